Source: an optimization exercise on an open RTL-to-GDS flow (aim: small area, a short achievable clock period and few clock cycles per item). Production flows keep margins and buffers that such runs may drop.
Where RTL was checked, it was by simulation tests only, not by an equivalence proof against the original.
Runs are listed by start time; runs that overlapped did not see each other's results, and the first one shown may already differ from the original design.
The series may have gaps, and a smaller design here may also do less where the tests do not look.
The RTL of run 2 was laid out without a check of its function.
Power is estimated from default activity; no workload was simulated.

===== design/flow/design.v =====
module cmac16 (
    input  wire         clk,
    input  wire         rst,         
    input  wire         in_valid,
    output wire         in_ready,
    input  wire [5:0]   in_op,       
    input  wire [3:0]   in_lane,     
    input  wire [4:0]   in_shift,    
    input  wire         in_sat,      
    input  wire [255:0] in_x,        
    input  wire [255:0] in_w,        
    output reg          resp_valid,
    output reg          resp_ovf,
    output reg  [255:0] resp_data
);
    localparam OP_CMAC   = 6'h30;
    localparam OP_CMACZ  = 6'h31;
    localparam OP_CMACJ  = 6'h32;
    localparam OP_CMACJZ = 6'h33;
    localparam OP_CMACE  = 6'h34;
    localparam OP_CMACEZ = 6'h35;
    localparam OP_NARROW = 6'h38;
    localparam OP_NARROWS = 6'h39;
    assign in_ready = 1'b1;
    wire fire = in_valid & in_ready;
    wire is_mac    = (in_op >= OP_CMAC) && (in_op <= OP_CMACEZ);
    wire is_narrow = (in_op == OP_NARROW) || (in_op == OP_NARROWS);
    wire op_conj   = (in_op == OP_CMACJ) || (in_op == OP_CMACJZ);
    wire op_elem   = (in_op == OP_CMACE) || (in_op == OP_CMACEZ);
    wire op_repl   = (in_op == OP_CMACZ) || (in_op == OP_CMACJZ) || (in_op == OP_CMACEZ);
    reg  signed [31:0] acc_i [0:15];
    reg  signed [31:0] acc_q [0:15];
    wire [15:0] wsel = in_w[in_lane*16 +: 16];
    wire signed [31:0] nxt_i [0:15];
    wire signed [31:0] nxt_q [0:15];
    wire [15:0] mac_ovf_i, mac_ovf_q;
    wire [255:0] nar_data;
    wire [31:0]  nar_ovf;
    genvar g;
    generate
        for (g = 0; g < 16; g = g + 1) begin : lane
            wire signed [7:0] xi = in_x[16*g +: 8];
            wire signed [7:0] xq = in_x[16*g+8 +: 8];
            wire [15:0] wl = op_elem ? in_w[16*g +: 16] : wsel;
            wire signed [7:0] wi = wl[7:0];
            wire signed [7:0] wq = wl[15:8];
            wire signed [15:0] p_ii = xi * wi;
            wire signed [15:0] p_qq = xq * wq;
            wire signed [15:0] p_iq = xi * wq;
            wire signed [15:0] p_qi = xq * wi;
            wire signed [16:0] pi = op_conj ? (p_ii + p_qq) : (p_ii - p_qq);
            wire signed [16:0] pq = op_conj ? (p_qi - p_iq) : (p_iq + p_qi);
            wire signed [32:0] si = acc_i[g] + pi;
            wire signed [32:0] sq = acc_q[g] + pq;
            wire oi = si[32] != si[31];
            wire oq = sq[32] != sq[31];
            wire signed [31:0] fi = (oi && in_sat) ? (si[32] ? 32'sh80000000 : 32'sh7fffffff) : si[31:0];
            wire signed [31:0] fq = (oq && in_sat) ? (sq[32] ? 32'sh80000000 : 32'sh7fffffff) : sq[31:0];
            assign nxt_i[g] = op_repl ? {{15{pi[16]}}, pi} : fi;
            assign nxt_q[g] = op_repl ? {{15{pq[16]}}, pq} : fq;
            assign mac_ovf_i[g] = !op_repl && oi;
            assign mac_ovf_q[g] = !op_repl && oq;
            wire signed [31:0] shi = acc_i[g] >>> in_shift;
            wire signed [31:0] shq = acc_q[g] >>> in_shift;
            wire ni = ~((&shi[31:7]) | ~(|shi[31:7]));
            wire nq = ~((&shq[31:7]) | ~(|shq[31:7]));
            assign nar_data[16*g +: 8]   = (ni && in_sat) ? (shi[31] ? 8'h80 : 8'h7f) : shi[7:0];
            assign nar_data[16*g+8 +: 8] = (nq && in_sat) ? (shq[31] ? 8'h80 : 8'h7f) : shq[7:0];
            assign nar_ovf[2*g]   = ni;
            assign nar_ovf[2*g+1] = nq;
            always @(posedge clk) begin
                if (rst) begin
                    acc_i[g] <= 32'sd0;
                    acc_q[g] <= 32'sd0;
                end else if (fire && is_mac) begin
                    acc_i[g] <= nxt_i[g];
                    acc_q[g] <= nxt_q[g];
                end
            end
        end
    endgenerate
    always @(posedge clk) begin
        if (rst) begin
            resp_valid <= 1'b0;
            resp_ovf   <= 1'b0;
            resp_data  <= 256'd0;
        end else begin
            resp_valid <= fire;
            if (fire) begin
                if (is_mac)
                    resp_ovf <= |{mac_ovf_i, mac_ovf_q};
                else if (is_narrow)
                    resp_ovf <= |nar_ovf;
                else
                    resp_ovf <= 1'b0;
                resp_data <= is_narrow ? nar_data : 256'd0;
            end
        end
    end
endmodule

===== design/flow/constraint.sdc =====
create_clock -name core_clock -period 14.0 [get_ports {clk}]
set_input_delay 2.8000 -clock core_clock [delete_from_list [all_inputs] [get_ports {clk}]]
set_output_delay 2.8000 -clock core_clock [all_outputs]
set_load 0.01 [all_outputs]

===== design/flow/config.mk =====
export PLATFORM = sky130hd
export DESIGN_NAME = cmac16
export DESIGN_NICKNAME = cmac16
export VERILOG_FILES = /design/flow/design.v
export SDC_FILE = /design/flow/constraint.sdc
export NUM_CORES = 8
export LEC_CHECK = 0
export CAP_MARGIN = 20
export CORE_MARGIN = 2
export CORE_UTILIZATION = 25
export PLACE_DENSITY = 0.35
export SLEW_MARGIN = 20

===== design/flow/run.sh =====
#!/bin/bash
# synth_recipe.tcl (not shown) runs the flow's synth.tcl, then flattens the netlist and writes it again
# the make line also repeats each setting of config.mk as NAME=value (left out here)
make -C /OpenROAD-flow-scripts/flow DESIGN_CONFIG=/design/flow/config.mk WORK_HOME=/design/flow/orfs CLKGATE_MAP_FILE= SYNTH_SCRIPT=/design/flow/synth_recipe.tcl finish

==> summary.txt, run 1 <==
Outcome
  • Outcome: timing/DRC/antenna clean

Timing
  • Final period util: 0.982
  • Fmax achieved: 72.7 MHz
  • Final setup violation count: 0
  • Max Slew Vio Count: 0
  • RSZ-0062 raised after global routing: yes
  • Setup slack after layout: 0.253 ns
  • Final setup skew: 0.0887 ns
  • Slew @ Worst Pin: 1.37 ns
  • Relative slew margins: 0.0881
  • Min Clock Period, post-route: 13.75 ns
  • Final Hold Viols: 0
  • Hold WS: 0.464 ns

Global routing
  • GRT Overall Usage: 0.264
  • Total gr overflow: 0
  • Vias in the first global route: 353000
  • First-pass GRT wire length: 2730000 um
  • Largest net degree at the start of global routing: 128
  • Initial antenna violation count: 348

Layout
  • Fin util: 0.320
  • # nets final: 58200
  • Final Cell Area: 0.455 mm^2
  • Share of cells above drive strength 1: 0.211
  • Fill cells: 151000
  • Layout Area Growth over Synthesis: 27.8%

Critical path
  • WP data arrival: 14.65 ns
  • CP Capture Type: flop
  • Setup Crit Path Kind: in2reg
  • Max stage delay on crit path: 0.53 ns
  • CP max FO: 14
  • Slowest cell on crit path: fa_1
  • Critical path data required time: 14.90 ns
  • Critical path startpoint category: primary input

Clock network
  • H-tree Lvls: 4
  • CTS root buf: clkbuf_16
  • CTS tree: done
  • Max Buffers Root-to-Sink: 4
  • Clk sinks: 1282
  • Clk pin slew, worst setup/hold paths: 0.06 ns
  • Worst-skew pair later-pin latency: 1.07 ns
  • Total CTS buffers: 207

Yosys
  • Synth async-reset ratio: 0
  • Synth Flop Type: dfxtp_1
  • EDFF count, synth: 0
  • Seq/Total Area, Yosys: 0.0721
  • Synthesized instance count: 44000
  • Yosys cell types: 107
  • #FFs+latches synth: 1282
  • Synthesized area: 0.356 mm^2
  • Syn_area_per_cell: 8.09 um^2
  • Ys Warns: 3

Hold path
  • Worst hold path class: reg2reg

Die
  • Core ar.: 1.42 mm^2
  • Row count: 438
  • Die area: 1.43 mm^2
  • Die Ht: 1200 um
  • Starting Density: 0.251
  • I/O pin cnt: 790
  • Die Width: 1200 um

Place
  • Post-DP Area: 0.446 mm^2
  • Gpl congestion: 0.948
  • DP Wirelength: 1630000 um
  • Dpl ws: -1.83 ns
  • Count of buffers from port buffering: 788

Detailed routing
  • Vias: 355000
  • DR vias/cell: 5.08
  • Avg WL per Cell: 28.0 um
  • First-pass DRT Iterations: 7
  • DRT iter0 DRCs: 31500
  • DRC viols: 0
  • Drt total wl: 1950000 um
  • Post-route ant nets: 0

Run
  • Max-Cap Viols: 0
-- Yosys cell counts, types with 248 or more instances --
library cell	number	area share
inv_1	5733	0.060
nand2_1	3988	0.042
fa_1	3584	0.20
ha_1	3424	0.12
a21oi_1	3377	0.047
nor2_1	2574	0.027
xnor2_1	2034	0.050
o21ai_0	1993	0.028
clkbuf_1	1660	0.017
and2_1	1615	0.028
dfxtp_1	1282	0.072
nor2b_1	1277	0.022
mux2i_1	1123	0.032
a21o_1	1101	0.023
xor2_1	842	0.021
mux4_2	777	0.049
nor3_1	555	0.0078
a211oi_1	497	0.010
mux2_2	466	0.015
or2_2	417	0.0073
o21bai_1	399	0.0084
nand3_1	381	0.0054
a22oi_1	316	0.0067
nand2b_1	312	0.0055
buf_2	308	0.0043
o21a_1	286	0.0060
o22ai_1	255	0.0045
a31oi_1	249	0.0044
o211ai_1	248	0.0052
-- registers in the layout, summed over array words and instances, names as in the netlist --
register,count
acc_i,512
acc_q,512
resp_data,256
resp_ovf,1
resp_valid,1
-- cell type report --
class | instances | area [um^2] | share of cell area
tap | 18900 | 23700 | 0.0520
multi-input combinational | 34700 | 303000 | 0.664
antenna | 130 | 325 | 0.000714
timing repair buffer | 8730 | 74300 | 0.163
clock inverter | 84 | 1270 | 0.00279
inverter | 5738 | 21600 | 0.0474
clock buffer | 292 | 6020 | 0.0132
sequential | 1282 | 25700 | 0.0564
-- worst max-delay path: cells and delay by family --
family                   cells  cell delay (ns)
XOR/XNOR                     3             0.69
multiplexers                 2             0.95
AO/OA/AOI/OAI               17             2.82
adder cells (fa/ha/maj)      7             2.87
buffers and inverters       15             2.33
AND/OR/NAND/NOR             10             2.06
-- path summary, 6_finish.rpt --
check | endpoint | slack, ns | from | cells after the start
min | resp_data[21] | 0.46 | resp_data[21] | 2
min reg2reg | resp_data[21] | 0.46 | resp_data[21] | 2
max reg2reg | resp_ovf | 7.95 | acc_i[10][29] | 16
max | resp_ovf | 0.25 | in_w[75] | 54
-- what timing repair did --
action,in CTS,in global routing
hold buffers,0,0
pin swaps,5,62
resized for setup,14,360
setup buffers,6,24
setup endpoints to repair,124,973
gates cloned,0,3
-- logic make-up (layout without fill, tap and decap cells) --
| group | after synthesis | count (layout) | synth area share |
|---|---|---|---|
| flops | 1282 | 1282 | 0.0721 |
| other cells | 1 | 131 | 0.0000105 |
| simple gates | 12000 | 12100 | 0.164 |
| fa+ha+maj | 7009 | 7009 | 0.322 |
| buf+inv | 8061 | 14800 | 0.0889 |
| xor+xnor | 2876 | 2876 | 0.0707 |
| mux | 2385 | 2385 | 0.0968 |
| compound gates | 10400 | 10400 | 0.186 |
-- layout by cell type (no fill, tap or decap), drive strengths merged, types with 148 or more instances in the layout --
master	synthesis	layout
a211oi	497	497
a21o	1101	1101
a21oi	3377	3377
a22oi	316	316
a31oi	249	249
and2	1617	1617
and3	151	151
buf	661	7951
clkbuf	1662	295
clkdlybuf4s50	0	775
dfxtp	1282	1282
fa	3584	3584
ha	3424	3424
inv	5735	5740
mux2	466	466
mux2i	1123	1123
mux4	796	796
nand2	3988	3988
nand2b	312	312
nand3	381	381
nand4	165	165
nor2	2575	2575
nor2b	1277	1277
nor3	556	556
o211ai	248	248
o21a	286	286
o21ai	2003	2003
o21bai	399	399
o221ai	198	198
o22ai	256	256
o31ai	148	148
or2	418	419
or3	192	192
xnor2	2034	2034
xor2	842	842
-- per-layer routing --
layer | vias up | GRT usage | wire (um)
met5 | - | 0 | 694
met4 | 106 | 0.0668 | 59500
met3 | 1721 | 0.0592 | 151000
met2 | 11200 | 0.386 | 795000
met1 | 178000 | 0.388 | 947000
li1 | 163000 | - | -
-- stage by stage --
stage                     cells  setup TNS [ns]
after detailed placement  69300         -850.07
after global placement    69300         -832.77
final                     69900               0
after CTS                 69700               0
after global routing      69800           -1.30
after floorplan           44000          -0.750
Testbench counts, summed over its fixed seeds: cycles 24,401, items 24,393.
Power of run 1 is left out: the tool's default activity adds up to more than one toggle a clock period on the data nets, which glitch-free logic cannot reach.
==> run 2, diff against run 1 <==
==> design/flow/design.v (replaced) <==
module cmac16 (
    input  wire         clk,
    input  wire         rst,         
    input  wire         in_valid,
    output wire         in_ready,
    input  wire [5:0]   in_op,       
    input  wire [3:0]   in_lane,     
    input  wire [4:0]   in_shift,    
    input  wire         in_sat,      
    input  wire [255:0] in_x,        
    input  wire [255:0] in_w,        
    output reg          resp_valid,
    output reg          resp_ovf,
    output reg  [255:0] resp_data
);
    localparam OP_CMAC   = 6'h30;
    localparam OP_CMACZ  = 6'h31;
    localparam OP_CMACJ  = 6'h32;
    localparam OP_CMACJZ = 6'h33;
    localparam OP_CMACE  = 6'h34;
    localparam OP_CMACEZ = 6'h35;
    localparam OP_NARROW = 6'h38;
    localparam OP_NARROWS = 6'h39;
    assign in_ready = 1'b1;
    wire fire = in_valid & ~rst;
    wire is_mac    = (in_op >= OP_CMAC) && (in_op <= OP_CMACEZ);
    wire is_narrow = (in_op == OP_NARROW) || (in_op == OP_NARROWS);
    wire op_conj   = (in_op == OP_CMACJ) || (in_op == OP_CMACJZ);
    wire op_elem   = (in_op == OP_CMACE) || (in_op == OP_CMACEZ);
    wire op_repl   = (in_op == OP_CMACZ) || (in_op == OP_CMACJZ) || (in_op == OP_CMACEZ);
    reg         v0, nar0, repl0, conj0, sat0;
    reg [4:0]   shift0;
    reg [255:0] x0, w0;
    wire [15:0] wsel = in_w[in_lane*16 +: 16];
    integer l;
    always @(posedge clk) begin
        v0     <= fire;
        nar0   <= fire & is_narrow;
        repl0  <= fire & is_mac & op_repl;
        conj0  <= op_conj;
        sat0   <= in_sat;
        shift0 <= in_shift;
        x0     <= in_x & {256{fire & is_mac}};
        for (l = 0; l < 16; l = l + 1)
            w0[16*l +: 16] <= op_elem ? in_w[16*l +: 16] : wsel;
    end
    reg         v1, nar1, repl1, sat1;
    reg [4:0]   shift1;
    reg [16:0]  p_i [0:15];
    reg [16:0]  p_q [0:15];
    always @(posedge clk) begin
        v1     <= v0 & ~rst;
        nar1   <= nar0;
        repl1  <= repl0;
        sat1   <= sat0;
        shift1 <= shift0;
    end
    reg         rst1, rst2;
    reg  signed [31:0] acc_i [0:15];
    reg  signed [31:0] acc_q [0:15];
    wire [31:0] mac_ovf;
    wire [31:0] nar_ovf;
    wire [255:0] nar_data;
    always @(posedge clk) begin
        rst1 <= rst;
        rst2 <= rst1;
    end
    wire kill = repl1 | rst2;
    genvar g;
    generate
        for (g = 0; g < 16; g = g + 1) begin : lane
            wire [7:0] xi = x0[16*g +: 8];
            wire [7:0] xq = x0[16*g+8 +: 8];
            wire [7:0] wi = w0[16*g +: 8];
            wire [7:0] wq = w0[16*g+8 +: 8];
            wire [3:0] i_one, i_two, i_neg, q_one, q_two, q_neg;
            genvar k;
            for (k = 0; k < 4; k = k + 1) begin : booth
                wire i_hi = xi[2*k+1];
                wire i_md = xi[2*k];
                wire i_lo = (k == 0) ? 1'b0 : xi[2*k-1];
                wire q_hi = xq[2*k+1];
                wire q_md = xq[2*k];
                wire q_lo = (k == 0) ? 1'b0 : xq[2*k-1];
                assign i_one[k] = i_md ^ i_lo;
                assign i_two[k] = (i_hi & ~i_md & ~i_lo) | (~i_hi & i_md & i_lo);
                assign i_neg[k] = i_hi;
                assign q_one[k] = q_md ^ q_lo;
                assign q_two[k] = (q_hi & ~q_md & ~q_lo) | (~q_hi & q_md & q_lo);
                assign q_neg[k] = q_hi;
            end
            wire [16:0] pi, pq;
            cmac16_cdot u_i (
                .a_one(i_one), .a_two(i_two), .a_neg(i_neg),
                .b_one(q_one), .b_two(q_two), .b_neg(q_neg ^ {4{~conj0}}),
                .wa(wi), .wb(wq), .p(pi));
            cmac16_cdot u_q (
                .a_one(q_one), .a_two(q_two), .a_neg(q_neg),
                .b_one(i_one), .b_two(i_two), .b_neg(i_neg ^ {4{conj0}}),
                .wa(wi), .wb(wq), .p(pq));
            always @(posedge clk) begin
                p_i[g] <= pi;
                p_q[g] <= pq;
            end
            wire signed [31:0] ai = kill ? 32'sd0 : acc_i[g];
            wire signed [31:0] aq = kill ? 32'sd0 : acc_q[g];
            wire signed [32:0] si = ai + $signed(p_i[g]);
            wire signed [32:0] sq = aq + $signed(p_q[g]);
            wire oi = si[32] != si[31];
            wire oq = sq[32] != sq[31];
            assign mac_ovf[2*g]   = oi;
            assign mac_ovf[2*g+1] = oq;
            always @(posedge clk) begin
                acc_i[g] <= (oi && sat1) ? (si[32] ? 32'sh80000000 : 32'sh7fffffff) : si[31:0];
                acc_q[g] <= (oq && sat1) ? (sq[32] ? 32'sh80000000 : 32'sh7fffffff) : sq[31:0];
            end
            wire signed [31:0] shi = acc_i[g] >>> shift1;
            wire signed [31:0] shq = acc_q[g] >>> shift1;
            wire ni = ~((&shi[31:7]) | ~(|shi[31:7]));
            wire nq = ~((&shq[31:7]) | ~(|shq[31:7]));
            assign nar_data[16*g +: 8]   = (ni && sat1) ? (shi[31] ? 8'h80 : 8'h7f) : shi[7:0];
            assign nar_data[16*g+8 +: 8] = (nq && sat1) ? (shq[31] ? 8'h80 : 8'h7f) : shq[7:0];
            assign nar_ovf[2*g]   = ni;
            assign nar_ovf[2*g+1] = nq;
        end
    endgenerate
    always @(posedge clk) begin
        resp_valid <= v1 & ~rst;
        resp_ovf   <= nar1 ? |nar_ovf : |mac_ovf;
        resp_data  <= nar_data;
    end
endmodule
module cmac16_cdot (
    input  wire [3:0]  a_one, a_two, a_neg,   
    input  wire [3:0]  b_one, b_two, b_neg,   
    input  wire [7:0]  wa, wb,
    output wire [16:0] p
);
    wire [8:0] ar0;
    assign ar0[0] = ((a_one[0] & wa[0]) | (a_two[0] & 1'b0)) ^ a_neg[0];
    assign ar0[1] = ((a_one[0] & wa[1]) | (a_two[0] & wa[0])) ^ a_neg[0];
    assign ar0[2] = ((a_one[0] & wa[2]) | (a_two[0] & wa[1])) ^ a_neg[0];
    assign ar0[3] = ((a_one[0] & wa[3]) | (a_two[0] & wa[2])) ^ a_neg[0];
    assign ar0[4] = ((a_one[0] & wa[4]) | (a_two[0] & wa[3])) ^ a_neg[0];
    assign ar0[5] = ((a_one[0] & wa[5]) | (a_two[0] & wa[4])) ^ a_neg[0];
    assign ar0[6] = ((a_one[0] & wa[6]) | (a_two[0] & wa[5])) ^ a_neg[0];
    assign ar0[7] = ((a_one[0] & wa[7]) | (a_two[0] & wa[6])) ^ a_neg[0];
    assign ar0[8] = ((a_one[0] & wa[7]) | (a_two[0] & wa[7])) ^ a_neg[0];
    wire [8:0] ar1;
    assign ar1[0] = ((a_one[1] & wa[0]) | (a_two[1] & 1'b0)) ^ a_neg[1];
    assign ar1[1] = ((a_one[1] & wa[1]) | (a_two[1] & wa[0])) ^ a_neg[1];
    assign ar1[2] = ((a_one[1] & wa[2]) | (a_two[1] & wa[1])) ^ a_neg[1];
    assign ar1[3] = ((a_one[1] & wa[3]) | (a_two[1] & wa[2])) ^ a_neg[1];
    assign ar1[4] = ((a_one[1] & wa[4]) | (a_two[1] & wa[3])) ^ a_neg[1];
    assign ar1[5] = ((a_one[1] & wa[5]) | (a_two[1] & wa[4])) ^ a_neg[1];
    assign ar1[6] = ((a_one[1] & wa[6]) | (a_two[1] & wa[5])) ^ a_neg[1];
    assign ar1[7] = ((a_one[1] & wa[7]) | (a_two[1] & wa[6])) ^ a_neg[1];
    assign ar1[8] = ((a_one[1] & wa[7]) | (a_two[1] & wa[7])) ^ a_neg[1];
    wire [8:0] ar2;
    assign ar2[0] = ((a_one[2] & wa[0]) | (a_two[2] & 1'b0)) ^ a_neg[2];
    assign ar2[1] = ((a_one[2] & wa[1]) | (a_two[2] & wa[0])) ^ a_neg[2];
    assign ar2[2] = ((a_one[2] & wa[2]) | (a_two[2] & wa[1])) ^ a_neg[2];
    assign ar2[3] = ((a_one[2] & wa[3]) | (a_two[2] & wa[2])) ^ a_neg[2];
    assign ar2[4] = ((a_one[2] & wa[4]) | (a_two[2] & wa[3])) ^ a_neg[2];
    assign ar2[5] = ((a_one[2] & wa[5]) | (a_two[2] & wa[4])) ^ a_neg[2];
    assign ar2[6] = ((a_one[2] & wa[6]) | (a_two[2] & wa[5])) ^ a_neg[2];
    assign ar2[7] = ((a_one[2] & wa[7]) | (a_two[2] & wa[6])) ^ a_neg[2];
    assign ar2[8] = ((a_one[2] & wa[7]) | (a_two[2] & wa[7])) ^ a_neg[2];
    wire [8:0] ar3;
    assign ar3[0] = ((a_one[3] & wa[0]) | (a_two[3] & 1'b0)) ^ a_neg[3];
    assign ar3[1] = ((a_one[3] & wa[1]) | (a_two[3] & wa[0])) ^ a_neg[3];
    assign ar3[2] = ((a_one[3] & wa[2]) | (a_two[3] & wa[1])) ^ a_neg[3];
    assign ar3[3] = ((a_one[3] & wa[3]) | (a_two[3] & wa[2])) ^ a_neg[3];
    assign ar3[4] = ((a_one[3] & wa[4]) | (a_two[3] & wa[3])) ^ a_neg[3];
    assign ar3[5] = ((a_one[3] & wa[5]) | (a_two[3] & wa[4])) ^ a_neg[3];
    assign ar3[6] = ((a_one[3] & wa[6]) | (a_two[3] & wa[5])) ^ a_neg[3];
    assign ar3[7] = ((a_one[3] & wa[7]) | (a_two[3] & wa[6])) ^ a_neg[3];
    assign ar3[8] = ((a_one[3] & wa[7]) | (a_two[3] & wa[7])) ^ a_neg[3];
    wire [8:0] br0;
    assign br0[0] = ((b_one[0] & wb[0]) | (b_two[0] & 1'b0)) ^ b_neg[0];
    assign br0[1] = ((b_one[0] & wb[1]) | (b_two[0] & wb[0])) ^ b_neg[0];
    assign br0[2] = ((b_one[0] & wb[2]) | (b_two[0] & wb[1])) ^ b_neg[0];
    assign br0[3] = ((b_one[0] & wb[3]) | (b_two[0] & wb[2])) ^ b_neg[0];
    assign br0[4] = ((b_one[0] & wb[4]) | (b_two[0] & wb[3])) ^ b_neg[0];
    assign br0[5] = ((b_one[0] & wb[5]) | (b_two[0] & wb[4])) ^ b_neg[0];
    assign br0[6] = ((b_one[0] & wb[6]) | (b_two[0] & wb[5])) ^ b_neg[0];
    assign br0[7] = ((b_one[0] & wb[7]) | (b_two[0] & wb[6])) ^ b_neg[0];
    assign br0[8] = ((b_one[0] & wb[7]) | (b_two[0] & wb[7])) ^ b_neg[0];
    wire [8:0] br1;
    assign br1[0] = ((b_one[1] & wb[0]) | (b_two[1] & 1'b0)) ^ b_neg[1];
    assign br1[1] = ((b_one[1] & wb[1]) | (b_two[1] & wb[0])) ^ b_neg[1];
    assign br1[2] = ((b_one[1] & wb[2]) | (b_two[1] & wb[1])) ^ b_neg[1];
    assign br1[3] = ((b_one[1] & wb[3]) | (b_two[1] & wb[2])) ^ b_neg[1];
    assign br1[4] = ((b_one[1] & wb[4]) | (b_two[1] & wb[3])) ^ b_neg[1];
    assign br1[5] = ((b_one[1] & wb[5]) | (b_two[1] & wb[4])) ^ b_neg[1];
    assign br1[6] = ((b_one[1] & wb[6]) | (b_two[1] & wb[5])) ^ b_neg[1];
    assign br1[7] = ((b_one[1] & wb[7]) | (b_two[1] & wb[6])) ^ b_neg[1];
    assign br1[8] = ((b_one[1] & wb[7]) | (b_two[1] & wb[7])) ^ b_neg[1];
    wire [8:0] br2;
    assign br2[0] = ((b_one[2] & wb[0]) | (b_two[2] & 1'b0)) ^ b_neg[2];
    assign br2[1] = ((b_one[2] & wb[1]) | (b_two[2] & wb[0])) ^ b_neg[2];
    assign br2[2] = ((b_one[2] & wb[2]) | (b_two[2] & wb[1])) ^ b_neg[2];
    assign br2[3] = ((b_one[2] & wb[3]) | (b_two[2] & wb[2])) ^ b_neg[2];
    assign br2[4] = ((b_one[2] & wb[4]) | (b_two[2] & wb[3])) ^ b_neg[2];
    assign br2[5] = ((b_one[2] & wb[5]) | (b_two[2] & wb[4])) ^ b_neg[2];
    assign br2[6] = ((b_one[2] & wb[6]) | (b_two[2] & wb[5])) ^ b_neg[2];
    assign br2[7] = ((b_one[2] & wb[7]) | (b_two[2] & wb[6])) ^ b_neg[2];
    assign br2[8] = ((b_one[2] & wb[7]) | (b_two[2] & wb[7])) ^ b_neg[2];
    wire [8:0] br3;
    assign br3[0] = ((b_one[3] & wb[0]) | (b_two[3] & 1'b0)) ^ b_neg[3];
    assign br3[1] = ((b_one[3] & wb[1]) | (b_two[3] & wb[0])) ^ b_neg[3];
    assign br3[2] = ((b_one[3] & wb[2]) | (b_two[3] & wb[1])) ^ b_neg[3];
    assign br3[3] = ((b_one[3] & wb[3]) | (b_two[3] & wb[2])) ^ b_neg[3];
    assign br3[4] = ((b_one[3] & wb[4]) | (b_two[3] & wb[3])) ^ b_neg[3];
    assign br3[5] = ((b_one[3] & wb[5]) | (b_two[3] & wb[4])) ^ b_neg[3];
    assign br3[6] = ((b_one[3] & wb[6]) | (b_two[3] & wb[5])) ^ b_neg[3];
    assign br3[7] = ((b_one[3] & wb[7]) | (b_two[3] & wb[6])) ^ b_neg[3];
    assign br3[8] = ((b_one[3] & wb[7]) | (b_two[3] & wb[7])) ^ b_neg[3];
    wire s0, c0;
    assign s0 = a_neg[0] ^ b_neg[0] ^ ar0[0];
    assign c0 = (a_neg[0] & b_neg[0]) | (a_neg[0] & ar0[0]) | (b_neg[0] & ar0[0]);
    wire s1, c1;
    assign s1 = ar0[1] ^ br0[1];
    assign c1 = ar0[1] & br0[1];
    wire s2, c2;
    assign s2 = a_neg[1] ^ b_neg[1] ^ ar0[2];
    assign c2 = (a_neg[1] & b_neg[1]) | (a_neg[1] & ar0[2]) | (b_neg[1] & ar0[2]);
    wire s3, c3;
    assign s3 = ar1[0] ^ br0[2] ^ br1[0];
    assign c3 = (ar1[0] & br0[2]) | (ar1[0] & br1[0]) | (br0[2] & br1[0]);
    wire s4, c4;
    assign s4 = c1 ^ s2 ^ s3;
    assign c4 = (c1 & s2) | (c1 & s3) | (s2 & s3);
    wire s5, c5;
    assign s5 = ar0[3] ^ ar1[1] ^ br0[3];
    assign c5 = (ar0[3] & ar1[1]) | (ar0[3] & br0[3]) | (ar1[1] & br0[3]);
    wire s6, c6;
    assign s6 = br1[1] ^ c2 ^ c3;
    assign c6 = (br1[1] & c2) | (br1[1] & c3) | (c2 & c3);
    wire s7, c7;
    assign s7 = s5 ^ s6 ^ c4;
    assign c7 = (s5 & s6) | (s5 & c4) | (s6 & c4);
    wire s8, c8;
    assign s8 = a_neg[2] ^ b_neg[2] ^ ar0[4];
    assign c8 = (a_neg[2] & b_neg[2]) | (a_neg[2] & ar0[4]) | (b_neg[2] & ar0[4]);
    wire s9, c9;
    assign s9 = ar1[2] ^ ar2[0] ^ br0[4];
    assign c9 = (ar1[2] & ar2[0]) | (ar1[2] & br0[4]) | (ar2[0] & br0[4]);
    wire s10, c10;
    assign s10 = br1[2] ^ br2[0] ^ c5;
    assign c10 = (br1[2] & br2[0]) | (br1[2] & c5) | (br2[0] & c5);
    wire s11, c11;
    assign s11 = s8 ^ s9 ^ c6;
    assign c11 = (s8 & s9) | (s8 & c6) | (s9 & c6);
    wire s12, c12;
    assign s12 = s10 ^ s11 ^ c7;
    assign c12 = (s10 & s11) | (s10 & c7) | (s11 & c7);
    wire s13, c13;
    assign s13 = ar0[5] ^ ar1[3] ^ ar2[1];
    assign c13 = (ar0[5] & ar1[3]) | (ar0[5] & ar2[1]) | (ar1[3] & ar2[1]);
    wire s14, c14;
    assign s14 = br0[5] ^ br1[3] ^ br2[1];
    assign c14 = (br0[5] & br1[3]) | (br0[5] & br2[1]) | (br1[3] & br2[1]);
    wire s15, c15;
    assign s15 = c8 ^ c9 ^ s13;
    assign c15 = (c8 & c9) | (c8 & s13) | (c9 & s13);
    wire s16, c16;
    assign s16 = s14 ^ c10 ^ s15;
    assign c16 = (s14 & c10) | (s14 & s15) | (c10 & s15);
    wire s17, c17;
    assign s17 = c11 ^ s16;
    assign c17 = c11 & s16;
    wire s18, c18;
    assign s18 = a_neg[3] ^ b_neg[3] ^ ar0[6];
    assign c18 = (a_neg[3] & b_neg[3]) | (a_neg[3] & ar0[6]) | (b_neg[3] & ar0[6]);
    wire s19, c19;
    assign s19 = ar1[4] ^ ar2[2] ^ ar3[0];
    assign c19 = (ar1[4] & ar2[2]) | (ar1[4] & ar3[0]) | (ar2[2] & ar3[0]);
    wire s20, c20;
    assign s20 = br0[6] ^ br1[4] ^ br2[2];
    assign c20 = (br0[6] & br1[4]) | (br0[6] & br2[2]) | (br1[4] & br2[2]);
    wire s21, c21;
    assign s21 = br3[0] ^ c13 ^ c14;
    assign c21 = (br3[0] & c13) | (br3[0] & c14) | (c13 & c14);
    wire s22, c22;
    assign s22 = s18 ^ s19 ^ s20;
    assign c22 = (s18 & s19) | (s18 & s20) | (s19 & s20);
    wire s23, c23;
    assign s23 = s21 ^ c15 ^ s22;
    assign c23 = (s21 & c15) | (s21 & s22) | (c15 & s22);
    wire s24, c24;
    assign s24 = c16 ^ s23 ^ c17;
    assign c24 = (c16 & s23) | (c16 & c17) | (s23 & c17);
    wire s25, c25;
    assign s25 = ar0[7] ^ ar1[5] ^ ar2[3];
    assign c25 = (ar0[7] & ar1[5]) | (ar0[7] & ar2[3]) | (ar1[5] & ar2[3]);
    wire s26, c26;
    assign s26 = ar3[1] ^ br0[7] ^ br1[5];
    assign c26 = (ar3[1] & br0[7]) | (ar3[1] & br1[5]) | (br0[7] & br1[5]);
    wire s27, c27;
    assign s27 = br2[3] ^ br3[1] ^ c18;
    assign c27 = (br2[3] & br3[1]) | (br2[3] & c18) | (br3[1] & c18);
    wire s28, c28;
    assign s28 = c19 ^ c20 ^ s25;
    assign c28 = (c19 & c20) | (c19 & s25) | (c20 & s25);
    wire s29, c29;
    assign s29 = s26 ^ c21 ^ s27;
    assign c29 = (s26 & c21) | (s26 & s27) | (c21 & s27);
    wire s30, c30;
    assign s30 = c22 ^ s28 ^ c23;
    assign c30 = (c22 & s28) | (c22 & c23) | (s28 & c23);
    wire s31, c31;
    assign s31 = s29 ^ s30 ^ c24;
    assign c31 = (s29 & s30) | (s29 & c24) | (s30 & c24);
    wire s32, c32;
    assign s32 = ~ar0[8] ^ ar1[6] ^ ar2[4];
    assign c32 = (~ar0[8] & ar1[6]) | (~ar0[8] & ar2[4]) | (ar1[6] & ar2[4]);
    wire s33, c33;
    assign s33 = ar3[2] ^ ~br0[8] ^ br1[6];
    assign c33 = (ar3[2] & ~br0[8]) | (ar3[2] & br1[6]) | (~br0[8] & br1[6]);
    wire s34, c34;
    assign s34 = br2[4] ^ br3[2] ^ c25;
    assign c34 = (br2[4] & br3[2]) | (br2[4] & c25) | (br3[2] & c25);
    wire s35, c35;
    assign s35 = c26 ^ s32 ^ s33;
    assign c35 = (c26 & s32) | (c26 & s33) | (s32 & s33);
    wire s36, c36;
    assign s36 = c27 ^ s34 ^ c28;
    assign c36 = (c27 & s34) | (c27 & c28) | (s34 & c28);
    wire s37, c37;
    assign s37 = s35 ^ c29 ^ s36;
    assign c37 = (s35 & c29) | (s35 & s36) | (c29 & s36);
    wire s38, c38;
    assign s38 = c30 ^ s37;
    assign c38 = c30 & s37;
    wire s39, c39;
    assign s39 = 1'b1 ^ ar1[7] ^ ar2[5];
    assign c39 = (1'b1 & ar1[7]) | (1'b1 & ar2[5]) | (ar1[7] & ar2[5]);
    wire s40, c40;
    assign s40 = ar3[3] ^ br1[7] ^ br2[5];
    assign c40 = (ar3[3] & br1[7]) | (ar3[3] & br2[5]) | (br1[7] & br2[5]);
    wire s41, c41;
    assign s41 = br3[3] ^ c32 ^ c33;
    assign c41 = (br3[3] & c32) | (br3[3] & c33) | (c32 & c33);
    wire s42, c42;
    assign s42 = s39 ^ s40 ^ c34;
    assign c42 = (s39 & s40) | (s39 & c34) | (s40 & c34);
    wire s43, c43;
    assign s43 = s41 ^ c35 ^ s42;
    assign c43 = (s41 & c35) | (s41 & s42) | (c35 & s42);
    wire s44, c44;
    assign s44 = c36 ^ s43 ^ c37;
    assign c44 = (c36 & s43) | (c36 & c37) | (s43 & c37);
    wire s45, c45;
    assign s45 = 1'b1 ^ ~ar1[8] ^ ar2[6];
    assign c45 = (1'b1 & ~ar1[8]) | (1'b1 & ar2[6]) | (~ar1[8] & ar2[6]);
    wire s46, c46;
    assign s46 = ar3[4] ^ ~br1[8] ^ br2[6];
    assign c46 = (ar3[4] & ~br1[8]) | (ar3[4] & br2[6]) | (~br1[8] & br2[6]);
    wire s47, c47;
    assign s47 = br3[4] ^ c39 ^ c40;
    assign c47 = (br3[4] & c39) | (br3[4] & c40) | (c39 & c40);
    wire s48, c48;
    assign s48 = s45 ^ s46 ^ c41;
    assign c48 = (s45 & s46) | (s45 & c41) | (s46 & c41);
    wire s49, c49;
    assign s49 = s47 ^ c42 ^ s48;
    assign c49 = (s47 & c42) | (s47 & s48) | (c42 & s48);
    wire s50, c50;
    assign s50 = c43 ^ s49;
    assign c50 = c43 & s49;
    wire s51, c51;
    assign s51 = ar2[7] ^ ar3[5] ^ br2[7];
    assign c51 = (ar2[7] & ar3[5]) | (ar2[7] & br2[7]) | (ar3[5] & br2[7]);
    wire s52, c52;
    assign s52 = br3[5] ^ c45 ^ c46;
    assign c52 = (br3[5] & c45) | (br3[5] & c46) | (c45 & c46);
    wire s53, c53;
    assign s53 = s51 ^ c47 ^ s52;
    assign c53 = (s51 & c47) | (s51 & s52) | (c47 & s52);
    wire s54, c54;
    assign s54 = c48 ^ s53 ^ c49;
    assign c54 = (c48 & s53) | (c48 & c49) | (s53 & c49);
    wire s55, c55;
    assign s55 = 1'b1 ^ ~ar2[8] ^ ar3[6];
    assign c55 = (1'b1 & ~ar2[8]) | (1'b1 & ar3[6]) | (~ar2[8] & ar3[6]);
    wire s56, c56;
    assign s56 = ~br2[8] ^ br3[6] ^ c51;
    assign c56 = (~br2[8] & br3[6]) | (~br2[8] & c51) | (br3[6] & c51);
    wire s57, c57;
    assign s57 = s55 ^ c52 ^ s56;
    assign c57 = (s55 & c52) | (s55 & s56) | (c52 & s56);
    wire s58, c58;
    assign s58 = c53 ^ s57;
    assign c58 = c53 & s57;
    wire s59, c59;
    assign s59 = ar3[7] ^ br3[7] ^ c55;
    assign c59 = (ar3[7] & br3[7]) | (ar3[7] & c55) | (br3[7] & c55);
    wire s60, c60;
    assign s60 = c56 ^ s59 ^ c57;
    assign c60 = (c56 & s59) | (c56 & c57) | (s59 & c57);
    wire s61, c61;
    assign s61 = 1'b1 ^ ~ar3[8] ^ ~br3[8];
    assign c61 = (1'b1 & ~ar3[8]) | (1'b1 & ~br3[8]) | (~ar3[8] & ~br3[8]);
    wire s62, c62;
    assign s62 = s61 ^ c59;
    assign c62 = s61 & c59;
    wire [16:0] ra = {1'b1, c61, c60, c58, c54, c50, c44, c38, c31, s31, s24, c12, s12, s7, s4, c0, br0[0]};
    wire [16:0] rb = {1'b0, c62, s62, s60, s58, s54, s50, s44, s38, 1'b0, 1'b0, s17, 1'b0, 1'b0, 1'b0, s1, s0};
    assign p = ra + rb;
endmodule
--- a/design/flow/config.mk
+++ b/design/flow/config.mk
@@ -8,5 +8,5 @@
 export CAP_MARGIN = 20
 export CORE_MARGIN = 2
-export CORE_UTILIZATION = 25
-export PLACE_DENSITY = 0.35
+export CORE_UTILIZATION = 40
+export PLACE_DENSITY = 0.5
 export SLEW_MARGIN = 20
==> run 2 against run 1 <==
Synthesized area shrank 9.5%. Global-route usage grew 7.0 points. Cell area shrank 23%. Largest cell class unchanged. Still clean. Count of clock-buffer cells in the layout grew 124. Clock skew shrank 0.032 ns. Critical path depth shrank 33. Critical endpoint is now resp_ovf. Non-clock buffer count shrank 7030. Cell count shrank 27%. Sequential share of layout area grew 7.9 points.
==> summary.txt, run 2 <==
Clock network
  • Worst-skew pair later-pin latency: 1.07 ns (about the same)
  • Clk pin slew, worst setup/hold paths: 0.06 ns (about the same)
  • Max Buffers Root-to-Sink: 4 (unchanged)
  • Total CTS buffers: 333 (+61%)
  • CTS resizes: 0 (-14)
  • CTS root buf: clkbuf_16
  • Post-CTS Hold Buffers: 0 (unchanged)
  • H-tree Lvls: 5 (+1)
  • Post CTS Setup Buffer Count: 0 (-6)
  • CTS tree: done
  • Clk sinks: 2359 (+84%)

Timing
  • Setup slack after layout: 6.08 ns (+5.82 ns)
  • Relative slew margins: 0.0921 (+0.00400)
  • Slew @ Worst Pin: 1.36 ns (-0.0106 ns)
  • Min Clock Period, post-route: 7.92 ns (-5.82 ns)
  • Final Hold Viols: 0 (unchanged)
  • RSZ-0062 raised after global routing: no
  • Final setup skew: 0.0571 ns (-0.0316 ns)
  • Final period util: 0.566 (-0.416)
  • Final setup violation count: 0 (unchanged)
  • Hold WS: 0.333 ns (-0.132 ns)
  • Fmax achieved: 126 MHz (+74%)
  • Setup TNS: 0 ns (unchanged)
  • Max Slew Vio Count: 0 (unchanged)

Global routing
  • Initial antenna violation count: 279 (-20%)
  • First-pass GRT wire length: 2040000 um (-25%)
  • GRT Overall Usage: 0.334 (+0.0704)
  • Total gr overflow: 0 (unchanged)
  • Largest net degree at the start of global routing: 180 (+41%)
  • Vias in the first global route: 284000 (-20%)

Yosys
  • Top-area cell type share of the netlist area: 0.147 (-0.0549)
  • Seq/Total Area, Yosys: 0.147 (+0.0745)
  • Syn_area_per_cell: 7.79 um^2 (-3.7%)
  • Synthesized instance count: 41400 (-6.1%)
  • Synth async-reset ratio: 0 (unchanged)
  • #FFs+latches synth: 2359 (+84%)
  • Top post-synthesis cells by area: dfxtp_1, fa_1, ha_1
  • Count leader, synth: nand2_1
  • Cell taking the most area after synthesis: dfxtp_1
  • EDFF count, synth: 0 (unchanged)
  • Synth Flop Type: dfxtp_1
  • Top post-synthesis cells by count: nand2_1, o21ai_0, a21oi_1, inv_1, clkbuf_1
  • Ys Warns: 5 (+2)
  • Synthesized area: 0.322 mm^2 (-9.5%)
  • Yosys cell types: 104 (-2.8%)

Place
  • Dpl ws: 6.24 ns (+8.07 ns)
  • Gpl congestion: 0.967 (+2.0%)
  • Count of buffers from port buffering: 788 (unchanged)
  • DP Wirelength: 1090000 um (-33%)

Critical path
  • WP data arrival: 8.83 ns (-5.82 ns)
  • CP Capture Type: flop
  • Reg2reg setup slack: 6.08 ns (-1.87 ns)
  • Cell repeated most along the worst path: buf_4
  • Setup Crit Path Kind: reg2reg
  • Slowest cell on crit path: nor3_1
  • Worst Path Buf+Inv: 5 (-10)
  • Max stage delay on crit path: 0.98 ns (+0.45 ns)
  • Critical path data required time: 14.91 ns (about the same)
  • Crit-path cells: nor2_4 -> buf_4 -> buf_4 -> buf_4 -> nand2_1 -> inv_1 -> ha_1 -> a211oi_1 -> o21ai_0 -> a31oi_1 -> o31ai_1 -> a31o_2 -> a21oi_1 -> o21ai_0 -> xnor2_1 -> xnor2_1 -> buf_4 -> nor3_1 -> and4b_1 -> nand4_1 -> o41a_1
  • CP max FO: 41 (+27)
  • Top delay family on crit path: simple AND/OR/NAND/NOR gates
  • Critical path startpoint category: flop

Die
  • Core ar.: 0.803 mm^2 (-44%)
  • I/O pin cnt: 790 (unchanged)
  • Starting Density: 0.402 (+0.151)
  • Die area: 0.813 mm^2 (-43%)
  • Row count: 329 (-25%)
  • Die Width: 902 um (-25%)
  • Die Ht: 902 um (-25%)

Layout
  • Top Registers: acc_i: 512 flops, acc_q: 512 flops
  • Fin util: 0.435 (+0.114)
  • # nets final: 43700 (-25%)
  • Commonest cells after routing, fill and taps aside: nand2_1, o21ai_0, a21oi_1, inv_1, nor2_1
  • Most common cell after layout, fill and taps aside: nand2_1
  • Share of cells above drive strength 1: 0.0815 (-0.129)
  • Layout Area Growth over Synthesis: 8.20%

Detailed routing
  • Avg WL per Cell: 27.9 um (-0.18%)
  • Post-route ant nets: 0 (unchanged)
  • DRT iter0 DRCs: 37000 (+18%)
  • First-pass DRT Iterations: 7 (unchanged)
  • DR vias/cell: 6.08 (+20%)
  • Vias: 310000 (-13%)
  • DRC viols: 0 (unchanged)
  • Drt total wl: 1420000 um (-27%)

Power and ir drop
  • PD cells: 185 mW/mm^2
  • Largest vdd supply drop: 162 uV
  • Leakage power: 145 nW

Outcome
  • Outcome: timing/DRC/antenna clean

Run
  • Max-Cap Viols: 0 (unchanged)

Hold path
  • Worst hold path class: reg2reg
## run 2: cell types whose count changed after synthesis, sizes merged, moves of 647 or more
cell / previous run / this run
o21ai: 2003 / 3652
dfxtp: 1282 / 2359
clkbuf: 1662 / 2594
fa: 3584 / 1728
xnor2: 2034 / 1387
inv: 5735 / 2695
ha: 3424 / 1696
## run 2: path summary, 6_finish.rpt
kind | start | to | cells after the start
worst max-delay path | rst2 | resp_ovf | 21
worst min-delay path | shift0[4] | shift1[4] | 0
worst max register to register | rst2 | resp_ovf | 21
worst min register to register | shift0[4] | shift1[4] | 0
## run 2: cell families after synthesis
logic type / Yosys count / share of synthesized area
compound gates: 12300 / 0.232
mux: 2534 / 0.115
xor+xnor: 2850 / 0.0774
other cells: 1 / 0.0000116
buf+inv: 6395 / 0.0788
simple gates: 11000 / 0.161
flops: 2359 / 0.147
fa+ha+maj: 3931 / 0.189
## run 2: stage by stage
stage | power (mW) | cell area (um^2) | cells
CTS | 63.6 | 348000 | 50600
global route | 68.7 | 348000 | 50800
global placement | 53.8 | 336000 | 50000
detailed placement | 54.1 | 336000 | 50000
floorplan | 39.3 | 322000 | 41400
finish | 64.5 | 349000 | 51000
## run 2: layout make-up
class	instances	area, um^2
Fill cell	80900	454000
Multi-Input combinational cell	32600	250000
Sequential cell	2359	47400
Timing Repair Buffer	1700	15200
Tap cell	10600	13300
Inverter	2711	10200
Clock buffer	416	9230
Clock inverter	193	2240
Antenna cell	403	1010
## run 2: power by group
part	internal, mW	switching, mW	total (mW)
sequential	9.82	5.14	15.0
clock	5.29	3.90	9.19
combinational	16.2	24.1	40.3
## run 2: per-layer routing
metal	track usage	part of all wire	up-vias
li1	-	-	142000
met3	0.0881	0.11	1775
met1	0.504	0.46	152000
met5	0	0.00060	-
met2	0.448	0.38	14400
met4	0.124	0.043	128
==> run 3, diff against run 2 <==
--- a/design/flow/design.v
+++ b/design/flow/design.v
@@ -29,5 +29,5 @@
     wire op_elem   = (in_op == OP_CMACE) || (in_op == OP_CMACEZ);
     wire op_repl   = (in_op == OP_CMACZ) || (in_op == OP_CMACJZ) || (in_op == OP_CMACEZ);
-    reg         v0, nar0, repl0, conj0, sat0;
+    reg         v0, nar0, repl0, sat0;
     reg [4:0]   shift0;
     reg [255:0] x0, w0;
@@ -38,5 +38,4 @@
         nar0   <= fire & is_narrow;
         repl0  <= fire & is_mac & op_repl;
-        conj0  <= op_conj;
         sat0   <= in_sat;
         shift0 <= in_shift;
@@ -45,18 +44,18 @@
             w0[16*l +: 16] <= op_elem ? in_w[16*l +: 16] : wsel;
     end
-    reg         v1, nar1, repl1, sat1;
-    reg [4:0]   shift1;
-    reg [16:0]  p_i [0:15];
-    reg [16:0]  p_q [0:15];
+    reg         v1, nar1;
+    reg [16:0]  ps_i [0:15], pc_i [0:15];    
+    reg [16:0]  ps_q [0:15], pc_q [0:15];
+    reg         sat0_1;
+    reg [4:0]   shift0_1;
     always @(posedge clk) begin
-        v1     <= v0 & ~rst;
-        nar1   <= nar0;
-        repl1  <= repl0;
-        sat1   <= sat0;
-        shift1 <= shift0;
+        v1       <= v0 & ~rst;
+        nar1     <= nar0;
+        sat0_1   <= sat0;
+        shift0_1 <= shift0;
     end
-    reg         rst1, rst2;
-    reg  signed [31:0] acc_i [0:15];
-    reg  signed [31:0] acc_q [0:15];
+    reg         rst1;
+    wire [31:0] acc_i [0:15];
+    wire [31:0] acc_q [0:15];
     wire [31:0] mac_ovf;
     wire [31:0] nar_ovf;
@@ -64,7 +63,15 @@
     always @(posedge clk) begin
         rst1 <= rst;
-        rst2 <= rst1;
     end
-    wire kill = repl1 | rst2;
+    reg         v2, nar2, sat2;
+    reg [4:0]   shift2;
+    reg [31:0]  mac_ovf2;
+    always @(posedge clk) begin
+        v2       <= v1 & ~rst;
+        nar2     <= nar1;
+        sat2     <= sat0_1;
+        shift2   <= shift0_1;
+        mac_ovf2 <= mac_ovf;
+    end
     genvar g;
     generate
@@ -74,4 +81,11 @@
             wire [7:0] wi = w0[16*g +: 8];
             wire [7:0] wq = w0[16*g+8 +: 8];
+            reg       conj0;             
+            reg       kill1, sat1;       
+            always @(posedge clk) begin
+                conj0  <= op_conj;
+                kill1  <= repl0 | rst1;
+                sat1   <= sat0;
+            end
             wire [3:0] i_one, i_two, i_neg, q_one, q_two, q_neg;
             genvar k;
@@ -90,50 +104,89 @@
                 assign q_neg[k] = q_hi;
             end
-            wire [16:0] pi, pq;
+            wire [16:0] psi, pci, psq, pcq;
             cmac16_cdot u_i (
                 .a_one(i_one), .a_two(i_two), .a_neg(i_neg),
                 .b_one(q_one), .b_two(q_two), .b_neg(q_neg ^ {4{~conj0}}),
-                .wa(wi), .wb(wq), .p(pi));
+                .wa(wi), .wb(wq), .ps(psi), .pc(pci));
             cmac16_cdot u_q (
                 .a_one(q_one), .a_two(q_two), .a_neg(q_neg),
                 .b_one(i_one), .b_two(i_two), .b_neg(i_neg ^ {4{conj0}}),
-                .wa(wi), .wb(wq), .p(pq));
+                .wa(wi), .wb(wq), .ps(psq), .pc(pcq));
             always @(posedge clk) begin
-                p_i[g] <= pi;
-                p_q[g] <= pq;
+                ps_i[g] <= psi;
+                pc_i[g] <= pci;
+                ps_q[g] <= psq;
+                pc_q[g] <= pcq;
             end
-            wire signed [31:0] ai = kill ? 32'sd0 : acc_i[g];
-            wire signed [31:0] aq = kill ? 32'sd0 : acc_q[g];
-            wire signed [32:0] si = ai + $signed(p_i[g]);
-            wire signed [32:0] sq = aq + $signed(p_q[g]);
-            wire oi = si[32] != si[31];
-            wire oq = sq[32] != sq[31];
-            assign mac_ovf[2*g]   = oi;
-            assign mac_ovf[2*g+1] = oq;
-            always @(posedge clk) begin
-                acc_i[g] <= (oi && sat1) ? (si[32] ? 32'sh80000000 : 32'sh7fffffff) : si[31:0];
-                acc_q[g] <= (oq && sat1) ? (sq[32] ? 32'sh80000000 : 32'sh7fffffff) : sq[31:0];
-            end
-            wire signed [31:0] shi = acc_i[g] >>> shift1;
-            wire signed [31:0] shq = acc_q[g] >>> shift1;
-            wire ni = ~((&shi[31:7]) | ~(|shi[31:7]));
-            wire nq = ~((&shq[31:7]) | ~(|shq[31:7]));
-            assign nar_data[16*g +: 8]   = (ni && sat1) ? (shi[31] ? 8'h80 : 8'h7f) : shi[7:0];
-            assign nar_data[16*g+8 +: 8] = (nq && sat1) ? (shq[31] ? 8'h80 : 8'h7f) : shq[7:0];
-            assign nar_ovf[2*g]   = ni;
-            assign nar_ovf[2*g+1] = nq;
+            cmac16_acc u_ai (.clk(clk), .kill(kill1), .sat(sat1), .ps(ps_i[g]), .pc(pc_i[g]), .acc(acc_i[g]), .ovf(mac_ovf[2*g]));
+            cmac16_acc u_aq (.clk(clk), .kill(kill1), .sat(sat1), .ps(ps_q[g]), .pc(pc_q[g]), .acc(acc_q[g]), .ovf(mac_ovf[2*g+1]));
+            cmac16_nar u_ni (.a(acc_i[g]), .s(shift2), .sat(sat2), .y(nar_data[16*g +: 8]), .ovf(nar_ovf[2*g]));
+            cmac16_nar u_nq (.a(acc_q[g]), .s(shift2), .sat(sat2), .y(nar_data[16*g+8 +: 8]), .ovf(nar_ovf[2*g+1]));
         end
     endgenerate
     always @(posedge clk) begin
-        resp_valid <= v1 & ~rst;
-        resp_ovf   <= nar1 ? |nar_ovf : |mac_ovf;
+        resp_valid <= v2 & ~rst;
+        resp_ovf   <= nar2 ? |nar_ovf : |mac_ovf2;
         resp_data  <= nar_data;
     end
 endmodule
+module cmac16_acc (
+    input  wire        clk,
+    input  wire        kill,
+    input  wire        sat,
+    input  wire [16:0] ps, pc,
+    output reg  [31:0] acc,
+    output wire        ovf
+);
+    wire [31:0] a = kill ? 32'd0 : acc;
+    wire [17:0] lo = a[15:0] + ps + pc;
+    wire up = lo[17];
+    wire dn = ~lo[17] & ~lo[16];
+    wire [15:0] hi = a[31:16];
+    wire [15:0] ones, zeros;    
+    genvar i;
+    for (i = 0; i < 16; i = i + 1) begin : g
+        if (i == 0) begin : b0
+            assign ones[0] = 1'b1;
+            assign zeros[0] = 1'b1;
+        end else begin : bi
+            assign ones[i] = &hi[i-1:0];
+            assign zeros[i] = ~|hi[i-1:0];
+        end
+    end
+    wire [15:0] hn = hi ^ (({16{up}} & ones) | ({16{dn}} & zeros));
+    assign ovf = (up & ones[15] & ~hi[15]) | (dn & zeros[15] & hi[15]);
+    wire cl = ovf & sat;
+    always @(posedge clk)
+        acc <= cl ? {hi[15], {31{~hi[15]}}} : {hn, lo[15:0]};
+endmodule
+module cmac16_nar (
+    input  wire [31:0] a,
+    input  wire [4:0]  s,
+    input  wire        sat,
+    output wire [7:0]  y,
+    output wire        ovf
+);
+    wire        sg = a[31];
+    wire [38:0] ae = {{7{sg}}, a};
+    wire [22:0] t16 = s[4] ? ae[38:16] : ae[22:0];
+    wire [14:0] t8  = s[3] ? t16[22:8] : t16[14:0];
+    wire [10:0] t4  = s[2] ? t8[14:4]  : t8[10:0];
+    wire [8:0]  t2  = s[1] ? t4[10:2]  : t4[8:0];
+    wire [7:0]  t1  = s[0] ? t2[8:1]   : t2[7:0];
+    wire [30:7] d = a[30:7] ^ {24{sg}};
+    wire [30:7] ge;
+    genvar i;
+    for (i = 7; i <= 30; i = i + 1) begin : g
+        assign ge[i] = (s <= i - 7);
+    end
+    assign ovf = |(d & ge);
+    assign y = (ovf && sat) ? {sg, {7{~sg}}} : t1;
+endmodule
 module cmac16_cdot (
     input  wire [3:0]  a_one, a_two, a_neg,   
     input  wire [3:0]  b_one, b_two, b_neg,   
     input  wire [7:0]  wa, wb,
-    output wire [16:0] p
+    output wire [16:0] ps, pc
 );
     wire [8:0] ar0;
@@ -406,6 +459,5 @@
     assign s62 = s61 ^ c59;
     assign c62 = s61 & c59;
-    wire [16:0] ra = {1'b1, c61, c60, c58, c54, c50, c44, c38, c31, s31, s24, c12, s12, s7, s4, c0, br0[0]};
-    wire [16:0] rb = {1'b0, c62, s62, s60, s58, s54, s50, s44, s38, 1'b0, 1'b0, s17, 1'b0, 1'b0, 1'b0, s1, s0};
-    assign p = ra + rb;
+    assign ps = {1'b0, c61, c60, c58, c54, c50, c44, c38, c31, s31, s24, c12, s12, s7, s4, c0, br0[0]};
+    assign pc = {1'b0, c62, s62, s60, s58, s54, s50, s44, s38, 1'b0, 1'b0, s17, 1'b0, 1'b0, 1'b0, s1, s0};
 endmodule
==> design/flow/flow/run.sh (new file) <==
#!/bin/bash
# Layout flow: the standard ORFS flow (standard.sh), unchanged, run in two
# parts. Floorplan and placement run as standard; from clock tree synthesis
# on, the timing repair steps are asked for a setup slack of SETUP_MARGIN ns
# (flow/setup_margin) at the design's own clock period and constraints, so
# that they keep shortening the worst path after the design meets the clock.
# (config.mk's SETUP_SLACK_MARGIN stops at 5 ns.) Each tool's full output is
# in orfs/logs/; standard.sh's own output goes to standard_*.log here.
set -euo pipefail
cd "$(dirname "$0")/.."
MARGIN=$(cat flow/setup_margin)
bash standard.sh SETUP_SLACK_MARGIN=0 place > standard_place.log 2>&1
bash standard.sh SETUP_SLACK_MARGIN="$MARGIN" finish > standard_finish.log 2>&1
==> design/flow/flow/setup_margin (new file) <==
9
==> design/flow/standard.sh (new file) <==
#!/bin/bash
# synth_recipe.tcl (not shown) runs the flow's synth.tcl, then flattens the netlist and writes it again
# the make line also repeats each setting of config.mk as NAME=value (left out here)
make -C /OpenROAD-flow-scripts/flow DESIGN_CONFIG=/design/flow/config.mk WORK_HOME=/design/flow/orfs CLKGATE_MAP_FILE= SYNTH_SCRIPT=/design/flow/synth_recipe.tcl "${@:-finish}"
--- a/design/flow/config.mk
+++ b/design/flow/config.mk
@@ -11,2 +11,3 @@
 export PLACE_DENSITY = 0.5
 export SLEW_MARGIN = 20
+export TNS_END_PERCENT = 0
removed: design/flow/run.sh
==> run 3 against run 2 <==
Still clean on timing, DRC and antenna. Global-route usage increased by 1.4 points. Cell count is 5.6% lower. Core utilization increased by 1.4 points. Flip-flop and latch count up 359. Sequential share of layout area grew 2.9 points. Worst hold slack got worse by 0.0096 ns. Fmax is 25% higher. Cell area fell by 5.3%.
==> summary.txt, run 3 <==
Outcome
  • Outcome: timing/DRC/antenna clean

Timing
  • Max Slew Vio Count: 0 (unchanged)
  • Relative slew margins: 0.122 (+0.0294)
  • Final period util: 0.452 (-0.114)
  • Final setup violation count: 0 (unchanged)
  • Final setup skew: 0.0700 ns (+0.0129 ns)
  • Slew @ Worst Pin: 1.30 ns (-0.0532 ns)
  • Fmax achieved: 158 MHz (+25%)
  • Setup TNS: 0 ns (unchanged)
  • Final Hold Viols: 0 (unchanged)
  • RSZ-0062 raised after global routing: yes
  • Min Clock Period, post-route: 6.32 ns (-1.60 ns)

Power and ir drop
  • Psw: 26.9 mW (-19%)
  • Clk pwr share: 0.179 (+0.037)
  • Logic pwr share: 0.555 (-0.070)
  • Sequential Power Share: 0.265 (+0.033)
  • Net Sw Frac: 0.481 (-0.0335)
  • Internal power: 29.1 mW (-7.2%)
  • Largest vdd supply drop: 114 uV (-30%)
  • Leakage power: 135 nW (-7.0%)
  • PD cells: 170 mW/mm^2 (-8.3%)

Detailed routing
  • DRT iter0 DRCs: 34900 (-5.6%)
  • Avg WL per Cell: 28.4 um (+1.9%)
  • DRC viols: 0 (unchanged)
  • Drt total wl: 1370000 um (-3.9%)
  • DR vias/cell: 6.08 (about the same)
  • First-pass DRT Iterations: 10 (+3)
  • Vias: 293000 (-5.6%)
  • Post-route ant nets: 0 (unchanged)

Clock network
  • Clk sinks: 2718 (+15%)
  • Worst-skew pair later-pin latency: 1.11 ns (+0.04 ns)
  • Max Buffers Root-to-Sink: 4 (unchanged)
  • H-tree Lvls: 5 (unchanged)
  • CTS tree: done
  • Clk pin slew, worst setup/hold paths: 0.06 ns (about the same)
  • CTS root buf: clkbuf_16
  • Total CTS buffers: 348 (+4.5%)
  • Post-CTS Hold Buffers: 0 (unchanged)

Critical path
  • CP Capture Type: flop
  • Reg2reg end: resp_data[175]
  • WP data arrival: 7.17 ns (-1.66 ns)
  • Max stage delay on crit path: 0.90 ns (-0.08 ns)
  • Slowest cell on crit path: o21ai_4
  • Crit-path cells: buf_4 -> and2_2 -> buf_6 -> o21ai_4 -> buf_4 -> a22oi_1 -> nand3_1 -> o21ai_0 -> o211ai_1 -> nand2_1 -> nor2_2 -> a21o_1
  • Reg2reg setup slack: 7.68 ns (+1.60 ns)
  • Worst Path Buf+Inv: 3 (-2)
  • Cell repeated most along the worst path: buf_4
  • Top delay family on crit path: compound AO/OA/AOI/OAI gates
  • CP Depth: 12 (-43%)
  • Critical path startpoint category: flop
  • Reg2Reg Launch Point: shift2[2]
  • Critical path data required time: 14.85 ns (-0.06 ns)
  • CP max FO: 39 (-4.9%)
  • Reg2reg path depth: 12 (-43%)
  • Setup Crit Path Kind: reg2reg

Hold path
  • Worst hold path class: reg2reg
  • Worst hold endpoint: shift0_1[0]
  • Min-delay src: shift0[0]
  • Hold depth: 0 (unchanged)

Global routing
  • Largest net degree at the start of global routing: 157 (-13%)
  • First-pass GRT wire length: 1940000 um (-4.9%)
  • Vias in the first global route: 268000 (-5.8%)
  • Initial antenna violation count: 254 (-9.0%)
  • Total gr overflow: 0 (unchanged)
  • GRT Overall Usage: 0.348 (+0.0140)

Die
  • Die Ht: 863 um (-4.3%)
  • Core ar.: 0.736 mm^2 (-8.3%)
  • I/O pin cnt: 790 (unchanged)
  • Die Width: 863 um (-4.3%)
  • Row count: 315 (-4.3%)
  • Die area: 0.745 mm^2 (-8.4%)
  • Starting Density: 0.401 (about the same)

Place
  • Gpl congestion: 0.965 (-0.29%)
  • DP Wirelength: 1010000 um (-7.2%)
  • Count of buffers from port buffering: 788 (unchanged)
  • Cell count after placement: 46600 (-6.6%)

Yosys
  • Synthesized instance count: 38800 (-6.3%)
  • Top post-synthesis cells by area: dfxtp_1, fa_1, a21oi_1
  • EDFF count, synth: 0 (unchanged)
  • Count leader, synth: nand2_1
  • Syn_area_per_cell: 7.62 um^2 (-2.2%)
  • Synthesized area: 0.295 mm^2 (-8.4%)
  • Top-area cell type share of the netlist area: 0.184 (+0.0378)
  • #FFs+latches synth: 2718 (+15%)
  • Synth Flop Type: dfxtp_1
  • Synth async-reset ratio: 0 (unchanged)
  • Cell taking the most area after synthesis: dfxtp_1
  • Ys Warns: 10 (+5)
  • Yosys cell types: 121 (+16%)
  • Seq/Total Area, Yosys: 0.184 (+0.0378)
  • Top post-synthesis cells by count: nand2_1, a21oi_1, o21ai_0, nor2_1, clkbuf_1

Layout
  • Commonest cells after routing, fill and taps aside: nand2_1, a21oi_1, o21ai_0, nor2_1, dfxtp_1
  • Fill cells: 73900 (-8.6%)
  • Most common cell after layout, fill and taps aside: nand2_1
  • Top Registers: lane.u_ai.acc: 512 flops, lane.u_aq.acc: 512 flops
  • Layout Area Growth over Synthesis: 11.8%
  • # nets final: 40900 (-6.2%)
  • Post-route insts no fill: 48100 (-5.6%)
  • Share of cells above drive strength 1: 0.0837 (+0.00227)

Run
  • Max-Cap Viols: 0 (unchanged)
-- run 3: how the worst max path moves through the flow --
stage,start,slack (ns),to
3_5_place_dp,lane[15].kill1,5.56,lane[1].u_aq.acc[6]
6_report,shift2[2],7.68,resp_data[175]
3_3_place_gp,lane[15].kill1,5.83,lane[1].u_aq.acc[14]
4_1_cts,lane[15].kill1,8.09,lane[14].u_ai.acc[21]
5_1_grt,lane[15].kill1,7.73,lane[13].u_ai.acc[29]
2_1_floorplan,lane[15].kill1,5.93,lane[11].u_ai.acc[13]
-- run 3: layer usage --
layer,global-route usage,up-vias,part of all wire
met2,0.482,15000,0.40
met1,0.484,142000,0.43
met3,0.121,2582,0.12
met5,0.00133,-,0.0011
met4,0.154,184,0.050
li1,-,133000,-
-- run 3: stage by stage --
step                      setup slack [ns]  total power, mW  utilization  hold WS [ns]  cell area (um^2)
final                                 7.68             56.0        0.449         0.323            330000
after global routing                  7.73             59.3        0.448         0.320            330000
after CTS                             8.09             54.9        0.446         0.316            328000
after detailed placement              5.56             43.7        0.420         0.313            309000
after global placement                5.83             43.5        0.420         0.310            309000
after floorplan                       5.93             33.5            -         0.310            295000
-- run 3: power by group through the flow --
stage               Combinational, mW  Clock (mW)  Sequential (mW)
CTS                              30.1        10.2             14.6
global placement                 28.7           0             14.8
global route                     33.9        10.5             15.0
detailed placement               28.9           0             14.7
floorplan                        21.9           0             11.7
finish                           31.1        10.0             14.9
-- run 3: logic make-up after synthesis --
kind of cell | count (synthesis) | synth area share
mux | 1361 | 0.0540
compound gates | 11800 | 0.246
flops | 2718 | 0.184
fa+ha+maj | 3489 | 0.187
simple gates | 10700 | 0.168
xor+xnor | 2885 | 0.0856
other cells | 1 | 0.0000127
buf+inv | 5824 | 0.0747
-- run 3: final cells by class --
class                   instances  area [um^2]  share of cell area
well taps                    9827        12300              0.0372
repair buffers               1946        18700              0.0567
multi-input cells           30200       222000               0.673
diodes                        488         1220             0.00370
flip-flops and latches       2718        54500               0.165
clock inverters               185         2650             0.00803
inverters                    2259         8520              0.0258
repair inverters                4         42.5            0.000129
clock buffers                 456         9850              0.0298
-- run 3: timing repair --
action	4_1_cts	5_1_grt
pin swaps	123	44
cloned	54	4
hold endpoints to repair	0	0
setup buffers	221	48
resized for setup	633	133
setup endpoints to repair	1799	1960
Testbench counts for the RTL of run 3, summed over its fixed seeds: cycles 24,425, items 24,393.
==> run 4, diff against run 3 <==
--- a/design/flow/design.v
+++ b/design/flow/design.v
@@ -47,11 +47,7 @@
     reg [16:0]  ps_i [0:15], pc_i [0:15];    
     reg [16:0]  ps_q [0:15], pc_q [0:15];
-    reg         sat0_1;
-    reg [4:0]   shift0_1;
     always @(posedge clk) begin
-        v1       <= v0 & ~rst;
-        nar1     <= nar0;
-        sat0_1   <= sat0;
-        shift0_1 <= shift0;
+        v1     <= v0 & ~rst;
+        nar1   <= nar0;
     end
     reg         rst1;
@@ -64,14 +60,5 @@
         rst1 <= rst;
     end
-    reg         v2, nar2, sat2;
-    reg [4:0]   shift2;
-    reg [31:0]  mac_ovf2;
-    always @(posedge clk) begin
-        v2       <= v1 & ~rst;
-        nar2     <= nar1;
-        sat2     <= sat0_1;
-        shift2   <= shift0_1;
-        mac_ovf2 <= mac_ovf;
-    end
+    wire clear = rst | rst1 | repl0;
     genvar g;
     generate
@@ -81,10 +68,14 @@
             wire [7:0] wi = w0[16*g +: 8];
             wire [7:0] wq = w0[16*g+8 +: 8];
-            reg       conj0;             
-            reg       kill1, sat1;       
+            reg [3:0] nq0, ni0;
+            always @(posedge clk) begin
+                nq0 <= {in_x[16*g+15], in_x[16*g+13], in_x[16*g+11], in_x[16*g+9]} ^ {4{~op_conj}};
+                ni0 <= {in_x[16*g+7], in_x[16*g+5], in_x[16*g+3], in_x[16*g+1]} ^ {4{op_conj}};
+            end
+            reg       sat1;              
+            reg [4:0] shift1;            
             always @(posedge clk) begin
-                conj0  <= op_conj;
-                kill1  <= repl0 | rst1;
                 sat1   <= sat0;
+                shift1 <= shift0;
             end
             wire [3:0] i_one, i_two, i_neg, q_one, q_two, q_neg;
@@ -107,9 +98,9 @@
             cmac16_cdot u_i (
                 .a_one(i_one), .a_two(i_two), .a_neg(i_neg),
-                .b_one(q_one), .b_two(q_two), .b_neg(q_neg ^ {4{~conj0}}),
+                .b_one(q_one), .b_two(q_two), .b_neg(nq0),
                 .wa(wi), .wb(wq), .ps(psi), .pc(pci));
             cmac16_cdot u_q (
                 .a_one(q_one), .a_two(q_two), .a_neg(q_neg),
-                .b_one(i_one), .b_two(i_two), .b_neg(i_neg ^ {4{conj0}}),
+                .b_one(i_one), .b_two(i_two), .b_neg(ni0),
                 .wa(wi), .wb(wq), .ps(psq), .pc(pcq));
             always @(posedge clk) begin
@@ -119,13 +110,13 @@
                 pc_q[g] <= pcq;
             end
-            cmac16_acc u_ai (.clk(clk), .kill(kill1), .sat(sat1), .ps(ps_i[g]), .pc(pc_i[g]), .acc(acc_i[g]), .ovf(mac_ovf[2*g]));
-            cmac16_acc u_aq (.clk(clk), .kill(kill1), .sat(sat1), .ps(ps_q[g]), .pc(pc_q[g]), .acc(acc_q[g]), .ovf(mac_ovf[2*g+1]));
-            cmac16_nar u_ni (.a(acc_i[g]), .s(shift2), .sat(sat2), .y(nar_data[16*g +: 8]), .ovf(nar_ovf[2*g]));
-            cmac16_nar u_nq (.a(acc_q[g]), .s(shift2), .sat(sat2), .y(nar_data[16*g+8 +: 8]), .ovf(nar_ovf[2*g+1]));
+            cmac16_acc u_ai (.clk(clk), .clear(clear), .sat(sat1), .ps(ps_i[g]), .pc(pc_i[g]), .acc(acc_i[g]), .ovf(mac_ovf[2*g]));
+            cmac16_acc u_aq (.clk(clk), .clear(clear), .sat(sat1), .ps(ps_q[g]), .pc(pc_q[g]), .acc(acc_q[g]), .ovf(mac_ovf[2*g+1]));
+            cmac16_nar u_ni (.a(acc_i[g]), .s(shift1), .sat(sat1), .y(nar_data[16*g +: 8]), .ovf(nar_ovf[2*g]));
+            cmac16_nar u_nq (.a(acc_q[g]), .s(shift1), .sat(sat1), .y(nar_data[16*g+8 +: 8]), .ovf(nar_ovf[2*g+1]));
         end
     endgenerate
     always @(posedge clk) begin
-        resp_valid <= v2 & ~rst;
-        resp_ovf   <= nar2 ? |nar_ovf : |mac_ovf2;
+        resp_valid <= v1 & ~rst;
+        resp_ovf   <= nar1 ? |nar_ovf : |mac_ovf;
         resp_data  <= nar_data;
     end
@@ -133,5 +124,5 @@
 module cmac16_acc (
     input  wire        clk,
-    input  wire        kill,
+    input  wire        clear,
     input  wire        sat,
     input  wire [16:0] ps, pc,
@@ -139,9 +130,8 @@
     output wire        ovf
 );
-    wire [31:0] a = kill ? 32'd0 : acc;
-    wire [17:0] lo = a[15:0] + ps + pc;
+    wire [17:0] lo = acc[15:0] + ps + pc;
     wire up = lo[17];
     wire dn = ~lo[17] & ~lo[16];
-    wire [15:0] hi = a[31:16];
+    wire [15:0] hi = acc[31:16];
     wire [15:0] ones, zeros;    
     genvar i;
@@ -159,5 +149,5 @@
     wire cl = ovf & sat;
     always @(posedge clk)
-        acc <= cl ? {hi[15], {31{~hi[15]}}} : {hn, lo[15:0]};
+        acc <= clear ? 32'd0 : cl ? {hi[15], {31{~hi[15]}}} : {hn, lo[15:0]};
 endmodule
 module cmac16_nar (
--- a/design/flow/config.mk
+++ b/design/flow/config.mk
@@ -11,3 +11,4 @@
 export PLACE_DENSITY = 0.5
 export SLEW_MARGIN = 20
+export SYNTH_HIERARCHICAL = 1
 export TNS_END_PERCENT = 0
==> run 4 against run 3 <==
Die area shrank 4.4%. Flip-flop and latch count grew 310. Synthesized area shrank 4.4%. Global-route usage shrank 7.3 points. Combinational power grew 19%. Sequential power grew 4%. Worst hold slack gained 0.0027 ns. Total power grew 13%. Sequential share of layout area grew 3.7 points. Register-to-register slack gained 1.1 ns. Fmax grew 22%. Cell area shrank 9.1%.
==> summary.txt, run 4 <==
Yosys
  • #FFs+latches synth: 3028 (+11%)
  • Synth Flop Type: dfxtp_1
  • Ys Warns: 16 (+6)
  • Count leader, synth: dfxtp_1
  • Simple-gate area share of the yosys netlist: 0.0980 (-0.0702)
  • Top post-synthesis cells by area: dfxtp_1, fa_1, xnor2_1
  • Xor and xnor fraction of the mapped netlist area: 0.114 (+0.0286)
  • Seq/Total Area, Yosys: 0.215 (+0.0305)
  • Synthesized area: 0.282 mm^2 (-4.4%)
  • Top-area cell type share of the netlist area: 0.215 (+0.0305)
  • Yosys cell types: 99 (-18%)
  • Syn_area_per_cell: 9.64 um^2 (+27%)
  • Cell taking the most area after synthesis: dfxtp_1
  • EDFF count, synth: 0 (unchanged)
  • Combinational family with the most area after synthesis: adder cells
  • Adder-Cell Fraction of Synth Area: 0.195 (+0.00807)
  • Post-synthesis compound-gate area fraction: 0.184 (-0.0620)
  • Top post-synthesis cells by count: dfxtp_1, inv_1, xnor2_1, fa_1, a22oi_1
  • Synth async-reset ratio: 0 (unchanged)
  • Synthesized instance count: 29300 (-24%)
  • Post-synthesis mux area share: 0.0831 (+0.0292)

Clock network
  • Clk sinks: 3028 (+11%)
  • Max Buffers Root-to-Sink: 4 (unchanged)
  • Total CTS buffers: 387 (+11%)
  • H-tree Lvls: 5 (unchanged)
  • CTS root buf: clkbuf_16
  • Clk pin slew, worst setup/hold paths: 0.06 ns (about the same)
  • Worst-skew pair later-pin latency: 1.09 ns (-0.02 ns)
  • CTS tree: done

Timing
  • Relative slew margins: 0.213 (+0.0920)
  • Min Clock Period, post-route: 5.19 ns (-1.13 ns)
  • Slew @ Worst Pin: 1.15 ns (-0.157 ns)
  • Final setup skew: 0.0879 ns (+0.0179 ns)
  • Final Hold Viols: 0 (unchanged)
  • RSZ-0062 raised after global routing: yes
  • Final period util: 0.371 (-0.0808)
  • Final setup violation count: 0 (unchanged)
  • Setup TNS: 0 ns (unchanged)
  • Max Slew Vio Count: 0 (unchanged)
  • Fmax achieved: 193 MHz (+22%)

Run
  • Max-Cap Viols: 0 (unchanged)

Power and ir drop
  • Clk pwr share: 0.173 (-0.006)
  • Leakage power: 119 nW (-12%)
  • Sequential Power Share: 0.244 (-0.021)
  • Logic pwr share: 0.583 (+0.028)
  • Psw: 29.7 mW (+10%)
  • Net Sw Frac: 0.469 (-0.0113)
  • Largest vdd supply drop: 152 uV (+34%)
  • PD cells: 211 mW/mm^2 (+24%)
  • Internal power: 33.6 mW (+15%)

Place
  • Gpl congestion: 0.961 (-0.38%)
  • Post-DP Area: 0.286 mm^2 (-7.7%)
  • Count of buffers from port buffering: 788 (unchanged)
  • DP Wirelength: 772000 um (-24%)

Global routing
  • GRT Overall Usage: 0.275 (-0.0730)
  • Initial antenna violation count: 123 (-52%)
  • Vias in the first global route: 215000 (-19%)
  • First-pass GRT wire length: 1480000 um (-23%)
  • Total gr overflow: 0 (unchanged)
  • Largest net degree at the start of global routing: 218 (+39%)

Detailed routing
  • DR vias/cell: 5.76 (-5.3%)
  • DRC viols: 0 (unchanged)
  • DRT iter0 DRCs: 19800 (-43%)
  • Post-route ant nets: 0 (unchanged)
  • Vias: 218000 (-26%)
  • Drt total wl: 1010000 um (-26%)
  • Avg WL per Cell: 26.8 um (-5.9%)
  • First-pass DRT Iterations: 9 (-1)

Die
  • I/O pin cnt: 790 (unchanged)
  • Die Ht: 844 um (-2.2%)
  • Die Width: 844 um (-2.2%)
  • Starting Density: 0.401 (about the same)
  • Die area: 0.712 mm^2 (-4.4%)
  • Row count: 308 (-2.2%)
  • Core ar.: 0.703 mm^2 (-4.4%)

Critical path
  • CP max FO: 112 (+190%)
  • CP Capture Type: flop
  • Setup Crit Path Kind: reg2reg
  • Critical path startpoint category: flop
  • Critical path data required time: 14.93 ns (+0.08 ns)
  • WP data arrival: 6.12 ns (-1.05 ns)

Layout
  • Share of cells above drive strength 1: 0.118 (+0.0338)
  • Commonest cells after routing, fill and taps aside: dfxtp_1, xnor2_1, inv_1, fa_1, a22oi_1
  • Final Cell Area: 0.300 mm^2 (-9.1%)
  • Layout Area Growth over Synthesis: 6.39%
  • Most common cell after layout, fill and taps aside: dfxtp_1
  • Top Registers: lane.u_ai.acc: 512 flops, lane.u_aq.acc: 512 flops
  • # nets final: 31600 (-23%)

Outcome
  • Outcome: timing/DRC/antenna clean

Hold path
  • Worst hold path class: reg2reg
-- run 4: changes by cell type in the layout (fill, tap and decap cells not counted), moves of 571 or more --
cell     delta
nand2_1  -2509
a21oi_1  -2486
a22oi_1  +1102
nor2b_1  -1127
xnor2_1   +943
o21ai_0  -1842
maj3_1    -577
nor2_1   -2032
o22ai_1   -571
-- run 4: cell families after synthesis --
kind of cell / after synthesis
AOI/OAI and AO/OA: 7203
xor gates and xnor gates: 3680
adders and majority gates: 3072
buffers and inverters: 5704
DFF: 3028
muxes: 1600
other: 33
and+or+nand+nor: 4940
-- run 4: repair_timing --
action | CTS | global route
setup buffers | 2 | 2
endpoints found under the setup margin | 738 | 487
pin swaps | 0 | 2
hold buffers | 0 | 0
gates resized for setup | 51 | 30
cloned | 0 | 0
-- run 4: cell type report --
cell class                      count  area (um^2)
Antenna cell                      163          408
Clock buffer                      503        10800
Inverter                         2464         9250
Fill cell                       68200       403000
Sequential cell                  3028        60700
Clock inverter                    210         3020
Timing Repair Buffer             1372        12600
Tap cell                         9300        11600
Multi-Input combinational cell  20700       192000
-- run 4: modules after synthesis (local to each module, per instance) --
module       times used  cells  cell area, um^2  flops+latches
cmac16                1   3724            52200           2004
cmac16_nar           32    172             1510              0
cmac16_cdot          32    337             3030              0
cmac16_acc           32    289             2650             32
-- run 4: final timing paths --
kind,depth (start not counted),end,startpoint,slack (ns)
worst max-delay path,13,resp_ovf,lane[15].shift1[2],8.81
worst min register to register,0,lane[15].shift1[4],shift0[4],0.33
worst max register to register,13,resp_ovf,lane[15].shift1[2],8.81
worst min-delay path,0,lane[15].shift1[4],shift0[4],0.33
-- run 4: power groups by stage --
stage | Combinational, mW | Sequential, mW | Clock [mW]
floorplan | 29.7 | 13.5 | 0
finish | 36.9 | 15.5 | 10.9
CTS | 36.7 | 15.4 | 11.2
detailed placement | 36.4 | 15.6 | 0
global placement | 36.3 | 15.6 | 0
global route | 40.8 | 15.8 | 11.5
-- run 4: worst max-delay path, cell delays in order, from the launching register on --
cell and delay, ns:
dfxtp_4 0.71, buf_6 0.48, buf_12 0.48, buf_6 0.56
and2_1 0.23, o21ai_0 0.09, a32oi_1 0.23, o21ai_1 0.15
or4_1 0.70, buf_4 0.30, nor4_2 0.37, nand4_1 0.16
nor4_1 0.25, a21oi_1 0.10
-- run 4: stage by stage --
step           worst slack [ns]   util  power [mW]  hold slack, ns  instances
6_report                   8.81  0.427        63.2           0.326      37800
5_1_grt                    8.67  0.427        68.2           0.331      37700
4_1_cts                    8.82  0.426        63.4           0.327      37600
3_5_place_dp               6.90  0.406        52.0           0.314      36900
3_3_place_gp               6.94  0.406        51.9           0.314      36900
2_1_floorplan              7.22      -        43.2           0.310      29500
-- run 4: metal layers --
layer	wire length (um)	track usage
met1	415000	0.353
met2	445000	0.424
met3	90200	0.0750
met4	61100	0.142
met5	239	0
Testbench counts for the RTL of run 4, summed over its fixed seeds: cycles 24,417, items 24,393.
==> run 5, diff against run 4 <==
--- a/design/flow/design.v
+++ b/design/flow/design.v
@@ -26,30 +26,19 @@
     wire is_mac    = (in_op >= OP_CMAC) && (in_op <= OP_CMACEZ);
     wire is_narrow = (in_op == OP_NARROW) || (in_op == OP_NARROWS);
-    wire op_conj   = (in_op == OP_CMACJ) || (in_op == OP_CMACJZ);
-    wire op_elem   = (in_op == OP_CMACE) || (in_op == OP_CMACEZ);
-    wire op_repl   = (in_op == OP_CMACZ) || (in_op == OP_CMACJZ) || (in_op == OP_CMACEZ);
-    reg         v0, nar0, repl0, sat0;
+    reg         v0, nar0, sat0;
     reg [4:0]   shift0;
-    reg [255:0] x0, w0;
     wire [15:0] wsel = in_w[in_lane*16 +: 16];
-    integer l;
     always @(posedge clk) begin
         v0     <= fire;
         nar0   <= fire & is_narrow;
-        repl0  <= fire & is_mac & op_repl;
         sat0   <= in_sat;
         shift0 <= in_shift;
-        x0     <= in_x & {256{fire & is_mac}};
-        for (l = 0; l < 16; l = l + 1)
-            w0[16*l +: 16] <= op_elem ? in_w[16*l +: 16] : wsel;
     end
-    reg         v1, nar1;
+    reg         v1;
     reg [16:0]  ps_i [0:15], pc_i [0:15];    
     reg [16:0]  ps_q [0:15], pc_q [0:15];
     always @(posedge clk) begin
         v1     <= v0 & ~rst;
-        nar1   <= nar0;
     end
-    reg         rst1;
     wire [31:0] acc_i [0:15];
     wire [31:0] acc_q [0:15];
@@ -57,41 +46,44 @@
     wire [31:0] nar_ovf;
     wire [255:0] nar_data;
-    always @(posedge clk) begin
-        rst1 <= rst;
-    end
-    wire clear = rst | rst1 | repl0;
+    wire [15:0]  lane_ovf;
     genvar g;
     generate
         for (g = 0; g < 16; g = g + 1) begin : lane
-            wire [7:0] xi = x0[16*g +: 8];
-            wire [7:0] xq = x0[16*g+8 +: 8];
-            wire [7:0] wi = w0[16*g +: 8];
-            wire [7:0] wq = w0[16*g+8 +: 8];
-            reg [3:0] nq0, ni0;
-            always @(posedge clk) begin
-                nq0 <= {in_x[16*g+15], in_x[16*g+13], in_x[16*g+11], in_x[16*g+9]} ^ {4{~op_conj}};
-                ni0 <= {in_x[16*g+7], in_x[16*g+5], in_x[16*g+3], in_x[16*g+1]} ^ {4{op_conj}};
-            end
-            reg       sat1;              
-            reg [4:0] shift1;            
-            always @(posedge clk) begin
-                sat1   <= sat0;
-                shift1 <= shift0;
-            end
-            wire [3:0] i_one, i_two, i_neg, q_one, q_two, q_neg;
+            wire       mac, elem, conj, clear, sat1, nar1_l;
+            wire [4:0] shift1;
+            wire [30:7] ge1;
+            cmac16_ctl u_c (
+                .clk(clk), .rst(rst), .valid(in_valid), .op(in_op),
+                .sat0(sat0), .shift0(shift0), .nar0(nar0), .nar1(nar1_l),
+                .mac(mac), .elem(elem), .conj(conj),
+                .clear(clear), .sat1(sat1), .shift1(shift1), .ge1(ge1));
+            wire [15:0] xg = in_x[16*g +: 16] & {16{mac}};
+            wire [3:0] ei_one, ei_two, eq_one, eq_two;
             genvar k;
             for (k = 0; k < 4; k = k + 1) begin : booth
-                wire i_hi = xi[2*k+1];
-                wire i_md = xi[2*k];
-                wire i_lo = (k == 0) ? 1'b0 : xi[2*k-1];
-                wire q_hi = xq[2*k+1];
-                wire q_md = xq[2*k];
-                wire q_lo = (k == 0) ? 1'b0 : xq[2*k-1];
-                assign i_one[k] = i_md ^ i_lo;
-                assign i_two[k] = (i_hi & ~i_md & ~i_lo) | (~i_hi & i_md & i_lo);
-                assign i_neg[k] = i_hi;
-                assign q_one[k] = q_md ^ q_lo;
-                assign q_two[k] = (q_hi & ~q_md & ~q_lo) | (~q_hi & q_md & q_lo);
-                assign q_neg[k] = q_hi;
+                wire i_hi = xg[2*k+1];
+                wire i_md = xg[2*k];
+                wire i_lo = (k == 0) ? 1'b0 : xg[2*k-1];
+                wire q_hi = xg[8+2*k+1];
+                wire q_md = xg[8+2*k];
+                wire q_lo = (k == 0) ? 1'b0 : xg[8+2*k-1];
+                assign ei_one[k] = i_md ^ i_lo;
+                assign ei_two[k] = (i_hi & ~i_md & ~i_lo) | (~i_hi & i_md & i_lo);
+                assign eq_one[k] = q_md ^ q_lo;
+                assign eq_two[k] = (q_hi & ~q_md & ~q_lo) | (~q_hi & q_md & q_lo);
+            end
+            reg [3:0] i_one, i_two, i_neg, q_one, q_two, q_neg;
+            reg [7:0] wi, wq;
+            reg [3:0] nq0, ni0;
+            always @(posedge clk) begin
+                i_one <= ei_one;
+                i_two <= ei_two;
+                i_neg <= {xg[7], xg[5], xg[3], xg[1]};
+                q_one <= eq_one;
+                q_two <= eq_two;
+                q_neg <= {xg[15], xg[13], xg[11], xg[9]};
+                {wq, wi} <= elem ? in_w[16*g +: 16] : wsel;
+                nq0 <= {in_x[16*g+15], in_x[16*g+13], in_x[16*g+11], in_x[16*g+9]} ^ {4{~conj}};
+                ni0 <= {in_x[16*g+7], in_x[16*g+5], in_x[16*g+3], in_x[16*g+1]} ^ {4{conj}};
             end
             wire [16:0] psi, pci, psq, pcq;
@@ -112,14 +104,51 @@
             cmac16_acc u_ai (.clk(clk), .clear(clear), .sat(sat1), .ps(ps_i[g]), .pc(pc_i[g]), .acc(acc_i[g]), .ovf(mac_ovf[2*g]));
             cmac16_acc u_aq (.clk(clk), .clear(clear), .sat(sat1), .ps(ps_q[g]), .pc(pc_q[g]), .acc(acc_q[g]), .ovf(mac_ovf[2*g+1]));
-            cmac16_nar u_ni (.a(acc_i[g]), .s(shift1), .sat(sat1), .y(nar_data[16*g +: 8]), .ovf(nar_ovf[2*g]));
-            cmac16_nar u_nq (.a(acc_q[g]), .s(shift1), .sat(sat1), .y(nar_data[16*g+8 +: 8]), .ovf(nar_ovf[2*g+1]));
+            cmac16_nar u_ni (.a(acc_i[g]), .s(shift1), .ge(ge1), .sat(sat1), .y(nar_data[16*g +: 8]), .ovf(nar_ovf[2*g]));
+            cmac16_nar u_nq (.a(acc_q[g]), .s(shift1), .ge(ge1), .sat(sat1), .y(nar_data[16*g+8 +: 8]), .ovf(nar_ovf[2*g+1]));
+            assign lane_ovf[g] = mac_ovf[2*g] | mac_ovf[2*g+1]
+                               | (nar1_l & (nar_ovf[2*g] | nar_ovf[2*g+1]));
         end
     endgenerate
     always @(posedge clk) begin
         resp_valid <= v1 & ~rst;
-        resp_ovf   <= nar1 ? |nar_ovf : |mac_ovf;
+        resp_ovf   <= |lane_ovf;
         resp_data  <= nar_data;
     end
 endmodule
+module cmac16_ctl (
+    input  wire       clk,
+    input  wire       rst,
+    input  wire       valid,
+    input  wire [5:0] op,
+    input  wire       sat0,
+    input  wire [4:0] shift0,
+    input  wire       nar0,
+    output reg        nar1,
+    output wire       mac,      
+    output wire       elem,     
+    output wire       conj,     
+    output wire       clear,
+    output reg        sat1,
+    output reg  [4:0] shift1,
+    output wire [30:7] ge1      
+);
+    assign mac  = valid & ~rst & (op >= 6'h30) & (op <= 6'h35);
+    assign elem = (op == 6'h34) || (op == 6'h35);
+    assign conj = (op == 6'h32) || (op == 6'h33);
+    wire   repl = (op == 6'h31) || (op == 6'h33) || (op == 6'h35);
+    reg repl0, rst1;
+    always @(posedge clk) begin
+        repl0  <= mac & repl;
+        rst1   <= rst;
+        sat1   <= sat0;
+        shift1 <= shift0;
+        nar1   <= nar0;
+    end
+    assign clear = rst | rst1 | repl0;
+    genvar i;
+    for (i = 7; i <= 30; i = i + 1) begin : g
+        assign ge1[i] = (shift1 <= i - 7);
+    end
+endmodule
 module cmac16_acc (
     input  wire        clk,
@@ -154,4 +183,5 @@
     input  wire [31:0] a,
     input  wire [4:0]  s,
+    input  wire [30:7] ge,      
     input  wire        sat,
     output wire [7:0]  y,
@@ -166,9 +196,4 @@
     wire [7:0]  t1  = s[0] ? t2[8:1]   : t2[7:0];
     wire [30:7] d = a[30:7] ^ {24{sg}};
-    wire [30:7] ge;
-    genvar i;
-    for (i = 7; i <= 30; i = i + 1) begin : g
-        assign ge[i] = (s <= i - 7);
-    end
     assign ovf = |(d & ge);
     assign y = (ovf && sat) ? {sg, {7{~sg}}} : t1;
==> design/flow/flow/run.sh (replaced) <==
#!/bin/bash
# Layout flow: the standard ORFS flow (standard.sh), unchanged, run in two
# parts. Floorplan and placement run as standard; from clock tree synthesis
# on, the timing repair steps are asked for a setup slack of SETUP_MARGIN ns
# (flow/setup_margin) at the design's own clock period and constraints, so
# that they keep shortening the worst paths after the design meets the clock.
# (config.mk's SETUP_SLACK_MARGIN stops at 5 ns.) Sizing may change a cell's
# footprint (MATCH_CELL_FOOTPRINT=0), and ports are buffered with buf_4.
# Each tool's full output is in orfs/logs/; standard.sh's own output goes to
# standard_*.log here.
set -euo pipefail
cd "$(dirname "$0")/.."
MARGIN=$(cat flow/setup_margin)
KNOBS=(MATCH_CELL_FOOTPRINT=0 "BUFFER_PORTS_ARGS=-buffer_cell sky130_fd_sc_hd__buf_4")
bash standard.sh "${KNOBS[@]}" SETUP_SLACK_MARGIN=0 place > standard_place.log 2>&1
bash standard.sh "${KNOBS[@]}" SETUP_SLACK_MARGIN="$MARGIN" finish > standard_finish.log 2>&1
==> design/flow/flow/setup_margin (replaced) <==
9.5
--- a/design/flow/config.mk
+++ b/design/flow/config.mk
@@ -12,3 +12,3 @@
 export SLEW_MARGIN = 20
 export SYNTH_HIERARCHICAL = 1
-export TNS_END_PERCENT = 0
+export TNS_END_PERCENT = 100
==> run 5 against run 4 <==
Clock skew is 0.014 ns lower. Sequential share of layout area is 1.4 points higher. Global-route usage is 0.63 points higher. Fmax is 8.0% higher. Non-clock buffer count is 23 lower. Core utilization is 0.22 points lower. Clock power is 6% higher. Register-to-register slack better by 0.38 ns. Cell count is 4.5% higher. Die area is 2.7% higher. Largest cell class unchanged.
==> summary.txt, run 5 <==
Yosys
  • Synth async-reset ratio: 0 (unchanged)
  • Cell taking the most area after synthesis: dfxtp_1
  • Synth Flop Type: dfxtp_1
  • Syn_area_per_cell: 9.49 um^2 (-1.6%)
  • Top post-synthesis cells by area: dfxtp_1, fa_1, xnor2_1
  • Count leader, synth: dfxtp_1
  • Seq/Total Area, Yosys: 0.227 (+0.0125)
  • Synthesized instance count: 30500 (+4.4%)
  • Synthesized area: 0.290 mm^2 (+2.7%)
  • Top-area cell type share of the netlist area: 0.227 (+0.0125)
  • Top post-synthesis cells by count: dfxtp_1, inv_1, fa_1, a22oi_1, xnor2_1
  • EDFF count, synth: 0 (unchanged)
  • #FFs+latches synth: 3291 (+8.7%)
  • Ys Warns: 17 (+1)
  • Yosys cell types: 102 (+3.0%)

Outcome
  • Outcome: timing/DRC/antenna clean

Timing
  • Min Clock Period, post-route: 4.81 ns (-0.384 ns)
  • Final setup skew: 0.0736 ns (-0.0142 ns)
  • Final setup violation count: 0 (unchanged)
  • Setup TNS: 0 ns (unchanged)
  • Hold WS: 0.456 ns (+0.130 ns)
  • Fmax achieved: 208 MHz (+8.0%)
  • Max Slew Vio Count: 0 (unchanged)
  • RSZ-0062 raised after global routing: yes
  • Final Hold Viols: 0 (unchanged)
  • Final period util: 0.343 (-0.0274)
  • Slew @ Worst Pin: 1.17 ns (+0.0273 ns)
  • Relative slew margins: 0.207 (-0.00624)

Critical path
  • Top delay family on crit path: simple AND/OR/NAND/NOR gates
  • Reg2reg end: resp_ovf
  • WP data arrival: 5.71 ns (-0.41 ns)
  • Worst setup startpoint: ps_i[7][1]
  • Crit-path cells: fa_1 -> ha_1 -> inv_1 -> fa_1 -> nor2b_1 -> o31ai_1 -> a211o_1 -> and3_2 -> o22ai_4 -> nor2b_2 -> nand2_1 -> o21ai_1 -> nor4_2 -> nand4_1 -> nor2_1 -> nand2_1
  • Reg2reg path depth: 16 (+3)
  • Reg2reg setup slack: 9.19 ns (+0.38 ns)
  • Slowest cell on crit path: nand4_1
  • Reg2Reg Launch Point: ps_i[7][1]
  • CP max FO: 6 (-95%)
  • Worst Path Buf+Inv: 1 (-3)
  • Critical path startpoint category: flop
  • Critical path data required time: 14.90 ns (-0.03 ns)
  • Setup Crit Path Kind: reg2reg
  • CP Capture Type: flop
  • Max stage delay on crit path: 0.56 ns (-0.15 ns)

Detailed routing
  • DRC viols: 0 (unchanged)
  • DR vias/cell: 5.75 (-0.19%)
  • DRT iter0 DRCs: 21700 (+9.8%)
  • Avg WL per Cell: 27.0 um (+0.85%)
  • First-pass DRT Iterations: 7 (-2)
  • Drt total wl: 1070000 um (+5.4%)
  • Vias: 227000 (+4.4%)
  • Post-route ant nets: 0 (unchanged)

Clock network
  • Worst-skew pair later-pin latency: 1.10 ns (about the same)
  • CTS root buf: clkbuf_16
  • Post-CTS Hold Buffers: 0 (unchanged)
  • Clk sinks: 3291 (+8.7%)
  • H-tree Lvls: 5 (unchanged)
  • Max Buffers Root-to-Sink: 4 (unchanged)
  • CTS tree: done
  • Clk pin slew, worst setup/hold paths: 0.06 ns (about the same)
  • Total CTS buffers: 410 (+5.9%)

Power and ir drop
  • Largest vdd supply drop: 123 uV (-19%)
  • PD cells: 191 mW/mm^2 (-9.2%)
  • Leakage power: 124 nW (+4.4%)

Die
  • Die Width: 855 um (+1.3%)
  • Core ar.: 0.722 mm^2 (+2.7%)
  • Die Ht: 855 um (+1.3%)
  • Die area: 0.732 mm^2 (+2.7%)
  • Row count: 312 (+1.3%)
  • Starting Density: 0.401 (about the same)
  • I/O pin cnt: 790 (unchanged)

Global routing
  • Vias in the first global route: 222000 (+3.2%)
  • Total gr overflow: 0 (unchanged)
  • GRT Overall Usage: 0.282 (+0.00628)
  • Initial antenna violation count: 206 (+67%)
  • Largest net degree at the start of global routing: 73 (-67%)
  • First-pass GRT wire length: 1550000 um (+4.3%)

Layout
  • Sequential cell area: 0.0662 mm^2 (+9.0%)
  • Share of cells above drive strength 1: 0.144 (+0.0260)
  • Top Registers: lane.u_ai.acc: 512 flops, lane.u_aq.acc: 512 flops
  • # nets final: 33000 (+4.4%)
  • Multi-input gate area: 0.191 mm^2 (-0.17%)
  • Most common cell after layout, fill and taps aside: dfxtp_1
  • Layout Area Growth over Synthesis: 5.79%
  • Commonest cells after routing, fill and taps aside: dfxtp_1, inv_1, fa_1, xnor2_1, a22oi_1
  • Fill cells: 70700 (+3.7%)

Run
  • Max-Cap Viols: 0 (unchanged)

Place
  • DP Wirelength: 816000 um (+5.7%)
  • Count of buffers from port buffering: 788 (unchanged)
  • Gpl congestion: 0.977 (+1.7%)

Hold path
  • Hold depth: 1 (+1)
  • Worst hold endpoint: v1
  • Min-delay src: v0
  • Worst hold path class: reg2reg
-- run 5: repair_timing --
action	4_1_cts	5_1_grt
endpoints found under the setup margin	259	624
setup buffers	19	32
pin swaps	22	21
endpoints found under the hold margin	0	0
resized for setup	232	89
-- run 5: area by class of cell --
cell class                      instances  share of cell area
Multi-Input combinational cell      21200               0.624
Tap cell                             9577              0.0391
Timing Repair Buffer                 1349              0.0343
Clock inverter                        216             0.00966
Inverter                             3072              0.0376
Antenna cell                          191             0.00156
Clock buffer                          541              0.0378
Sequential cell                      3291               0.216
-- run 5: how the worst max path moves through the flow --
| stage | end | cells after the start |
|---|---|---|
| after global routing | resp_ovf | 20 |
| after global placement | lane[10].wi[0] | 6 |
| after CTS | resp_ovf | 18 |
| after floorplan | lane[10].wq[6] | 7 |
| after detailed placement | lane[9].wq[1] | 6 |
| final | resp_ovf | 16 |
-- run 5: Yosys stat by module, one instance, submodules excluded --
| module | flip-flops and latches | times used | area, um^2 |
|---|---|---|---|
| cmac16_ctl | 9 | 16 | 504 |
| cmac16_acc | 32 | 32 | 2650 |
| cmac16 | 2123 | 1 | 54600 |
| cmac16_nar | 0 | 32 | 1420 |
| cmac16_cdot | 0 | 32 | 3030 |
-- run 5: per-stage QoR --
stage                     setup slack [ns]  power (mW)  instance area, um^2  utilization  cells
after floorplan                       9.55        39.4               291000            -  30700
final                                 9.19        58.7               307000        0.425  39500
after CTS                             9.33        58.8               306000        0.423  39300
after detailed placement              8.17        46.5               290000        0.402  38500
after global placement                8.07        46.4               290000        0.402  38500
after global routing                  9.19        63.1               306000        0.424  39400
-- run 5: where the power goes --
part | internal (mW) | switching, mW | total, mW
clock | 6.90 | 4.69 | 11.6
combinational | 13.7 | 17.7 | 31.4
sequential | 11.8 | 3.88 | 15.7
total | 32.4 | 26.2 | 58.7
-- run 5: per-layer routing --
| layer | wire length, um | global-route usage |
|---|---|---|
| met1 | 457000 | 0.384 |
| met4 | 48600 | 0.120 |
| met3 | 102000 | 0.0737 |
| met2 | 458000 | 0.421 |
| met5 | 360 | 0 |
-- run 5: logic make-up (layout without fill, tap and decap cells) --
logic type | after synthesis | count (layout) | synth area share
xor gates and xnor gates | 3264 | 3264 | 0.0986
other | 33 | 416 | 0.000427
adders and majority gates | 3072 | 3072 | 0.190
muxes | 1725 | 1725 | 0.0749
buffers and inverters | 6204 | 5178 | 0.119
and+or+nand+nor | 5128 | 5128 | 0.0980
AOI/OAI and AO/OA | 7827 | 7827 | 0.192
DFF | 3291 | 3291 | 0.227
-- run 5: worst reg2reg max path, delay by kind of cell, from the launching register on --
kind	cells	cell delay (ns)
compound gates	4	0.94
fa+ha+maj	3	1.27
buf+inv	1	0.11
flops	1	0.31
simple gates	8	2.02
Testbench counts for the RTL of run 5, summed over its fixed seeds: cycles 24,417, items 24,393.
==> run 6, diff against run 5 <==
--- a/design/flow/design.v
+++ b/design/flow/design.v
@@ -358,6 +358,6 @@
     assign c23 = (s21 & c15) | (s21 & s22) | (c15 & s22);
     wire s24, c24;
-    assign s24 = c16 ^ s23 ^ c17;
-    assign c24 = (c16 & s23) | (c16 & c17) | (s23 & c17);
+    assign s24 = c16 ^ s23;
+    assign c24 = c16 & s23;
     wire s25, c25;
     assign s25 = ar0[7] ^ ar1[5] ^ ar2[3];
@@ -379,6 +379,6 @@
     assign c30 = (c22 & s28) | (c22 & c23) | (s28 & c23);
     wire s31, c31;
-    assign s31 = s29 ^ s30 ^ c24;
-    assign c31 = (s29 & s30) | (s29 & c24) | (s30 & c24);
+    assign s31 = s29 ^ c24;
+    assign c31 = s29 & c24;
     wire s32, c32;
     assign s32 = ~ar0[8] ^ ar1[6] ^ ar2[4];
@@ -400,6 +400,6 @@
     assign c37 = (s35 & c29) | (s35 & s36) | (c29 & s36);
     wire s38, c38;
-    assign s38 = c30 ^ s37;
-    assign c38 = c30 & s37;
+    assign s38 = c30 ^ s37 ^ c31;
+    assign c38 = (c30 & s37) | (c30 & c31) | (s37 & c31);
     wire s39, c39;
     assign s39 = 1'b1 ^ ar1[7] ^ ar2[5];
@@ -474,5 +474,5 @@
     assign s62 = s61 ^ c59;
     assign c62 = s61 & c59;
-    assign ps = {1'b0, c61, c60, c58, c54, c50, c44, c38, c31, s31, s24, c12, s12, s7, s4, c0, br0[0]};
-    assign pc = {1'b0, c62, s62, s60, s58, s54, s50, s44, s38, 1'b0, 1'b0, s17, 1'b0, 1'b0, 1'b0, s1, s0};
+    assign ps = {1'b0, c61, c60, c58, c54, c50, c44, c38, s38, s30, c17, c12, s12, s7, s4, c0, br0[0]};
+    assign pc = {1'b0, c62, s62, s60, s58, s54, s50, s44, 1'b0, s31, s24, s17, 1'b0, 1'b0, 1'b0, s1, s0};
 endmodule
--- a/design/flow/config.mk
+++ b/design/flow/config.mk
@@ -8,6 +8,6 @@
 export CAP_MARGIN = 20
 export CORE_MARGIN = 2
-export CORE_UTILIZATION = 40
-export PLACE_DENSITY = 0.5
+export CORE_UTILIZATION = 60
+export PLACE_DENSITY = 0.7
 export SLEW_MARGIN = 20
 export SYNTH_HIERARCHICAL = 1
==> run 6 against run 5 <==
Flip-flop and latch count is the same. Via count grew 1.8%. Largest cell class unchanged. First-iteration DRC count grew 21%. Global-route usage grew 9.6 points. Total power shrank 1.7%. Worst hold slack gained 0.046 ns. Critical endpoint unchanged. Cell area shrank 1.6%. Critical path depth shrank 1.
==> summary.txt, run 6 <==
Layout
  • Fin util: 0.616 (+0.191)
  • Most common cell after layout, fill and taps aside: dfxtp_1
  • Share of cells above drive strength 1: 0.155 (+0.0114)
  • Top Registers: lane.u_ai.acc: 512 flops, lane.u_aq.acc: 512 flops
  • Layout Area Growth over Synthesis: 2.27%
  • # nets final: 32700 (-0.96%)
  • Commonest cells after routing, fill and taps aside: dfxtp_1, inv_1, xnor2_1, fa_1, a22oi_1

Critical path
  • Reg2reg end: resp_ovf
  • CP Capture Type: flop
  • Critical path data required time: 14.90 ns (about the same)
  • Reg2reg path depth: 15 (-1)
  • Max stage delay on crit path: 0.64 ns (+0.08 ns)
  • WP data arrival: 5.56 ns (-0.15 ns)
  • Reg2Reg Launch Point: lane[6].u_ai.acc[12]
  • Slowest cell on crit path: a311oi_1
  • Crit-path cells: fa_1 -> ha_1 -> a21oi_1 -> o21ai_1 -> a311oi_1 -> a21oi_1 -> o22ai_4 -> nor2b_2 -> nand2_1 -> o21ai_0 -> buf_4 -> nor4_4 -> nand4_1 -> nor2_1 -> nand2_1
  • CP max FO: 15 (+9)
  • Critical path startpoint category: flop
  • Reg2reg setup slack: 9.34 ns (+0.14 ns)
  • Setup Crit Path Kind: reg2reg

Yosys
  • Seq/Total Area, Yosys: 0.223 (-0.00407)
  • Yosys cell types: 104 (+2.0%)
  • Synthesized area: 0.295 mm^2 (+1.8%)
  • Cell taking the most area after synthesis: dfxtp_1
  • #FFs+latches synth: 3291 (unchanged)
  • Syn_area_per_cell: 9.74 um^2 (+2.6%)
  • Top post-synthesis cells by count: dfxtp_1, inv_1, fa_1, xnor2_1, a22oi_1
  • EDFF count, synth: 0 (unchanged)
  • Synthesized instance count: 30300 (-0.73%)
  • Synth async-reset ratio: 0 (unchanged)
  • Top post-synthesis cells by area: dfxtp_1, fa_1, xnor2_1
  • Top-area cell type share of the netlist area: 0.223 (-0.00407)
  • Count leader, synth: dfxtp_1
  • Synth Flop Type: dfxtp_1
  • Ys Warns: 17 (unchanged)

Outcome
  • Outcome: timing/DRC/antenna clean

Power and ir drop
  • Psw: 25.8 mW (-1.6%)
  • Logic pwr share: 0.543 (+0.008)
  • Largest vdd supply drop: 175 uV (+42%)
  • Internal power: 31.8 mW (-1.8%)
  • Leakage power: 122 nW (-1.3%)
  • Net Sw Frac: 0.448 (+0.000637)
  • Clk pwr share: 0.185 (-0.013)
  • PD cells: 191 mW/mm^2 (-0.15%)
  • Design Power: 57.7 mW (-1.7%)
  • Sequential Power Share: 0.272 (+0.004)

Detailed routing
  • DRT iter0 DRCs: 26300 (+21%)
  • DRC viols: 0 (unchanged)
  • DR vias/cell: 6.41 (+12%)
  • Vias: 231000 (+1.8%)
  • Drt total wl: 972000 um (-8.8%)
  • First-pass DRT Iterations: 8 (+1)
  • Post-route ant nets: 0 (unchanged)
  • Avg WL per Cell: 27.0 um (about the same)

Die
  • Row count: 257 (-18%)
  • Die area: 0.498 mm^2 (-32%)
  • Die Ht: 705 um (-18%)
  • Die Width: 705 um (-18%)
  • I/O pin cnt: 790 (unchanged)
  • Starting Density: 0.602 (+0.201)
  • Core ar.: 0.490 mm^2 (-32%)

Timing
  • Final setup skew: 0.0439 ns (-0.0298 ns)
  • Fmax achieved: 214 MHz (+3.1%)
  • Final Hold Viols: 0 (unchanged)
  • RSZ-0062 raised after global routing: yes
  • Relative slew margins: 0.164 (-0.0436)
  • Slew @ Worst Pin: 1.25 ns (+0.0786 ns)
  • Setup TNS: 0 ns (unchanged)
  • Min Clock Period, post-route: 4.66 ns (-0.144 ns)
  • Final setup violation count: 0 (unchanged)
  • Final period util: 0.333 (-0.0103)
  • Max Slew Vio Count: 0 (unchanged)

Hold path
  • Hold depth: 1 (unchanged)
  • Worst hold path class: reg2reg
  • Min-delay src: v0
  • Worst hold endpoint: v1

Clock network
  • Clk pin slew, worst setup/hold paths: 0.07 ns (about the same)
  • Max Buffers Root-to-Sink: 4 (unchanged)
  • Clk sinks: 3291 (unchanged)
  • Total CTS buffers: 380 (-7.3%)
  • CTS root buf: clkbuf_16
  • H-tree Lvls: 5 (unchanged)
  • CTS tree: done
  • Worst-skew pair later-pin latency: 1.05 ns (-0.05 ns)

Global routing
  • First-pass GRT wire length: 1440000 um (-7.1%)
  • Vias in the first global route: 223000 (+0.24%)
  • Largest net degree at the start of global routing: 73 (unchanged)
  • Initial antenna violation count: 187 (-9.2%)
  • GRT Overall Usage: 0.378 (+0.0961)
  • Total gr overflow: 0 (unchanged)

Place
  • DP Wirelength: 734000 um (-10%)
  • Gpl congestion: 1.04 (+6.5%)
  • Count of buffers from port buffering: 788 (unchanged)

Run
  • Max-Cap Viols: 0 (unchanged)
[run 6: cell count changes in the layout (fill, tap and decap cells not counted), sizes merged, moves of 12 or more]
cell,previous run,this run
ha,864,896
fa,2208,2176
bufinv,57,45
conb,225,193
xnor2,2048,2176
buf,1349,1255
inv,3106,2943
xor2,1216,1088
clkinvlp,45,27
clkbuf,541,508
[run 6: worst max-delay path, delay by kind of cell (launching register included)]
kind | cells | cell delay [ns]
compound gates | 6 | 1.82
simple gates | 6 | 1.12
fa+ha+maj | 2 | 0.85
flops | 1 | 0.50
buf+inv | 1 | 0.23
[run 6: power groups by stage]
stage	Clock, mW	Sequential, mW	Combinational (mW)
floorplan	0	14.1	25.7
global placement	0	15.7	29.7
detailed placement	0	15.7	30.3
CTS	10.8	15.5	30.6
global route	11.2	15.9	34.5
finish	10.7	15.7	31.3
[run 6: logic make-up (layout without fill, tap and decap cells)]
kind of cell,Yosys count,count (layout),synth area share
compound gates,7827,7827,0.197
xor+xnor,3264,3264,0.0968
fa+ha+maj,3072,3072,0.186
buf+inv,5980,4856,0.127
flops,3291,3291,0.223
mux,1725,1725,0.0740
other cells,33,384,0.000420
simple gates,5128,5128,0.0968
[run 6: how the worst max path moves through the flow]
stage          cells past startpoint  slack (ns)            startpoint              to
4_1_cts                           14        9.28  lane[4].u_aq.acc[15]        resp_ovf
3_3_place_gp                      14        8.09  lane[8].u_aq.acc[12]        resp_ovf
2_1_floorplan                      7        9.55            in_lane[0]  lane[10].wq[6]
3_5_place_dp                       6        8.11            in_lane[0]   lane[7].wq[0]
5_1_grt                           19        9.25  lane[15].u_aq.acc[0]        resp_ovf
6_report                          15        9.34  lane[6].u_ai.acc[12]        resp_ovf
[run 6: modules after synthesis (local to each module, per instance)]
module,cells,times used
cmac16,3776,1
cmac16_nar,183,32
cmac16_cdot,330,32
cmac16_ctl,55,16
cmac16_acc,289,32
[run 6: final cells by class]
cell class                 count  area (um^2)
multi-input combinational  21200       194000
timing repair buffer        1255         9500
fill                       41500       188000
tap                         6475         8100
sequential                  3291        66000
inverter                    2912        10900
antenna                      191          478
clock inverter               181         2480
clock buffer                 508        10800
[run 6: per-layer routing]
metal	global-route usage	share of wire	up-vias	wire, um
met3	0.130	0.13	2746	123000
met2	0.550	0.42	13100	410000
met4	0.218	0.065	94	63100
li1	-	-	102000	-
met5	0.00346	0.00063	-	609
met1	0.487	0.39	113000	376000
[run 6: what timing repair did]
action | 4_1_cts | 5_1_grt
resized for setup | 70 | 82
endpoints found under the setup margin | 295 | 591
hold buffers | 0 | 0
cloned | 0 | 0
setup buffers | 2 | 37
pin swaps | 3 | 22
[run 6: stage by stage]
stage / cell area (um^2) / instances / hold slack [ns] / setup slack, ns
4_1_cts: 301000 / 35800 / 0.497 / 9.28
3_5_place_dp: 287000 / 35100 / 0.498 / 8.11
3_3_place_gp: 287000 / 35100 / 0.488 / 8.09
6_report: 302000 / 36000 / 0.502 / 9.34
5_1_grt: 302000 / 35900 / 0.511 / 9.25
2_1_floorplan: 296000 / 30500 / 0.414 / 9.55
Testbench counts for the RTL of run 6, summed over its fixed seeds: cycles 24,417, items 24,393.
==> run 7, diff against run 6 <==
==> design/flow/flow/setup_margin (replaced) <==
10
--- a/design/flow/config.mk
+++ b/design/flow/config.mk
@@ -8,6 +8,6 @@
 export CAP_MARGIN = 20
 export CORE_MARGIN = 2
-export CORE_UTILIZATION = 60
-export PLACE_DENSITY = 0.7
+export CORE_UTILIZATION = 65
+export PLACE_DENSITY = 0.75
 export SLEW_MARGIN = 20
 export SYNTH_HIERARCHICAL = 1
==> run 7 against run 6 <==
Die area shrank 7.7%. Count of clock-buffer cells in the layout shrank 26. Non-clock buffer count grew 59. Total power grew 1.2%. Register-to-register slack gained 0.32 ns. Worst setup slack gained 0.25 ns. Core utilization grew 5.7 points. Synthesized cell count is the same. Critical path type is now reg2out. Fmax grew 5.6%.
==> summary.txt, run 7 <==
Timing
  • Hold WS: 0.463 ns (-0.0395 ns)
  • Final setup skew: 0.0600 ns (+0.0162 ns)
  • Relative slew margins: 0.0595 (-0.104)
  • Max Slew Vio Count: 0 (unchanged)
  • Setup TNS: 0 ns (unchanged)
  • Fmax achieved: 226 MHz (+5.6%)
  • Final setup violation count: 0 (unchanged)
  • RSZ-0062 raised after global routing: yes
  • Min Clock Period, post-route: 4.42 ns (-0.245 ns)
  • Final Hold Viols: 0 (unchanged)
  • Final period util: 0.316 (-0.0175)
  • Slew @ Worst Pin: 1.41 ns (+0.158 ns)

Critical path
  • Reg2reg setup slack: 9.66 ns (+0.32 ns)
  • Crit-path cells: buf_6
  • Top delay family on crit path: flip-flops
  • Setup Crit Path Kind: reg2out
  • Reg2reg path depth: 15 (unchanged)
  • Critical path data required time: 11.20 ns (-3.70 ns)
  • CP Capture Type: output pin
  • WP data arrival: 1.62 ns (-3.94 ns)
  • Reg2reg end: resp_ovf
  • Critical path startpoint category: flop
  • Reg2Reg Launch Point: lane[4].u_aq.acc[14]
  • Slowest cell on crit path: dfxtp_4
  • Max stage delay on crit path: 0.45 ns (-0.19 ns)
  • CP max FO: 1 (-14)
  • Worst Path Buf+Inv: 1 (unchanged)

Power and ir drop
  • Net Sw Frac: 0.447 (-0.00136)
  • Clk pwr share: 0.184 (about the same)
  • Design Power: 58.4 mW (+1.2%)
  • Largest vdd supply drop: 187 uV (+6.6%)
  • Psw: 26.1 mW (+0.92%)
  • Internal power: 32.3 mW (+1.5%)
  • Logic pwr share: 0.545 (+0.002)
  • Sequential Power Share: 0.271 (about the same)
  • Leakage power: 123 nW (+0.74%)
  • PD cells: 192 mW/mm^2 (+0.43%)

Global routing
  • Largest net degree at the start of global routing: 73 (unchanged)
  • GRT Overall Usage: 0.410 (+0.0327)
  • Vias in the first global route: 223000 (+0.29%)
  • First-pass GRT wire length: 1440000 um (+0.19%)
  • Total gr overflow: 0 (unchanged)
  • Initial antenna violation count: 150 (-20%)

Hold path
  • Worst hold endpoint: v1
  • Min-delay src: v0
  • Hold depth: 1 (unchanged)
  • Worst hold path class: reg2reg

Yosys
  • Cell taking the most area after synthesis: dfxtp_1
  • Synthesized area: 0.295 mm^2 (unchanged)
  • Top-area cell type share of the netlist area: 0.223 (unchanged)
  • EDFF count, synth: 0 (unchanged)
  • Synthesized instance count: 30300 (unchanged)
  • Seq/Total Area, Yosys: 0.223 (unchanged)
  • Top post-synthesis cells by count: dfxtp_1, inv_1, fa_1, xnor2_1, a22oi_1
  • Synth async-reset ratio: 0 (unchanged)
  • Synth Flop Type: dfxtp_1
  • Count leader, synth: dfxtp_1
  • Yosys cell types: 104 (unchanged)
  • Syn_area_per_cell: 9.74 um^2 (unchanged)
  • Top post-synthesis cells by area: dfxtp_1, fa_1, xnor2_1
  • Ys Warns: 17 (unchanged)
  • #FFs+latches synth: 3291 (unchanged)

Die
  • I/O pin cnt: 790 (unchanged)
  • Row count: 247 (-3.9%)
  • Die Width: 678 um (-3.9%)
  • Die area: 0.460 mm^2 (-7.7%)
  • Starting Density: 0.652 (+0.0501)
  • Core ar.: 0.452 mm^2 (-7.7%)
  • Die Ht: 678 um (-3.9%)

Place
  • Post-DP Area: 0.286 mm^2 (-0.22%)
  • Gpl congestion: 1.05 (+1.2%)
  • Count of buffers from port buffering: 788 (unchanged)
  • DP Wirelength: 728000 um (-0.77%)

Outcome
  • Outcome: timing/DRC/antenna clean

Detailed routing
  • Vias: 232000 (+0.43%)
  • First-pass DRT Iterations: 10 (+2)
  • DR vias/cell: 6.52 (+1.7%)
  • Post-route ant nets: 0 (unchanged)
  • Drt total wl: 973000 um (+0.10%)
  • DRC viols: 0 (unchanged)
  • DRT iter0 DRCs: 27300 (+4.0%)
  • Avg WL per Cell: 27.4 um (+1.4%)

Layout
  • Layout Area Growth over Synthesis: 3.08%
  • Most common cell after layout, fill and taps aside: inv_1
  • Top Registers: lane.u_ai.acc: 512 flops, lane.u_aq.acc: 512 flops
  • Fill cells: 36200 (-13%)
  • Commonest cells after routing, fill and taps aside: inv_1, dfxtp_1, xnor2_1, fa_1, a22oi_1
  • Sequential cell area: 0.0667 mm^2 (+0.99%)
  • Multi-input gate area: 0.194 mm^2 (+0.42%)
  • Final Cell Area: 0.304 mm^2 (+0.80%)
  • Share of cells above drive strength 1: 0.176 (+0.0214)
  • # nets final: 32700 (+0.18%)

Clock network
  • Worst-skew pair later-pin latency: 1.06 ns (about the same)
  • H-tree Lvls: 5 (unchanged)
  • CTS root buf: clkbuf_16
  • Clk pin slew, worst setup/hold paths: 0.07 ns (about the same)
  • Total CTS buffers: 377 (-0.79%)
  • CTS tree: done
  • Clk sinks: 3291 (unchanged)
  • Max Buffers Root-to-Sink: 4 (unchanged)

Run
  • Max-Cap Viols: 0 (unchanged)
## run 7: cell count changes in the layout (fill, tap and decap cells not counted), moves of 34 or more
cell,before,now
buf_6,10,276
dfxtp_4,10,44
dfxtp_1,3218,2765
dfxtp_2,63,482
buf_4,1241,1024
## run 7: worst max path at each step
stage,to,depth (start not counted),startpoint,slack [ns]
global placement,lane[14].wq[0],6,in_lane[0],8.33
detailed placement,lane[4].wq[0],6,in_lane[0],8.29
finish,resp_ovf,1,resp_ovf,9.58
floorplan,lane[10].wq[6],7,in_lane[0],9.55
CTS,resp_ovf,1,resp_ovf,9.52
global route,resp_ovf,18,ps_q[8][0],9.54
## run 7: stage by stage
stage / util / std cells / setup slack [ns]
after CTS: 0.668 / 35300 / 9.52
after detailed placement: 0.633 / 34600 / 8.29
after floorplan: - / 30500 / 9.55
after global placement: 0.633 / 34600 / 8.33
after global routing: 0.672 / 35500 / 9.54
final: 0.673 / 35600 / 9.58
## run 7: cells by family (layout without fill, tap and decap cells)
logic type	count (synthesis)	in the layout	share of synthesized area
AND/OR/NAND/NOR	5128	5128	0.0968
flip-flops	3291	3291	0.223
buffers and inverters	5980	4928	0.127
other	33	364	0.000420
AO/OA/AOI/OAI	7827	7830	0.197
adder cells (fa/ha/maj)	3072	3072	0.186
XOR/XNOR	3264	3264	0.0968
multiplexers	1725	1725	0.0740
## run 7: power groups by stage
stage / logic (mW) / registers, mW / clock network [mW]
floorplan: 25.7 / 14.1 / 0
global placement: 29.6 / 15.6 / 0
detailed placement: 30.2 / 15.7 / 0
CTS: 31.0 / 15.6 / 10.8
global route: 35.0 / 16.0 / 11.2
finish: 31.8 / 15.8 / 10.7
## run 7: layout make-up
class | count | area share
Antenna cell | 171 | 0.00141
Inverter | 2912 | 0.0359
Multi-Input combinational cell | 21200 | 0.639
Clock buffer | 482 | 0.0348
Tap cell | 5976 | 0.0246
Clock inverter | 220 | 0.00906
Timing Repair Buffer | 1314 | 0.0364
Sequential cell | 3291 | 0.219
## run 7: Yosys stat by module, one instance, submodules excluded
module	flip-flops and latches	times used
cmac16	2123	1
cmac16_acc	32	32
cmac16_cdot	0	32
cmac16_ctl	9	16
cmac16_nar	0	32
## run 7: what timing repair did
action,in CTS,in global routing
resized for setup,692,410
hold buffers,0,0
pin swaps,25,56
cloned,3,1
endpoints found under the setup margin,1368,1122
setup buffers,19,85
## run 7: routing by layer
metal / global-route usage / up-vias / share of wire
li1: - / 102000 / -
met4: 0.293 / 56 / 0.083
met5: 0 / - / 0.00035
met2: 0.597 / 13500 / 0.42
met3: 0.132 / 2987 / 0.12
met1: 0.514 / 113000 / 0.37
==> run 8, diff against run 7 <==
--- a/design/flow/design.v
+++ b/design/flow/design.v
@@ -58,33 +58,28 @@
                 .mac(mac), .elem(elem), .conj(conj),
                 .clear(clear), .sat1(sat1), .shift1(shift1), .ge1(ge1));
-            wire [15:0] xg = in_x[16*g +: 16] & {16{mac}};
-            wire [3:0] ei_one, ei_two, eq_one, eq_two;
-            genvar k;
-            for (k = 0; k < 4; k = k + 1) begin : booth
-                wire i_hi = xg[2*k+1];
-                wire i_md = xg[2*k];
-                wire i_lo = (k == 0) ? 1'b0 : xg[2*k-1];
-                wire q_hi = xg[8+2*k+1];
-                wire q_md = xg[8+2*k];
-                wire q_lo = (k == 0) ? 1'b0 : xg[8+2*k-1];
-                assign ei_one[k] = i_md ^ i_lo;
-                assign ei_two[k] = (i_hi & ~i_md & ~i_lo) | (~i_hi & i_md & i_lo);
-                assign eq_one[k] = q_md ^ q_lo;
-                assign eq_two[k] = (q_hi & ~q_md & ~q_lo) | (~q_hi & q_md & q_lo);
-            end
-            reg [3:0] i_one, i_two, i_neg, q_one, q_two, q_neg;
-            reg [7:0] wi, wq;
+            reg [7:0] xi, xq, wi, wq;
             reg [3:0] nq0, ni0;
             always @(posedge clk) begin
-                i_one <= ei_one;
-                i_two <= ei_two;
-                i_neg <= {xg[7], xg[5], xg[3], xg[1]};
-                q_one <= eq_one;
-                q_two <= eq_two;
-                q_neg <= {xg[15], xg[13], xg[11], xg[9]};
+                {xq, xi} <= in_x[16*g +: 16] & {16{mac}};
                 {wq, wi} <= elem ? in_w[16*g +: 16] : wsel;
                 nq0 <= {in_x[16*g+15], in_x[16*g+13], in_x[16*g+11], in_x[16*g+9]} ^ {4{~conj}};
                 ni0 <= {in_x[16*g+7], in_x[16*g+5], in_x[16*g+3], in_x[16*g+1]} ^ {4{conj}};
             end
+            wire [3:0] i_one, i_two, i_neg, q_one, q_two, q_neg;
+            genvar k;
+            for (k = 0; k < 4; k = k + 1) begin : booth
+                wire i_hi = xi[2*k+1];
+                wire i_md = xi[2*k];
+                wire i_lo = (k == 0) ? 1'b0 : xi[2*k-1];
+                wire q_hi = xq[2*k+1];
+                wire q_md = xq[2*k];
+                wire q_lo = (k == 0) ? 1'b0 : xq[2*k-1];
+                assign i_one[k] = i_md ^ i_lo;
+                assign i_two[k] = (i_hi & ~i_md & ~i_lo) | (~i_hi & i_md & i_lo);
+                assign i_neg[k] = i_hi;
+                assign q_one[k] = q_md ^ q_lo;
+                assign q_two[k] = (q_hi & ~q_md & ~q_lo) | (~q_hi & q_md & q_lo);
+                assign q_neg[k] = q_hi;
+            end
             wire [16:0] psi, pci, psq, pcq;
             cmac16_cdot u_i (
==> run 8 against run 7 <==
Fmax decreased by 4.3%. Core utilization rose by 1.6 points. Non-clock buffer count grew 739. Critical path depth increased by 15. Count of clock-buffer cells in the layout decreased by 20. Combinational power is 8.5% higher. Die area down 1.1%. Clock power hardly changed. Worst setup slack lost 0.20 ns. Synthesized cell count decreased by 1.3%. Worst hold slack improved by 0.0038 ns. Sequential share of layout area down 1.0 points. Critical endpoint is now resp_ovf. Largest power group unchanged.
==> summary.txt, run 8 <==
Die
  • Die Ht: 674 um (-0.54%)
  • I/O pin cnt: 790 (unchanged)
  • Core ar.: 0.448 mm^2 (-0.95%)
  • Starting Density: 0.651 (-0.000941)
  • Row count: 246 (-0.40%)
  • Die Width: 674 um (-0.54%)
  • Die area: 0.455 mm^2 (-1.1%)

Yosys
  • Synthesized instance count: 29900 (-1.3%)
  • Synth Flop Type: dfxtp_1
  • Seq/Total Area, Yosys: 0.217 (-0.00631)
  • Cell taking the most area after synthesis: dfxtp_1
  • Combinational family with the most area after synthesis: compound AO/OA/AOI/OAI gates
  • #FFs+latches synth: 3163 (-3.9%)
  • Top post-synthesis cells by count: dfxtp_1, inv_1, fa_1, xnor2_1, a22oi_1
  • Top post-synthesis cells by area: dfxtp_1, fa_1, xnor2_1
  • Adder-Cell Fraction of Synth Area: 0.188 (+0.00205)
  • Top-area cell type share of the netlist area: 0.217 (-0.00631)
  • Ys Warns: 17 (unchanged)
  • EDFF count, synth: 0 (unchanged)
  • Xor and xnor fraction of the mapped netlist area: 0.0979 (+0.00107)
  • Count leader, synth: dfxtp_1
  • Synthesized area: 0.292 mm^2 (-1.1%)
  • Post-synthesis compound-gate area fraction: 0.199 (+0.00215)
  • Synth async-reset ratio: 0 (unchanged)
  • Yosys cell types: 103 (-0.96%)
  • Post-synthesis mux area share: 0.0748 (+0.000817)
  • Syn_area_per_cell: 9.76 um^2 (+0.21%)
  • Simple-gate area share of the yosys netlist: 0.0966 (-0.000153)

Timing
  • Min Clock Period, post-route: 4.62 ns (+0.197 ns)
  • Final period util: 0.330 (+0.0141)
  • Max Slew Vio Count: 0 (unchanged)
  • Relative slew margins: 0.129 (+0.0700)
  • Slew @ Worst Pin: 1.27 ns (-0.141 ns)
  • Setup slack after layout: 9.38 ns (-0.197 ns)
  • Final setup violation count: 0 (unchanged)
  • Setup TNS: 0 ns (unchanged)
  • Fmax achieved: 217 MHz (-4.3%)
  • RSZ-0062 raised after global routing: yes
  • Final Hold Viols: 0 (unchanged)
  • Final setup skew: 0.0826 ns (+0.0226 ns)

Layout
  • Final Cell Area: 0.309 mm^2 (+1.4%)
  • Most common cell after layout, fill and taps aside: inv_1
  • # nets final: 33100 (+1.2%)
  • Layout Area Growth over Synthesis: 5.72%
  • Multi-input gate area: 0.195 mm^2 (+0.21%)
  • Sequential cell area: 0.0645 mm^2 (-3.3%)
  • Fill cells: 34700 (-4.3%)
  • Top Registers: lane.u_ai.acc: 512 flops, lane.u_aq.acc: 512 flops
  • Commonest cells after routing, fill and taps aside: inv_1, dfxtp_1, xnor2_1, fa_1, buf_4
  • Share of cells above drive strength 1: 0.202 (+0.0257)

Hold path
  • Worst hold path class: reg2reg

Critical path
  • Critical path startpoint category: flop
  • Setup Crit Path Kind: reg2reg
  • Critical path data required time: 14.91 ns (+3.71 ns)
  • WP data arrival: 5.52 ns (+3.90 ns)
  • CP Capture Type: flop
  • CP max FO: 3 (+2)

Power and ir drop
  • Clk pwr share: 0.171 (-0.013)
  • Logic pwr share: 0.568 (+0.023)
  • Psw: 27.7 mW (+6.3%)
  • Largest vdd supply drop: 221 uV (+18%)
  • Net Sw Frac: 0.456 (+0.00889)
  • Sequential Power Share: 0.261 (-0.010)
  • Internal power: 33.1 mW (+2.6%)
  • PD cells: 197 mW/mm^2 (+2.8%)
  • Leakage power: 126 nW (+2.5%)

Clock network
  • H-tree Lvls: 5 (unchanged)
  • CTS tree: done
  • Clk sinks: 3163 (-3.9%)
  • Worst-skew pair later-pin latency: 1.08 ns (+0.02 ns)
  • Post-CTS Hold Buffers: 0 (unchanged)
  • Max Buffers Root-to-Sink: 4 (unchanged)
  • Total CTS buffers: 361 (-4.2%)
  • CTS root buf: clkbuf_16
  • Clk pin slew, worst setup/hold paths: 0.06 ns (about the same)

Detailed routing
  • First-pass DRT Iterations: 9 (-1)
  • Avg WL per Cell: 26.8 um (-2.0%)
  • Drt total wl: 962000 um (-1.1%)
  • Post-route ant nets: 0 (unchanged)
  • Vias: 233000 (+0.57%)
  • DRC viols: 0 (unchanged)
  • DRT iter0 DRCs: 27200 (-0.54%)
  • DR vias/cell: 6.50 (-0.32%)

Run
  • Max-Cap Viols: 0 (unchanged)

Global routing
  • Total gr overflow: 0 (unchanged)
  • Largest net degree at the start of global routing: 73 (unchanged)
  • First-pass GRT wire length: 1420000 um (-1.7%)
  • Vias in the first global route: 224000 (+0.38%)
  • GRT Overall Usage: 0.406 (-0.00421)
  • Initial antenna violation count: 90 (-40%)

Place
  • Gpl congestion: 1.03 (-1.9%)
  • DP Wirelength: 711000 um (-2.3%)
  • Post-DP Area: 0.285 mm^2 (-0.52%)
  • Count of buffers from port buffering: 788 (unchanged)
  • Dpl ws: 8.01 ns (-0.281 ns)

Outcome
  • Outcome: timing/DRC/antenna clean
-- run 8: worst max-delay path, cell delays in order, from the launching register on --
cell and delay [ns]:
dfxtp_2 0.32, fa_1 0.53, ha_2 0.20, inv_2 0.05, fa_2 0.40, nor2b_4 0.15
o31ai_2 0.08, a211o_1 0.34, and3_4 0.19, o22ai_4 0.19, nor2b_4 0.07, nand2_2 0.09
o21ai_4 0.16, nor4_4 0.75, nand4_1 0.57, nor2_1 0.28, nand2_1 0.09
-- run 8: worst paths after layout --
path,endpoint,slack [ns],cells past startpoint,start
setup / recovery,resp_ovf,9.38,16,ps_i[5][1]
hold / removal,v1,0.47,1,v0
setup reg to reg,resp_ovf,9.38,16,ps_i[5][1]
hold reg to reg,v1,0.47,1,v0
-- run 8: modules after synthesis, one instance, submodules excluded --
module	area, um^2	cells
cmac16	51300	3383
cmac16_cdot	3190	330
cmac16_acc	2650	289
cmac16_nar	1420	183
cmac16_ctl	504	55
-- run 8: logic make-up (layout without fill, tap and decap cells) --
family          count (synthesis)  in the layout
xor+xnor                     3264           3264
simple gates                 4942           4942
compound gates               7827           7827
other cells                    33            322
flops                        3163           3163
mux                          1725           1725
fa+ha+maj                    3072           3072
buf+inv                      5901           5628
-- run 8: metrics by stage --
stage / instances / hold WS [ns] / util / total power, mW
final: 35900 / 0.467 / 0.689 / 60.8
after global routing: 35800 / 0.470 / 0.688 / 65.0
after CTS: 35300 / 0.464 / 0.675 / 60.0
after detailed placement: 34500 / 0.429 / 0.636 / 48.5
after global placement: 34500 / 0.445 / 0.636 / 47.9
after floorplan: 30100 / 0.414 / - / 41.9
-- run 8: cell type report --
type | count | area share
multi-input combinational | 21000 | 0.631
sequential | 3163 | 0.209
timing repair buffer | 2053 | 0.0572
inverter | 2912 | 0.0354
clock buffer | 462 | 0.0328
tap | 5952 | 0.0241
clock inverter | 201 | 0.00942
antenna | 129 | 0.00105
-- run 8: repair_timing --
item                                     CTS  global route
setup buffers                            163           470
cloned                                     1            17
endpoints found under the setup margin  1410          1275
resized for setup                       1007           573
pin swaps                                 57           216
-- run 8: routing by layer --
layer / GRT usage / vias to the layer above / wire length (um)
li1: - / 103000 / -
met4: 0.319 / 28 / 90600
met1: 0.502 / 114000 / 353000
met2: 0.603 / 13700 / 413000
met5: 0 / - / 177
met3: 0.107 / 3298 / 106000
-- run 8: power by group through the flow --
stage               logic [mW]  registers [mW]  clock network, mW
CTS                       33.8            15.7               10.5
detailed placement        32.8            15.7                  0
global placement          32.2            15.7                  0
floorplan                 27.9            14.0                  0
global route              38.0            16.1               10.9
finish                    34.5            15.9               10.4
Testbench counts for the RTL of run 8, summed over its fixed seeds: cycles 24,417, items 24,393.
==> run 9, diff against run 8 <==
--- a/design/flow/design.v
+++ b/design/flow/design.v
@@ -35,9 +35,10 @@
         shift0 <= in_shift;
     end
-    reg         v1;
+    reg         v1, v2;
     reg [16:0]  ps_i [0:15], pc_i [0:15];    
     reg [16:0]  ps_q [0:15], pc_q [0:15];
     always @(posedge clk) begin
         v1     <= v0 & ~rst;
+        v2     <= v1 & ~rst;
     end
     wire [31:0] acc_i [0:15];
@@ -47,4 +48,6 @@
     wire [255:0] nar_data;
     wire [15:0]  lane_ovf;
+    reg  [15:0]  lane_ovf2;
+    reg  [255:0] nar_data2;
     genvar g;
     generate
@@ -58,28 +61,33 @@
                 .mac(mac), .elem(elem), .conj(conj),
                 .clear(clear), .sat1(sat1), .shift1(shift1), .ge1(ge1));
-            reg [7:0] xi, xq, wi, wq;
+            wire [15:0] xg = in_x[16*g +: 16] & {16{mac}};
+            wire [3:0] ei_one, ei_two, eq_one, eq_two;
+            genvar k;
+            for (k = 0; k < 4; k = k + 1) begin : booth
+                wire i_hi = xg[2*k+1];
+                wire i_md = xg[2*k];
+                wire i_lo = (k == 0) ? 1'b0 : xg[2*k-1];
+                wire q_hi = xg[8+2*k+1];
+                wire q_md = xg[8+2*k];
+                wire q_lo = (k == 0) ? 1'b0 : xg[8+2*k-1];
+                assign ei_one[k] = i_md ^ i_lo;
+                assign ei_two[k] = (i_hi & ~i_md & ~i_lo) | (~i_hi & i_md & i_lo);
+                assign eq_one[k] = q_md ^ q_lo;
+                assign eq_two[k] = (q_hi & ~q_md & ~q_lo) | (~q_hi & q_md & q_lo);
+            end
+            reg [3:0] i_one, i_two, i_neg, q_one, q_two, q_neg;
+            reg [7:0] wi, wq;
             reg [3:0] nq0, ni0;
             always @(posedge clk) begin
-                {xq, xi} <= in_x[16*g +: 16] & {16{mac}};
+                i_one <= ei_one;
+                i_two <= ei_two;
+                i_neg <= {xg[7], xg[5], xg[3], xg[1]};
+                q_one <= eq_one;
+                q_two <= eq_two;
+                q_neg <= {xg[15], xg[13], xg[11], xg[9]};
                 {wq, wi} <= elem ? in_w[16*g +: 16] : wsel;
                 nq0 <= {in_x[16*g+15], in_x[16*g+13], in_x[16*g+11], in_x[16*g+9]} ^ {4{~conj}};
                 ni0 <= {in_x[16*g+7], in_x[16*g+5], in_x[16*g+3], in_x[16*g+1]} ^ {4{conj}};
             end
-            wire [3:0] i_one, i_two, i_neg, q_one, q_two, q_neg;
-            genvar k;
-            for (k = 0; k < 4; k = k + 1) begin : booth
-                wire i_hi = xi[2*k+1];
-                wire i_md = xi[2*k];
-                wire i_lo = (k == 0) ? 1'b0 : xi[2*k-1];
-                wire q_hi = xq[2*k+1];
-                wire q_md = xq[2*k];
-                wire q_lo = (k == 0) ? 1'b0 : xq[2*k-1];
-                assign i_one[k] = i_md ^ i_lo;
-                assign i_two[k] = (i_hi & ~i_md & ~i_lo) | (~i_hi & i_md & i_lo);
-                assign i_neg[k] = i_hi;
-                assign q_one[k] = q_md ^ q_lo;
-                assign q_two[k] = (q_hi & ~q_md & ~q_lo) | (~q_hi & q_md & q_lo);
-                assign q_neg[k] = q_hi;
-            end
             wire [16:0] psi, pci, psq, pcq;
             cmac16_cdot u_i (
@@ -106,7 +114,9 @@
     endgenerate
     always @(posedge clk) begin
-        resp_valid <= v1 & ~rst;
-        resp_ovf   <= |lane_ovf;
-        resp_data  <= nar_data;
+        lane_ovf2  <= lane_ovf;
+        nar_data2  <= nar_data;
+        resp_valid <= v2 & ~rst;
+        resp_ovf   <= |lane_ovf2;
+        resp_data  <= nar_data2;
     end
 endmodule
==> design/flow/flow/setup_margin (replaced) <==
10.5
==> run 9 against run 8 <==
Still clean on timing, DRC and antenna. Non-clock buffer count is 666 higher. Flip-flop and latch count grew 401. Routed wire length up 10%. Sequential power up 8%. Clock skew up 0.0029 ns. Die area grew 2.9%. Sequential share of layout area rose by 1.1 points. Count of clock-buffer cells in the layout rose by 42. Core utilization increased by 3.7 points. Total power increased by 4.1%. Largest power group unchanged. Highest routed layer unchanged.
==> summary.txt, run 9 <==
Yosys
  • EDFF count, synth: 0 (unchanged)
  • #FFs+latches synth: 3564 (+13%)
  • Synth Flop Type: dfxtp_1
  • Synthesized area: 0.301 mm^2 (+3.0%)
  • Cell taking the most area after synthesis: dfxtp_1
  • Synth async-reset ratio: 0 (unchanged)
  • Top post-synthesis cells by count: dfxtp_1, inv_1, fa_1, xnor2_1, a22oi_1
  • Count leader, synth: dfxtp_1
  • Top-area cell type share of the netlist area: 0.237 (+0.0205)
  • Seq/Total Area, Yosys: 0.237 (+0.0205)
  • Syn_area_per_cell: 9.82 um^2 (+0.66%)
  • Ys Warns: 17 (unchanged)
  • Synthesized instance count: 30600 (+2.3%)
  • Yosys cell types: 102 (-0.97%)
  • Top post-synthesis cells by area: dfxtp_1, fa_1, xnor2_1

Clock network
  • Max Buffers Root-to-Sink: 4 (unchanged)
  • Worst-skew pair later-pin latency: 1.14 ns (+0.06 ns)
  • CTS tree: done
  • Post-CTS Hold Buffers: 0 (unchanged)
  • H-tree Lvls: 5 (unchanged)
  • Clk sinks: 3564 (+13%)
  • Total CTS buffers: 401 (+11%)
  • CTS root buf: clkbuf_16
  • Clk pin slew, worst setup/hold paths: 0.07 ns (about the same)

Critical path
  • CP max FO: 1 (-2)
  • WP data arrival: 1.66 ns (-3.86 ns)
  • Max stage delay on crit path: 0.44 ns (-0.31 ns)
  • Critical path startpoint category: flop
  • CP Capture Type: output pin
  • Crit-path cells: buf_6
  • Critical path data required time: 11.20 ns (-3.71 ns)
  • Slowest cell on crit path: dfxtp_4
  • Reg2reg end: ps_q[7][8]
  • Top delay family on crit path: flip-flops
  • Reg2reg setup slack: 9.93 ns (+0.55 ns)
  • Worst Path Buf+Inv: 1 (unchanged)
  • Reg2Reg Launch Point: lane[7].q_one[2]
  • Reg2reg path depth: 12 (-4)
  • Setup Crit Path Kind: reg2out

Timing
  • Final setup violation count: 0 (unchanged)
  • Relative slew margins: 0.205 (+0.0759)
  • Setup TNS: 0 ns (unchanged)
  • Max Slew Vio Count: 0 (unchanged)
  • Slew @ Worst Pin: 1.18 ns (-0.0924 ns)
  • Final setup skew: 0.0855 ns (+0.00288 ns)
  • Final Hold Viols: 0 (unchanged)
  • Final period util: 0.319 (-0.0111)
  • RSZ-0062 raised after global routing: yes
  • Fmax achieved: 224 MHz (+3.5%)
  • Min Clock Period, post-route: 4.46 ns (-0.156 ns)

Die
  • Core ar.: 0.460 mm^2 (+2.7%)
  • I/O pin cnt: 790 (unchanged)
  • Starting Density: 0.653 (+0.00173)
  • Row count: 249 (+1.2%)
  • Die Width: 684 um (+1.5%)
  • Die Ht: 684 um (+1.5%)
  • Die area: 0.468 mm^2 (+2.9%)

Layout
  • # nets final: 34500 (+4.0%)
  • Top Registers: lane.u_ai.acc: 512 flops, lane.u_aq.acc: 512 flops
  • Most common cell after layout, fill and taps aside: inv_1
  • Layout Area Growth over Synthesis: 11.1%
  • Commonest cells after routing, fill and taps aside: inv_1, dfxtp_1, xnor2_1, buf_4, fa_1
  • Share of cells above drive strength 1: 0.263 (+0.0607)
  • Post-route insts no fill: 37600 (+4.6%)

Detailed routing
  • DR vias/cell: 6.53 (+0.41%)
  • Avg WL per Cell: 28.2 um (+5.1%)
  • First-pass DRT Iterations: 11 (+2)
  • Drt total wl: 1060000 um (+10%)
  • DRT iter0 DRCs: 28600 (+5.2%)
  • DRC viols: 0 (unchanged)
  • Vias: 245000 (+5.1%)
  • Post-route ant nets: 0 (unchanged)

Hold path
  • Worst hold endpoint: resp_data[128]
  • Worst hold path class: reg2reg
  • Min-delay src: nar_data2[128]
  • Hold depth: 0 (-1)

Run
  • Max-Cap Viols: 0 (unchanged)

Power and ir drop
  • Largest vdd supply drop: 180 uV (-19%)
  • PD cells: 190 mW/mm^2 (-3.7%)
  • Leakage power: 136 nW (+7.5%)

Place
  • Cell count after placement: 35000 (+1.7%)
  • Gpl congestion: 1.04 (+0.56%)
  • DP Wirelength: 737000 um (+3.7%)
  • Count of buffers from port buffering: 788 (unchanged)

Global routing
  • First-pass GRT wire length: 1520000 um (+7.1%)
  • Initial antenna violation count: 223 (+150%)
  • Total gr overflow: 0 (unchanged)
  • Largest net degree at the start of global routing: 73 (unchanged)
  • GRT Overall Usage: 0.426 (+0.0200)
  • Vias in the first global route: 233000 (+3.8%)

Outcome
  • Outcome: timing/DRC/antenna clean
run 9: cells by family after synthesis:
kind of cell	after synthesis	share of synthesized area
simple gates	5144	0.0950
buf+inv	5981	0.124
mux	1728	0.0726
compound gates	7823	0.193
xor+xnor	3264	0.0951
other cells	33	0.000412
flops	3564	0.237
fa+ha+maj	3072	0.182
run 9: worst max-delay path by stage:
| stage | from | to | slack [ns] | depth (start not counted) |
|---|---|---|---|---|
| after global placement | rst | lane[10].u_aq.acc[8] | 8.17 | 5 |
| after floorplan | in_lane[0] | lane[10].wq[6] | 9.61 | 7 |
| after CTS | resp_data[243] | resp_data[243] | 9.56 | 1 |
| final | resp_data[255] | resp_data[255] | 9.54 | 1 |
| after detailed placement | rst | lane[9].u_ai.acc[9] | 8.11 | 5 |
| after global routing | resp_data[255] | resp_data[255] | 9.56 | 1 |
run 9: routing by layer:
layer	vias to the layer above	routed length [um]	global-route usage
li1	106000	-	-
met1	119000	374000	0.510
met2	15500	453000	0.630
met3	4359	118000	0.119
met4	88	112000	0.374
met5	-	925	0.00510
run 9: area by class of cell:
cell class | instances | area (um^2)
inverter | 2913 | 11000
sequential | 3564 | 73300
clock buffer | 504 | 11200
multi-input combinational | 21300 | 201000
tap | 6149 | 7690
fill | 32900 | 126000
clock inverter | 241 | 3090
timing repair buffer | 2719 | 26200
antenna | 215 | 538
run 9: through the flow:
step | hold WS [ns] | power (mW) | instance area [um^2] | setup slack (ns) | utilization
after detailed placement | 0.312 | 47.3 | 292000 | 8.11 | 0.634
after CTS | 0.272 | 60.7 | 321000 | 9.56 | 0.698
final | 0.279 | 63.3 | 334000 | 9.54 | 0.725
after global routing | 0.283 | 67.1 | 334000 | 9.56 | 0.725
after global placement | 0.310 | 46.8 | 292000 | 8.17 | 0.634
after floorplan | 0.310 | 41.0 | 301000 | 9.61 | -
run 9: repair_timing:
action / in CTS / in global routing
pin swaps: 386 / 804
resized for setup: 2372 / 1715
setup buffers: 833 / 667
endpoints found under the setup margin: 2293 / 1875
gates cloned: 32 / 31
run 9: Yosys stat by module, one instance, submodules excluded:
module	flip-flops and latches	cells
cmac16_ctl	9	55
cmac16_acc	32	289
cmac16	2396	4065
cmac16_cdot	0	330
cmac16_nar	0	183
run 9: power breakdown:
group	total, mW	switching, mW	leakage [nW]	internal (mW)
clock network	11.5	4.86	6.90	6.63
registers	17.2	4.17	29.9	13.1
logic	34.6	19.0	98.9	15.6
total	63.3	28.0	136	35.3
Testbench counts for the RTL of run 9, summed over its fixed seeds: cycles 24,425, items 24,393.
==> run 10, diff against run 9 <==
--- a/design/flow/design.v
+++ b/design/flow/design.v
@@ -35,10 +35,13 @@
         shift0 <= in_shift;
     end
-    reg         v1, v2;
+    reg         v1;
+    reg [30:7]  ge1;     
+    integer     gi;
     reg [16:0]  ps_i [0:15], pc_i [0:15];    
     reg [16:0]  ps_q [0:15], pc_q [0:15];
     always @(posedge clk) begin
         v1     <= v0 & ~rst;
-        v2     <= v1 & ~rst;
+        for (gi = 7; gi <= 30; gi = gi + 1)
+            ge1[gi] <= (shift0 <= gi - 7);
     end
     wire [31:0] acc_i [0:15];
@@ -48,6 +51,4 @@
     wire [255:0] nar_data;
     wire [15:0]  lane_ovf;
-    reg  [15:0]  lane_ovf2;
-    reg  [255:0] nar_data2;
     genvar g;
     generate
@@ -55,10 +56,9 @@
             wire       mac, elem, conj, clear, sat1, nar1_l;
             wire [4:0] shift1;
-            wire [30:7] ge1;
             cmac16_ctl u_c (
                 .clk(clk), .rst(rst), .valid(in_valid), .op(in_op),
                 .sat0(sat0), .shift0(shift0), .nar0(nar0), .nar1(nar1_l),
                 .mac(mac), .elem(elem), .conj(conj),
-                .clear(clear), .sat1(sat1), .shift1(shift1), .ge1(ge1));
+                .clear(clear), .sat1(sat1), .shift1(shift1));
             wire [15:0] xg = in_x[16*g +: 16] & {16{mac}};
             wire [3:0] ei_one, ei_two, eq_one, eq_two;
@@ -114,9 +114,7 @@
     endgenerate
     always @(posedge clk) begin
-        lane_ovf2  <= lane_ovf;
-        nar_data2  <= nar_data;
-        resp_valid <= v2 & ~rst;
-        resp_ovf   <= |lane_ovf2;
-        resp_data  <= nar_data2;
+        resp_valid <= v1 & ~rst;
+        resp_ovf   <= |lane_ovf;
+        resp_data  <= nar_data;
     end
 endmodule
@@ -135,6 +133,5 @@
     output wire       clear,
     output reg        sat1,
-    output reg  [4:0] shift1,
-    output wire [30:7] ge1      
+    output reg  [4:0] shift1
 );
     assign mac  = valid & ~rst & (op >= 6'h30) & (op <= 6'h35);
@@ -151,8 +148,4 @@
     end
     assign clear = rst | rst1 | repl0;
-    genvar i;
-    for (i = 7; i <= 30; i = i + 1) begin : g
-        assign ge1[i] = (shift1 <= i - 7);
-    end
 endmodule
 module cmac16_acc (
==> design/flow/flow/setup_margin (replaced) <==
10
==> run 10 against run 9 <==
Still clean on timing, DRC and antenna. Sequential share of layout area is 0.34 points higher. Core utilization is 4.9 points lower. First-iteration DRC count is 3.4% higher. Global-route usage is 2.4 points higher. Total power is 7.4% lower. Cell area is 9.8% lower. Non-clock buffer count is 1357 lower. Count of clock-buffer cells in the layout is 6 lower. Flip-flop and latch count is 249 lower. Worst setup slack worse by 0.045 ns.
==> summary.txt, run 10 <==
Clock network
  • Clk pin slew, worst setup/hold paths: 0.07 ns (about the same)
  • CTS root buf: clkbuf_16
  • CTS tree: done
  • Worst-skew pair later-pin latency: 1.05 ns (-0.09 ns)
  • H-tree Lvls: 5 (unchanged)
  • Max Buffers Root-to-Sink: 4 (unchanged)
  • Post-CTS Hold Buffers: 0 (unchanged)
  • Clk sinks: 3315 (-7.0%)
  • Total CTS buffers: 372 (-7.2%)

Hold path
  • Hold depth: 1 (+1)
  • Min-delay src: v0
  • Worst hold endpoint: v1
  • Worst hold path class: reg2reg

Critical path
  • Reg2reg path depth: 10 (-2)
  • Setup Crit Path Kind: reg2reg
  • Critical path startpoint category: flop
  • Reg2Reg Launch Point: ge1[19]
  • CP Capture Type: flop
  • WP data arrival: 5.42 ns (+3.76 ns)
  • Critical path data required time: 14.92 ns (+3.72 ns)
  • Reg2reg end: resp_ovf
  • CP max FO: 28 (+27)
  • Reg2reg setup slack: 9.50 ns (-0.43 ns)

Global routing
  • GR Util met3: 0.140 (+0.0209)
  • Met1 usage in global routing: 0.536 (+0.0264)
  • Total gr overflow: 0 (unchanged)
  • First-pass GRT wire length: 1520000 um (about the same)
  • Largest net degree at the start of global routing: 63 (-14%)
  • Vias in the first global route: 225000 (-3.4%)
  • GRT Overall Usage: 0.450 (+0.0239)
  • Grt met2 use: 0.653 (+0.0233)
  • Initial antenna violation count: 193 (-13%)
  • Gr busiest metal: met2

Detailed routing
  • Post-route ant nets: 0 (unchanged)
  • Vias: 234000 (-4.5%)
  • Avg WL per Cell: 29.9 um (+6.2%)
  • First-pass DRT Iterations: 10 (-1)
  • DRC viols: 0 (unchanged)
  • DR vias/cell: 6.66 (+2.1%)
  • Drt total wl: 1050000 um (-0.68%)
  • DRT iter0 DRCs: 29600 (+3.4%)

Yosys
  • Top-area cell type share of the netlist area: 0.229 (-0.00881)
  • Syn_area_per_cell: 9.75 um^2 (-0.69%)
  • Synthesized area: 0.290 mm^2 (-3.4%)
  • Yosys cell types: 101 (-0.98%)
  • Cell taking the most area after synthesis: dfxtp_1
  • Synth Flop Type: dfxtp_1
  • Seq/Total Area, Yosys: 0.229 (-0.00881)
  • Top post-synthesis cells by count: dfxtp_1, inv_1, fa_1, xnor2_1, a22oi_1
  • Count leader, synth: dfxtp_1
  • Synth async-reset ratio: 0 (unchanged)
  • Synthesized instance count: 29800 (-2.7%)
  • EDFF count, synth: 0 (unchanged)
  • #FFs+latches synth: 3315 (-7.0%)
  • Ys Warns: 17 (unchanged)
  • Top post-synthesis cells by area: dfxtp_1, fa_1, xnor2_1

Outcome
  • Outcome: timing/DRC/antenna clean

Timing
  • Final setup violation count: 0 (unchanged)
  • Final setup skew: 0.0619 ns (-0.0236 ns)
  • Min Clock Period, post-route: 4.50 ns (+0.0449 ns)
  • Fmax achieved: 222 MHz (-1.0%)
  • Final Hold Viols: 0 (unchanged)
  • Slew @ Worst Pin: 1.30 ns (+0.125 ns)
  • Relative slew margins: 0.132 (-0.0731)
  • Max Slew Vio Count: 0 (unchanged)
  • Final period util: 0.322 (+0.00321)
  • RSZ-0062 raised after global routing: yes
  • Setup TNS: 0 ns (unchanged)

Power and ir drop
  • Leakage power: 122 nW (-10%)
  • Design Power: 58.6 mW (-7.4%)
  • Largest vdd supply drop: 228 uV (+27%)
  • PD cells: 195 mW/mm^2 (+2.6%)

Layout
  • Share of cells above drive strength 1: 0.171 (-0.0913)
  • Sequential cell area: 0.0672 mm^2 (-8.4%)
  • Final Cell Area: 0.301 mm^2 (-9.8%)
  • Most common cell after layout, fill and taps aside: dfxtp_1
  • Fill cells: 34900 (+6.2%)
  • Commonest cells after routing, fill and taps aside: dfxtp_1, inv_1, xnor2_1, fa_1, a22oi_1
  • Layout Area Growth over Synthesis: 3.73%
  • Top Registers: lane.u_ai.acc: 512 flops, lane.u_aq.acc: 512 flops
  • Multi-input gate area: 0.191 mm^2 (-4.9%)
  • # nets final: 32300 (-6.3%)
  • Fin util: 0.677 (-0.0488)

Die
  • I/O pin cnt: 790 (unchanged)
  • Die Width: 672 um (-1.7%)
  • Core ar.: 0.445 mm^2 (-3.3%)
  • Die Ht: 672 um (-1.7%)
  • Starting Density: 0.652 (-0.000869)
  • Die area: 0.452 mm^2 (-3.4%)
  • Row count: 245 (-1.6%)

Place
  • Post-DP Area: 0.284 mm^2 (-2.8%)
  • Gpl congestion: 1.06 (+2.3%)
  • Count of buffers from port buffering: 788 (unchanged)
  • DP Wirelength: 774000 um (+4.9%)

Run
  • Max-Cap Viols: 0 (unchanged)
run 10: changes by cell type after synthesis, moves of 32 or more:
cell,change
o21ai_1,-48
buf_2,+114
dfxtp_1,-249
nor2_2,-48
a22oi_2,-128
nand2_1,-62
or2_4,-32
mux2i_1,-34
o31ai_1,-64
buf_4,-53
buf_6,-167
a22oi_1,+128
inv_1,-46
run 10: layout make-up:
type	instances	area share
Multi-Input combinational cell	20800	0.634
Sequential cell	3315	0.223
Timing Repair Buffer	1362	0.0380
Inverter	2867	0.0357
Clock buffer	498	0.0353
Tap cell	5928	0.0246
Clock inverter	185	0.00757
Antenna cell	203	0.00169
run 10: worst max path at each step:
stage	startpoint	to	slack [ns]	cells past startpoint
global placement	in_lane[0]	lane[15].wq[5]	8.23	6
detailed placement	in_lane[0]	lane[5].wi[0]	8.20	6
CTS	resp_ovf	resp_ovf	9.55	1
global route	ps_i[13][0]	resp_ovf	9.56	19
finish	ge1[19]	resp_ovf	9.50	10
floorplan	in_lane[0]	lane[10].wi[1]	9.55	7
run 10: kinds of logic (layout without fill, tap and decap cells):
family / count (synthesis) / in the layout / share of synthesized area
xor+xnor: 3264 / 3264 / 0.0985
compound gates: 7606 / 7608 / 0.193
simple gates: 4920 / 4920 / 0.0939
fa+ha+maj: 3072 / 3072 / 0.189
buf+inv: 5841 / 4912 / 0.122
other cells: 33 / 396 / 0.000427
mux: 1722 / 1722 / 0.0751
flops: 3315 / 3315 / 0.229
run 10: worst max-delay path: stages, from the launching register on:
cell     delay [ns]
dfxtp_4        0.56
buf_4          0.38
buf_4          0.42
a22oi_1        0.34
nand4_1        0.12
or3_1          0.44
and2_1         0.22
o21ai_1        0.49
nand4_1        0.66
nor4_1         0.56
nand2_1        0.08
run 10: per-stage QoR:
stage | instances | hold WS, ns | worst slack [ns]
final | 35100 | 0.459 | 9.50
after global routing | 35000 | 0.464 | 9.56
after CTS | 34900 | 0.450 | 9.55
after detailed placement | 34200 | 0.435 | 8.20
after global placement | 34200 | 0.441 | 8.23
after floorplan | 29900 | 0.414 | 9.55
run 10: what timing repair did:
action                     in CTS  in global routing
gates resized for setup       733                355
cloned                          1                  3
setup buffers                  22                 71
setup endpoints to repair    1184               1180
pin swaps                      26                 61
run 10: where the power goes:
group / leakage (nW) / total, mW / switching, mW / internal, mW
Sequential: 27.6 / 15.9 / 3.95 / 12.0
Clock: 6.27 / 10.5 / 4.42 / 6.09
Combinational: 88.3 / 32.2 / 18.1 / 14.1
run 10: Yosys stat by module, one instance, submodules excluded:
| module | cell area (um^2) | flops+latches |
|---|---|---|
| cmac16_nar | 1420 | 0 |
| cmac16_cdot | 3150 | 0 |
| cmac16 | 55300 | 2147 |
| cmac16_acc | 2650 | 32 |
| cmac16_ctl | 254 | 9 |
run 10: metal layers:
layer  up-vias  part of all wire
met2     15800              0.42
li1     100000                 -
met4       116              0.11
met5         -           0.00074
met3      4313              0.12
met1    113000              0.35
Testbench counts for the RTL of run 10, summed over its fixed seeds: cycles 24,417, items 24,393.
==> run 11, diff against run 10 <==
--- a/design/flow/design.v
+++ b/design/flow/design.v
@@ -305,6 +305,6 @@
     assign c6 = (br1[1] & c2) | (br1[1] & c3) | (c2 & c3);
     wire s7, c7;
-    assign s7 = s5 ^ s6 ^ c4;
-    assign c7 = (s5 & s6) | (s5 & c4) | (s6 & c4);
+    assign s7 = s5 ^ s6;
+    assign c7 = s5 & s6;
     wire s8, c8;
     assign s8 = a_neg[2] ^ b_neg[2] ^ ar0[4];
@@ -320,6 +320,6 @@
     assign c11 = (s8 & s9) | (s8 & c6) | (s9 & c6);
     wire s12, c12;
-    assign s12 = s10 ^ s11 ^ c7;
-    assign c12 = (s10 & s11) | (s10 & c7) | (s11 & c7);
+    assign s12 = s10 ^ c7;
+    assign c12 = s10 & c7;
     wire s13, c13;
     assign s13 = ar0[5] ^ ar1[3] ^ ar2[1];
@@ -335,6 +335,6 @@
     assign c16 = (s14 & c10) | (s14 & s15) | (c10 & s15);
     wire s17, c17;
-    assign s17 = c11 ^ s16;
-    assign c17 = c11 & s16;
+    assign s17 = c11 ^ c12;
+    assign c17 = c11 & c12;
     wire s18, c18;
     assign s18 = a_neg[3] ^ b_neg[3] ^ ar0[6];
@@ -398,6 +398,6 @@
     assign c37 = (s35 & c29) | (s35 & s36) | (c29 & s36);
     wire s38, c38;
-    assign s38 = c30 ^ s37 ^ c31;
-    assign c38 = (c30 & s37) | (c30 & c31) | (s37 & c31);
+    assign s38 = c30 ^ s37;
+    assign c38 = c30 & s37;
     wire s39, c39;
     assign s39 = 1'b1 ^ ar1[7] ^ ar2[5];
@@ -472,5 +472,5 @@
     assign s62 = s61 ^ c59;
     assign c62 = s61 & c59;
-    assign ps = {1'b0, c61, c60, c58, c54, c50, c44, c38, s38, s30, c17, c12, s12, s7, s4, c0, br0[0]};
-    assign pc = {1'b0, c62, s62, s60, s58, s54, s50, s44, 1'b0, s31, s24, s17, 1'b0, 1'b0, 1'b0, s1, s0};
+    assign ps = {1'b0, c61, c60, c58, c54, c50, c44, c38, c31, s30, c17, s16, s11, c4, s4, c0, br0[0]};
+    assign pc = {1'b0, c62, s62, s60, s58, s54, s50, s44, s38, s31, s24, s17, s12, s7, 1'b0, s1, s0};
 endmodule
==> run 11 against run 10 <==
Critical path depth down 9. The layout now fails its checks (antenna rules). Highest routed layer unchanged. Worst setup slack better by 0.087 ns. Non-clock buffer count down 78.
==> summary.txt, run 11 <==
Layout
  • Top Registers: lane.u_ai.acc: 512 flops, lane.u_aq.acc: 512 flops
  • Fill cells: 35000 (+0.38%)
  • # nets final: 32300 (-0.040%)
  • Commonest cells after routing, fill and taps aside: dfxtp_1, inv_1, xnor2_1, fa_1, a22oi_1
  • Share of cells above drive strength 1: 0.158 (-0.0133)
  • Layout Area Growth over Synthesis: 3.71% (about the same)
  • Most common cell after layout, fill and taps aside: dfxtp_1

Detailed routing
  • First-pass DRT Iterations: 12 (+2)
  • Vias: 233000 (-0.28%)
  • Avg WL per Cell: 29.5 um (-1.4%)
  • DRC viols: 0 (unchanged)
  • Drt total wl: 1040000 um (-1.5%)
  • DRT iter0 DRCs: 29500 (-0.30%)
  • Post-route ant nets: 1 (+1)
  • DR vias/cell: 6.65 (-0.26%)

Yosys
  • Syn_area_per_cell: 9.61 um^2 (-1.5%)
  • Adder-Cell Fraction of Synth Area: 0.188 (-0.00106)
  • Yosys cell types: 100 (-0.99%)
  • Simple-gate area share of the yosys netlist: 0.0940 (+0.000162)
  • Synth async-reset ratio: 0 (unchanged)
  • Xor and xnor fraction of the mapped netlist area: 0.0992 (+0.000752)
  • Cell taking the most area after synthesis: dfxtp_1
  • Synth Flop Type: dfxtp_1
  • Synthesized area: 0.288 mm^2 (-0.76%)
  • Top-area cell type share of the netlist area: 0.230 (+0.00175)
  • Combinational family with the most area after synthesis: compound AO/OA/AOI/OAI gates
  • Ys Warns: 17 (unchanged)
  • Synthesized instance count: 30000 (+0.75%)
  • Post-synthesis compound-gate area fraction: 0.191 (-0.00186)
  • Seq/Total Area, Yosys: 0.230 (+0.00175)
  • Count leader, synth: dfxtp_1
  • #FFs+latches synth: 3315 (unchanged)
  • Post-synthesis mux area share: 0.0757 (+0.000574)
  • Top post-synthesis cells by area: dfxtp_1, fa_1, xnor2_1
  • Top post-synthesis cells by count: dfxtp_1, inv_1, xnor2_1, fa_1, a22oi_1
  • EDFF count, synth: 0 (unchanged)

Timing
  • Setup TNS: 0 ns (unchanged)
  • RSZ-0062 raised after global routing: yes
  • Final Hold Viols: 0 (unchanged)
  • Relative slew margins: 0.190 (+0.0581)
  • Final setup skew: 0.0557 ns (-0.00624 ns)
  • Fmax achieved: 226 MHz (+2.0%)
  • Slew @ Worst Pin: 1.21 ns (-0.0871 ns)
  • Min Clock Period, post-route: 4.42 ns (-0.0868 ns)
  • Final setup violation count: 0 (unchanged)
  • Max Slew Vio Count: 0 (unchanged)
  • Hold WS: 0.492 ns (+0.0338 ns)
  • Final period util: 0.316 (-0.00620)

Global routing
  • Vias in the first global route: 224000 (-0.37%)
  • Initial antenna violation count: 173 (-10%)
  • First-pass GRT wire length: 1500000 um (-0.95%)
  • Total gr overflow: 0 (unchanged)
  • Largest net degree at the start of global routing: 63 (unchanged)
  • GRT Overall Usage: 0.446 (-0.00366)

Die
  • I/O pin cnt: 790 (unchanged)
  • Die area: 0.449 mm^2 (-0.75%)
  • Core ar.: 0.441 mm^2 (-0.82%)
  • Starting Density: 0.653 (about the same)
  • Row count: 244 (-0.41%)
  • Die Width: 670 um (-0.38%)
  • Die Ht: 670 um (-0.38%)

Clock network
  • CTS tree: done
  • CTS root buf: clkbuf_16
  • Max Buffers Root-to-Sink: 4 (unchanged)
  • Clk pin slew, worst setup/hold paths: 0.07 ns (about the same)
  • Worst-skew pair later-pin latency: 1.04 ns (about the same)
  • H-tree Lvls: 5 (unchanged)
  • Total CTS buffers: 373 (+0.27%)
  • Clk sinks: 3315 (unchanged)

Critical path
  • Top delay family on crit path: flip-flops
  • CP max FO: 1 (-96%)
  • Critical path data required time: 11.20 ns (-3.72 ns)
  • Slowest cell on crit path: dfxtp_4
  • Crit-path cells: buf_6
  • Critical path startpoint category: flop
  • WP data arrival: 1.62 ns (-3.80 ns)
  • Reg2Reg Launch Point: ps_q[6][1]
  • Max stage delay on crit path: 0.47 ns (-0.19 ns)
  • Reg2reg end: resp_ovf
  • Reg2reg setup slack: 9.60 ns (+0.10 ns)
  • Worst Path Buf+Inv: 1 (-1)
  • CP Depth: 1 (-9)
  • Reg2reg path depth: 16 (+6)
  • CP Capture Type: output pin
  • Setup Crit Path Kind: reg2out

Run
  • Max-Cap Viols: 0 (unchanged)

Place
  • Gpl congestion: 1.07 (+0.53%)
  • DP Wirelength: 765000 um (-1.2%)
  • Count of buffers from port buffering: 788 (unchanged)

Hold path
  • Hold depth: 1 (unchanged)
  • Worst hold path class: reg2reg
  • Worst hold endpoint: v1
  • Min-delay src: v0

Outcome
  • Failed Checks: antenna rules
  • Outcome: failed layout checks

Power and ir drop
  • Leakage power: 122 nW (-0.21%)
  • Largest vdd supply drop: 227 uV (-0.71%)
  • PD cells: 192 mW/mm^2 (-1.4%)
  • Design Power: 57.4 mW (-2.2%)
run 11: cell types whose count changed in the layout (fill, tap and decap cells not counted), sizes merged, moves of 28 or more:
cell,change
xnor2,+192
xor2,-192
inv,+170
conb,-96
fa,-96
ha,+96
buf,-78
diode,+28
run 11: worst max path at each step:
| stage | start | to | slack (ns) |
|---|---|---|---|
| finish | resp_ovf | resp_ovf | 9.58 |
| global route | ps_q[4][0] | resp_ovf | 9.53 |
| CTS | resp_ovf | resp_ovf | 9.57 |
| detailed placement | in_lane[0] | lane[10].wq[7] | 8.23 |
| global placement | lane[6].u_aq.acc[15] | resp_ovf | 8.06 |
| floorplan | in_lane[0] | lane[10].wi[1] | 9.55 |
run 11: per-layer routing:
metal | GRT usage | share of wire
met1 | 0.532 | 0.35
met2 | 0.650 | 0.42
met3 | 0.134 | 0.12
met4 | 0.402 | 0.10
met5 | 0.00627 | 0.00029
run 11: timing repair:
| item | in CTS | in global routing |
|---|---|---|
| resized for setup | 641 | 293 |
| endpoints found under the setup margin | 1135 | 1142 |
| pin swaps | 25 | 42 |
| setup buffers | 27 | 63 |
| gates cloned | 1 | 4 |
| hold buffers | 0 | 0 |
run 11: per-module statistics from Yosys, one instance, submodules excluded:
module / times used / flip-flops and latches
cmac16_acc: 32 / 32
cmac16_ctl: 16 / 9
cmac16_cdot: 32 / 0
cmac16: 1 / 2147
cmac16_nar: 32 / 0
run 11: layout make-up:
| class | instances | area [um^2] | area share |
|---|---|---|---|
| multi-input cells | 20700 | 189000 | 0.631 |
| clock buffers | 487 | 10500 | 0.0350 |
| repair buffers | 1284 | 10800 | 0.0362 |
| well taps | 5904 | 7390 | 0.0247 |
| clock inverters | 201 | 2560 | 0.00856 |
| inverters | 3027 | 11400 | 0.0380 |
| diodes | 231 | 578 | 0.00193 |
| flip-flops and latches | 3315 | 67100 | 0.224 |
run 11: logic make-up (layout without fill, tap and decap cells):
family | count (synthesis) | count (layout)
AOI/OAI and AO/OA | 7606 | 7608
xor gates and xnor gates | 3264 | 3264
adders and majority gates | 3072 | 3072
buffers and inverters | 6065 | 4999
DFF | 3315 | 3315
muxes | 1722 | 1722
other | 33 | 328
and+or+nand+nor | 4920 | 4920
run 11: stage by stage:
| stage | area, um^2 | util | worst slack (ns) | cells |
|---|---|---|---|---|
| global placement | 282000 | 0.638 | 8.06 | 34100 |
| finish | 299000 | 0.677 | 9.58 | 35100 |
| detailed placement | 282000 | 0.638 | 8.23 | 34100 |
| floorplan | 288000 | - | 9.55 | 30100 |
| CTS | 297000 | 0.673 | 9.57 | 34800 |
| global route | 299000 | 0.676 | 9.53 | 35000 |
run 11: power breakdown:
group          leakage (nW)  switching [mW]  internal, mW  total, mW
sequential             27.5            4.03          12.0       16.0
combinational          88.0            17.3          13.5       30.8
clock                  6.34            4.40          6.14       10.5
total                   122            25.7          31.6       57.4
run 11: worst register-to-register path: cells and delay by family, from the launching register on:
kind	cells	cell delay, ns
and+or+nand+nor	8	1.78
adders and majority gates	3	1.22
AOI/OAI and AO/OA	4	0.91
DFF	1	0.32
buffers and inverters	1	0.07
Testbench counts for the RTL of run 11, summed over its fixed seeds: cycles 24,417, items 24,393.
==> run 12, diff against run 11 <==
--- a/design/flow/config.mk
+++ b/design/flow/config.mk
@@ -8,6 +8,6 @@
 export CAP_MARGIN = 20
 export CORE_MARGIN = 2
-export CORE_UTILIZATION = 65
-export PLACE_DENSITY = 0.75
+export CORE_UTILIZATION = 62
+export PLACE_DENSITY = 0.72
 export SLEW_MARGIN = 20
 export SYNTH_HIERARCHICAL = 1
==> run 12 against run 11 <==
Now clean on timing, DRC and antenna. Synthesized area did not move. Global-route usage fell by 1.9 points. Worst setup slack got worse by 0.19 ns. Worst hold slack got worse by 0.037 ns. Synthesized cell count did not move. Flip-flop and latch count did not move.
==> summary.txt, run 12 <==
Die
  • Die Width: 686 um (+2.4%)
  • I/O pin cnt: 790 (unchanged)
  • Core ar.: 0.463 mm^2 (+4.9%)
  • Starting Density: 0.622 (-0.0307)
  • Row count: 250 (+2.5%)
  • Die area: 0.470 mm^2 (+4.8%)
  • Die Ht: 686 um (+2.4%)

Place
  • Cell count after placement: 34400 (+0.72%)
  • DP Wirelength: 766000 um (+0.13%)
  • Dpl ws: 8.20 ns (-0.0323 ns)
  • Count of buffers from port buffering: 788 (unchanged)
  • Gpl congestion: 1.05 (-1.9%)
  • Post-DP Area: 0.282 mm^2 (about the same)

Critical path
  • Crit-path cells: fa_1 -> ha_1 -> inv_1 -> fa_1 -> nor2b_1 -> o31ai_1 -> a211o_1 -> and3_2 -> o22ai_4 -> nor2b_2 -> nand2_1 -> o21ai_0 -> nor4_1 -> nand4_1 -> nor2_1 -> nand2_1
  • Setup Crit Path Kind: reg2reg
  • Slowest cell on crit path: nor4_1
  • CP Capture Type: flop
  • WP data arrival: 5.53 ns (+3.91 ns)
  • Critical path startpoint category: flop
  • Critical path data required time: 14.92 ns (+3.72 ns)
  • Max stage delay on crit path: 0.59 ns (+0.12 ns)
  • CP max FO: 6 (+5)

Detailed routing
  • Avg WL per Cell: 29.3 um (-0.66%)
  • Drt total wl: 1040000 um (about the same)
  • DR vias/cell: 6.59 (-0.86%)
  • First-pass DRT Iterations: 13 (+1)
  • DRT iter0 DRCs: 30700 (+4.3%)
  • Vias: 233000 (-0.16%)
  • Post-route ant nets: 0 (-1)
  • DRC viols: 0 (unchanged)

Global routing
  • GRT Overall Usage: 0.428 (-0.0187)
  • Vias in the first global route: 225000 (+0.55%)
  • Largest net degree at the start of global routing: 63 (unchanged)
  • Initial antenna violation count: 187 (+8.1%)
  • First-pass GRT wire length: 1510000 um (+0.24%)
  • Total gr overflow: 0 (unchanged)

Timing
  • Hold WS: 0.456 ns (-0.0368 ns)
  • Final period util: 0.329 (+0.0138)
  • RSZ-0062 raised after global routing: yes
  • Fmax achieved: 217 MHz (-4.2%)
  • Final setup skew: 0.0496 ns (-0.00605 ns)
  • Slew @ Worst Pin: 1.30 ns (+0.0829 ns)
  • Setup TNS: 0 ns (unchanged)
  • Final setup violation count: 0 (unchanged)
  • Relative slew margins: 0.135 (-0.0553)
  • Min Clock Period, post-route: 4.61 ns (+0.193 ns)
  • Max Slew Vio Count: 0 (unchanged)
  • Setup slack after layout: 9.39 ns (-0.193 ns)
  • Final Hold Viols: 0 (unchanged)

Yosys
  • EDFF count, synth: 0 (unchanged)
  • Synth Flop Type: dfxtp_1
  • Xor and xnor fraction of the mapped netlist area: 0.0992 (unchanged)
  • Synth async-reset ratio: 0 (unchanged)
  • Top post-synthesis cells by count: dfxtp_1, inv_1, xnor2_1, fa_1, a22oi_1
  • Synthesized area: 0.288 mm^2 (unchanged)
  • Ys Warns: 17 (unchanged)
  • Post-synthesis mux area share: 0.0757 (unchanged)
  • Adder-Cell Fraction of Synth Area: 0.188 (unchanged)
  • Post-synthesis compound-gate area fraction: 0.191 (unchanged)
  • Combinational family with the most area after synthesis: compound AO/OA/AOI/OAI gates
  • Simple-gate area share of the yosys netlist: 0.0940 (unchanged)
  • Top-area cell type share of the netlist area: 0.230 (unchanged)
  • Top post-synthesis cells by area: dfxtp_1, fa_1, xnor2_1
  • Seq/Total Area, Yosys: 0.230 (unchanged)
  • Syn_area_per_cell: 9.61 um^2 (unchanged)
  • Count leader, synth: dfxtp_1
  • Cell taking the most area after synthesis: dfxtp_1
  • Yosys cell types: 100 (unchanged)
  • Synthesized instance count: 30000 (unchanged)
  • #FFs+latches synth: 3315 (unchanged)

Layout
  • Fill cells: 37700 (+7.6%)
  • Most common cell after layout, fill and taps aside: inv_1
  • Share of cells above drive strength 1: 0.161 (+0.00300)
  • # nets final: 32300 (+0.025%)
  • Layout Area Growth over Synthesis: 4.18%
  • Final Cell Area: 0.300 mm^2 (+0.45%)
  • Top Registers: lane.u_ai.acc: 512 flops, lane.u_aq.acc: 512 flops
  • Commonest cells after routing, fill and taps aside: inv_1, dfxtp_1, xnor2_1, fa_1, a22oi_1
  • Post-route insts no fill: 35400 (+0.71%)

Power and ir drop
  • Leakage power: 122 nW (+0.26%)
  • PD cells: 192 mW/mm^2 (+0.23%)
  • Largest vdd supply drop: 205 uV (-9.4%)

Outcome
  • Outcome: timing/DRC/antenna clean

Hold path
  • Worst hold path class: reg2reg

Run
  • Max-Cap Viols: 0 (unchanged)

Clock network
  • Worst-skew pair later-pin latency: 1.06 ns (+0.02 ns)
  • Max Buffers Root-to-Sink: 4 (unchanged)
  • CTS tree: done
  • H-tree Lvls: 5 (unchanged)
  • Clk sinks: 3315 (unchanged)
  • Total CTS buffers: 385 (+3.2%)
  • CTS root buf: clkbuf_16
  • Clk pin slew, worst setup/hold paths: 0.06 ns (about the same)
-- run 12: metal layers --
layer,track usage,vias to the layer above,wire (um)
li1,-,101000,-
met5,0.00306,-,752
met4,0.325,76,92000
met3,0.159,3689,138000
met1,0.526,113000,378000
met2,0.608,15200,427000
-- run 12: worst max-delay path, delay by kind of cell (launching register included) --
kind | cells | cell delay [ns]
AOI/OAI and AO/OA | 4 | 0.93
and+or+nand+nor | 8 | 1.91
DFF | 1 | 0.32
buffers and inverters | 1 | 0.09
adders and majority gates | 3 | 1.22
-- run 12: power by group --
| group | switching, mW | leakage, nW | internal, mW |
|---|---|---|---|
| sequential | 4.14 | 27.6 | 12.0 |
| clock | 4.49 | 6.59 | 6.44 |
| combinational | 17.2 | 88.1 | 13.5 |
-- run 12: final cells by class --
type / count / area, um^2 / area share
Multi-Input combinational cell: 20700 / 189000 / 0.629
Sequential cell: 3315 / 67200 / 0.224
Inverter: 3027 / 11400 / 0.0379
Clock buffer: 521 / 11100 / 0.0368
Timing Repair Buffer: 1279 / 10900 / 0.0365
Tap cell: 6174 / 7720 / 0.0257
Clock inverter: 190 / 2580 / 0.00859
Antenna cell: 190 / 475 / 0.00158
-- run 12: final timing paths --
path	from	end	slack, ns	depth (start not counted)
setup / recovery	ps_q[8][1]	resp_ovf	9.39	16
hold / removal	v0	v1	0.46	1
setup reg to reg	ps_q[8][1]	resp_ovf	9.39	16
hold reg to reg	v0	v1	0.46	1
-- run 12: per-module statistics from Yosys, one instance, submodules excluded --
| module | cell area, um^2 | flops+latches | times used |
|---|---|---|---|
| cmac16_ctl | 254 | 9 | 16 |
| cmac16 | 55300 | 2147 | 1 |
| cmac16_acc | 2650 | 32 | 32 |
| cmac16_nar | 1420 | 0 | 32 |
| cmac16_cdot | 3080 | 0 | 32 |
-- run 12: kinds of logic (layout without fill, tap and decap cells) --
logic type	after synthesis	in the layout
AO/OA/AOI/OAI	7606	7609
buffers and inverters	6065	5017
AND/OR/NAND/NOR	4920	4920
flip-flops	3315	3315
XOR/XNOR	3264	3264
adder cells (fa/ha/maj)	3072	3072
multiplexers	1722	1722
other	33	287
-- run 12: repair_timing --
action | 4_1_cts | 5_1_grt
endpoints found under the setup margin | 1152 | 1222
gates cloned | 2 | 3
pin swaps | 43 | 72
hold buffers | 0 | 0
setup buffers | 36 | 73
gates resized for setup | 728 | 329
hold endpoints to repair | 0 | 0
-- run 12: stage by stage --
stage	util	total power [mW]
after floorplan	-	38.5
final	0.648	57.8
after global routing	0.647	61.3
after global placement	0.608	44.5
after detailed placement	0.608	45.0
after CTS	0.643	56.8

afterwards: timing with drivers on the ports:
No port has a modelled driver above. Below, the same layouts with a new extraction and two added sets of constraints.
Step 1 (the two cells are an assumption about what drives the block):
set clk [get_ports {clk}]
set_driving_cell -lib_cell sky130_fd_sc_hd__clkbuf_16 $clk
set_driving_cell -lib_cell sky130_fd_sc_hd__buf_2 [delete_from_list [all_inputs] $clk]
Step 2 times the ports against the registers' clock, not the clock port: input delays grow and output delays shrink by t, the midpoint of the rising clock arrivals with the driver on.
a / b / c = ideal ports / drivers / drivers and shift; a / b = the first two.
run	shift t [ns]	slack for setup (ns)	clock arrival spread, ns
run 1	1.176	0.253 / 0.294 / -0.882	0.098 / 0.098
run 2	1.193	6.077 / 6.077 / 6.077	0.062 / 0.062
run 3	1.234	7.677 / 7.677 / 7.040	0.088 / 0.088
run 4	1.192	8.809 / 8.727 / 7.757	0.101 / 0.102
run 5	1.216	9.193 / 9.193 / 8.155	0.087 / 0.087
run 6	1.158	9.337 / 9.337 / 8.366	0.060 / 0.060
run 7	1.168	9.582 / 9.448 / 8.556	0.067 / 0.067
run 8	1.174	9.385 / 9.385 / 8.729	0.086 / 0.086
run 9	1.196	9.540 / 9.438 / 8.769	0.087 / 0.087
run 10	1.154	9.496 / 9.458 / 8.658	0.062 / 0.062
run 11	1.146	9.582 / 9.447 / 8.832	0.058 / 0.058
run 12	1.156	9.390 / 9.390 / 8.559	0.050 / 0.050
With both steps, setup timing fails in run 1, where it was met with ideal ports. For run 1, which loses most, drivers alone change the setup slack by +0.041 ns; drivers and shift together by -1.135 ns.
